This design comes from an exercise in tuning for small area, a short achievable clock period and few clock cycles per item on the open sky130 flow, not from production work.
The RTL was checked by simulation tests, not by an equivalence proof against the original design.
The runs stand in the order in which they began. Some may have run side by side, so a run need not build on the results above it, and the first need not be the original design.
Some runs may be left out. An edit can pass the tests and still lose a function that they never use.
Power figures rest on the tool's default switching activity, not on a simulated workload.

==> design.v <==
module div_unit (
    input  wire        clk,
    input  wire        rst,           
    input  wire        in_valid,
    output wire        in_ready,
    input  wire [63:0] in_a,          
    input  wire [63:0] in_b,          
    input  wire        in_signed,
    input  wire        in_w32,
    output reg         out_valid,
    output reg  [63:0] out_q,         
    output reg  [63:0] out_r,         
    output reg         out_z,
    output reg         out_n,
    output reg         out_c,
    output reg         out_v
);
    localparam S_IDLE = 2'd0;
    localparam S_STEP = 2'd1;
    localparam S_FIX  = 2'd2;
    reg  [1:0]  state;
    reg  [5:0]  step;        
    reg  [63:0] ga;          
    reg  [63:0] gb;          
    reg  [64:0] rem;         
    reg         sgn;         
    reg         w32;         
    reg         nega;        
    assign in_ready = (state == S_IDLE);
    wire [5:0] full = w32 ? 6'd16 : 6'd32;
    wire [63:0] b_ext  = w32 ? (sgn ? {{32{gb[31]}}, gb[31:0]} : {32'd0, gb[31:0]})
                             : gb;
    wire        b_neg  = sgn & b_ext[63];
    wire [63:0] dm     = b_neg ? (~b_ext + 64'd1) : b_ext;
    wire [64:0] dm65   = {1'b0, dm};
    wire [63:0] x      = w32 ? (sgn ? {{32{ga[31]}}, ga[31:0]} : {32'd0, ga[31:0]})
                             : ga;
    wire        x_neg  = sgn & x[63];
    wire [63:0] x_mag  = x_neg ? (~x + 64'd1) : x;
    wire [63:0] a_init = w32 ? {x_mag[31:0], 32'd0} : x_mag;
    wire        first  = (step == 6'd0);
    wire [63:0] a0     = first ? a_init : ga;
    wire [64:0] r0     = first ? 65'd0  : rem;
    wire [64:0] s1 = {r0[63:0], a0[63]};           
    wire [64:0] r1 = r0[64] ? (s1 + dm65) : (s1 - dm65);
    wire [63:0] a1 = {a0[62:0], ~r1[64]};
    wire [64:0] s2 = {r1[63:0], a1[63]};
    wire [64:0] r2 = r1[64] ? (s2 + dm65) : (s2 - dm65);
    wire [63:0] a2 = {a1[62:0], ~r2[64]};
    wire [64:0] r_cor  = rem[64] ? (rem + dm65) : rem;
    wire [63:0] r_mag  = r_cor[63:0];
    wire        dz     = (dm == 64'd0);
    wire        q_neg  = sgn & (nega ^ b_neg);
    wire [63:0] q_sgn  = q_neg ? (~ga + 64'd1) : ga;
    reg         q_ovf;
    always @(*) begin
        if (!sgn)
            q_ovf = 1'b0;
        else if (w32)
            q_ovf = (ga[63:32] != 32'd0) ||
                    (q_neg ? (ga[31:0] > 32'h8000_0000) : ga[31]);
        else
            q_ovf = q_neg ? (ga > 64'h8000_0000_0000_0000) : ga[63];
    end
    wire [63:0] q_full = dz ? 64'hFFFF_FFFF_FFFF_FFFF : q_sgn;
    wire [63:0] r_full = (sgn & nega) ? (~r_mag + 64'd1) : r_mag;
    wire [63:0] q_fin  = w32 ? (sgn ? {{32{q_full[31]}}, q_full[31:0]} : {32'd0, q_full[31:0]})
                             : q_full;
    wire [63:0] r_fin  = w32 ? (sgn ? {{32{r_full[31]}}, r_full[31:0]} : {32'd0, r_full[31:0]})
                             : r_full;
    always @(posedge clk) begin
        if (rst) begin
            state     <= S_IDLE;
            out_valid <= 1'b0;
        end else begin
            out_valid <= 1'b0;
            case (state)
                S_IDLE: begin
                    if (in_valid) begin
                        ga    <= in_a;
                        gb    <= in_b;
                        sgn   <= in_signed;
                        w32   <= in_w32;
                        step  <= 6'd0;
                        state <= S_STEP;
                    end
                end
                S_STEP: begin
                    if (first)
                        nega <= x_neg;
                    ga   <= a2;
                    rem  <= r2;
                    step <= step + 6'd1;
                    if (step + 6'd1 == full)
                        state <= S_FIX;
                end
                S_FIX: begin
                    out_q     <= q_fin;
                    out_r     <= r_fin;
                    out_z     <= (r_fin == 64'd0);
                    out_n     <= q_fin[63];
                    out_c     <= dz;
                    out_v     <= dz | q_ovf;
                    out_valid <= 1'b1;
                    state     <= S_IDLE;
                end
                default: state <= S_IDLE;
            endcase
        end
    end
endmodule
==> run.sh <==
#!/bin/bash
# synth_recipe.tcl (not shown) runs the flow's synth.tcl, then flattens the netlist and writes it again
# the make line also repeats each setting of config.mk as NAME=value (left out here)
make -C /OpenROAD-flow-scripts/flow DESIGN_CONFIG=/design/flow/config.mk WORK_HOME=/design/flow/orfs CLKGATE_MAP_FILE= SYNTH_SCRIPT=/design/flow/synth_recipe.tcl finish
==> config.mk <==
export PLATFORM = sky130hd
export DESIGN_NAME = div_unit
export DESIGN_NICKNAME = div_unit
export VERILOG_FILES = /design/flow/design.v
export SDC_FILE = /design/flow/constraint.sdc
export NUM_CORES = 4
export LEC_CHECK = 0
export CAP_MARGIN = 20
export CORE_MARGIN = 2
export CORE_UTILIZATION = 40
export PLACE_DENSITY = 0.6
export SLEW_MARGIN = 20
==> constraint.sdc <==
create_clock -name core_clock -period 11.5 [get_ports {clk}]
set_input_delay 2.3000 -clock core_clock [delete_from_list [all_inputs] [get_ports {clk}]]
set_output_delay 2.3000 -clock core_clock [all_outputs]
set_load 0.01 [all_outputs]
==> results.tsv, run 1 <==
stage	metric	value	unit
status	status	complete, no violations	
clock_tree	clkSinkCount	336	
floorplan	initial_core_util	40.4	%
global_route	grt_first_pass_wirelength	181	mm
logic_synthesis	synth_edf_count	333	
worst_setup_path	r2r_start	ga[2]$_DFFE_PP_	
flow_run	drv_cap	0	
floorplan	dieArea	86900	sq um
clock_tree	numCtsBuffers	43	
global_route	grt.overflow.total	0	
cells_and_area	fin_area	41700	sq um
cells_and_area	layout-area-overhead-vs-synth	23.3	%
logic_synthesis	synth_cells	4157	
global_route	grt_pass1_vias	31100	
logic_synthesis	syn_area_per_cell	8.13	sq um
sta	hold_violations	0	
clock_tree	clk_latency	0.62	ns
hold_path	min_from	state[1]$_SDFFE_PP0P_	
placement	place_area	39800	sq um
worst_setup_path	crit_type	flip-flop to flip-flop	
worst_setup_path	path_max_fanout	5	
worst_setup_path	rrSetupSlack	0.28	ns
logic_synthesis	synth-seq-area-share	29.8	%
worst_setup_path	max_stage_delay	0.43	ns
logic_synthesis	synth-seq-cells	336	
logic_synthesis	synth_area	33800	sq um
cells_and_area	nets	4946	
placement	dp_hpwl	93.7	mm
global_route	grt_max_degree	146	
worst_setup_path	critPathArrivalTime	11.56	ns
worst_setup_path	startpoint_type	flip-flop	
clock_tree	clk_pin_slew	0.06	ns
sta	finalSetupViolations	0	
clock_tree	cts_tree	built	
floorplan	die_x	295	um
sta	drv_slew	0	
drt	wl_per_cell	20.6	um
hold_path	hold_depth	1	
logic_synthesis	synth_ff_type	edfxtp_1	
logic_synthesis	synth-async-reset-ratio	0	%
clock_tree	clk_path_buf_depth	3	
worst_setup_path	rr_endpoint	ga[0]$_DFFE_PP_	
clock_tree	cts_root_buffer	clkbuf_16	
placement	place_inst	5692	
sta	fin_crit	11.22	ns
cells_and_area	postLayoutCoreUtil	49.8	%
hold_path	min_to	out_valid$_SDFF_PP0_	
worst_setup_path	worst_setup_path_end_kind	flip-flop	
cells_and_area	fin_cells	5782	
drt	postRouteAntennaNets	0	
floorplan	ios	267	
logic_synthesis	syn-num-nets	4490	
sta	period_share	97.5	%
worst_setup_path	cp.required	11.85	ns
drt	drtPass1Iterations	6	
sta	fin_skew	0.0339	ns
clock_tree	htreeDepth	2	
clock_tree	postCtsHoldBufs	0	
drt	vias	33000	
worst_setup_path	slowest_stage	or4_4	
floorplan	core	83700	sq um
cells_and_area	n_antenna_cell	0	
global_route	grt_usage	26.7	%
sta	maxSlewHeadroom	29.0	%
drt	drc	0	
placement	io_buffers	266	
sta	tightest_slew	1.06	ns
floorplan	rows	106	
drt	finalWirelength	119	mm
sta	fmax	89.2	MHz
floorplan	fp.dieH	295	um
worst_setup_path	r2r_cells	52	
cells_and_area	drive_above_1_share	12.3	%
logic_synthesis	yosys_warnings	1	
drt	drt_iter0_drc	2789	
global_route	antenna_found_initial	2	
drt	via_per_inst	5.71	
sta	setup_tns	0	ns
logic_synthesis	yosysUniqueCellTypes	109	
placement	gp_congestion	0.951	
hold_path	hp-class	flip-flop to flip-flop	
-- cell usage in the layout (no fill, tap or decap), types with 102 or more instances in the layout --
cell	n
buf_4	359
edfxtp_1	333
a21oi_1	295
o21ai_0	275
nor3_1	111
nand2_1	493
a21o_1	140
inv_1	102
xnor2_1	306
clkdlybuf4s50_1	266
ha_1	196
nor2_1	419
xor2_1	164
-- state kept, by name (all words and copies together) (netlist names) --
| name | count |
|---|---|
| out_z | 1 |
| out_q | 64 |
| nega | 1 |
| rem | 65 |
| out_r | 64 |
| gb | 64 |
| out_v | 1 |
| sgn | 1 |
| ga | 64 |
| out_valid | 1 |
| state | 2 |
| w32 | 1 |
| out_c | 1 |
| step | 6 |
-- synth_stat cells (all sizes together) (26+ instances only) --
| cell | count | area share (%) |
|---|---|---|
| nand2b | 38 | 0.70 |
| a221oi | 26 | 0.73 |
| xnor2 | 310 | 8.1 |
| inv | 105 | 1.2 |
| xor2 | 164 | 4.2 |
| nand4 | 54 | 1.0 |
| nor2b | 40 | 0.74 |
| edfxtp | 333 | 30 |
| nand3 | 78 | 1.2 |
| a31oi | 48 | 0.89 |
| nor4 | 45 | 0.97 |
| nand2 | 494 | 5.5 |
| nor2 | 428 | 4.8 |
| o31ai | 44 | 1.0 |
| or3 | 64 | 1.2 |
| o21ai | 310 | 4.6 |
| a21o | 140 | 3.1 |
| nor3 | 118 | 1.8 |
| a211oi | 27 | 0.63 |
| o21bai | 40 | 0.89 |
| and3 | 31 | 0.57 |
| and2 | 91 | 1.7 |
| clkbuf | 176 | 2.0 |
| mux2i | 33 | 0.98 |
| o21a | 42 | 0.93 |
| a21oi | 306 | 4.5 |
| buf | 49 | 0.70 |
| ha | 197 | 7.3 |
-- metal layers --
metal	track usage (%)	vias up	routed length [um]
met5	0	-	0
met3	3.03	181	8500
met4	8.89	0	4090
met1	37.5	15500	53800
met2	42.7	1223	52900
li1	-	16100	-
-- per-stage QoR --
stage	hold slack, ns	setup slack (ns)
final	0.596	0.285
after detailed placement	0.596	-0.585
after CTS	0.599	0.0214
after floorplan	0.495	0.00382
after global placement	0.593	-0.441
after global routing	0.614	-0.0967
-- cells by family after synthesis --
logic type / Yosys count / synth area share, %
xor gates and xnor gates: 474 / 12.3
and+or+nand+nor: 1578 / 22.5
muxes: 41 / 1.24
DFF: 336 / 29.8
buffers and inverters: 330 / 3.82
adders and majority gates: 200 / 7.47
AOI/OAI and AO/OA: 1198 / 23.0
-- worst max-delay path: cells and delay by family, from the launching register on --
family                     cells  cell delay (ns)
adders and majority gates      3             0.62
DFF                            1             0.41
buffers and inverters          5             0.73
AOI/OAI and AO/OA             28             5.48
xor gates and xnor gates       5             0.86
and+or+nand+nor               11             2.79
-- cell type report --
| type | instances | area [sq um] |
|---|---|---|
| Timing Repair Buffer | 636 | 5540 |
| Sequential cell | 336 | 10100 |
| Multi-Input combinational cell | 3491 | 22900 |
| Clock inverter | 34 | 352 |
| Tap cell | 1134 | 1420 |
| Clock buffer | 46 | 1090 |
| Fill cell | 8118 | 42000 |
| Inverter | 105 | 394 |
-- what timing repair did --
action	in CTS	in global routing
gates cloned	0	1
endpoints found under the hold margin	0	0
setup endpoints to repair	10	15
pin swaps	9	45
resized for setup	11	72
setup buffers	1	9
-- how the worst max path moves through the flow --
stage                            endpoint  slack, ns       startpoint  cells past startpoint
after floorplan           ga[0]$_DFFE_PP_      0.004  ga[2]$_DFFE_PP_                     51
after global placement    ga[0]$_DFFE_PP_      -0.44  ga[0]$_DFFE_PP_                     54
after detailed placement  ga[0]$_DFFE_PP_      -0.59  ga[1]$_DFFE_PP_                     54
after CTS                 ga[0]$_DFFE_PP_       0.02  ga[1]$_DFFE_PP_                     54
after global routing      ga[0]$_DFFE_PP_       -0.1  ga[2]$_DFFE_PP_                     52
final                     ga[0]$_DFFE_PP_       0.28  ga[2]$_DFFE_PP_                     52
Testbench counts, summed over its fixed seeds: cycles 208,728, divs 8,000.
Power of run 1 is not shown: default switching activity piles up to over one toggle a cycle in this logic, so the estimate is an artifact.
==> run 2: changes to the inputs <==
==> design.v (replaced) <==
module div_unit (
    input  wire        clk,
    input  wire        rst,           
    input  wire        in_valid,
    output wire        in_ready,
    input  wire [63:0] in_a,          
    input  wire [63:0] in_b,          
    input  wire        in_signed,
    input  wire        in_w32,
    output reg         out_valid,
    output wire [63:0] out_q,         
    output wire [63:0] out_r,         
    output reg         out_z,
    output reg         out_n,
    output reg         out_c,
    output reg         out_v
);
    localparam P_IDLE = 2'd0;
    localparam P_PREP = 2'd1;
    localparam P_STEP = 2'd2;
    localparam P_FIX  = 2'd3;
    reg  [1:0]  phase;
    reg  [5:0]  cnt;
    reg  [63:0] a;           
    reg  [63:0] r;           
    reg  [63:0] qd;          
    reg         cin;         
    reg         sgn, w32, nega, qneg, dz;
    assign in_ready = (phase == P_IDLE);
    assign out_q    = a;
    assign out_r    = r;
    wire [63:0] neg_a = ~a + 64'd1;
    wire [63:0] neg_r = ~r + 64'd1;
    wire        a_neg  = sgn & (w32 ? a[31] : a[63]);
    wire [63:0] x_mag  = a_neg ? neg_a : a;
    wire [63:0] a_init = w32 ? {x_mag[31:0], 32'd0} : x_mag;
    wire        d_neg  = sgn & (w32 ? qd[31] : qd[63]);
    wire [63:0] d_ext  = w32 ? {{32{d_neg}}, qd[31:0]} : qd;
    wire [65:0] s    = {1'b0, r, a[63]} + {2'b11, qd} + {65'd0, cin};
    wire        qbit = ~s[65];
    wire [63:0] r_nx = qbit ? s[63:0] : {r[62:0], a[63]};
    wire        last = (cnt[4:0] == 5'd31) & (w32 | cnt[5]);
    wire [63:0] q_full = dz ? 64'hFFFF_FFFF_FFFF_FFFF : (qneg ? neg_a : a);
    wire [63:0] r_full = nega ? neg_r : r;
    wire [63:0] q_fin  = w32 ? {{32{sgn & q_full[31]}}, q_full[31:0]} : q_full;
    wire [63:0] r_fin  = w32 ? {{32{sgn & r_full[31]}}, r_full[31:0]} : r_full;
    wire        q_ovf  = sgn & (w32 ? (qneg ? (a[31] & (a[30:0] != 31'd0)) : a[31])
                                    : (qneg ? (a[63] & (a[62:0] != 63'd0)) : a[63]));
    always @(posedge clk) begin
        if (rst) begin
            phase     <= P_IDLE;
            out_valid <= 1'b0;
        end else begin
            out_valid <= 1'b0;
            case (phase)
                P_IDLE: begin
                    if (in_valid) begin
                        a     <= in_a;
                        qd    <= in_b;
                        sgn   <= in_signed;
                        w32   <= in_w32;
                        phase <= P_PREP;
                    end
                end
                P_PREP: begin
                    nega  <= a_neg;
                    qneg  <= a_neg ^ d_neg;
                    a     <= a_init;
                    qd    <= d_neg ? d_ext : ~d_ext;
                    cin   <= ~d_neg;
                    dz    <= (d_ext == 64'd0);
                    r     <= 64'd0;
                    cnt   <= 6'd0;
                    phase <= P_STEP;
                end
                P_STEP: begin
                    r     <= r_nx;
                    a     <= {a[62:0], qbit};
                    cnt   <= cnt + 6'd1;
                    if (last)
                        phase <= P_FIX;
                end
                P_FIX: begin
                    a         <= q_fin;
                    r         <= r_fin;
                    out_z     <= (r == 64'd0);
                    out_n     <= q_fin[63];
                    out_c     <= dz;
                    out_v     <= dz | q_ovf;
                    out_valid <= 1'b1;
                    phase     <= P_IDLE;
                end
            endcase
        end
    end
endmodule
==> run 2 against run 1 <==
Effect of this change: synthesized cell count shrank 50%; clock skew is 0.017 ns lower; register-to-register slack improved by 5.7 ns; routed wire length shrank 48%; maximum frequency rose by 100%; via count fell by 49%; highest routed layer unchanged.
==> results.tsv, run 2 <==
stage	metric	value	unit
floorplan	fp.dieH	216	um
hold_path	min_to	phase[0]$_SDFFE_PP0P_	
sta	setup_tns	0	ns
clock_tree	cts_resized	0	
global_route	grt_max_degree	80	
cells_and_area	nets	2449	
placement	dp_hpwl	43.9	mm
floorplan	ios	267	
global_route	antenna_found_initial	1	
power_and_ir_drop	pwr-share-seq	28.5	%
power_and_ir_drop	combPwrFrac	57.4	%
logic_synthesis	synth-simple-area-share	18.0	%
placement	gp_congestion	0.920	
clock_tree	cts_root_buffer	clkbuf_16	
logic_synthesis	synth_compound_area_share	22.6	%
global_route	grt_pass1_vias	16200	
logic_synthesis	synth_area	17900	sq um
clock_tree	cts_tree	built	
worst_setup_path	startpoint_type	flip-flop	
power_and_ir_drop	clkPwrFrac	14.0	%
cells_and_area	postLayoutCoreUtil	49.4	%
logic_synthesis	synth_area_leaders	edfxtp_1 (35%), a21oi_1 (7.4%), xnor2_1 (6.9%)	
flow_run	drv_cap	0	
power_and_ir_drop	p_int	3.25	mW
sta	tightest_slew	1.11	ns
cells_and_area	drive_above_1_share	7.11	%
cells_and_area	layout-area-overhead-vs-synth	22.0	%
floorplan	die_x	216	um
floorplan	initial_core_util	40.5	%
floorplan	dieArea	46500	sq um
worst_setup_path	rr_endpoint	r[57]$_DFFE_PP_	
floorplan	rows	77	
worst_setup_path	worst_setup_path_end_kind	flip-flop	
logic_synthesis	synth_ff_type	edfxtp_1	
drt	vias	16900	
clock_tree	clk_path_buf_depth	3	
logic_synthesis	synth.mux.area_fraction	3.17	%
logic_synthesis	synth-async-reset-ratio	0	%
status	status	complete, no violations	
logic_synthesis	synth_edf_count	208	
clock_tree	post_cts_buffers	0	
sta	setup_slack	6.03	ns
worst_setup_path	r2r_cells	14	
cells_and_area	fillers	4228	
sta	maxSlewHeadroom	24.4	%
drt	drc	0	
drt	drtPass1Iterations	6	
global_route	grt_usage	25.4	%
logic_synthesis	synth-seq-cells	211	
placement	io_buffers	266	
worst_setup_path	path_max_fanout	70	
power_and_ir_drop	total_power	6.04	mW
worst_setup_path	cp.required	11.88	ns
cells_and_area	fin_cells	2856	
logic_synthesis	synth_comb_area_leader	compound AO/OA/AOI/OAI gates	
logic_synthesis	synth-seq-area-share	35.2	%
logic_synthesis	synth_cells	2059	
sta	fin_crit	5.47	ns
cells_and_area	largestRegisters	a (64), qd (64), r (64)	
clock_tree	postCtsHoldBufs	0	
logic_synthesis	synth_top_area_share	34.9	%
drt	via_per_inst	5.91	
worst_setup_path	critPathBufInv	2	
worst_setup_path	max_stage_delay	1.01	ns
sta	rsz0062_at_grt	false	
logic_synthesis	syn_area_per_cell	8.69	sq um
hold_path	min_from	phase[0]$_SDFFE_PP0P_	
logic_synthesis	yosys.area_share.adder	5.19	%
placement	place_inst	2806	
drt	postRouteAntennaNets	0	
sta	fin_skew	0.0173	ns
global_route	grt_first_pass_wirelength	94.8	mm
drt	wl_per_cell	21.6	um
logic_synthesis	syn-num-nets	2265	
worst_setup_path	rrSetupSlack	6.03	ns
worst_setup_path	r2r_start	a[63]$_DFFE_PP_	
logic_synthesis	synth_area_leader_cell	edfxtp_1	
sta	finalSetupViolations	0	
logic_synthesis	yosys.cell_count.top_type	nor2_1	
cells_and_area	final_cell_mix	nor2_1 (270), clkdlybuf4s50_1 (266), a21oi_1 (264)	
power_and_ir_drop	swShare	46.1	%
floorplan	core	44200	sq um
worst_setup_path	crit_family	compound AO/OA/AOI/OAI gates	
clock_tree	clk_latency	0.57	ns
worst_setup_path	crit_type	flip-flop to flip-flop	
cells_and_area	final_common_cell	nor2_1	
worst_setup_path	slowest_stage	a2111oi_0	
power_and_ir_drop	ir_drop	0.109	mV
hold_path	hold_depth	2	
clock_tree	htreeDepth	1	
sta	hold_violations	0	
worst_setup_path	crit_path_start	a[63]$_DFFE_PP_	
logic_synthesis	ys_top_cells_by_count	nor2_1 (270), a21oi_1 (265), edfxtp_1 (208)	
logic_synthesis	yosysUniqueCellTypes	85	
worst_setup_path	critPathArrivalTime	5.85	ns
sta	drv_slew	0	
logic_synthesis	synth_xor_area_share	11.7	%
clock_tree	clkSinkCount	211	
power_and_ir_drop	p_leak	7.64	nW
sta	period_share	47.6	%
hold_path	hp-class	flip-flop to flip-flop	
drt	drt_iter0_drc	1693	
global_route	grt.overflow.total	0	
worst_setup_path	worstPathCellList	inv_1 -> fa_1 -> nand2b_1 -> a21oi_1 -> o21ai_0 -> a21oi_1 -> o21ai_0 -> a2111oi_0 -> nor3_2 -> o21ai_2 -> a21oi_4 -> buf_4 -> nand2b_1 -> o221ai_1	
logic_synthesis	yosys_warnings	1	
sta	fmax	183	MHz
drt	finalWirelength	61.5	mm
power_and_ir_drop	p_sw	2.79	mW
clock_tree	numCtsBuffers	27	
clock_tree	clk_pin_slew	0.06	ns
power_and_ir_drop	p_per_area	277	nW/um^2
placement	dp_slack	6.12	ns
## run 2: cell types whose count changed after synthesis, moves of 56 or more
cell	change
nor2_1	-155
nor3_1	-77
and2_1	-81
clkbuf_1	-77
xor2_1	-65
ha_1	-126
o21ai_0	-206
nand3_1	-56
xnor2_1	-168
a21o_1	-96
nand2_1	-355
edfxtp_1	-125
## run 2: kinds of logic (layout without fill, tap and decap cells)
logic type	Yosys count	after routing
flip-flops	211	211
adder cells (fa/ha/maj)	73	73
AND/OR/NAND/NOR	662	662
XOR/XNOR	240	240
AO/OA/AOI/OAI	642	642
multiplexers	51	51
buffers and inverters	180	384
other	0	1
## run 2: cell type report
type                    count  area [sq um]  area share (%)
multi-input cells        1668         10900            50.1
flip-flops and latches    211          6310            28.9
repair buffers            287          2820            12.9
well taps                 592           741            3.39
clock buffers              34           722            3.31
inverters                  48           180           0.825
clock inverters            15           129           0.590
diodes                      1          2.50          0.0115
## run 2: worst max-delay path by stage
stage / cells past startpoint / end
after global placement: 14 / r[48]$_DFFE_PP_
after global routing: 13 / r[60]$_DFFE_PP_
after floorplan: 4 / qd[0]$_DFFE_PP_
after CTS: 14 / r[57]$_DFFE_PP_
final: 14 / r[57]$_DFFE_PP_
after detailed placement: 14 / r[48]$_DFFE_PP_
## run 2: metal layers
metal	part of all wire, %	vias to the layer above	GRT usage (%)
met3	6.9	72	3.14
met4	1.9	0	5.89
met5	0	-	0
met2	47	664	42.5
met1	44	8163	35.1
li1	-	7974	-
## run 2: worst reg2reg max path: stages (launching register included)
cell and delay (ns):
edfxtp_1 0.45, inv_1 0.13, fa_1 0.47, nand2b_1 0.19, a21oi_1 0.29, o21ai_0 0.18, a21oi_1 0.27, o21ai_0 0.28
a2111oi_0 1.01, nor3_2 0.13, o21ai_2 0.26, a21oi_4 0.23, buf_4 0.44, nand2b_1 0.59, o221ai_1 0.36
## run 2: power groups by stage
stage | logic (mW) | registers, mW | clock network (mW)
floorplan | 2.36 | 1.64 | 0
global route | 3.79 | 1.76 | 0.888
detailed placement | 3.42 | 1.73 | 0
global placement | 3.41 | 1.72 | 0
finish | 3.47 | 1.72 | 0.848
CTS | 3.45 | 1.71 | 0.860
## run 2: stage by stage
stage | area, sq um | hold WS [ns]
after CTS | 21800 | 0.579
after detailed placement | 21000 | 0.569
after floorplan | 17900 | 0.424
after global placement | 21000 | 0.557
final | 21800 | 0.578
after global routing | 21800 | 0.597
Testbench counts for the RTL of run 2, summed over its fixed seeds: cycles 409,448, divs 8,000.
==> run 3: changes to the inputs <==
==> design.v (replaced) <==
module div_unit (
    input  wire        clk,
    input  wire        rst,           
    input  wire        in_valid,
    output wire        in_ready,
    input  wire [63:0] in_a,          
    input  wire [63:0] in_b,          
    input  wire        in_signed,
    input  wire        in_w32,
    output reg         out_valid,
    output wire [63:0] out_q,         
    output wire [63:0] out_r,         
    output wire        out_z,
    output wire        out_n,
    output wire        out_c,
    output wire        out_v
);
    reg         busy;
    reg  [4:0]  cnt;
    reg  [63:0] a;           
    reg  [63:0] r;           
    reg  [63:0] qd;          
    reg         cin;         
    reg         sgn, w32, nega, qneg, dz;
    assign in_ready = ~busy;
    wire        x_neg  = in_signed & (in_w32 ? in_a[31] : in_a[63]);
    wire [63:0] x_mag  = x_neg ? (~in_a + 64'd1) : in_a;
    wire [63:0] a_init = in_w32 ? {x_mag[31:0], 32'd0} : x_mag;
    wire        d_neg  = in_signed & (in_w32 ? in_b[31] : in_b[63]);
    wire [63:0] d_ext  = in_w32 ? {{32{d_neg}}, in_b[31:0]} : in_b;
    wire [67:0] p  = {2'b00, r, a[63:62]};
    wire [67:0] m1 = {4'b1111, qd};
    wire [67:0] m2 = {3'b111, qd, cin};
    wire [67:0] s1 = p + m1 + {67'd0, cin};
    wire [67:0] s2 = p + m2 + {67'd0, cin};
    wire [67:0] cs_s = p ^ m1 ^ m2;
    wire [67:0] cs_c = (p & m1) | (p & m2) | (m1 & m2);
    wire [67:0] s3 = cs_s + {cs_c[66:0], cin} + {67'd0, cin};
    wire        d1 = ~s1[67];
    wire        d2 = ~s2[67];
    wire        d3 = ~s3[67];
    wire [63:0] r_nx = d3 ? s3[63:0] : d2 ? s2[63:0] : d1 ? s1[63:0] : p[63:0];
    wire [1:0]  qdig = {d2, d3 | (d1 & ~d2)};
    wire        last = (cnt[3:0] == 4'd15) & (w32 | cnt[4]);
    wire [63:0] q_full = dz ? 64'hFFFF_FFFF_FFFF_FFFF : (qneg ? (~a + 64'd1) : a);
    wire [63:0] r_full = nega ? (~r + 64'd1) : r;
    wire        q_ovf  = sgn & (w32 ? (qneg ? (a[31] & (a[30:0] != 31'd0)) : a[31])
                                    : (qneg ? (a[63] & (a[62:0] != 63'd0)) : a[63]));
    assign out_q = w32 ? {{32{sgn & q_full[31]}}, q_full[31:0]} : q_full;
    assign out_r = w32 ? {{32{sgn & r_full[31]}}, r_full[31:0]} : r_full;
    assign out_z = (r == 64'd0);
    assign out_n = out_q[63];
    assign out_c = dz;
    assign out_v = dz | q_ovf;
    always @(posedge clk) begin
        if (busy) begin
            a   <= {a[61:0], qdig};
            r   <= r_nx;
            cnt <= cnt + 5'd1;
        end else begin
            a    <= a_init;
            r    <= 64'd0;
            cnt  <= 5'd0;
            qd   <= d_neg ? d_ext : ~d_ext;
            cin  <= ~d_neg;
            dz   <= (d_ext == 64'd0);
            sgn  <= in_signed;
            w32  <= in_w32;
            nega <= x_neg;
            qneg <= x_neg ^ d_neg;
        end
    end
    always @(posedge clk) begin
        if (rst) begin
            busy      <= 1'b0;
            out_valid <= 1'b0;
        end else begin
            out_valid <= busy & last;
            if (busy)
                busy <= ~last;
            else
                busy <= in_valid;
        end
    end
endmodule
==> run 3 against run 2 <==
Effect of this change: routed wire length increased by 64%; setup slack worse by 2.1 ns; register-to-register slack worse by 0.91 ns; power increased by 22%; first-iteration DRC count up 55%; sequential power shrank 31%.
==> results.tsv, run 3 <==
stage	metric	value	unit
global_route	grt_first_pass_wirelength	154	mm
floorplan	rows	93	
placement	place_inst	4378	
drt	finalWirelength	101	mm
drt	dr_wl_met2	43.1	mm
global_route	grt_pass1_vias	25300	
sta	finalSetupViolations	0	
clock_tree	cts_root_buffer	clkbuf_16	
power_and_ir_drop	clkPwrFrac	11.2	%
floorplan	ios	267	
logic_synthesis	synth_top_area_share	10.3	%
drt	via_per_inst	6.07	
logic_synthesis	synth_area_leaders	dfxtp_1 (10%), ha_1 (9.7%), edfxtp_1 (8.0%)	
power_and_ir_drop	combPwrFrac	72.9	%
clock_tree	clk_latency	0.54	ns
clock_tree	clk_pin_slew	0.06	ns
power_and_ir_drop	pwr-share-seq	15.9	%
clock_tree	clkSinkCount	205	
flow_run	drv_cap	0	
clock_tree	cts_tree	built	
drt	routed-wl-met3	8.35	mm
clock_tree	cts_resized	0	
placement	io_buffers	266	
global_route	grt_usage	29.4	%
cells_and_area	fillers	6532	
worst_setup_path	path_max_fanout	8	
drt	drc	0	
sta	hold_violations	0	
clock_tree	post_cts_buffers	0	
worst_setup_path	critPathArrivalTime	5.30	ns
logic_synthesis	yosys_warnings	1	
global_route	grt.overflow.total	0	
status	status	complete, no violations	
worst_setup_path	worst_setup_path_end_kind	primary output	
sta	tightest_slew	1.02	ns
logic_synthesis	syn_area_per_cell	7.64	sq um
power_and_ir_drop	p_int	3.49	mW
logic_synthesis	synth_area_leader_cell	dfxtp_1	
sta	maxSlewHeadroom	30.4	%
cells_and_area	layout-area-overhead-vs-synth	15.4	%
power_and_ir_drop	ir_drop	0.143	mV
sta	fmax	132	MHz
worst_setup_path	r2r_start	cin$_DFFE_PN_	
power_and_ir_drop	p_per_area	245	nW/um^2
logic_synthesis	synth_cells	3429	
floorplan	dieArea	67500	sq um
worst_setup_path	crit_type	flip-flop to primary output	
cells_and_area	postLayoutCoreUtil	46.8	%
global_route	grt_max_degree	88	
sta	setup_tns	0	ns
worst_setup_path	cp.required	9.20	ns
logic_synthesis	synth-seq-cells	205	
placement	dp_hpwl	82.3	mm
power_and_ir_drop	p_leak	12.0	nW
cells_and_area	final_common_cell	o21ai_0	
logic_synthesis	yosys.cell_count.top_type	o21ai_0	
sta	fin_crit	7.60	ns
drt	vias	26800	
clock_tree	postCtsHoldBufs	0	
logic_synthesis	synth_ff_type	dfxtp_1	
placement	gp_congestion	1.05	
logic_synthesis	yosysUniqueCellTypes	78	
floorplan	fp.dieH	260	um
cells_and_area	drive_above_1_share	3.37	%
cells_and_area	largestRegisters	a (64), qd (64), r (64)	
drt	drt_iter0_drc	2624	
sta	holdWs	0.437	ns
worst_setup_path	startpoint_type	flip-flop	
logic_synthesis	syn-num-nets	3831	
sta	rsz0062_at_grt	false	
power_and_ir_drop	total_power	7.40	mW
global_route	antenna_found_initial	15	
sta	drv_slew	0	
logic_synthesis	synth-async-reset-ratio	0	%
cells_and_area	fin_cells	4420	
worst_setup_path	crit_path_start	a[11]$_DFF_P_	
cells_and_area	nets	3950	
floorplan	die_x	260	um
cells_and_area	final_cell_mix	o21ai_0 (342), a21oi_1 (322), nand2_1 (321)	
power_and_ir_drop	p_sw	3.91	mW
hold_path	min_from	cnt[0]$_SDFF_PN0_	
clock_tree	htreeDepth	1	
drt	highest_layer	met5	
hold_path	hp-class	flip-flop to flip-flop	
floorplan	initial_core_util	40.5	%
logic_synthesis	synth_edf_count	70	
logic_synthesis	synth-seq-area-share	18.3	%
drt	wirelength_met1	46.0	mm
drt	postRouteAntennaNets	0	
logic_synthesis	synth_area	26200	sq um
drt	drtPass1Iterations	6	
power_and_ir_drop	swShare	52.8	%
floorplan	core	64600	sq um
clock_tree	numCtsBuffers	23	
logic_synthesis	ys_top_cells_by_count	o21ai_0 (342), nand2_1 (323), a21oi_1 (322)	
sta	fin_skew	0.0224	ns
clock_tree	clk_path_buf_depth	3	
sta	period_share	66.1	%
drt	wl_per_cell	22.9	um
## run 3: cells by family after synthesis
group / synth area share [%]
adder cells (fa/ha/maj): 14.8
buffers and inverters: 3.74
flip-flops: 18.3
AND/OR/NAND/NOR: 20.0
XOR/XNOR: 13.8
AO/OA/AOI/OAI: 27.4
multiplexers: 1.94
## run 3: path summary, 6_finish.rpt
kind / to / slack, ns / cells after the start
setup / recovery: out_q[55] / 3.90 / 12
hold / removal: cnt[0]$_SDFF_PN0_ / 0.44 / 1
setup reg to reg: r[58]$_SDFF_PN0_ / 5.12 / 15
hold reg to reg: cnt[0]$_SDFF_PN0_ / 0.44 / 1
## run 3: final cells by class
| type | instances | area [sq um] | share of cell area, % |
|---|---|---|---|
| Tap cell | 855 | 1070 | 3.54 |
| Sequential cell | 205 | 4810 | 15.9 |
| Inverter | 62 | 238 | 0.787 |
| Clock buffer | 31 | 637 | 2.11 |
| Multi-Input combinational cell | 2968 | 20500 | 67.7 |
| Antenna cell | 1 | 2.50 | 0.00828 |
| Timing Repair Buffer | 288 | 2820 | 9.34 |
| Clock inverter | 10 | 184 | 0.609 |
## run 3: through the flow
stage               worst slack [ns]  instance area (sq um)
global route                    3.67                  30200
CTS                             3.89                  30200
detailed placement              4.50                  29400
global placement                4.52                  29400
finish                          3.90                  30200
floorplan                       5.50                  26200
## run 3: power by group through the flow
stage          combinational, mW  sequential (mW)  clock (mW)
6_report                    5.39             1.18       0.829
3_5_place_dp                5.24             1.18           0
4_1_cts                     5.28             1.17       0.845
3_3_place_gp                5.27             1.18           0
2_1_floorplan               3.65             1.06           0
5_1_grt                     5.87             1.20       0.873
## run 3: per-layer routing
layer / track usage (%) / vias up
li1: - / 12900
met1: 42.0 / 12700
met2: 44.3 / 1105
met3: 5.09 / 165
met4: 9.77 / 26
met5: 0 / -
## run 3: worst max-delay path: stages, from the launching register on
cell and delay [ns]:
dfxtp_1 0.35, or3_1 0.43, nor3_1 0.53, nand4_1 0.55
or4_4 0.70, nand2b_4 0.18, or4_1 0.43, or4_4 0.46
o31ai_4 0.20, xnor2_1 0.15, nor2_1 0.05, o21ai_1 0.14
clkdlybuf4s50_1 0.59
Testbench counts for the RTL of run 3, summed over its fixed seeds: cycles 200,728, divs 8,000.
==> run 4: changes to the inputs <==
--- a/config.mk
+++ b/config.mk
@@ -11,2 +11,3 @@
 export PLACE_DENSITY = 0.6
+export SETUP_SLACK_MARGIN = 5
 export SLEW_MARGIN = 20
==> run 4 against run 3 <==
Effect of this change: count of clock-buffer cells in the layout stayed put; setup slack better by 0.93 ns; area after synthesis stayed put; synthesized cell count stayed put; global-route usage is 0.31 points higher; critical path type unchanged; critical endpoint unchanged.
==> results.tsv, run 4 <==
stage	metric	value	unit
status	status	complete, no violations	
drt	via_per_inst	6.09	
logic_synthesis	synth_cells	3429	
clock_tree	clkSinkCount	205	
cells_and_area	nets	3975	
logic_synthesis	yosysUniqueCellTypes	78	
sta	holdWs	0.437	ns
global_route	grt.overflow.total	0	
clock_tree	postCtsHoldBufs	0	
sta	maxSlewHeadroom	30.9	%
floorplan	core	64600	sq um
floorplan	rows	93	
worst_setup_path	startpoint_type	flip-flop	
sta	rsz0062_at_grt	true	
cells_and_area	largestRegisters	a (64), qd (64), r (64)	
logic_synthesis	synth_area_leaders	dfxtp_1 (10%), ha_1 (9.7%), edfxtp_1 (8.0%)	
global_route	antenna_found_initial	14	
worst_setup_path	rrSetupSlack	5.33	ns
global_route	grt_max_degree	88	
clock_tree	clk_path_buf_depth	3	
drt	wl_per_cell	23.0	um
logic_synthesis	synth_area	26200	sq um
clock_tree	cts_root_buffer	clkbuf_16	
cells_and_area	layout-area-overhead-vs-synth	17.4	%
clock_tree	numCtsBuffers	23	
clock_tree	clk_pin_slew	0.06	ns
logic_synthesis	synth_edf_count	70	
clock_tree	clk_latency	0.54	ns
logic_synthesis	yosys.cell_count.top_type	o21ai_0	
flow_run	drv_cap	0	
sta	fmax	150	MHz
sta	drv_slew	0	
cells_and_area	drive_above_1_share	5.63	%
placement	place_area	29400	sq um
global_route	grt_usage	29.7	%
worst_setup_path	critPathArrivalTime	4.37	ns
floorplan	fp.dieH	260	um
logic_synthesis	synth-seq-cells	205	
worst_setup_path	worst_setup_path_end_kind	primary output	
logic_synthesis	syn_area_per_cell	7.64	sq um
worst_setup_path	cp.required	9.20	ns
sta	fin_skew	0.0196	ns
clock_tree	htreeDepth	1	
sta	fin_crit	6.67	ns
drt	drtPass1Iterations	5	
global_route	grt_first_pass_wirelength	155	mm
global_route	grt_pass1_vias	25500	
floorplan	die_x	260	um
floorplan	initial_core_util	40.5	%
drt	postRouteAntennaNets	0	
cells_and_area	final_cell_mix	o21ai_0 (330), a21oi_1 (321), nand2_1 (320)	
logic_synthesis	synth-seq-area-share	18.3	%
logic_synthesis	synth-async-reset-ratio	0	%
logic_synthesis	syn-num-nets	3831	
worst_setup_path	crit_type	flip-flop to primary output	
drt	finalWirelength	102	mm
power_and_ir_drop	p_per_area	243	nW/um^2
sta	tightest_slew	1.02	ns
hold_path	hp-class	flip-flop to flip-flop	
sta	setup_tns	0	ns
power_and_ir_drop	p_leak	12.3	nW
sta	period_share	58.0	%
worst_setup_path	path_max_fanout	5	
sta	hold_violations	0	
logic_synthesis	yosys_warnings	1	
cells_and_area	postLayoutCoreUtil	47.6	%
logic_synthesis	synth_top_area_share	10.3	%
drt	vias	27100	
logic_synthesis	synth_ff_type	dfxtp_1	
drt	drt_iter0_drc	2705	
placement	dp_hpwl	82.3	mm
drt	drc	0	
floorplan	ios	267	
logic_synthesis	synth_area_leader_cell	dfxtp_1	
logic_synthesis	ys_top_cells_by_count	o21ai_0 (342), nand2_1 (323), a21oi_1 (322)	
cells_and_area	final_common_cell	o21ai_0	
placement	io_buffers	266	
clock_tree	cts_tree	built	
placement	gp_congestion	1.05	
cells_and_area	fin_area	30700	sq um
power_and_ir_drop	ir_drop	0.144	mV
sta	finalSetupViolations	0	
floorplan	dieArea	67500	sq um
-- run 4: cell counts after synthesis --
Identical to the previous run, type by type.
-- run 4: final timing paths --
kind | from | end | cells after the start
setup / recovery | a[31]$_DFF_P_ | out_q[55] | 12
hold / removal | cnt[0]$_SDFF_PN0_ | cnt[0]$_SDFF_PN0_ | 1
setup reg to reg | cin$_DFFE_PN_ | r[58]$_SDFF_PN0_ | 15
hold reg to reg | cnt[0]$_SDFF_PN0_ | cnt[0]$_SDFF_PN0_ | 1
-- run 4: critical path, stage by stage, from the launching register on --
cell	delay [ns]
dfxtp_2	0.32
or4_4	0.54
or4_4	0.44
or3_4	0.36
or4_4	0.44
nand2b_4	0.17
or4_4	0.43
or4_4	0.46
o31ai_4	0.20
xnor2_1	0.14
nor2_1	0.05
o21ai_1	0.13
buf_2	0.16
-- run 4: through the flow --
| stage | instances | total power, mW | worst slack, ns |
|---|---|---|---|
| 2_1_floorplan | 3429 | 4.71 | 5.50 |
| 3_3_place_gp | 4378 | 6.45 | 4.52 |
| 3_5_place_dp | 4378 | 6.42 | 4.50 |
| 4_1_cts | 4435 | 7.32 | 4.80 |
| 5_1_grt | 4444 | 8.00 | 4.68 |
| 6_report | 4446 | 7.46 | 4.83 |
-- run 4: kinds of logic after synthesis --
kind of cell / after synthesis / share of synthesized area [%]
AOI/OAI and AO/OA: 1160 / 27.4
xor gates and xnor gates: 413 / 13.8
adders and majority gates: 269 / 14.8
buffers and inverters: 256 / 3.74
DFF: 205 / 18.3
muxes: 50 / 1.94
and+or+nand+nor: 1076 / 20.0
-- run 4: repair_timing --
action | 4_1_cts | 5_1_grt
pin swaps | 13 | 5
setup buffers | 15 | 9
resized for setup | 115 | 39
endpoints found under the setup margin | 67 | 65
gates cloned | 1 | 0
-- run 4: final cells by class --
type	count	area, sq um
antenna	2	5.00
clock buffer	31	637
clock inverter	10	184
fill	6471	33800
inverter	62	238
multi-input combinational	2969	20800
sequential	205	4830
tap	855	1070
timing repair buffer	312	2970
-- run 4: per-layer routing --
metal	up-vias	part of all wire, %	global-route usage (%)
met5	-	0.14	0
met4	24	4.0	11.0
met3	187	8.6	5.38
met2	1137	43	44.7
met1	12800	45	42.0
li1	12900	-	-
-- run 4: where the power goes --
part           internal [mW]  leakage [nW]  switching [mW]  total (mW)
clock                  0.501         0.405           0.327       0.828
combinational           2.12          10.1            3.33        5.44
sequential             0.886          1.80           0.301        1.19
==> run 5: changes to the inputs <==
--- a/design.v
+++ b/design.v
@@ -17,2 +17,3 @@
 );
+    genvar gi;
     reg         busy;
@@ -26,3 +27,34 @@
     wire        x_neg  = in_signed & (in_w32 ? in_a[31] : in_a[63]);
-    wire [63:0] x_mag  = x_neg ? (~in_a + 64'd1) : in_a;
+    wire [63:0] x_mag_o0 = in_a;
+    wire [63:0] x_mag_o1;
+    generate for (gi = 0; gi < 64; gi = gi + 1) begin : x_mag_l0
+        if (gi >= 1) assign x_mag_o1[gi] = x_mag_o0[gi] | x_mag_o0[gi-1];
+        else assign x_mag_o1[gi] = x_mag_o0[gi];
+    end endgenerate
+    wire [63:0] x_mag_o2;
+    generate for (gi = 0; gi < 64; gi = gi + 1) begin : x_mag_l1
+        if (gi >= 2) assign x_mag_o2[gi] = x_mag_o1[gi] | x_mag_o1[gi-2];
+        else assign x_mag_o2[gi] = x_mag_o1[gi];
+    end endgenerate
+    wire [63:0] x_mag_o3;
+    generate for (gi = 0; gi < 64; gi = gi + 1) begin : x_mag_l2
+        if (gi >= 4) assign x_mag_o3[gi] = x_mag_o2[gi] | x_mag_o2[gi-4];
+        else assign x_mag_o3[gi] = x_mag_o2[gi];
+    end endgenerate
+    wire [63:0] x_mag_o4;
+    generate for (gi = 0; gi < 64; gi = gi + 1) begin : x_mag_l3
+        if (gi >= 8) assign x_mag_o4[gi] = x_mag_o3[gi] | x_mag_o3[gi-8];
+        else assign x_mag_o4[gi] = x_mag_o3[gi];
+    end endgenerate
+    wire [63:0] x_mag_o5;
+    generate for (gi = 0; gi < 64; gi = gi + 1) begin : x_mag_l4
+        if (gi >= 16) assign x_mag_o5[gi] = x_mag_o4[gi] | x_mag_o4[gi-16];
+        else assign x_mag_o5[gi] = x_mag_o4[gi];
+    end endgenerate
+    wire [63:0] x_mag_o6;
+    generate for (gi = 0; gi < 64; gi = gi + 1) begin : x_mag_l5
+        if (gi >= 32) assign x_mag_o6[gi] = x_mag_o5[gi] | x_mag_o5[gi-32];
+        else assign x_mag_o6[gi] = x_mag_o5[gi];
+    end endgenerate
+    wire [63:0] x_mag = x_mag_o0 ^ ({64{x_neg}} & {x_mag_o6[62:0], 1'b0});
     wire [63:0] a_init = in_w32 ? {x_mag[31:0], 32'd0} : x_mag;
@@ -33,7 +65,227 @@
     wire [67:0] m2 = {3'b111, qd, cin};
-    wire [67:0] s1 = p + m1 + {67'd0, cin};
-    wire [67:0] s2 = p + m2 + {67'd0, cin};
+    wire [67:0] s1_p = p ^ m1;
+    wire [68:0] s1_g0 = {p & m1, cin};
+    wire [68:0] s1_t0 = {s1_p, 1'b0};
+    wire [68:0] s1_g1, s1_t1;
+    generate for (gi = 0; gi < 69; gi = gi + 1) begin : s1_l0
+        if (gi >= 1) begin
+            assign s1_g1[gi] = s1_g0[gi] | (s1_t0[gi] & s1_g0[gi-1]);
+            assign s1_t1[gi] = s1_t0[gi] & s1_t0[gi-1];
+        end else begin
+            assign s1_g1[gi] = s1_g0[gi];
+            assign s1_t1[gi] = s1_t0[gi];
+        end
+    end endgenerate
+    wire [68:0] s1_g2, s1_t2;
+    generate for (gi = 0; gi < 69; gi = gi + 1) begin : s1_l1
+        if (gi >= 2) begin
+            assign s1_g2[gi] = s1_g1[gi] | (s1_t1[gi] & s1_g1[gi-2]);
+            assign s1_t2[gi] = s1_t1[gi] & s1_t1[gi-2];
+        end else begin
+            assign s1_g2[gi] = s1_g1[gi];
+            assign s1_t2[gi] = s1_t1[gi];
+        end
+    end endgenerate
+    wire [68:0] s1_g3, s1_t3;
+    generate for (gi = 0; gi < 69; gi = gi + 1) begin : s1_l2
+        if (gi >= 4) begin
+            assign s1_g3[gi] = s1_g2[gi] | (s1_t2[gi] & s1_g2[gi-4]);
+            assign s1_t3[gi] = s1_t2[gi] & s1_t2[gi-4];
+        end else begin
+            assign s1_g3[gi] = s1_g2[gi];
+            assign s1_t3[gi] = s1_t2[gi];
+        end
+    end endgenerate
+    wire [68:0] s1_g4, s1_t4;
+    generate for (gi = 0; gi < 69; gi = gi + 1) begin : s1_l3
+        if (gi >= 8) begin
+            assign s1_g4[gi] = s1_g3[gi] | (s1_t3[gi] & s1_g3[gi-8]);
+            assign s1_t4[gi] = s1_t3[gi] & s1_t3[gi-8];
+        end else begin
+            assign s1_g4[gi] = s1_g3[gi];
+            assign s1_t4[gi] = s1_t3[gi];
+        end
+    end endgenerate
+    wire [68:0] s1_g5, s1_t5;
+    generate for (gi = 0; gi < 69; gi = gi + 1) begin : s1_l4
+        if (gi >= 16) begin
+            assign s1_g5[gi] = s1_g4[gi] | (s1_t4[gi] & s1_g4[gi-16]);
+            assign s1_t5[gi] = s1_t4[gi] & s1_t4[gi-16];
+        end else begin
+            assign s1_g5[gi] = s1_g4[gi];
+            assign s1_t5[gi] = s1_t4[gi];
+        end
+    end endgenerate
+    wire [68:0] s1_g6, s1_t6;
+    generate for (gi = 0; gi < 69; gi = gi + 1) begin : s1_l5
+        if (gi >= 32) begin
+            assign s1_g6[gi] = s1_g5[gi] | (s1_t5[gi] & s1_g5[gi-32]);
+            assign s1_t6[gi] = s1_t5[gi] & s1_t5[gi-32];
+        end else begin
+            assign s1_g6[gi] = s1_g5[gi];
+            assign s1_t6[gi] = s1_t5[gi];
+        end
+    end endgenerate
+    wire [68:0] s1_g7, s1_t7;
+    generate for (gi = 0; gi < 69; gi = gi + 1) begin : s1_l6
+        if (gi >= 64) begin
+            assign s1_g7[gi] = s1_g6[gi] | (s1_t6[gi] & s1_g6[gi-64]);
+            assign s1_t7[gi] = s1_t6[gi] & s1_t6[gi-64];
+        end else begin
+            assign s1_g7[gi] = s1_g6[gi];
+            assign s1_t7[gi] = s1_t6[gi];
+        end
+    end endgenerate
+    wire [67:0] s1 = s1_p ^ s1_g7[67:0];
+    wire [67:0] s2_p = p ^ m2;
+    wire [68:0] s2_g0 = {p & m2, cin};
+    wire [68:0] s2_t0 = {s2_p, 1'b0};
+    wire [68:0] s2_g1, s2_t1;
+    generate for (gi = 0; gi < 69; gi = gi + 1) begin : s2_l0
+        if (gi >= 1) begin
+            assign s2_g1[gi] = s2_g0[gi] | (s2_t0[gi] & s2_g0[gi-1]);
+            assign s2_t1[gi] = s2_t0[gi] & s2_t0[gi-1];
+        end else begin
+            assign s2_g1[gi] = s2_g0[gi];
+            assign s2_t1[gi] = s2_t0[gi];
+        end
+    end endgenerate
+    wire [68:0] s2_g2, s2_t2;
+    generate for (gi = 0; gi < 69; gi = gi + 1) begin : s2_l1
+        if (gi >= 2) begin
+            assign s2_g2[gi] = s2_g1[gi] | (s2_t1[gi] & s2_g1[gi-2]);
+            assign s2_t2[gi] = s2_t1[gi] & s2_t1[gi-2];
+        end else begin
+            assign s2_g2[gi] = s2_g1[gi];
+            assign s2_t2[gi] = s2_t1[gi];
+        end
+    end endgenerate
+    wire [68:0] s2_g3, s2_t3;
+    generate for (gi = 0; gi < 69; gi = gi + 1) begin : s2_l2
+        if (gi >= 4) begin
+            assign s2_g3[gi] = s2_g2[gi] | (s2_t2[gi] & s2_g2[gi-4]);
+            assign s2_t3[gi] = s2_t2[gi] & s2_t2[gi-4];
+        end else begin
+            assign s2_g3[gi] = s2_g2[gi];
+            assign s2_t3[gi] = s2_t2[gi];
+        end
+    end endgenerate
+    wire [68:0] s2_g4, s2_t4;
+    generate for (gi = 0; gi < 69; gi = gi + 1) begin : s2_l3
+        if (gi >= 8) begin
+            assign s2_g4[gi] = s2_g3[gi] | (s2_t3[gi] & s2_g3[gi-8]);
+            assign s2_t4[gi] = s2_t3[gi] & s2_t3[gi-8];
+        end else begin
+            assign s2_g4[gi] = s2_g3[gi];
+            assign s2_t4[gi] = s2_t3[gi];
+        end
+    end endgenerate
+    wire [68:0] s2_g5, s2_t5;
+    generate for (gi = 0; gi < 69; gi = gi + 1) begin : s2_l4
+        if (gi >= 16) begin
+            assign s2_g5[gi] = s2_g4[gi] | (s2_t4[gi] & s2_g4[gi-16]);
+            assign s2_t5[gi] = s2_t4[gi] & s2_t4[gi-16];
+        end else begin
+            assign s2_g5[gi] = s2_g4[gi];
+            assign s2_t5[gi] = s2_t4[gi];
+        end
+    end endgenerate
+    wire [68:0] s2_g6, s2_t6;
+    generate for (gi = 0; gi < 69; gi = gi + 1) begin : s2_l5
+        if (gi >= 32) begin
+            assign s2_g6[gi] = s2_g5[gi] | (s2_t5[gi] & s2_g5[gi-32]);
+            assign s2_t6[gi] = s2_t5[gi] & s2_t5[gi-32];
+        end else begin
+            assign s2_g6[gi] = s2_g5[gi];
+            assign s2_t6[gi] = s2_t5[gi];
+        end
+    end endgenerate
+    wire [68:0] s2_g7, s2_t7;
+    generate for (gi = 0; gi < 69; gi = gi + 1) begin : s2_l6
+        if (gi >= 64) begin
+            assign s2_g7[gi] = s2_g6[gi] | (s2_t6[gi] & s2_g6[gi-64]);
+            assign s2_t7[gi] = s2_t6[gi] & s2_t6[gi-64];
+        end else begin
+            assign s2_g7[gi] = s2_g6[gi];
+            assign s2_t7[gi] = s2_t6[gi];
+        end
+    end endgenerate
+    wire [67:0] s2 = s2_p ^ s2_g7[67:0];
     wire [67:0] cs_s = p ^ m1 ^ m2;
     wire [67:0] cs_c = (p & m1) | (p & m2) | (m1 & m2);
-    wire [67:0] s3 = cs_s + {cs_c[66:0], cin} + {67'd0, cin};
+    wire [67:0] cs_cc = {cs_c[66:0], cin};
+    wire [67:0] s3_p = cs_s ^ cs_cc;
+    wire [68:0] s3_g0 = {cs_s & cs_cc, cin};
+    wire [68:0] s3_t0 = {s3_p, 1'b0};
+    wire [68:0] s3_g1, s3_t1;
+    generate for (gi = 0; gi < 69; gi = gi + 1) begin : s3_l0
+        if (gi >= 1) begin
+            assign s3_g1[gi] = s3_g0[gi] | (s3_t0[gi] & s3_g0[gi-1]);
+            assign s3_t1[gi] = s3_t0[gi] & s3_t0[gi-1];
+        end else begin
+            assign s3_g1[gi] = s3_g0[gi];
+            assign s3_t1[gi] = s3_t0[gi];
+        end
+    end endgenerate
+    wire [68:0] s3_g2, s3_t2;
+    generate for (gi = 0; gi < 69; gi = gi + 1) begin : s3_l1
+        if (gi >= 2) begin
+            assign s3_g2[gi] = s3_g1[gi] | (s3_t1[gi] & s3_g1[gi-2]);
+            assign s3_t2[gi] = s3_t1[gi] & s3_t1[gi-2];
+        end else begin
+            assign s3_g2[gi] = s3_g1[gi];
+            assign s3_t2[gi] = s3_t1[gi];
+        end
+    end endgenerate
+    wire [68:0] s3_g3, s3_t3;
+    generate for (gi = 0; gi < 69; gi = gi + 1) begin : s3_l2
+        if (gi >= 4) begin
+            assign s3_g3[gi] = s3_g2[gi] | (s3_t2[gi] & s3_g2[gi-4]);
+            assign s3_t3[gi] = s3_t2[gi] & s3_t2[gi-4];
+        end else begin
+            assign s3_g3[gi] = s3_g2[gi];
+            assign s3_t3[gi] = s3_t2[gi];
+        end
+    end endgenerate
+    wire [68:0] s3_g4, s3_t4;
+    generate for (gi = 0; gi < 69; gi = gi + 1) begin : s3_l3
+        if (gi >= 8) begin
+            assign s3_g4[gi] = s3_g3[gi] | (s3_t3[gi] & s3_g3[gi-8]);
+            assign s3_t4[gi] = s3_t3[gi] & s3_t3[gi-8];
+        end else begin
+            assign s3_g4[gi] = s3_g3[gi];
+            assign s3_t4[gi] = s3_t3[gi];
+        end
+    end endgenerate
+    wire [68:0] s3_g5, s3_t5;
+    generate for (gi = 0; gi < 69; gi = gi + 1) begin : s3_l4
+        if (gi >= 16) begin
+            assign s3_g5[gi] = s3_g4[gi] | (s3_t4[gi] & s3_g4[gi-16]);
+            assign s3_t5[gi] = s3_t4[gi] & s3_t4[gi-16];
+        end else begin
+            assign s3_g5[gi] = s3_g4[gi];
+            assign s3_t5[gi] = s3_t4[gi];
+        end
+    end endgenerate
+    wire [68:0] s3_g6, s3_t6;
+    generate for (gi = 0; gi < 69; gi = gi + 1) begin : s3_l5
+        if (gi >= 32) begin
+            assign s3_g6[gi] = s3_g5[gi] | (s3_t5[gi] & s3_g5[gi-32]);
+            assign s3_t6[gi] = s3_t5[gi] & s3_t5[gi-32];
+        end else begin
+            assign s3_g6[gi] = s3_g5[gi];
+            assign s3_t6[gi] = s3_t5[gi];
+        end
+    end endgenerate
+    wire [68:0] s3_g7, s3_t7;
+    generate for (gi = 0; gi < 69; gi = gi + 1) begin : s3_l6
+        if (gi >= 64) begin
+            assign s3_g7[gi] = s3_g6[gi] | (s3_t6[gi] & s3_g6[gi-64]);
+            assign s3_t7[gi] = s3_t6[gi] & s3_t6[gi-64];
+        end else begin
+            assign s3_g7[gi] = s3_g6[gi];
+            assign s3_t7[gi] = s3_t6[gi];
+        end
+    end endgenerate
+    wire [67:0] s3 = s3_p ^ s3_g7[67:0];
     wire        d1 = ~s1[67];
@@ -44,4 +296,67 @@
     wire        last = (cnt[3:0] == 4'd15) & (w32 | cnt[4]);
-    wire [63:0] q_full = dz ? 64'hFFFF_FFFF_FFFF_FFFF : (qneg ? (~a + 64'd1) : a);
-    wire [63:0] r_full = nega ? (~r + 64'd1) : r;
+    wire [63:0] q_sgn_o0 = a;
+    wire [63:0] q_sgn_o1;
+    generate for (gi = 0; gi < 64; gi = gi + 1) begin : q_sgn_l0
+        if (gi >= 1) assign q_sgn_o1[gi] = q_sgn_o0[gi] | q_sgn_o0[gi-1];
+        else assign q_sgn_o1[gi] = q_sgn_o0[gi];
+    end endgenerate
+    wire [63:0] q_sgn_o2;
+    generate for (gi = 0; gi < 64; gi = gi + 1) begin : q_sgn_l1
+        if (gi >= 2) assign q_sgn_o2[gi] = q_sgn_o1[gi] | q_sgn_o1[gi-2];
+        else assign q_sgn_o2[gi] = q_sgn_o1[gi];
+    end endgenerate
+    wire [63:0] q_sgn_o3;
+    generate for (gi = 0; gi < 64; gi = gi + 1) begin : q_sgn_l2
+        if (gi >= 4) assign q_sgn_o3[gi] = q_sgn_o2[gi] | q_sgn_o2[gi-4];
+        else assign q_sgn_o3[gi] = q_sgn_o2[gi];
+    end endgenerate
+    wire [63:0] q_sgn_o4;
+    generate for (gi = 0; gi < 64; gi = gi + 1) begin : q_sgn_l3
+        if (gi >= 8) assign q_sgn_o4[gi] = q_sgn_o3[gi] | q_sgn_o3[gi-8];
+        else assign q_sgn_o4[gi] = q_sgn_o3[gi];
+    end endgenerate
+    wire [63:0] q_sgn_o5;
+    generate for (gi = 0; gi < 64; gi = gi + 1) begin : q_sgn_l4
+        if (gi >= 16) assign q_sgn_o5[gi] = q_sgn_o4[gi] | q_sgn_o4[gi-16];
+        else assign q_sgn_o5[gi] = q_sgn_o4[gi];
+    end endgenerate
+    wire [63:0] q_sgn_o6;
+    generate for (gi = 0; gi < 64; gi = gi + 1) begin : q_sgn_l5
+        if (gi >= 32) assign q_sgn_o6[gi] = q_sgn_o5[gi] | q_sgn_o5[gi-32];
+        else assign q_sgn_o6[gi] = q_sgn_o5[gi];
+    end endgenerate
+    wire [63:0] q_sgn = q_sgn_o0 ^ ({64{qneg}} & {q_sgn_o6[62:0], 1'b0});
+    wire [63:0] r_full_o0 = r;
+    wire [63:0] r_full_o1;
+    generate for (gi = 0; gi < 64; gi = gi + 1) begin : r_full_l0
+        if (gi >= 1) assign r_full_o1[gi] = r_full_o0[gi] | r_full_o0[gi-1];
+        else assign r_full_o1[gi] = r_full_o0[gi];
+    end endgenerate
+    wire [63:0] r_full_o2;
+    generate for (gi = 0; gi < 64; gi = gi + 1) begin : r_full_l1
+        if (gi >= 2) assign r_full_o2[gi] = r_full_o1[gi] | r_full_o1[gi-2];
+        else assign r_full_o2[gi] = r_full_o1[gi];
+    end endgenerate
+    wire [63:0] r_full_o3;
+    generate for (gi = 0; gi < 64; gi = gi + 1) begin : r_full_l2
+        if (gi >= 4) assign r_full_o3[gi] = r_full_o2[gi] | r_full_o2[gi-4];
+        else assign r_full_o3[gi] = r_full_o2[gi];
+    end endgenerate
+    wire [63:0] r_full_o4;
+    generate for (gi = 0; gi < 64; gi = gi + 1) begin : r_full_l3
+        if (gi >= 8) assign r_full_o4[gi] = r_full_o3[gi] | r_full_o3[gi-8];
+        else assign r_full_o4[gi] = r_full_o3[gi];
+    end endgenerate
+    wire [63:0] r_full_o5;
+    generate for (gi = 0; gi < 64; gi = gi + 1) begin : r_full_l4
+        if (gi >= 16) assign r_full_o5[gi] = r_full_o4[gi] | r_full_o4[gi-16];
+        else assign r_full_o5[gi] = r_full_o4[gi];
+    end endgenerate
+    wire [63:0] r_full_o6;
+    generate for (gi = 0; gi < 64; gi = gi + 1) begin : r_full_l5
+        if (gi >= 32) assign r_full_o6[gi] = r_full_o5[gi] | r_full_o5[gi-32];
+        else assign r_full_o6[gi] = r_full_o5[gi];
+    end endgenerate
+    wire [63:0] r_full = r_full_o0 ^ ({64{nega}} & {r_full_o6[62:0], 1'b0});
+    wire [63:0] q_full = dz ? 64'hFFFF_FFFF_FFFF_FFFF : q_sgn;
     wire        q_ovf  = sgn & (w32 ? (qneg ? (a[31] & (a[30:0] != 31'd0)) : a[31])
==> run 5 against run 4 <==
Effect of this change: global-route usage increased by 0.34 points; design area increased by 0.68%; first-iteration DRC count decreased by 9.0%; area after synthesis decreased by 0.58%; routed wire length increased by 1.7%; combinational power decreased by 1%; count of clock-buffer cells in the layout decreased by 1; die area decreased by 0.57%; sequential cell count unchanged; clock power increased by 7.6%; largest power group unchanged; still clean; register-to-register slack got worse by 0.07 ns; critical path depth unchanged.
==> results.tsv, run 5 <==
stage	metric	value	unit
drt	vias	26900	
logic_synthesis	synth_cells	3410	
worst_setup_path	crit_path_start	r[2]$_SDFF_PN0_	
cells_and_area	layout-area-overhead-vs-synth	18.9	%
cells_and_area	final_cell_mix	a21oi_1 (344), nand2_1 (324), o21ai_0 (289)	
sta	maxSlewHeadroom	17.0	%
logic_synthesis	synth_top_area_share	10.4	%
sta	finalSetupViolations	0	
placement	io_buffers	266	
worst_setup_path	startpoint_type	flip-flop	
logic_synthesis	synth-async-reset-ratio	0	%
power_and_ir_drop	p_int	3.50	mW
cells_and_area	final_common_cell	a21oi_1	
drt	wl_per_cell	23.3	um
power_and_ir_drop	total_power	7.44	mW
floorplan	fp.dieH	259	um
logic_synthesis	synth-seq-area-share	18.5	%
worst_setup_path	path_max_fanout	4	
floorplan	ios	267	
power_and_ir_drop	clkPwrFrac	12.0	%
logic_synthesis	yosys.cell_count.top_type	a21oi_1	
floorplan	initial_core_util	40.5	%
worst_setup_path	r2r_start	a[62]$_DFF_P_	
sta	fin_crit	7.22	ns
placement	dp_hpwl	81.5	mm
logic_synthesis	synth_area_leader_cell	dfxtp_1	
sta	fin_skew	0.0142	ns
logic_synthesis	synth_area_leaders	dfxtp_1 (10%), ha_1 (9.6%), edfxtp_1 (8.1%)	
sta	rsz0062_at_grt	true	
global_route	grt.overflow.total	0	
drt	postRouteAntennaNets	0	
clock_tree	cts_tree	built	
logic_synthesis	yosys_warnings	1	
logic_synthesis	synth_area	26000	sq um
drt	drt_iter0_drc	2461	
sta	holdWs	0.440	ns
sta	hold_violations	0	
cells_and_area	n_antenna_cell	0	
hold_path	min_from	cnt[0]$_SDFF_PN0_	
placement	gp_congestion	0.990	
cells_and_area	fillers	6449	
worst_setup_path	cp.required	9.20	ns
power_and_ir_drop	p_per_area	240	nW/um^2
cells_and_area	nets	3990	
logic_synthesis	synth_ff_type	dfxtp_1	
clock_tree	cts_root_buffer	clkbuf_16	
cells_and_area	drive_above_1_share	9.13	%
power_and_ir_drop	p_leak	12.6	nW
global_route	grt_max_degree	84	
global_route	grt_first_pass_wirelength	156	mm
logic_synthesis	syn_area_per_cell	7.63	sq um
sta	period_share	62.8	%
logic_synthesis	yosysUniqueCellTypes	87	
power_and_ir_drop	p_sw	3.93	mW
global_route	grt_pass1_vias	25600	
flow_run	drv_cap	0	
logic_synthesis	synth-seq-cells	205	
logic_synthesis	syn-num-nets	3806	
worst_setup_path	worst_setup_path_end_kind	primary output	
global_route	antenna_found_initial	14	
sta	fmax	139	MHz
logic_synthesis	synth_edf_count	70	
worst_setup_path	crit_type	flip-flop to primary output	
clock_tree	numCtsBuffers	27	
floorplan	die_x	259	um
worst_setup_path	critPathArrivalTime	4.92	ns
logic_synthesis	ys_top_cells_by_count	a21oi_1 (344), o21ai_0 (334), nand2_1 (332)	
drt	drc	0	
clock_tree	clk_pin_slew	0.06	ns
drt	via_per_inst	6.03	
floorplan	core	64300	sq um
clock_tree	clk_latency	0.57	ns
floorplan	dieArea	67100	sq um
cells_and_area	largestRegisters	a (64), qd (64), r (64)	
sta	tightest_slew	1.24	ns
clock_tree	clk_path_buf_depth	3	
clock_tree	clkSinkCount	205	
hold_path	hp-class	flip-flop to flip-flop	
global_route	grt_usage	30.0	%
worst_setup_path	r2r_cells	16	
power_and_ir_drop	swShare	52.9	%
sta	drv_slew	0	
power_and_ir_drop	combPwrFrac	72.0	%
clock_tree	htreeDepth	1	
status	status	complete, no violations	
hold_path	hold_depth	1	
power_and_ir_drop	pwr-share-seq	16.0	%
placement	place_area	29200	sq um
drt	drtPass1Iterations	6	
power_and_ir_drop	ir_drop	0.122	mV
drt	finalWirelength	104	mm
cells_and_area	fin_area	31000	sq um
floorplan	rows	93	
sta	setup_tns	0	ns
-- run 5: cell count changes after synthesis, sizes merged, moves of 15 or more --
cell / before / now
nand2b: 53 / 80
nor2: 265 / 220
a211oi: 57 / 30
mux2i: 44 / 21
inv: 61 / 87
a21oi: 322 / 344
o221ai: 3 / 18
-- run 5: power by group through the flow --
stage | Combinational, mW | Clock [mW] | Sequential (mW)
6_report | 5.36 | 0.891 | 1.19
3_5_place_dp | 5.15 | 0 | 1.18
4_1_cts | 5.22 | 0.903 | 1.18
5_1_grt | 5.82 | 0.926 | 1.21
2_1_floorplan | 3.59 | 0 | 1.06
3_3_place_gp | 5.19 | 0 | 1.18
-- run 5: area by class of cell --
| cell class | count | area (sq um) | area share, % |
|---|---|---|---|
| clock buffers | 30 | 718 | 2.32 |
| clock inverters | 19 | 188 | 0.606 |
| inverters | 87 | 329 | 1.06 |
| multi-input cells | 2930 | 20700 | 67.0 |
| flip-flops and latches | 205 | 4820 | 15.6 |
| well taps | 855 | 1070 | 3.46 |
| repair buffers | 343 | 3070 | 9.93 |
-- run 5: through the flow --
stage / setup WS (ns) / utilization, % / instances
after floorplan: 5.00 / - / 3410
after global placement: 3.91 / 45.4 / 4360
after detailed placement: 3.88 / 45.4 / 4360
after CTS: 4.30 / 47.5 / 4445
after global routing: 4.20 / 48.1 / 4469
final: 4.28 / 48.1 / 4469
-- run 5: final timing paths --
| check | to | slack (ns) |
|---|---|---|
| worst min-delay path | cnt[0]$_SDFF_PN0_ | 0.44 |
| worst min register to register | cnt[0]$_SDFF_PN0_ | 0.44 |
| worst max register to register | r[58]$_SDFF_PN0_ | 5.26 |
| worst max-delay path | out_r[63] | 4.28 |
-- run 5: critical path: stages, from the launching register on --
cell and delay (ns):
dfxtp_4 0.34, or4_4 0.57, nor4_4 0.19, or4b_4 0.57
or4_4 0.50, or3_4 0.38, or4_4 0.44, or4_4 0.47
nand2b_4 0.18, o21ai_4 0.21, xor2_4 0.25, o21ai_1 0.09
buf_2 0.16
-- run 5: routing by layer --
metal	vias up	track usage, %	part of all wire, %
li1	12900	-	-
met1	12800	41.8	44
met2	1085	45.7	43
met3	180	6.67	9.1
met4	26	10.2	3.7
met5	-	0	0.16
-- run 5: cell families (layout without fill, tap and decap cells) --
kind of cell | Yosys count | in the layout | synth area share (%)
AO/OA/AOI/OAI | 1183 | 1183 | 28.2
XOR/XNOR | 419 | 419 | 14.1
adder cells (fa/ha/maj) | 263 | 263 | 14.5
buffers and inverters | 279 | 479 | 4.06
flip-flops | 205 | 205 | 18.5
multiplexers | 31 | 31 | 1.24
AND/OR/NAND/NOR | 1030 | 1034 | 19.5
-- run 5: what timing repair did --
action	CTS	global route
hold buffers	0	0
hold endpoints to repair	0	0
gates cloned	2	3
resized for setup	232	169
setup buffers	34	20
pin swaps	17	21
setup endpoints to repair	81	87
Testbench counts for the RTL of run 5, summed over its fixed seeds: cycles 200,728, divs 8,000.
==> run 6: changes to the inputs <==
==> design.v (replaced) <==
module div_unit (
    input  wire        clk,
    input  wire        rst,           
    input  wire        in_valid,
    output wire        in_ready,
    input  wire [63:0] in_a,          
    input  wire [63:0] in_b,          
    input  wire        in_signed,
    input  wire        in_w32,
    output reg         out_valid,
    output wire [63:0] out_q,         
    output wire [63:0] out_r,         
    output reg         out_z,
    output reg         out_n,
    output reg         out_c,
    output reg         out_v
);
    reg         busy;        
    reg         fix;         
    reg  [4:0]  cnt;
    reg  [63:0] a;           
    reg  [63:0] r;           
    reg  [63:0] qd;          
    reg         cin;         
    reg         sgn, w32, nega, qneg, dz;
    assign in_ready = ~busy & ~fix;
    assign out_q    = a;
    assign out_r    = r;
    wire        x_neg  = in_signed & (in_w32 ? in_a[31] : in_a[63]);
    wire [63:0] n_in   = fix ? a : in_a;
    wire        n_en   = fix ? qneg : x_neg;
    wire [63:0] n_out  = n_en ? (~n_in + 64'd1) : n_in;
    wire [63:0] a_init = in_w32 ? {n_out[31:0], 32'd0} : n_out;
    wire        d_neg  = in_signed & (in_w32 ? in_b[31] : in_b[63]);
    wire [63:0] d_ext  = in_w32 ? {{32{d_neg}}, in_b[31:0]} : in_b;
    wire [67:0] p  = {2'b00, r, a[63:62]};
    wire [67:0] m1 = {4'b1111, qd};
    wire [67:0] m2 = {3'b111, qd, cin};
    wire [67:0] s1 = p + m1 + {67'd0, cin};
    wire [67:0] s2 = p + m2 + {67'd0, cin};
    wire [67:0] cs_s = p ^ m1 ^ m2;
    wire [67:0] cs_c = (p & m1) | (p & m2) | (m1 & m2);
    wire [67:0] s3 = cs_s + {cs_c[66:0], cin} + {67'd0, cin};
    wire        d1 = ~s1[67];
    wire        d2 = ~s2[67];
    wire        d3 = ~s3[67];
    wire [63:0] r_nx = d3 ? s3[63:0] : d2 ? s2[63:0] : d1 ? s1[63:0] : p[63:0];
    wire [1:0]  qdig = {d2, d3 | (d1 & ~d2)};
    wire        last = (cnt[3:0] == 4'd15) & (w32 | cnt[4]);
    wire [63:0] q_full = dz ? 64'hFFFF_FFFF_FFFF_FFFF : n_out;
    wire [63:0] r_full = nega ? (~r + 64'd1) : r;
    wire [63:0] q_fin  = w32 ? {{32{sgn & q_full[31]}}, q_full[31:0]} : q_full;
    wire [63:0] r_fin  = w32 ? {{32{sgn & r_full[31]}}, r_full[31:0]} : r_full;
    wire        q_ovf  = sgn & (w32 ? (qneg ? (a[31] & (a[30:0] != 31'd0)) : a[31])
                                    : (qneg ? (a[63] & (a[62:0] != 63'd0)) : a[63]));
    always @(posedge clk) begin
        if (busy) begin
            a   <= {a[61:0], qdig};
            r   <= r_nx;
            cnt <= cnt + 5'd1;
        end else if (fix) begin
            a     <= q_fin;
            r     <= r_fin;
            out_z <= (r == 64'd0);
            out_n <= q_fin[63];
            out_c <= dz;
            out_v <= dz | q_ovf;
        end else begin
            a    <= a_init;
            r    <= 64'd0;
            cnt  <= 5'd0;
            qd   <= d_neg ? d_ext : ~d_ext;
            cin  <= ~d_neg;
            dz   <= (d_ext == 64'd0);
            sgn  <= in_signed;
            w32  <= in_w32;
            nega <= x_neg;
            qneg <= x_neg ^ d_neg;
        end
    end
    always @(posedge clk) begin
        if (rst) begin
            busy      <= 1'b0;
            fix       <= 1'b0;
            out_valid <= 1'b0;
        end else begin
            out_valid <= fix;
            fix       <= busy & last;
            if (busy)
                busy <= ~last;
            else
                busy <= in_valid & ~fix;
        end
    end
endmodule
==> run 6 against run 5 <==
Effect of this change: sequential power is 13% higher; combinational power hardly changed; die area is 4.5% higher; critical path depth stayed put; non-clock buffer count is 42 lower; sequential share of layout area is 2.3 points higher; routed wire length is 9.2% higher; clock power is 13% higher; area after synthesis is 4.5% higher; critical endpoint is now r[52]$_DFFE_PP_; maximum frequency is 20% higher; still clean; highest routed layer unchanged.
==> results.tsv, run 6 <==
stage	metric	value	unit
logic_synthesis	yosys.area_share.adder	14.2	%
sta	drv_slew	0	
power_and_ir_drop	p_leak	12.3	nW
logic_synthesis	synth_area	27200	sq um
sta	tightest_slew	1.11	ns
worst_setup_path	startpoint_type	flip-flop	
worst_setup_path	cpMostUsedCell	o21ai_1	
drt	drt_iter0_drc	3069	
sta	fin_skew	0.0248	ns
clock_tree	clk_latency	0.61	ns
logic_synthesis	ys_top_cells_by_count	nand2_1 (337), a21oi_1 (321), o21ai_0 (248)	
drt	via_per_inst	6.35	
logic_synthesis	syn-num-nets	3774	
worst_setup_path	slowest_stage	buf_4	
cells_and_area	postLayoutCoreUtil	46.7	%
logic_synthesis	synth_ff_type	edfxtp_1	
clock_tree	clkSinkCount	210	
worst_setup_path	path_depth	12	
floorplan	fp.dieH	265	um
logic_synthesis	synth_area_leaders	edfxtp_1 (16%), ha_1 (9.2%), xnor2_1 (6.9%)	
logic_synthesis	synth_area_leader_cell	edfxtp_1	
logic_synthesis	yosysUniqueCellTypes	102	
drt	vias	28000	
worst_setup_path	path_max_fanout	34	
sta	setup_tns	0	ns
logic_synthesis	synth_xor_area_share	11.6	%
logic_synthesis	syn_area_per_cell	8.07	sq um
clock_tree	htreeDepth	1	
cells_and_area	final_common_cell	nand2_1	
drt	drtPass1Iterations	8	
worst_setup_path	critPathArrivalTime	6.31	ns
logic_synthesis	yosys.cell_count.top_type	nand2_1	
floorplan	core	67300	sq um
global_route	antenna_found_initial	6	
floorplan	die_x	265	um
sta	fmax	167	MHz
worst_setup_path	worst_setup_path_end_kind	flip-flop	
logic_synthesis	synth-async-reset-ratio	0	%
placement	gp_congestion	1.01	
logic_synthesis	synth_cells	3373	
clock_tree	numCtsBuffers	31	
worst_setup_path	max_stage_delay	0.68	ns
drt	wl_per_cell	25.8	um
floorplan	initial_core_util	40.5	%
floorplan	dieArea	70100	sq um
sta	hold_violations	0	
clock_tree	cts_root_buffer	clkbuf_16	
logic_synthesis	synth_comb_area_leader	compound AO/OA/AOI/OAI gates	
sta	period_share	52.1	%
placement	place_inst	4342	
worst_setup_path	rrSetupSlack	5.51	ns
placement	dp_hpwl	88.1	mm
logic_synthesis	synth-seq-cells	210	
placement	io_buffers	266	
logic_synthesis	synth-seq-area-share	20.7	%
sta	finalSetupViolations	0	
cells_and_area	fin_cells	4401	
worst_setup_path	worstPathCellList	ha_1 -> and4_1 -> nand4_1 -> nor4_2 -> o21ai_1 -> and3_1 -> a2111o_1 -> nand2_2 -> buf_4 -> mux2_2 -> a221oi_1 -> o21ai_1	
worst_setup_path	cp.required	11.82	ns
clock_tree	clk_path_buf_depth	3	
drt	drc	0	
clock_tree	postCtsHoldBufs	0	
logic_synthesis	yosys_warnings	1	
logic_synthesis	synth-simple-area-share	18.2	%
drt	finalWirelength	114	mm
power_and_ir_drop	total_power	7.69	mW
hold_path	hold_depth	2	
clock_tree	cts_tree	built	
floorplan	ios	267	
drt	postRouteAntennaNets	0	
clock_tree	cts_resized	0	
flow_run	drv_cap	0	
hold_path	hp-class	flip-flop to flip-flop	
sta	maxSlewHeadroom	25.9	%
sta	fin_crit	5.99	ns
logic_synthesis	synth.mux.area_fraction	4.40	%
cells_and_area	largestRegisters	a (64), qd (64), r (64)	
logic_synthesis	synth_top_area_share	15.7	%
cells_and_area	final_cell_mix	nand2_1 (334), a21oi_1 (321), clkdlybuf4s50_1 (266)	
worst_setup_path	critPathBufInv	1	
worst_setup_path	crit_family	simple AND/OR/NAND/NOR gates	
logic_synthesis	synth_edf_count	142	
clock_tree	post_cts_buffers	0	
global_route	grt_usage	31.3	%
worst_setup_path	r2r_cells	12	
status	status	complete, no violations	
cells_and_area	drive_above_1_share	4.91	%
sta	rsz0062_at_grt	false	
global_route	grt_max_degree	74	
floorplan	rows	95	
worst_setup_path	crit_type	flip-flop to flip-flop	
power_and_ir_drop	ir_drop	0.121	mV
global_route	grt.overflow.total	0	
logic_synthesis	synth_compound_area_share	26.6	%
cells_and_area	layout-area-overhead-vs-synth	15.5	%
cells_and_area	nets	3903	
global_route	grt_first_pass_wirelength	169	mm
global_route	grt_pass1_vias	26700	
clock_tree	clk_pin_slew	0.06	ns
power_and_ir_drop	p_per_area	245	nW/um^2
[run 6: cell count changes after synthesis, sizes merged, moves of 21 or more]
cell / delta
xor2: -48
mux2i: +72
buf: +60
o21ai: -53
inv: -21
edfxtp: +72
dfxtp: -67
clkbuf: -47
nor3: +32
nor2: +21
nand2b: -64
[run 6: worst paths after layout]
| path | startpoint | to |
|---|---|---|
| setup reg to reg | r[25]$_DFFE_PP_ | r[52]$_DFFE_PP_ |
| hold reg to reg | a[10]$_DFF_P_ | a[12]$_DFF_P_ |
| hold / removal | a[10]$_DFF_P_ | a[12]$_DFF_P_ |
| setup / recovery | r[25]$_DFFE_PP_ | r[52]$_DFFE_PP_ |
[run 6: metrics by stage]
stage | setup WS, ns | cell area (sq um) | hold slack, ns
4_1_cts | 5.62 | 31400 | 0.534
3_3_place_gp | 5.24 | 30400 | 0.531
3_5_place_dp | 5.59 | 30400 | 0.521
2_1_floorplan | 5.96 | 27200 | 0.461
6_report | 5.51 | 31400 | 0.530
5_1_grt | 5.30 | 31400 | 0.557
[run 6: kinds of logic after synthesis]
logic type                 count (synthesis)
adders and majority gates                268
DFF                                      210
AOI/OAI and AO/OA                       1121
muxes                                    116
and+or+nand+nor                         1023
xor gates and xnor gates                 362
buffers and inverters                    273
[run 6: final cells by class]
cell class                 instances  area (sq um)
inverter                          68           258
fill                            6669         35800
timing repair buffer             301          2930
multi-input combinational       2890         20500
clock inverter                    15           144
tap                              873          1090
sequential                       210          5630
clock buffer                      42           900
antenna                            2          5.00
[run 6: per-layer routing]
metal,up-vias,GRT usage (%),wire (um)
li1,12900,-,-
met5,-,0,34
met2,1572,48.9,49300
met4,6,14.2,5770
met1,13200,42.3,47400
met3,276,5.42,11200
[run 6: worst reg2reg max path: stages, from the launching register on]
cell and delay, ns:
edfxtp_1 0.62, ha_1 0.55, and4_1 0.36, nand4_1 0.20, nor4_2 0.59, o21ai_1 0.37, and3_1 0.39, a2111o_1 0.58
nand2_2 0.58, buf_4 0.69, mux2_2 0.41, a221oi_1 0.27, o21ai_1 0.10
[run 6: power by group]
| group | internal (mW) | total (mW) | switching, mW | leakage [nW] |
|---|---|---|---|---|
| clock | 0.591 | 1.01 | 0.415 | 0.507 |
| combinational | 2.08 | 5.35 | 3.27 | 9.68 |
| sequential | 0.980 | 1.34 | 0.355 | 2.10 |
Testbench counts for the RTL of run 6, summed over its fixed seeds: cycles 208,728, divs 8,000.
==> run 7: changes to the inputs <==
==> design.v: back to that of run 3 <==
==> flow/run.sh (new file) <==
#!/bin/bash
set -euo pipefail
export SETUP_SLACK_MARGIN=7
bash standard.sh > standard.log 2>&1
==> standard.sh (new file) <==
#!/bin/bash
# synth_recipe.tcl (not shown) runs the flow's synth.tcl, then flattens the netlist and writes it again
# the make line also repeats each setting of config.mk as NAME=value (left out here)
make -C /OpenROAD-flow-scripts/flow DESIGN_CONFIG=/design/flow/config.mk WORK_HOME=/design/flow/orfs CLKGATE_MAP_FILE= SYNTH_SCRIPT=/design/flow/synth_recipe.tcl "${@:-finish}"
--- a/config.mk
+++ b/config.mk
@@ -11,3 +11,2 @@
 export PLACE_DENSITY = 0.6
-export SETUP_SLACK_MARGIN = 5
 export SLEW_MARGIN = 20
removed: run.sh
==> run 7 against run 6 <==
Effect of this change: non-clock buffer count up 189; sequential share of layout area fell by 4.0 points; critical path depth unchanged; design area is 11% higher; clock skew is 0.0019 ns higher; sequential cell count down 5; routed wire length shrank 5.1%; count of clock-buffer cells in the layout is 9 lower; synthesized cell count rose by 1.7%; setup slack lost 0.76 ns; sequential power is 9.7% lower; first-iteration DRC count is 13% lower; critical path type is now flip-flop to primary output; largest cell class unchanged; largest power group unchanged.
==> results.tsv, run 7 <==
stage	metric	value	unit
status	status	complete, no violations	
worst_setup_path	cp.required	9.20	ns
sta	setup_slack	4.75	ns
clock_tree	clkSinkCount	205	
power_and_ir_drop	pwr-share-seq	14.8	%
power_and_ir_drop	swShare	52.5	%
sta	finalSetupViolations	0	
drt	drc	0	
floorplan	core	64600	sq um
cells_and_area	multiInputGateArea	23300	sq um
global_route	grt_first_pass_wirelength	158	mm
global_route	grt_pass1_vias	26200	
cells_and_area	layout-area-overhead-vs-synth	33.5	%
cells_and_area	largestRegisters	a (64), qd (64), r (64)	
sta	fin_skew	0.0267	ns
global_route	grt_max_degree	88	
cells_and_area	nets	4159	
logic_synthesis	synth_area	26200	sq um
worst_setup_path	crit_type	flip-flop to primary output	
clock_tree	numCtsBuffers	26	
power_and_ir_drop	p_leak	14.2	nW
cells_and_area	seq_area	4880	sq um
sta	holdWs	0.432	ns
floorplan	dieArea	67500	sq um
power_and_ir_drop	total_power	8.16	mW
floorplan	initial_core_util	40.5	%
logic_synthesis	synth-async-reset-ratio	0	%
placement	gp_congestion	0.991	
sta	fmax	148	MHz
drt	finalWirelength	108	mm
drt	wl_per_cell	23.3	um
logic_synthesis	yosysUniqueCellTypes	78	
placement	dp_slack	4.72	ns
logic_synthesis	synth_area_leaders	dfxtp_1 (10%), ha_1 (9.7%), edfxtp_1 (8.0%)	
logic_synthesis	synth_cells	3429	
sta	drv_slew	0	
logic_synthesis	yosys.cell_count.top_type	o21ai_0	
sta	hold_violations	0	
logic_synthesis	syn-num-nets	3831	
sta	rsz0062_at_grt	true	
placement	io_buffers	266	
global_route	grt.overflow.total	0	
floorplan	ios	267	
cells_and_area	fin_cells	4634	
cells_and_area	final_cell_mix	a21oi_1 (301), nand2_1 (300), nor2_1 (252)	
logic_synthesis	synth_top_area_share	10.3	%
worst_setup_path	critPathArrivalTime	4.45	ns
floorplan	rows	93	
logic_synthesis	synth-seq-cells	205	
cells_and_area	final_common_cell	a21oi_1	
logic_synthesis	synth-seq-area-share	18.3	%
clock_tree	clk_latency	0.57	ns
clock_tree	clk_pin_slew	0.06	ns
clock_tree	cts_root_buffer	clkbuf_16	
sta	maxSlewHeadroom	24.5	%
sta	period_share	58.7	%
cells_and_area	fillers	5997	
drt	via_per_inst	6.15	
clock_tree	cts_tree	built	
global_route	grt_usage	30.1	%
drt	drt_iter0_drc	2660	
worst_setup_path	startpoint_type	flip-flop	
sta	tightest_slew	1.12	ns
logic_synthesis	syn_area_per_cell	7.64	sq um
drt	drtPass1Iterations	9	
drt	postRouteAntennaNets	0	
clock_tree	htreeDepth	1	
power_and_ir_drop	p_per_area	233	nW/um^2
placement	dp_hpwl	80.6	mm
power_and_ir_drop	p_sw	4.28	mW
flow_run	drv_cap	0	
logic_synthesis	ys_top_cells_by_count	o21ai_0 (342), nand2_1 (323), a21oi_1 (322)	
logic_synthesis	synth_edf_count	70	
hold_path	hp-class	flip-flop to flip-flop	
worst_setup_path	path_max_fanout	4	
power_and_ir_drop	ir_drop	0.166	mV
logic_synthesis	synth_ff_type	dfxtp_1	
power_and_ir_drop	clkPwrFrac	10.8	%
floorplan	die_x	260	um
sta	fin_crit	6.75	ns
placement	place_inst	4379	
worst_setup_path	worst_setup_path_end_kind	primary output	
power_and_ir_drop	p_int	3.88	mW
global_route	antenna_found_initial	10	
sta	setup_tns	0	ns
logic_synthesis	synth_area_leader_cell	dfxtp_1	
floorplan	fp.dieH	260	um
logic_synthesis	yosys_warnings	1	
drt	vias	28500	
power_and_ir_drop	combPwrFrac	74.3	%
clock_tree	clk_path_buf_depth	3	
cells_and_area	drive_above_1_share	22.1	%
run 7: cell count changes after synthesis, moves of 20 or more:
cell	change
clkbuf_1	+39
o41ai_1	+20
nor3_1	-23
dfxtp_1	+67
o21ai_0	+94
nor2_1	+24
xor2_1	+45
mux2i_1	-47
o21ai_1	-34
buf_2	-47
o31ai_1	+31
edfxtp_1	-72
nand2b_1	+36
a211oi_1	+23
run 7: cells by family (layout without fill, tap and decap cells):
kind of cell	count (synthesis)	count (layout)	synth area share (%)
flops	205	205	18.3
compound gates	1160	1160	27.4
fa+ha+maj	269	269	14.8
buf+inv	256	600	3.74
mux	50	50	1.94
other cells	0	2	0
xor+xnor	413	413	13.8
simple gates	1076	1080	20.0
run 7: path summary, 6_finish.rpt:
| check | from | to | slack (ns) | cells past startpoint |
|---|---|---|---|---|
| worst max-delay path | a[32]$_DFF_P_ | out_q[55] | 4.75 | 12 |
| worst min-delay path | cnt[0]$_SDFF_PN0_ | cnt[0]$_SDFF_PN0_ | 0.43 | 1 |
| worst max register to register | qd[4]$_DFFE_PN_ | r[61]$_SDFF_PN0_ | 7.09 | 13 |
| worst min register to register | cnt[0]$_SDFF_PN0_ | cnt[0]$_SDFF_PN0_ | 0.43 | 1 |
run 7: final cells by class:
| class | count | share of cell area (%) |
|---|---|---|
| multi-input cells | 2972 | 66.5 |
| flip-flops and latches | 205 | 14.0 |
| repair buffers | 490 | 13.2 |
| well taps | 855 | 3.06 |
| clock buffers | 33 | 2.15 |
| inverters | 62 | 0.723 |
| clock inverters | 15 | 0.426 |
| diodes | 2 | 0.0143 |
run 7: metal layers:
layer  GRT usage, %  up-vias  wire length [um]
met3           4.54      233              9500
met5              0        -               101
met1           42.2    13600             46700
li1               -    13300                 -
met4           9.32       16              4270
met2           47.4     1323             47300
run 7: what timing repair did:
item                       in CTS  in global routing
gates resized for setup       688                346
setup buffers                 102                 91
pin swaps                      96                141
gates cloned                    8                  4
setup endpoints to repair     238                228
hold buffers                    0                  0
run 7: through the flow:
| stage | utilization [%] | instance area [sq um] |
|---|---|---|
| 2_1_floorplan | - | 27000 |
| 5_1_grt | 54.1 | 35000 |
| 3_3_place_gp | 46.6 | 30100 |
| 6_report | 54.1 | 35000 |
| 3_5_place_dp | 46.7 | 30100 |
| 4_1_cts | 51.1 | 33000 |
run 7: critical path, cell delays in order, from the launching register on:
cell,delay [ns]
dfxtp_2,0.32
or4_4,0.53
or4_4,0.45
or3_4,0.38
or4_4,0.51
nand2b_4,0.16
or4_4,0.43
or4_4,0.45
o31ai_4,0.19
xnor2_1,0.14
nor2_1,0.07
o21ai_2,0.13
buf_2,0.15
run 7: power groups by stage:
stage               logic [mW]  clock network [mW]  registers (mW)
floorplan                 3.75                   0            1.07
global placement          5.27                   0            1.19
detailed placement        5.25                   0            1.19
CTS                       5.66               0.894            1.19
global route              6.52               0.918            1.23
finish                    6.07               0.884            1.21
Testbench counts for the RTL of run 7, summed over its fixed seeds: cycles 200,728, divs 8,000.
==> run 8: changes to the inputs <==
==> design.v: back to that of run 6 <==
==> run.sh (new file) <==
#!/bin/bash
# synth_recipe.tcl (not shown) runs the flow's synth.tcl, then flattens the netlist and writes it again
# the make line also repeats each setting of config.mk as NAME=value (left out here)
make -C /OpenROAD-flow-scripts/flow DESIGN_CONFIG=/design/flow/config.mk WORK_HOME=/design/flow/orfs CLKGATE_MAP_FILE= SYNTH_SCRIPT=/design/flow/synth_recipe.tcl finish
--- a/config.mk
+++ b/config.mk
@@ -9,4 +9,5 @@
 export CORE_MARGIN = 2
-export CORE_UTILIZATION = 40
-export PLACE_DENSITY = 0.6
+export CORE_UTILIZATION = 60
+export PLACE_DENSITY = 0.8
+export SETUP_SLACK_MARGIN = 5
 export SLEW_MARGIN = 20
removed: flow/run.sh
removed: standard.sh
==> run 8 against run 7 <==
Effect of this change: power fell by 6.5%; sequential cell count rose by 5; die area fell by 30%; highest routed layer unchanged; hold slack improved by 0.11 ns; largest cell class unchanged; first-iteration DRC count rose by 71%; largest power group unchanged; clock skew fell by 0.0047 ns; non-clock buffer count fell by 193; combinational power fell by 11%; sequential power rose by 9.9%.
==> results.tsv, run 8 <==
stage	metric	value	unit
placement	dp_slack	5.53	ns
clock_tree	clk_pin_slew	0.07	ns
logic_synthesis	synth_xor_area_share	11.6	%
cells_and_area	fin_cells	4115	
logic_synthesis	synth_area_leaders	edfxtp_1 (16%), ha_1 (9.2%), xnor2_1 (6.9%)	
floorplan	core	45100	sq um
floorplan	initial_core_util	60.4	%
sta	maxSlewHeadroom	27.3	%
logic_synthesis	ys_top_cells_by_count	nand2_1 (337), a21oi_1 (321), o21ai_0 (248)	
worst_setup_path	crit_path_start	cin$_DFFE_PP_	
worst_setup_path	critPathBufInv	4	
cells_and_area	final_cell_mix	nand2_1 (334), a21oi_1 (321), clkdlybuf4s50_1 (266)	
worst_setup_path	r2r_start	cin$_DFFE_PP_	
sta	finalSetupViolations	0	
worst_setup_path	crit_end	r[52]$_DFFE_PP_	
logic_synthesis	syn-num-nets	3774	
floorplan	ios	267	
drt	wl_per_cell	27.1	um
clock_tree	cts_resized	0	
worst_setup_path	slowest_stage	a21boi_0	
clock_tree	clkSinkCount	210	
logic_synthesis	yosysUniqueCellTypes	102	
drt	drt_iter0_drc	4556	
cells_and_area	largestRegisters	a (64), qd (64), r (64)	
logic_synthesis	yosys_warnings	1	
logic_synthesis	syn_area_per_cell	8.07	sq um
worst_setup_path	startpoint_type	flip-flop	
clock_tree	clk_latency	0.60	ns
cells_and_area	drive_above_1_share	4.58	%
worst_setup_path	cp.required	11.94	ns
drt	vias	29700	
placement	place_area	30000	sq um
logic_synthesis	synth-seq-area-share	20.7	%
logic_synthesis	synth-simple-area-share	18.2	%
sta	fmax	160	MHz
worst_setup_path	r2r_cells	17	
sta	fin_skew	0.0220	ns
worst_setup_path	rr_endpoint	r[52]$_DFFE_PP_	
cells_and_area	final_common_cell	nand2_1	
worst_setup_path	worst_setup_path_end_kind	flip-flop	
worst_setup_path	critPathArrivalTime	6.67	ns
worst_setup_path	crit_family	compound AO/OA/AOI/OAI gates	
clock_tree	cts_tree	built	
flow_run	drv_cap	0	
logic_synthesis	synth_area	27200	sq um
drt	finalWirelength	111	mm
worst_setup_path	max_stage_delay	0.56	ns
logic_synthesis	yosys.area_share.adder	14.2	%
sta	setup_tns	0	ns
sta	holdWs	0.543	ns
worst_setup_path	path_depth	17	
power_and_ir_drop	p_leak	12.2	nW
logic_synthesis	synth-seq-cells	210	
placement	gp_congestion	1.09	
cells_and_area	seq_area	5630	sq um
drt	via_per_inst	7.22	
power_and_ir_drop	p_per_area	247	nW/um^2
global_route	grt_first_pass_wirelength	166	mm
cells_and_area	fin_area	30900	sq um
clock_tree	postCtsHoldBufs	0	
floorplan	die_x	217	um
clock_tree	htreeDepth	1	
sta	setup_slack	5.26	ns
sta	tightest_slew	1.09	ns
logic_synthesis	yosys.cell_count.top_type	nand2_1	
placement	dp_hpwl	85.0	mm
cells_and_area	fillers	3697	
clock_tree	cts_root_buffer	clkbuf_16	
sta	hold_violations	0	
logic_synthesis	synth_top_area_share	15.7	%
clock_tree	clk_path_buf_depth	3	
global_route	grt_pass1_vias	27700	
cells_and_area	layout-area-overhead-vs-synth	13.6	%
logic_synthesis	synth_edf_count	142	
sta	rsz0062_at_grt	false	
drt	postRouteAntennaNets	0	
global_route	grt_usage	45.6	%
drt	drtPass1Iterations	9	
placement	place_inst	4063	
logic_synthesis	synth-async-reset-ratio	0	%
global_route	grt.overflow.total	0	
logic_synthesis	synth_area_leader_cell	edfxtp_1	
worst_setup_path	worstPathCellList	inv_1 -> fa_1 -> inv_1 -> ha_1 -> a211oi_1 -> o21ai_1 -> a21boi_0 -> o31ai_2 -> o31ai_1 -> o21bai_1 -> a31oi_2 -> buf_4 -> nand2_1 -> buf_4 -> nor2_1 -> a221oi_1 -> o21ai_1	
global_route	grt_max_degree	62	
cells_and_area	nets	3895	
worst_setup_path	rrSetupSlack	5.26	ns
power_and_ir_drop	ir_drop	0.215	mV
logic_synthesis	synth_ff_type	edfxtp_1	
global_route	antenna_found_initial	3	
drt	drc	0	
status	status	complete, no violations	
sta	drv_slew	0	
logic_synthesis	synth.mux.area_fraction	4.40	%
cells_and_area	multiInputGateArea	20500	sq um
placement	io_buffers	266	
worst_setup_path	crit_type	flip-flop to flip-flop	
hold_path	hp-class	flip-flop to flip-flop	
floorplan	fp.dieH	217	um
worst_setup_path	path_max_fanout	29	
logic_synthesis	synth_comb_area_leader	compound AO/OA/AOI/OAI gates	
logic_synthesis	synth_compound_area_share	26.6	%
logic_synthesis	synth_cells	3373	
sta	fin_crit	6.24	ns
sta	period_share	54.2	%
floorplan	dieArea	47100	sq um
clock_tree	numCtsBuffers	27	
clock_tree	post_cts_buffers	0	
floorplan	rows	78	
-- run 8: logic make-up (layout without fill, tap and decap cells) --
kind of cell | Yosys count | count (layout)
other cells | 0 | 1
mux | 116 | 116
flops | 210 | 210
compound gates | 1121 | 1121
buf+inv | 273 | 414
fa+ha+maj | 268 | 268
simple gates | 1023 | 1023
xor+xnor | 362 | 362
-- run 8: layout make-up --
class / count / area share [%]
sequential: 210 / 18.2
timing repair buffer: 297 / 9.42
antenna: 1 / 0.00810
clock buffer: 32 / 2.31
clock inverter: 17 / 0.587
tap: 600 / 2.43
inverter: 68 / 0.830
multi-input combinational: 2890 / 66.2
-- run 8: worst min-delay path, delay by kind of cell (launching register included) --
kind / cells / cell delay [ns]
flops: 1 / 0.35
simple gates: 1 / 0.08
compound gates: 1 / 0.07
-- run 8: worst min path at each step --
stage | startpoint | endpoint | slack (ns) | cells after the start
3_5_place_dp | a[22]$_DFF_P_ | a[24]$_DFF_P_ | 0.53 | 2
3_3_place_gp | a[16]$_DFF_P_ | a[18]$_DFF_P_ | 0.52 | 2
5_1_grt | a[16]$_DFF_P_ | a[18]$_DFF_P_ | 0.57 | 2
4_1_cts | a[22]$_DFF_P_ | a[24]$_DFF_P_ | 0.53 | 2
2_1_floorplan | dz$_DFFE_PP_ | out_c$_DFFE_PP_ | 0.46 | 0
6_report | a[22]$_DFF_P_ | a[24]$_DFF_P_ | 0.54 | 2
-- run 8: metal layers --
layer,wire [um],global-route usage (%)
met3,15800,10.9
met1,42300,61.4
met4,6470,22.5
met5,13,0
met2,46800,68.4
-- run 8: where the power goes --
group          total [mW]  switching [mW]  internal, mW
combinational        5.41            3.33          2.08
sequential           1.33           0.348         0.980
clock               0.893           0.383         0.510
total                7.63            4.06          3.57
-- run 8: per-stage QoR --
stage,utilization [%],power [mW]
final,68.6,7.63
after global routing,68.6,7.98
after CTS,68.5,7.38
after detailed placement,66.5,6.46
after global placement,66.5,6.37
after floorplan,-,4.88
Testbench counts for the RTL of run 8, summed over its fixed seeds: cycles 208,728, divs 8,000.
==> run 9: changes to the inputs <==
==> flow/run.sh (new file) <==
#!/bin/bash
set -euo pipefail
export SETUP_SLACK_MARGIN=6.5
bash standard.sh > standard.log 2>&1
==> standard.sh (new file) <==
#!/bin/bash
# synth_recipe.tcl (not shown) runs the flow's synth.tcl, then flattens the netlist and writes it again
# the make line also repeats each setting of config.mk as NAME=value (left out here)
make -C /OpenROAD-flow-scripts/flow DESIGN_CONFIG=/design/flow/config.mk WORK_HOME=/design/flow/orfs CLKGATE_MAP_FILE= SYNTH_SCRIPT=/design/flow/synth_recipe.tcl "${@:-finish}"
--- a/config.mk
+++ b/config.mk
@@ -9,5 +9,4 @@
 export CORE_MARGIN = 2
-export CORE_UTILIZATION = 60
-export PLACE_DENSITY = 0.8
-export SETUP_SLACK_MARGIN = 5
+export CORE_UTILIZATION = 40
+export PLACE_DENSITY = 0.6
 export SLEW_MARGIN = 20
removed: run.sh
==> run 9 against run 8 <==
Effect of this change: still clean on timing, DRC and antenna; critical endpoint is now r[62]$_DFFE_PP_; hold slack got worse by 0.020 ns; sequential share of layout area fell by 0.62 points; die area increased by 49%; power increased by 3.2%; via count decreased by 5.4%; design area rose by 3.6%; maximum frequency up 25%; non-clock buffer count is 36 higher; register-to-register slack improved by 1.3 ns; global-route usage is 14 points lower.
==> results.tsv, run 9 <==
stage	metric	value	unit
global_route	grt_pass1_vias	26900	
floorplan	core	67300	sq um
drt	drt_iter0_drc	3118	
sta	maxSlewHeadroom	22.9	%
floorplan	die_x	265	um
worst_setup_path	crit_type	flip-flop to flip-flop	
drt	vias	28100	
sta	rsz0062_at_grt	true	
cells_and_area	final_cell_mix	nand2_1 (333), a21oi_1 (318), clkdlybuf4s50_1 (266)	
sta	fmax	201	MHz
drt	finalWirelength	115	mm
floorplan	rows	95	
cells_and_area	fin_cells	4431	
sta	fin_skew	0.0173	ns
worst_setup_path	r2r_start	r[36]$_DFFE_PP_	
logic_synthesis	synth-async-reset-ratio	0	%
logic_synthesis	synth_cells	3373	
hold_path	min_from	a[10]$_DFF_P_	
cells_and_area	final_common_cell	nand2_1	
sta	tightest_slew	1.15	ns
worst_setup_path	path_max_fanout	33	
drt	drtPass1Iterations	6	
drt	via_per_inst	6.35	
logic_synthesis	yosysUniqueCellTypes	102	
power_and_ir_drop	p_leak	12.6	nW
floorplan	initial_core_util	40.5	%
global_route	grt_usage	31.4	%
worst_setup_path	max_stage_delay	0.62	ns
drt	drc	0	
worst_setup_path	cpMostUsedCell	a21oi_1	
placement	dp_hpwl	87.9	mm
worst_setup_path	critPathArrivalTime	5.31	ns
drt	highest_layer	met5	
power_and_ir_drop	p_per_area	246	nW/um^2
worst_setup_path	worstPathCellList	fa_1 -> ha_1 -> a21oi_1 -> o21ai_1 -> a221oi_1 -> o31a_1 -> a21oi_1 -> a211o_1 -> a31oi_4 -> buf_6 -> nor2_4 -> buf_4 -> nand2_1 -> mux2i_1 -> or4_1	
worst_setup_path	crit_family	compound AO/OA/AOI/OAI gates	
worst_setup_path	cp.required	11.83	ns
logic_synthesis	yosys_warnings	1	
placement	place_inst	4339	
clock_tree	clk_latency	0.60	ns
clock_tree	cts_tree	built	
sta	holdWs	0.522	ns
clock_tree	clk_path_buf_depth	3	
clock_tree	htreeDepth	1	
logic_synthesis	synth-seq-cells	210	
clock_tree	clkSinkCount	210	
drt	routed-wl-met3	11.1	mm
logic_synthesis	synth_ff_type	edfxtp_1	
sta	drv_slew	0	
clock_tree	cts_root_buffer	clkbuf_16	
hold_path	hold_depth	2	
placement	gp_congestion	1.01	
clock_tree	numCtsBuffers	29	
worst_setup_path	worst_setup_path_end_kind	flip-flop	
worst_setup_path	rr_endpoint	r[62]$_DFFE_PP_	
logic_synthesis	synth_edf_count	142	
placement	io_buffers	266	
worst_setup_path	rrSetupSlack	6.52	ns
sta	setup_tns	0	ns
worst_setup_path	startpoint_type	flip-flop	
floorplan	dieArea	70100	sq um
logic_synthesis	yosys.cell_count.top_type	nand2_1	
global_route	antenna_found_initial	10	
worst_setup_path	path_depth	15	
logic_synthesis	syn_area_per_cell	8.07	sq um
drt	wl_per_cell	26.0	um
logic_synthesis	ys_top_cells_by_count	nand2_1 (337), a21oi_1 (321), o21ai_0 (248)	
global_route	grt_first_pass_wirelength	170	mm
sta	hold_violations	0	
worst_setup_path	r2r_cells	15	
cells_and_area	largestRegisters	a (64), qd (64), r (64)	
sta	fin_crit	4.98	ns
sta	period_share	43.3	%
floorplan	fp.dieH	265	um
sta	finalSetupViolations	0	
global_route	grt_max_degree	69	
power_and_ir_drop	ir_drop	0.140	mV
clock_tree	clk_pin_slew	0.07	ns
placement	place_area	30400	sq um
status	status	complete, no violations	
worst_setup_path	critPathBufInv	2	
drt	dr_wl_met2	50.5	mm
floorplan	ios	267	
logic_synthesis	syn-num-nets	3774	
logic_synthesis	synth_area_leaders	edfxtp_1 (16%), ha_1 (9.2%), xnor2_1 (6.9%)	
drt	postRouteAntennaNets	0	
logic_synthesis	synth_area	27200	sq um
cells_and_area	nets	3935	
logic_synthesis	synth-seq-area-share	20.7	%
worst_setup_path	slowest_stage	edfxtp_1	
global_route	grt.overflow.total	0	
flow_run	drv_cap	0	
logic_synthesis	synth_area_leader_cell	edfxtp_1	
clock_tree	postCtsHoldBufs	0	
logic_synthesis	synth_top_area_share	15.7	%
hold_path	hp-class	flip-flop to flip-flop	
drt	wirelength_met1	47.5	mm
cells_and_area	drive_above_1_share	6.72	%
hold_path	min_to	a[12]$_DFF_P_	
cells_and_area	fin_area	32000	sq um
cells_and_area	layout-area-overhead-vs-synth	17.6	%
## run 9: changes by cell type in the layout (fill, tap and decap cells not counted), moves of 5 or more
cell and change:
clkinvlp_4 -6, ha_1 -5, ha_2 +5, buf_6 +5, clkbuf_8 +5, buf_4 +31
## run 9: cell families (layout without fill, tap and decap cells)
group / Yosys count / count (layout) / synth area share, %
compound gates: 1121 / 1122 / 26.6
simple gates: 1023 / 1024 / 18.2
xor+xnor: 362 / 362 / 11.6
buf+inv: 273 / 454 / 4.29
fa+ha+maj: 268 / 268 / 14.2
flops: 210 / 210 / 20.7
mux: 116 / 116 / 4.40
other cells: 0 / 2 / 0
## run 9: layout make-up
cell class              instances  area [sq um]
fillers                      6653         35300
multi-input cells            2892         20800
flip-flops and latches        210          5640
repair buffers                333          3210
well taps                     873          1090
clock buffers                  42           866
inverters                      68           260
clock inverters                11           134
diodes                          2          5.00
## run 9: worst max path at each step
stage,from,end,slack [ns]
finish,r[36]$_DFFE_PP_,r[62]$_DFFE_PP_,6.52
floorplan,fix$_SDFF_PP0_,in_ready,6.66
CTS,qd[0]$_DFFE_PP_,r[62]$_DFFE_PP_,6.51
global placement,r[25]$_DFFE_PP_,r[52]$_DFFE_PP_,5.12
detailed placement,cin$_DFFE_PP_,r[9]$_DFFE_PP_,5.45
global route,r[27]$_DFFE_PP_,r[62]$_DFFE_PP_,6.43
## run 9: power breakdown
part / internal, mW / switching (mW) / total (mW)
sequential: 0.980 / 0.321 / 1.30
combinational: 2.17 / 3.42 / 5.59
clock: 0.585 / 0.397 / 0.982
total: 3.74 / 4.14 / 7.88
## run 9: timing repair
item / in CTS / in global routing
endpoints found under the setup margin: 81 / 63
endpoints found under the hold margin: 0 / 0
gates resized for setup: 31 / 34
cloned: 0 / 2
pin swaps: 5 / 9
setup buffers: 17 / 18
## run 9: routing by layer
| metal | GRT usage, % | vias to the layer above |
|---|---|---|
| met5 | 0 | - |
| met4 | 14.3 | 14 |
| met3 | 6.08 | 285 |
| met2 | 48.8 | 1463 |
| met1 | 42.1 | 13400 |
| li1 | - | 12900 |
## run 9: through the flow
step / worst slack, ns / power (mW) / util, %
after floorplan: 6.66 / 4.88 / -
after detailed placement: 5.45 / 6.54 / 45.2
after global routing: 6.43 / 8.33 / 47.6
after CTS: 6.51 / 7.63 / 47.1
final: 6.52 / 7.88 / 47.6
after global placement: 5.12 / 6.57 / 45.1
## run 9: worst reg2reg max path, cell delays in order (launching register included)
cell,delay (ns)
edfxtp_1,0.62
fa_1,0.57
ha_1,0.42
a21oi_1,0.22
o21ai_1,0.12
a221oi_1,0.35
o31a_1,0.24
a21oi_1,0.18
a211o_1,0.38
a31oi_4,0.17
buf_6,0.32
nor2_4,0.05
buf_4,0.35
nand2_1,0.15
mux2i_1,0.07
or4_1,0.51
==> run 10: changes to the inputs <==
==> flow/run.sh (replaced) <==
#!/bin/bash
set -euo pipefail
export SETUP_SLACK_MARGIN=7.5
bash standard.sh > standard.log 2>&1
==> run 10 against run 9 <==
Effect of this change: still clean; maximum frequency up 11%; sequential cell count unchanged; register-to-register slack better by 0.51 ns; global-route usage up 3.2 points; combinational power up about 30%; die area unchanged; hold slack worse by 0.0014 ns; largest power group unchanged.
==> results.tsv, run 10 <==
stage	metric	value	unit
cells_and_area	largestRegisters	a (64), qd (64), r (64)	
cells_and_area	final_common_cell	buf_4	
logic_synthesis	yosys_warnings	1	
clock_tree	numCtsBuffers	30	
logic_synthesis	synth_top_area_share	15.7	%
logic_synthesis	yosysUniqueCellTypes	102	
global_route	antenna_found_initial	11	
sta	fin_crit	4.47	ns
sta	period_share	38.9	%
status	status	complete, no violations	
global_route	grt.overflow.total	0	
sta	fin_skew	0.0249	ns
clock_tree	htreeDepth	1	
logic_synthesis	ys_top_cells_by_count	nand2_1 (337), a21oi_1 (321), o21ai_0 (248)	
cells_and_area	fillers	6022	
cells_and_area	nets	4324	
clock_tree	clk_latency	0.62	ns
logic_synthesis	synth_cells	3373	
drt	drc	0	
power_and_ir_drop	ir_drop	0.165	mV
global_route	grt_usage	34.6	%
clock_tree	clkSinkCount	210	
worst_setup_path	crit_family	simple AND/OR/NAND/NOR gates	
logic_synthesis	syn_area_per_cell	8.07	sq um
power_and_ir_drop	p_per_area	248	nW/um^2
floorplan	core	67300	sq um
floorplan	rows	95	
worst_setup_path	max_stage_delay	0.46	ns
worst_setup_path	path_max_fanout	8	
logic_synthesis	syn-num-nets	3774	
drt	finalWirelength	129	mm
placement	gp_congestion	0.977	
floorplan	die_x	265	um
clock_tree	cts_tree	built	
logic_synthesis	synth-seq-cells	210	
worst_setup_path	worstPathCellList	buf_4 -> buf_4 -> ha_1 -> nand4_1 -> nor2_1 -> nand4_1 -> o32ai_1 -> a21oi_2 -> o211ai_1 -> a41oi_2 -> nor4_2 -> mux2i_1 -> a21oi_1 -> or4_1	
cells_and_area	drive_above_1_share	25.6	%
sta	drv_slew	0	
floorplan	initial_core_util	40.5	%
sta	finalSetupViolations	0	
worst_setup_path	critPathBufInv	2	
floorplan	dieArea	70100	sq um
logic_synthesis	synth_area_leader_cell	edfxtp_1	
floorplan	ios	267	
placement	dp_hpwl	87.4	mm
worst_setup_path	startpoint_type	flip-flop	
cells_and_area	layout-area-overhead-vs-synth	40.2	%
hold_path	hp-class	flip-flop to flip-flop	
drt	drtPass1Iterations	6	
sta	hold_violations	0	
global_route	grt_max_degree	79	
logic_synthesis	synth_edf_count	142	
flow_run	drv_cap	0	
worst_setup_path	slowest_stage	edfxtp_1	
clock_tree	clk_pin_slew	0.06	ns
logic_synthesis	synth-seq-area-share	20.7	%
worst_setup_path	critPathArrivalTime	4.81	ns
sta	maxSlewHeadroom	23.8	%
clock_tree	cts_root_buffer	clkbuf_16	
drt	vias	30600	
drt	via_per_inst	6.34	
logic_synthesis	synth-async-reset-ratio	0	%
sta	fmax	224	MHz
clock_tree	clk_path_buf_depth	3	
worst_setup_path	worst_setup_path_end_kind	flip-flop	
logic_synthesis	synth_area_leaders	edfxtp_1 (16%), ha_1 (9.2%), xnor2_1 (6.9%)	
sta	tightest_slew	1.13	ns
worst_setup_path	cp.required	11.84	ns
sta	rsz0062_at_grt	true	
drt	drt_iter0_drc	3683	
cells_and_area	final_cell_mix	buf_4 (351), nand2_1 (321), a21oi_1 (269)	
drt	postRouteAntennaNets	0	
global_route	grt_first_pass_wirelength	186	mm
sta	setup_tns	0	ns
logic_synthesis	synth_ff_type	edfxtp_1	
logic_synthesis	yosys.cell_count.top_type	nand2_1	
worst_setup_path	crit_type	flip-flop to flip-flop	
placement	io_buffers	266	
drt	wl_per_cell	26.7	um
global_route	grt_pass1_vias	29200	
logic_synthesis	synth_area	27200	sq um
sta	holdWs	0.521	ns
floorplan	fp.dieH	265	um
power_and_ir_drop	p_leak	15.6	nW
## run 10: cell counts after synthesis
Identical to the previous run, type by type.
## run 10: layout make-up
class / instances / area, sq um / share of cell area [%]
Multi-Input combinational cell: 2893 / 23300 / 61.0
Antenna cell: 2 / 5.00 / 0.0131
Timing Repair inverter: 3 / 48.8 / 0.128
Clock inverter: 10 / 61.3 / 0.161
Clock buffer: 46 / 978 / 2.56
Tap cell: 873 / 1090 / 2.86
Timing Repair Buffer: 717 / 6750 / 17.7
Sequential cell: 210 / 5690 / 14.9
Inverter: 68 / 282 / 0.738
## run 10: worst register-to-register path, cell delays in order (launching register included)
cell,delay [ns]
edfxtp_1,0.46
buf_4,0.19
buf_4,0.13
ha_1,0.45
nand4_1,0.21
nor2_1,0.19
nand4_1,0.24
o32ai_1,0.41
a21oi_2,0.12
o211ai_1,0.39
a41oi_2,0.28
nor4_2,0.35
mux2i_1,0.24
a21oi_1,0.08
or4_1,0.46
## run 10: metrics by stage
stage | utilization (%) | instance area, sq um | instances | worst slack (ns) | total power, mW
2_1_floorplan | - | 27500 | 3373 | 7.04 | 4.89
3_3_place_gp | 45.5 | 30600 | 4338 | 5.61 | 6.57
3_5_place_dp | 45.5 | 30600 | 4338 | 5.37 | 6.54
4_1_cts | 54.4 | 36600 | 4750 | 6.80 | 8.81
5_1_grt | 56.7 | 38200 | 4821 | 6.89 | 9.89
6_report | 56.7 | 38200 | 4822 | 7.03 | 9.47
## run 10: kinds of logic (layout without fill, tap and decap cells)
kind of cell	count (synthesis)	after routing	share of synthesized area (%)
AO/OA/AOI/OAI	1121	1122	26.6
XOR/XNOR	362	362	11.6
adder cells (fa/ha/maj)	268	268	14.2
buffers and inverters	273	844	4.29
flip-flops	210	210	20.7
multiplexers	116	116	4.40
other	0	2	0
AND/OR/NAND/NOR	1023	1025	18.2
## run 10: timing repair
action	in CTS	in global routing
hold buffers	0	0
cloned	15	4
resized for setup	581	241
setup buffers	341	66
setup endpoints to repair	216	140
pin swaps	126	118
## run 10: path summary, 6_finish.rpt
check / startpoint / to / slack, ns / depth (start not counted)
min: a[22]$_DFF_P_ / a[24]$_DFF_P_ / 0.52 / 2
max reg2reg: qd[17]$_DFFE_PP_ / r[62]$_DFFE_PP_ / 7.03 / 14
min reg2reg: a[22]$_DFF_P_ / a[24]$_DFF_P_ / 0.52 / 2
max: qd[17]$_DFFE_PP_ / r[62]$_DFFE_PP_ / 7.03 / 14
## run 10: layer usage
layer	global-route usage (%)	up-vias	share of wire, %
met1	44.7	14600	39
met3	6.34	427	9.8
met2	55.4	1824	44
li1	-	13700	-
met4	17.5	16	6.4
met5	0	-	0.082
## run 10: power by group
part,switching (mW),internal [mW],total [mW]
registers,0.198,0.983,1.18
logic,4.16,3.12,7.28
clock network,0.424,0.585,1.01
==> run 11: changes to the inputs <==
==> design.v: back to that of run 2 <==
==> flow/run.sh (replaced) <==
#!/bin/bash
set -euo pipefail
export SETUP_SLACK_MARGIN=7.8
bash standard.sh > standard.log 2>&1
==> run 11 against run 10 <==
Effect of this change: still clean on timing, DRC and antenna; combinational power is 35% lower; count of clock-buffer cells in the layout shrank 14; clock power is 11% lower; sequential share of layout area rose by 10 points; critical path depth fell by 12; sequential power rose by 29%.
==> results.tsv, run 11 <==
stage	metric	value	unit
sta	period_share	33.1	%
logic_synthesis	synth-seq-cells	211	
worst_setup_path	critPathBufInv	2	
placement	io_buffers	266	
status	status	complete, no violations	
worst_setup_path	rrSetupSlack	7.74	ns
cells_and_area	layout-area-overhead-vs-synth	39.8	%
power_and_ir_drop	combPwrFrac	66.0	%
sta	fin_crit	3.80	ns
power_and_ir_drop	ir_drop	0.129	mV
worst_setup_path	r2r_start	r[25]$_DFFE_PP_	
clock_tree	cts_root_buffer	clkbuf_16	
floorplan	fp.dieH	216	um
logic_synthesis	yosys.cell_count.top_type	nor2_1	
worst_setup_path	crit_family	flip-flops	
hold_path	hp-class	flip-flop to flip-flop	
worst_setup_path	crit_type	flip-flop to primary output	
cells_and_area	fin_area	25000	sq um
logic_synthesis	yosys_warnings	1	
power_and_ir_drop	swShare	46.0	%
global_route	grt_pass1_vias	17700	
logic_synthesis	synth_ff_type	edfxtp_1	
floorplan	rows	77	
worst_setup_path	worst_setup_path_end_kind	primary output	
floorplan	core	44200	sq um
sta	fin_skew	0.0226	ns
clock_tree	htreeDepth	1	
drt	drtPass1Iterations	5	
worst_setup_path	slowest_stage	edfxtp_1	
placement	gp_congestion	0.908	
floorplan	initial_core_util	40.5	%
cells_and_area	largestRegisters	a (64), qd (64), r (64)	
power_and_ir_drop	p_leak	9.41	nW
floorplan	die_x	216	um
drt	finalWirelength	70.1	mm
worst_setup_path	cp.required	9.20	ns
sta	setup_tns	0	ns
worst_setup_path	r2r_cells	18	
cells_and_area	postLayoutCoreUtil	56.6	%
sta	fmax	263	MHz
power_and_ir_drop	pwr-share-seq	21.3	%
logic_synthesis	syn_area_per_cell	8.69	sq um
clock_tree	clk_path_buf_depth	3	
worst_setup_path	startpoint_type	flip-flop	
logic_synthesis	syn-num-nets	2265	
sta	tightest_slew	1.15	ns
power_and_ir_drop	p_int	3.85	mW
global_route	grt_first_pass_wirelength	103	mm
logic_synthesis	synth_cells	2059	
cells_and_area	fin_cells	3100	
flow_run	drv_cap	0	
floorplan	dieArea	46500	sq um
sta	hold_violations	0	
sta	drv_slew	0	
hold_path	hold_depth	1	
worst_setup_path	worstPathCellList	buf_4 -> clkdlybuf4s15_1	
clock_tree	numCtsBuffers	28	
logic_synthesis	synth-async-reset-ratio	0	%
clock_tree	clkSinkCount	211	
worst_setup_path	max_stage_delay	0.47	ns
floorplan	ios	267	
global_route	grt.overflow.total	0	
logic_synthesis	synth_area_leader_cell	edfxtp_1	
global_route	grt_max_degree	81	
global_route	grt_usage	28.1	%
cells_and_area	nets	2693	
worst_setup_path	rr_endpoint	r[49]$_DFFE_PP_	
sta	finalSetupViolations	0	
global_route	antenna_found_initial	1	
sta	maxSlewHeadroom	23.5	%
clock_tree	cts_tree	built	
logic_synthesis	synth_area_leaders	edfxtp_1 (35%), a21oi_1 (7.4%), xnor2_1 (6.9%)	
cells_and_area	drive_above_1_share	23.2	%
logic_synthesis	yosysUniqueCellTypes	85	
drt	postRouteAntennaNets	0	
power_and_ir_drop	p_sw	3.28	mW
logic_synthesis	synth_edf_count	208	
placement	place_area	21000	sq um
worst_setup_path	path_max_fanout	3	
placement	dp_hpwl	43.8	mm
logic_synthesis	synth-seq-area-share	35.2	%
drt	drc	0	
placement	place_inst	2802	
hold_path	min_from	cnt[0]$_SDFFCE_PN0P_	
cells_and_area	multiInputGateArea	12100	sq um
drt	wl_per_cell	22.6	um
drt	via_per_inst	5.94	
cells_and_area	final_common_cell	nor2_1	
power_and_ir_drop	total_power	7.13	mW
worst_setup_path	critPathArrivalTime	1.50	ns
cells_and_area	seq_area	6310	sq um
cells_and_area	fillers	3996	
drt	vias	18400	
clock_tree	clk_latency	0.59	ns
logic_synthesis	synth_top_area_share	34.9	%
sta	rsz0062_at_grt	true	
drt	drt_iter0_drc	1890	
power_and_ir_drop	p_per_area	285	nW/um^2
logic_synthesis	synth_area	17900	sq um
clock_tree	clk_pin_slew	0.06	ns
logic_synthesis	ys_top_cells_by_count	nor2_1 (270), a21oi_1 (265), edfxtp_1 (208)	
hold_path	min_to	cnt[0]$_SDFFCE_PN0P_	
cells_and_area	final_cell_mix	nor2_1 (247), a21oi_1 (226), buf_4 (223)	
power_and_ir_drop	clkPwrFrac	12.6	%
## run 11: kinds of logic (layout without fill, tap and decap cells)
group | Yosys count | in the layout | share of synthesized area, %
compound gates | 642 | 647 | 22.6
xor+xnor | 240 | 240 | 11.7
fa+ha+maj | 73 | 73 | 5.19
buf+inv | 180 | 619 | 4.03
flops | 211 | 211 | 35.2
mux | 51 | 51 | 3.17
other cells | 0 | 1 | 0
simple gates | 662 | 666 | 18.0
## run 11: cell type report
| type | count | share of cell area (%) |
|---|---|---|
| antenna | 1 | 0.0100 |
| timing repair buffer | 521 | 19.2 |
| sequential | 211 | 25.2 |
| inverter | 48 | 0.730 |
| clock inverter | 18 | 0.680 |
| tap | 592 | 2.96 |
| multi-input combinational | 1677 | 48.3 |
| clock buffer | 32 | 2.95 |
## run 11: worst reg2reg max path, cell delays in order, from the launching register on
cell and delay [ns]:
edfxtp_1 0.47, buf_6 0.16, ha_4 0.23, a21o_1 0.20
a21o_1 0.17, a21oi_2 0.19, o22ai_2 0.13, a2111oi_4 0.44
a2111oi_4 0.14, nor3_2 0.23, o21ai_2 0.13, a21oi_4 0.19
buf_12 0.18, buf_12 0.12, clkbuf_16 0.16, buf_12 0.11
nor2_4 0.03, a21oi_2 0.10, o22ai_1 0.08
## run 11: layer usage
layer  track usage (%)  vias to the layer above  share of wire (%)
li1                  -                     8496                  -
met1              36.1                     8910                 41
met2              47.2                      856                 48
met3              4.33                      161                7.5
met4              12.0                        0                4.2
met5                 0                        -                  0
## run 11: worst max-delay path by stage
stage | startpoint | endpoint | slack [ns] | cells after the start
3_5_place_dp | rst | qd[26]$_DFFE_PP_ | 6.63 | 5
4_1_cts | rst | r[46]$_DFFE_PP_ | 7.54 | 3
3_3_place_gp | rst | qd[26]$_DFFE_PP_ | 6.42 | 4
6_report | r[25]$_DFFE_PP_ | out_r[25] | 7.70 | 2
5_1_grt | r[25]$_DFFE_PP_ | r[49]$_DFFE_PP_ | 7.66 | 18
2_1_floorplan | rst | qd[0]$_DFFE_PP_ | 7.51 | 4
## run 11: power groups by stage
| stage | clock (mW) | combinational, mW | sequential (mW) |
|---|---|---|---|
| finish | 0.902 | 4.71 | 1.52 |
| global route | 0.939 | 5.06 | 1.55 |
| CTS | 0.911 | 4.16 | 1.52 |
| detailed placement | 0 | 3.43 | 1.75 |
| global placement | 0 | 3.38 | 1.74 |
| floorplan | 0 | 2.37 | 1.63 |
## run 11: metrics by stage
| stage | setup slack, ns | hold WS (ns) |
|---|---|---|
| CTS | 7.54 | 0.605 |
| global route | 7.66 | 0.657 |
| floorplan | 7.51 | 0.424 |
| global placement | 6.42 | 0.555 |
| finish | 7.70 | 0.615 |
| detailed placement | 6.63 | 0.575 |
## run 11: repair_timing
action / CTS / global route
hold buffers: 0 / 0
endpoints found under the setup margin: 380 / 213
gates resized for setup: 265 / 173
setup buffers: 189 / 38
pin swaps: 25 / 67
cloned: 9 / 11
Testbench counts for the RTL of run 11, summed over its fixed seeds: cycles 409,448, divs 8,000.
==> run 12: changes to the inputs <==
==> design.v: back to that of run 6 <==
==> flow/run.sh (replaced) <==
#!/bin/bash
set -euo pipefail
export SETUP_SLACK_MARGIN=7.0
bash standard.sh > standard.log 2>&1
==> run 12 against run 11 <==
Effect of this change: global-route usage up 4.8 points; power rose by 16%; via count increased by 59%; clock power is about 10% higher; count of clock-buffer cells in the layout grew 9; combinational power is 29% higher; design area grew 38%; critical path depth grew 14; maximum frequency down 16%; setup slack worse by 0.74 ns; clock skew decreased by 0.0063 ns; sequential share of layout area shrank 8.9 points; critical path type is now flip-flop to flip-flop; highest routed layer is now met5.
==> results.tsv, run 12 <==
stage	metric	value	unit
clock_tree	cts_tree	built	
global_route	grt.overflow.total	0	
floorplan	ios	267	
placement	gp_congestion	0.984	
power_and_ir_drop	p_per_area	241	nW/um^2
logic_synthesis	yosys_warnings	1	
worst_setup_path	worst_setup_path_end_kind	flip-flop	
sta	drv_slew	0	
sta	fmax	220	MHz
drt	drc	0	
global_route	grt_usage	33.0	%
cells_and_area	multiInputGateArea	21600	sq um
drt	postRouteAntennaNets	0	
sta	setup_tns	0	ns
global_route	grt_max_degree	96	
sta	fin_crit	4.54	ns
logic_synthesis	syn-num-nets	3774	
cells_and_area	seq_area	5640	sq um
logic_synthesis	yosysUniqueCellTypes	102	
clock_tree	htreeDepth	1	
floorplan	dieArea	70100	sq um
flow_run	drv_cap	0	
logic_synthesis	synth-seq-area-share	20.7	%
power_and_ir_drop	p_int	4.01	mW
sta	period_share	39.5	%
cells_and_area	drive_above_1_share	14.5	%
worst_setup_path	startpoint_type	flip-flop	
floorplan	initial_core_util	40.5	%
floorplan	fp.dieH	265	um
logic_synthesis	yosys.cell_count.top_type	nand2_1	
global_route	grt_first_pass_wirelength	178	mm
clock_tree	clkSinkCount	210	
placement	io_buffers	266	
sta	fin_skew	0.0163	ns
logic_synthesis	synth_edf_count	142	
floorplan	core	67300	sq um
logic_synthesis	syn_area_per_cell	8.07	sq um
placement	dp_hpwl	88.3	mm
clock_tree	postCtsHoldBufs	0	
logic_synthesis	synth-async-reset-ratio	0	%
floorplan	rows	95	
logic_synthesis	synth_ff_type	edfxtp_1	
power_and_ir_drop	p_leak	14.0	nW
sta	maxSlewHeadroom	25.7	%
clock_tree	numCtsBuffers	30	
logic_synthesis	synth-seq-cells	210	
logic_synthesis	ys_top_cells_by_count	nand2_1 (337), a21oi_1 (321), o21ai_0 (248)	
cells_and_area	fillers	6528	
worst_setup_path	crit_type	flip-flop to flip-flop	
sta	rsz0062_at_grt	true	
hold_path	hp-class	flip-flop to flip-flop	
cells_and_area	final_cell_mix	nand2_1 (329), a21oi_1 (304), clkdlybuf4s50_1 (242)	
cells_and_area	final_common_cell	nand2_1	
floorplan	die_x	265	um
logic_synthesis	synth_area_leader_cell	edfxtp_1	
global_route	grt_pass1_vias	28000	
drt	drt_iter0_drc	3067	
drt	drtPass1Iterations	7	
sta	tightest_slew	1.11	ns
drt	via_per_inst	6.35	
cells_and_area	layout-area-overhead-vs-synth	26.9	%
cells_and_area	nets	4129	
power_and_ir_drop	p_sw	4.29	mW
drt	finalWirelength	121	mm
clock_tree	clk_path_buf_depth	3	
sta	holdWs	0.527	ns
drt	vias	29400	
power_and_ir_drop	ir_drop	0.156	mV
logic_synthesis	synth_cells	3373	
logic_synthesis	synth_top_area_share	15.7	%
drt	wl_per_cell	26.2	um
global_route	antenna_found_initial	6	
logic_synthesis	synth_area	27200	sq um
worst_setup_path	path_max_fanout	3	
worst_setup_path	cp.required	11.86	ns
power_and_ir_drop	pwr-share-seq	14.7	%
clock_tree	clk_latency	0.61	ns
logic_synthesis	synth_area_leaders	edfxtp_1 (16%), ha_1 (9.2%), xnor2_1 (6.9%)	
sta	hold_violations	0	
power_and_ir_drop	swShare	51.7	%
cells_and_area	largestRegisters	a (64), qd (64), r (64)	
clock_tree	cts_root_buffer	clkbuf_16	
sta	finalSetupViolations	0	
status	status	complete, no violations	
power_and_ir_drop	clkPwrFrac	12.0	%
clock_tree	clk_pin_slew	0.06	ns
power_and_ir_drop	combPwrFrac	73.3	%
worst_setup_path	critPathArrivalTime	4.90	ns
-- run 12: cell count changes in the layout (fill, tap and decap cells not counted), sizes merged, moves of 49 or more --
cell           delta
xor2             +50
edfxtp           -66
xnor2            +72
nand2           +192
a21o             +74
ha              +130
a21oi            +58
clkdlybuf4s50   +111
mux2i            +87
nor3             +49
o21ai           +194
dlygate4sd2     -112
fa               +65
dfxtp            +65
-- run 12: cells by family (layout without fill, tap and decap cells) --
group / count (synthesis) / count (layout) / synth area share [%]
multiplexers: 116 / 116 / 4.40
AO/OA/AOI/OAI: 1121 / 1123 / 26.6
AND/OR/NAND/NOR: 1023 / 1024 / 18.2
XOR/XNOR: 362 / 362 / 11.6
buffers and inverters: 273 / 646 / 4.29
adder cells (fa/ha/maj): 268 / 268 / 14.2
other: 0 / 1 / 0
flip-flops: 210 / 210 / 20.7
-- run 12: worst max-delay path, cell delays in order, from the launching register on --
cell	delay (ns)
edfxtp_1	0.44
fa_1	0.57
inv_2	0.05
fa_2	0.36
nand2b_4	0.17
a21oi_4	0.16
a41o_1	0.30
a21oi_4	0.11
o41a_1	0.41
o41ai_4	0.24
buf_6	0.17
a31oi_4	0.12
o41ai_4	0.38
buf_4	0.21
a41oi_2	0.13
xnor2_1	0.17
a221o_1	0.30
-- run 12: path summary, 6_finish.rpt --
kind,start,endpoint,slack (ns),cells past startpoint
max,qd[1]$_DFFE_PP_,r[60]$_DFFE_PP_,6.96,16
min,a[18]$_DFF_P_,a[20]$_DFF_P_,0.53,2
max reg2reg,qd[1]$_DFFE_PP_,r[60]$_DFFE_PP_,6.96,16
min reg2reg,a[18]$_DFF_P_,a[20]$_DFF_P_,0.53,2
-- run 12: layout make-up --
cell class / count / area share [%]
multi-input combinational: 2893 / 62.5
sequential: 210 / 16.3
timing repair buffer: 524 / 14.2
tap: 873 / 3.16
clock buffer: 41 / 2.51
inverter: 68 / 0.815
clock inverter: 12 / 0.417
timing repair inverter: 1 / 0.0471
antenna: 1 / 0.00725
-- run 12: power groups by stage --
stage / sequential, mW / combinational [mW] / clock, mW
finish: 1.22 / 6.09 / 0.996
global route: 1.23 / 6.49 / 1.03
CTS: 1.24 / 5.68 / 1.00
detailed placement: 1.33 / 5.18 / 0
global placement: 1.34 / 5.21 / 0
floorplan: 1.23 / 3.65 / 0
-- run 12: what timing repair did --
action	CTS	global route
gates cloned	5	3
resized for setup	126	144
setup buffers	133	87
setup endpoints to repair	113	89
pin swaps	51	62
-- run 12: per-layer routing --
layer  track usage (%)  vias up  routed length [um]
met2              52.0     1626               53600
met1              42.4    14100               48400
met5                 0        -                  68
met3              6.86      341               11700
li1                  -    13300                   -
met4              17.1       10                7290
-- run 12: per-stage QoR --
stage	std cells	instance area [sq um]	power, mW	setup WS (ns)	util, %
2_1_floorplan	3373	27300	4.88	7.00	-
6_report	4623	34500	8.31	6.96	51.3
5_1_grt	4622	34500	8.75	6.87	51.3
4_1_cts	4532	33200	7.92	6.94	49.3
3_5_place_dp	4341	30400	6.51	5.36	45.2
3_3_place_gp	4341	30400	6.55	5.33	45.2
Testbench counts for the RTL of run 12, summed over its fixed seeds: cycles 208,728, divs 8,000.
==> run 13: changes to the inputs <==
==> flow/run.sh (replaced) <==
#!/bin/bash
set -euo pipefail
export SETUP_SLACK_MARGIN=6.0
bash standard.sh > standard.log 2>&1
==> run 13 against run 12 <==
Effect of this change: non-clock buffer count fell by 225; cell count fell by 4.9%; critical endpoint unchanged; register-to-register slack got worse by 0.78 ns; critical path type unchanged; routed wire length fell by 6.0%; die area did not move; utilization fell by 4.5 points; largest cell class unchanged; still clean on timing, DRC and antenna; maximum frequency fell by 15%.
==> results.tsv, run 13 <==
stage	metric	value	unit
floorplan	core	67300	sq um
worst_setup_path	path_depth	15	
worst_setup_path	critPathBufInv	2	
hold_path	hp-class	flip-flop to flip-flop	
worst_setup_path	rr_endpoint	r[60]$_DFFE_PP_	
cells_and_area	nets	3899	
drt	drtPass1Iterations	7	
sta	drv_slew	0	
cells_and_area	layout-area-overhead-vs-synth	15.7	%
sta	hold_violations	0	
placement	dp_hpwl	87.9	mm
sta	setup_tns	0	ns
worst_setup_path	slowest_stage	o41a_1	
worst_setup_path	r2r_start	cin$_DFFE_PP_	
hold_path	hold_depth	2	
sta	setup_slack	6.17	ns
worst_setup_path	critPathArrivalTime	5.67	ns
power_and_ir_drop	p_per_area	245	nW/um^2
power_and_ir_drop	swShare	52.6	%
cells_and_area	final_cell_mix	nand2_1 (333), a21oi_1 (321), clkdlybuf4s50_1 (266)	
worst_setup_path	r2r_cells	15	
drt	via_per_inst	6.38	
cells_and_area	final_common_cell	nand2_1	
logic_synthesis	synth_area_leader_cell	edfxtp_1	
power_and_ir_drop	combPwrFrac	70.2	%
clock_tree	postCtsHoldBufs	0	
drt	drt_iter0_drc	3065	
logic_synthesis	yosys_warnings	1	
power_and_ir_drop	ir_drop	0.143	mV
drt	vias	28000	
placement	io_buffers	266	
sta	tightest_slew	1.16	ns
cells_and_area	drive_above_1_share	5.03	%
clock_tree	cts_tree	built	
sta	rsz0062_at_grt	false	
sta	maxSlewHeadroom	22.9	%
clock_tree	clk_path_buf_depth	3	
logic_synthesis	syn_area_per_cell	8.07	sq um
worst_setup_path	startpoint_type	flip-flop	
clock_tree	htreeDepth	1	
cells_and_area	largestRegisters	a (64), qd (64), r (64)	
clock_tree	clk_latency	0.59	ns
flow_run	drv_cap	0	
worst_setup_path	rrSetupSlack	6.17	ns
floorplan	dieArea	70100	sq um
worst_setup_path	cp.required	11.85	ns
sta	fmax	188	MHz
sta	period_share	46.3	%
power_and_ir_drop	total_power	7.72	mW
logic_synthesis	synth-async-reset-ratio	0	%
global_route	antenna_found_initial	10	
placement	place_inst	4339	
floorplan	ios	267	
worst_setup_path	crit_type	flip-flop to flip-flop	
cells_and_area	fin_cells	4396	
logic_synthesis	synth_ff_type	edfxtp_1	
logic_synthesis	synth-seq-area-share	20.7	%
logic_synthesis	synth_area	27200	sq um
logic_synthesis	synth_area_leaders	edfxtp_1 (16%), ha_1 (9.2%), xnor2_1 (6.9%)	
clock_tree	cts_root_buffer	clkbuf_16	
logic_synthesis	synth_edf_count	142	
global_route	grt_usage	31.3	%
drt	postRouteAntennaNets	0	
sta	fin_skew	0.0166	ns
worst_setup_path	max_stage_delay	0.54	ns
sta	fin_crit	5.33	ns
logic_synthesis	yosys.cell_count.top_type	nand2_1	
sta	finalSetupViolations	0	
global_route	grt.overflow.total	0	
power_and_ir_drop	p_int	3.66	mW
drt	wl_per_cell	25.9	um
power_and_ir_drop	p_sw	4.06	mW
placement	dp_slack	5.45	ns
logic_synthesis	ys_top_cells_by_count	nand2_1 (337), a21oi_1 (321), o21ai_0 (248)	
status	status	complete, no violations	
clock_tree	numCtsBuffers	29	
logic_synthesis	synth_cells	3373	
placement	gp_congestion	1.01	
logic_synthesis	syn-num-nets	3774	
worst_setup_path	crit_path_start	cin$_DFFE_PP_	
power_and_ir_drop	p_leak	12.3	nW
floorplan	rows	95	
drt	finalWirelength	114	mm
worst_setup_path	crit_family	compound AO/OA/AOI/OAI gates	
floorplan	fp.dieH	265	um
drt	drc	0	
power_and_ir_drop	pwr-share-seq	17.1	%
worst_setup_path	crit_end	r[60]$_DFFE_PP_	
worst_setup_path	worstPathCellList	inv_1 -> fa_1 -> fa_1 -> nand2b_1 -> a21oi_2 -> a41o_1 -> a21oi_1 -> o41a_1 -> o41ai_4 -> a31oi_1 -> o41ai_4 -> buf_4 -> a41oi_1 -> xnor2_1 -> a221o_1	
global_route	grt_max_degree	69	
worst_setup_path	path_max_fanout	8	
power_and_ir_drop	clkPwrFrac	12.7	%
logic_synthesis	synth-seq-cells	210	
floorplan	initial_core_util	40.5	%
floorplan	die_x	265	um
worst_setup_path	worst_setup_path_end_kind	flip-flop	
clock_tree	clk_pin_slew	0.07	ns
global_route	grt_first_pass_wirelength	169	mm
clock_tree	clkSinkCount	210	
logic_synthesis	synth_top_area_share	15.7	%
global_route	grt_pass1_vias	26700	
logic_synthesis	yosysUniqueCellTypes	102	
## run 13: cell types whose count changed in the layout (fill, tap and decap cells not counted), sizes merged, moves of 2 or more
| cell | before | now |
|---|---|---|
| buf | 254 | 33 |
| clkbuf | 45 | 42 |
| clkdlybuf4s50 | 242 | 266 |
| clkinv | 11 | 9 |
| diode | 1 | 3 |
| dlygate4sd2 | 2 | 0 |
| dlymetal6s2s | 20 | 0 |
## run 13: layout make-up
type | count | area, sq um
Fill cell | 6686 | 35800
Multi-Input combinational cell | 2890 | 20600
Sequential cell | 210 | 5630
Timing Repair Buffer | 299 | 2910
Tap cell | 873 | 1090
Clock buffer | 42 | 866
Inverter | 68 | 258
Clock inverter | 11 | 134
Antenna cell | 3 | 7.51
## run 13: worst register-to-register path: cells and delay by family, from the launching register on
family	cells	cell delay (ns)
XOR/XNOR	1	0.16
AO/OA/AOI/OAI	9	2.94
buffers and inverters	2	0.37
AND/OR/NAND/NOR	1	0.18
flip-flops	1	0.50
adder cells (fa/ha/maj)	2	0.95
## run 13: worst min-delay path by stage
stage,to,startpoint,slack [ns]
after floorplan,out_c$_DFFE_PP_,dz$_DFFE_PP_,0.46
after global placement,a[12]$_DFF_P_,a[10]$_DFF_P_,0.51
after detailed placement,a[12]$_DFF_P_,a[10]$_DFF_P_,0.53
after CTS,a[12]$_DFF_P_,a[10]$_DFF_P_,0.53
after global routing,a[16]$_DFF_P_,a[14]$_DFF_P_,0.59
final,a[12]$_DFF_P_,a[10]$_DFF_P_,0.52
## run 13: kinds of logic after synthesis
group,count (synthesis),share of synthesized area [%]
fa+ha+maj,268,14.2
compound gates,1121,26.6
simple gates,1023,18.2
mux,116,4.40
buf+inv,273,4.29
xor+xnor,362,11.6
flops,210,20.7
## run 13: power groups by stage
stage | registers (mW) | clock network [mW] | logic (mW)
6_report | 1.32 | 0.983 | 5.42
2_1_floorplan | 1.23 | 0 | 3.65
5_1_grt | 1.34 | 1.01 | 5.82
3_5_place_dp | 1.32 | 0 | 5.22
4_1_cts | 1.31 | 0.991 | 5.26
3_3_place_gp | 1.33 | 0 | 5.24
## run 13: metrics by stage
stage / hold WS (ns) / area [sq um] / util (%)
after floorplan: 0.461 / 27200 / -
after global placement: 0.512 / 30400 / 45.1
after detailed placement: 0.526 / 30400 / 45.2
after CTS: 0.531 / 31400 / 46.7
after global routing: 0.587 / 31500 / 46.8
final: 0.522 / 31500 / 46.8
## run 13: repair_timing
item | 4_1_cts | 5_1_grt
gates resized for setup | 7 | 11
setup buffers | 0 | 1
cloned | 0 | 0
pin swaps | 0 | 2
setup endpoints to repair | 58 | 37
## run 13: metal layers
metal | global-route usage, % | part of all wire (%)
met1 | 42.0 | 42
met2 | 48.6 | 44
met3 | 6.27 | 9.4
met4 | 14.3 | 5.2
met5 | 0 | 0.070
==> run 14: changes to the inputs <==
==> flow/run.sh (replaced) <==
#!/bin/bash
set -euo pipefail
export SETUP_SLACK_MARGIN=7.25
bash standard.sh > standard.log 2>&1
==> run 14 against run 13 <==
Effect of this change: cell count rose by 7.1%; non-clock buffer count increased by 308; first-iteration DRC count up 32%; synthesized cell count unchanged; sequential share of layout area shrank 2.2 points; utilization up 6.8 points; area after synthesis stayed put; still clean; critical path type unchanged; clock power barely moved; count of clock-buffer cells in the layout fell by 9; design area grew 14%.
==> results.tsv, run 14 <==
stage	metric	value	unit
status	status	complete, no violations	
logic_synthesis	synth-seq-area-share	20.7	%
logic_synthesis	synth-seq-cells	210	
placement	io_buffers	266	
sta	holdWs	0.558	ns
logic_synthesis	yosys.cell_count.top_type	nand2_1	
worst_setup_path	max_stage_delay	0.58	ns
clock_tree	clkSinkCount	210	
logic_synthesis	synth_area	27200	sq um
sta	rsz0062_at_grt	true	
worst_setup_path	path_max_fanout	3	
power_and_ir_drop	ir_drop	0.156	mV
logic_synthesis	synth_area_leaders	edfxtp_1 (16%), ha_1 (9.2%), xnor2_1 (6.9%)	
sta	hold_violations	0	
sta	maxSlewHeadroom	26.5	%
clock_tree	cts_root_buffer	clkbuf_16	
floorplan	initial_core_util	40.5	%
cells_and_area	largestRegisters	a (64), qd (64), r (64)	
clock_tree	htreeDepth	1	
power_and_ir_drop	total_power	8.85	mW
clock_tree	clk_latency	0.61	ns
sta	tightest_slew	1.09	ns
drt	vias	30100	
placement	dp_hpwl	86.2	mm
floorplan	fp.dieH	265	um
clock_tree	clk_path_buf_depth	3	
logic_synthesis	syn_area_per_cell	8.07	sq um
drt	drtPass1Iterations	8	
cells_and_area	final_cell_mix	nand2_1 (328), buf_4 (298), a21oi_1 (294)	
worst_setup_path	worst_setup_path_end_kind	flip-flop	
logic_synthesis	synth_cells	3373	
worst_setup_path	startpoint_type	flip-flop	
global_route	grt_max_degree	93	
logic_synthesis	synth_ff_type	edfxtp_1	
floorplan	ios	267	
sta	fin_crit	4.60	ns
clock_tree	postCtsHoldBufs	0	
cells_and_area	postLayoutCoreUtil	53.6	%
global_route	grt.overflow.total	0	
floorplan	rows	95	
logic_synthesis	ys_top_cells_by_count	nand2_1 (337), a21oi_1 (321), o21ai_0 (248)	
cells_and_area	drive_above_1_share	19.3	%
floorplan	core	67300	sq um
global_route	antenna_found_initial	9	
worst_setup_path	crit_type	flip-flop to flip-flop	
cells_and_area	fin_cells	4710	
logic_synthesis	synth_edf_count	142	
floorplan	die_x	265	um
worst_setup_path	cpMostUsedCell	a21oi_4	
global_route	grt_first_pass_wirelength	178	mm
sta	setup_tns	0	ns
hold_path	hp-class	flip-flop to flip-flop	
floorplan	dieArea	70100	sq um
placement	gp_congestion	1.05	
cells_and_area	final_common_cell	nand2_1	
drt	postRouteAntennaNets	0	
drt	drc	0	
sta	fin_skew	0.0213	ns
drt	drt_iter0_drc	4060	
sta	period_share	40.0	%
worst_setup_path	cp.required	11.85	ns
cells_and_area	layout-area-overhead-vs-synth	32.4	%
sta	drv_slew	0	
worst_setup_path	critPathArrivalTime	4.95	ns
logic_synthesis	synth-async-reset-ratio	0	%
clock_tree	numCtsBuffers	30	
worst_setup_path	slowest_stage	fa_1	
cells_and_area	nets	4214	
logic_synthesis	yosys_warnings	1	
logic_synthesis	synth_top_area_share	15.7	%
power_and_ir_drop	p_per_area	246	nW/um^2
global_route	grt_pass1_vias	28000	
placement	place_inst	4341	
power_and_ir_drop	p_leak	14.6	nW
logic_synthesis	synth_area_leader_cell	edfxtp_1	
flow_run	drv_cap	0	
drt	finalWirelength	123	mm
logic_synthesis	syn-num-nets	3774	
clock_tree	cts_tree	built	
logic_synthesis	yosysUniqueCellTypes	102	
sta	finalSetupViolations	0	
global_route	grt_usage	33.1	%
drt	via_per_inst	6.38	
worst_setup_path	worstPathCellList	fa_1 -> inv_1 -> fa_2 -> nand2b_4 -> a21oi_4 -> a41o_4 -> a21oi_4 -> o41a_1 -> o41ai_4 -> buf_6 -> buf_6 -> buf_6 -> buf_12 -> a21oi_4 -> o21ai_4 -> a21oi_4 -> mux2i_1 -> or4_1	
drt	wl_per_cell	26.1	um
clock_tree	clk_pin_slew	0.07	ns
sta	fmax	217	MHz
==> run 14: cell count changes in the layout (fill, tap and decap cells not counted), sizes merged, moves of 2 or more <==
cell,before,now
dlygate4sd2,0,5
clkdlybuf4s50,266,224
clkinv,9,13
clkbuf,42,51
dlymetal6s2s,0,13
clkinvlp,0,9
clkdlybuf4s15,0,3
bufbuf,0,6
diode,3,1
buf,33,338
==> run 14: what timing repair did <==
item,in CTS,in global routing
pin swaps,105,100
gates cloned,12,2
endpoints found under the setup margin,136,105
setup buffers,192,107
gates resized for setup,298,176
==> run 14: path summary, 6_finish.rpt <==
path	slack, ns	cells past startpoint	start	end
max	6.90	18	qd[0]$_DFFE_PP_	r[62]$_DFFE_PP_
min	0.56	2	a[58]$_DFF_P_	a[60]$_DFF_P_
max reg2reg	6.90	18	qd[0]$_DFFE_PP_	r[62]$_DFFE_PP_
min reg2reg	0.56	2	a[58]$_DFF_P_	a[60]$_DFF_P_
==> run 14: stage by stage <==
step,area (sq um),worst slack (ns)
2_1_floorplan,27400,7.04
3_3_place_gp,30600,5.43
3_5_place_dp,30600,5.20
4_1_cts,34600,6.88
5_1_grt,36000,6.81
6_report,36000,6.90
==> run 14: worst max-delay path: cells and delay by family (launching register included) <==
| family | cells | cell delay [ns] |
|---|---|---|
| AO/OA/AOI/OAI | 8 | 1.74 |
| adder cells (fa/ha/maj) | 2 | 0.94 |
| AND/OR/NAND/NOR | 2 | 0.55 |
| buffers and inverters | 5 | 0.51 |
| flip-flops | 1 | 0.45 |
| multiplexers | 1 | 0.14 |
==> run 14: kinds of logic after synthesis <==
group	after synthesis	share of synthesized area, %
adder cells (fa/ha/maj)	268	14.2
multiplexers	116	4.40
AO/OA/AOI/OAI	1121	26.6
XOR/XNOR	362	11.6
AND/OR/NAND/NOR	1023	18.2
flip-flops	210	20.7
buffers and inverters	273	4.29
==> run 14: cell type report <==
cell class	instances	area [sq um]
fill	6249	31200
inverter	68	282
multi-input combinational	2894	22300
tap	873	1090
sequential	210	5640
clock buffer	33	793
clock inverter	22	243
timing repair buffer	607	5660
timing repair inverter	2	32.5
antenna	1	2.50
==> run 14: layer usage <==
metal  global-route usage [%]  vias to the layer above  share of wire (%)
met1                     44.0                    14300                 41
met3                     5.78                      384                9.8
li1                         -                    13500                  -
met4                     17.5                       16                6.1
met2                     51.3                     1874                 43
met5                        0                        -              0.090
==> run 14: power by group <==
| group | internal (mW) | switching, mW | total (mW) |
|---|---|---|---|
| sequential | 0.979 | 0.245 | 1.22 |
| combinational | 2.77 | 3.84 | 6.61 |
| clock | 0.587 | 0.425 | 1.01 |
==> run 15: changes to the inputs <==
==> flow/run.sh (replaced) <==
#!/bin/bash
set -euo pipefail
export SETUP_SLACK_MARGIN=6.75
bash standard.sh > standard.log 2>&1
==> run 15 against run 14 <==
Effect of this change: clock skew down 0.0070 ns; maximum frequency fell by 2.2%; clock power is essentially flat; area after synthesis did not move; hold slack lost 0.052 ns; die area is the same; non-clock buffer count decreased by 200; register-to-register slack got worse by 0.10 ns; largest power group unchanged; highest routed layer unchanged.
==> results.tsv, run 15 <==
stage	metric	value	unit
worst_setup_path	slowest_stage	nor3_1	
cells_and_area	postLayoutCoreUtil	49.1	%
sta	hold_violations	0	
drt	wl_per_cell	25.5	um
cells_and_area	seq_area	5640	sq um
cells_and_area	final_common_cell	nand2_1	
drt	drt_iter0_drc	3174	
logic_synthesis	synth-async-reset-ratio	0	%
drt	vias	28400	
sta	tightest_slew	1.41	ns
drt	drc	0	
logic_synthesis	synth-seq-cells	210	
power_and_ir_drop	p_leak	13.1	nW
cells_and_area	drive_above_1_share	10.1	%
worst_setup_path	cpMostUsedCell	a211o_1	
logic_synthesis	synth_cells	3373	
logic_synthesis	synth_area_leaders	edfxtp_1 (16%), ha_1 (9.2%), xnor2_1 (6.9%)	
clock_tree	clkSinkCount	210	
logic_synthesis	yosysUniqueCellTypes	102	
worst_setup_path	max_stage_delay	0.68	ns
global_route	grt_first_pass_wirelength	169	mm
flow_run	drv_cap	0	
global_route	grt_max_degree	96	
floorplan	dieArea	70100	sq um
cells_and_area	fillers	6568	
sta	rsz0062_at_grt	true	
worst_setup_path	critPathArrivalTime	5.05	ns
worst_setup_path	r2r_cells	15	
floorplan	rows	95	
placement	io_buffers	266	
logic_synthesis	synth_area_leader_cell	edfxtp_1	
logic_synthesis	syn-num-nets	3774	
cells_and_area	layout-area-overhead-vs-synth	21.3	%
logic_synthesis	synth_edf_count	142	
logic_synthesis	yosys.cell_count.top_type	nand2_1	
clock_tree	htreeDepth	1	
cells_and_area	final_cell_mix	nand2_1 (330), a21oi_1 (312), clkdlybuf4s50_1 (264)	
sta	period_share	40.9	%
placement	dp_hpwl	87.6	mm
logic_synthesis	synth-seq-area-share	20.7	%
logic_synthesis	synth_ff_type	edfxtp_1	
floorplan	fp.dieH	265	um
logic_synthesis	syn_area_per_cell	8.07	sq um
logic_synthesis	yosys_warnings	1	
sta	fin_crit	4.71	ns
floorplan	ios	267	
worst_setup_path	path_max_fanout	9	
cells_and_area	nets	4009	
floorplan	die_x	265	um
placement	gp_congestion	1.01	
drt	drtPass1Iterations	6	
global_route	grt.overflow.total	0	
logic_synthesis	synth_top_area_share	15.7	%
clock_tree	cts_tree	built	
cells_and_area	largestRegisters	a (64), qd (64), r (64)	
worst_setup_path	worstPathCellList	fa_1 -> inv_1 -> fa_2 -> nand2b_1 -> a21oi_2 -> a41o_1 -> buf_4 -> a31o_2 -> a31oi_1 -> nor3_1 -> a211o_1 -> a41oi_2 -> xor2_2 -> o22ai_1 -> a211o_1	
global_route	grt_usage	31.3	%
sta	maxSlewHeadroom	5.40	%
worst_setup_path	cp.required	11.84	ns
clock_tree	clk_latency	0.59	ns
drt	postRouteAntennaNets	0	
worst_setup_path	startpoint_type	flip-flop	
sta	setup_tns	0	ns
hold_path	hp-class	flip-flop to flip-flop	
clock_tree	postCtsHoldBufs	0	
sta	drv_slew	0	
floorplan	initial_core_util	40.5	%
worst_setup_path	crit_type	flip-flop to flip-flop	
status	status	complete, no violations	
clock_tree	cts_root_buffer	clkbuf_16	
logic_synthesis	ys_top_cells_by_count	nand2_1 (337), a21oi_1 (321), o21ai_0 (248)	
drt	finalWirelength	115	mm
global_route	antenna_found_initial	6	
worst_setup_path	worst_setup_path_end_kind	flip-flop	
global_route	grt_pass1_vias	26300	
hold_path	hold_depth	2	
floorplan	core	67300	sq um
sta	fin_skew	0.0143	ns
clock_tree	clk_path_buf_depth	3	
sta	finalSetupViolations	0	
clock_tree	numCtsBuffers	28	
clock_tree	clk_pin_slew	0.06	ns
logic_synthesis	synth_area	27200	sq um
drt	via_per_inst	6.30	
cells_and_area	multiInputGateArea	21100	sq um
power_and_ir_drop	ir_drop	0.123	mV
sta	fmax	213	MHz
power_and_ir_drop	p_per_area	245	nW/um^2
run 15: cell counts after synthesis:
Identical to the previous run, type by type.
run 15: per-stage QoR:
stage / total power [mW] / area, sq um / std cells / setup WS, ns / hold WS, ns
floorplan: 4.88 / 27200 / 3373 / 6.78 / 0.461
global placement: 6.55 / 30300 / 4335 / 5.39 / 0.497
detailed placement: 6.52 / 30400 / 4336 / 5.43 / 0.501
CTS: 7.74 / 32100 / 4434 / 6.66 / 0.511
global route: 8.53 / 33000 / 4503 / 6.67 / 0.537
finish: 8.08 / 33000 / 4505 / 6.79 / 0.506
run 15: report_power, final:
part / internal, mW / leakage [nW] / total, mW / switching (mW)
Sequential: 0.980 / 2.10 / 1.28 / 0.300
Combinational: 2.30 / 10.5 / 5.81 / 3.51
Clock: 0.599 / 0.488 / 0.987 / 0.388
Total: 3.88 / 13.1 / 8.08 / 4.20
run 15: logic make-up (layout without fill, tap and decap cells):
logic type	after synthesis	after routing	share of synthesized area [%]
XOR/XNOR	362	362	11.6
buffers and inverters	273	527	4.29
multiplexers	116	116	4.40
other	0	2	0
AO/OA/AOI/OAI	1121	1123	26.6
adder cells (fa/ha/maj)	268	268	14.2
flip-flops	210	210	20.7
AND/OR/NAND/NOR	1023	1024	18.2
run 15: worst paths after layout:
check	from	to	slack, ns
min reg2reg	a[10]$_DFF_P_	a[12]$_DFF_P_	0.51
min	a[10]$_DFF_P_	a[12]$_DFF_P_	0.51
max reg2reg	a[63]$_DFF_P_	r[36]$_DFFE_PP_	6.79
max	a[63]$_DFF_P_	r[36]$_DFFE_PP_	6.79
run 15: repair_timing:
action,CTS,global route
gates cloned,2,1
setup buffers,44,68
gates resized for setup,73,78
setup endpoints to repair,101,87
pin swaps,13,31
run 15: final cells by class:
class	instances	area share, %
multi-input combinational	2893	64.1
timing repair buffer	407	11.6
inverter	68	0.811
antenna	2	0.0152
sequential	210	17.1
clock inverter	15	0.656
tap	873	3.31
clock buffer	37	2.41
run 15: per-layer routing:
metal	part of all wire (%)	GRT usage, %	vias up
met5	0.056	0	-
met4	4.7	12.9	10
met3	8.5	4.89	249
met2	44	49.4	1455
met1	42	42.7	13600
li1	-	-	13100
run 15: worst max-delay path: cells and delay by family (launching register included):
kind | cells | cell delay [ns]
AND/OR/NAND/NOR | 2 | 0.85
adder cells (fa/ha/maj) | 2 | 0.94
buffers and inverters | 2 | 0.22
flip-flops | 1 | 0.39
AO/OA/AOI/OAI | 8 | 1.69
XOR/XNOR | 1 | 0.37
==> run 16: changes to the inputs <==
==> flow/run.sh (replaced) <==
#!/bin/bash
set -euo pipefail
export SETUP_SLACK_MARGIN=7.0
bash standard.sh > standard.log 2>&1
--- a/config.mk
+++ b/config.mk
@@ -12 +12,2 @@
 export SLEW_MARGIN = 20
+export TNS_END_PERCENT = 50
==> run 16 against run 15 <==
Effect of this change: highest routed layer unchanged; clock skew up 0.0033 ns; power increased by 2.7%; still clean; via count increased by 3.6%; setup slack improved by 0.14 ns; design area increased by 4.5%; count of clock-buffer cells in the layout grew 4; clock power is 1% higher; first-iteration DRC count is 4.0% lower.
==> results.tsv, run 16 <==
stage	metric	value	unit
global_route	grt_pass1_vias	27900	
global_route	grt.overflow.total	0	
logic_synthesis	synth_area_leaders	edfxtp_1 (16%), ha_1 (9.2%), xnor2_1 (6.9%)	
logic_synthesis	synth-seq-area-share	20.7	%
cells_and_area	fin_area	34500	sq um
floorplan	core	67300	sq um
flow_run	drv_cap	0	
worst_setup_path	startpoint_type	flip-flop	
floorplan	dieArea	70100	sq um
sta	fin_skew	0.0176	ns
sta	fmax	219	MHz
clock_tree	clkSinkCount	210	
worst_setup_path	critPathArrivalTime	4.92	ns
global_route	grt_usage	32.8	%
sta	drv_slew	0	
clock_tree	numCtsBuffers	30	
cells_and_area	drive_above_1_share	14.2	%
drt	drt_iter0_drc	3048	
drt	drtPass1Iterations	8	
clock_tree	cts_tree	built	
global_route	grt_first_pass_wirelength	177	mm
cells_and_area	fillers	6535	
logic_synthesis	synth_ff_type	edfxtp_1	
placement	dp_hpwl	88.3	mm
drt	drc	0	
floorplan	initial_core_util	40.5	%
sta	period_share	39.7	%
logic_synthesis	ys_top_cells_by_count	nand2_1 (337), a21oi_1 (321), o21ai_0 (248)	
cells_and_area	n_antenna_cell	0	
logic_synthesis	syn_area_per_cell	8.07	sq um
drt	vias	29400	
logic_synthesis	synth_area_leader_cell	edfxtp_1	
sta	fin_crit	4.56	ns
sta	rsz0062_at_grt	true	
floorplan	die_x	265	um
placement	io_buffers	266	
logic_synthesis	synth_area	27200	sq um
cells_and_area	final_cell_mix	nand2_1 (329), a21oi_1 (303), o21ai_0 (242)	
logic_synthesis	yosys.cell_count.top_type	nand2_1	
worst_setup_path	max_stage_delay	0.57	ns
placement	dp_slack	5.36	ns
logic_synthesis	synth_edf_count	142	
sta	setup_tns	0	ns
logic_synthesis	synth-seq-cells	210	
worst_setup_path	cp.required	11.86	ns
worst_setup_path	worst_setup_path_end_kind	flip-flop	
clock_tree	clk_path_buf_depth	3	
placement	gp_congestion	0.984	
logic_synthesis	yosysUniqueCellTypes	102	
power_and_ir_drop	p_leak	14.0	nW
floorplan	fp.dieH	265	um
worst_setup_path	slowest_stage	fa_1	
global_route	antenna_found_initial	6	
floorplan	ios	267	
power_and_ir_drop	p_per_area	240	nW/um^2
sta	setup_slack	6.94	ns
cells_and_area	nets	4122	
worst_setup_path	critPathBufInv	3	
logic_synthesis	synth_top_area_share	15.7	%
sta	tightest_slew	1.11	ns
drt	finalWirelength	121	mm
hold_path	hp-class	flip-flop to flip-flop	
power_and_ir_drop	ir_drop	0.156	mV
cells_and_area	layout-area-overhead-vs-synth	26.7	%
sta	hold_violations	0	
sta	maxSlewHeadroom	25.3	%
floorplan	rows	95	
logic_synthesis	synth_cells	3373	
worst_setup_path	crit_type	flip-flop to flip-flop	
worst_setup_path	rrSetupSlack	6.94	ns
cells_and_area	final_common_cell	nand2_1	
clock_tree	clk_pin_slew	0.06	ns
global_route	grt_max_degree	96	
sta	finalSetupViolations	0	
clock_tree	cts_root_buffer	clkbuf_16	
drt	via_per_inst	6.37	
cells_and_area	largestRegisters	a (64), qd (64), r (64)	
logic_synthesis	synth-async-reset-ratio	0	%
clock_tree	clk_latency	0.61	ns
clock_tree	htreeDepth	1	
worst_setup_path	worstPathCellList	fa_1 -> inv_2 -> fa_2 -> nand2b_4 -> a21oi_4 -> a41o_1 -> a21oi_4 -> o41a_1 -> o41ai_4 -> buf_6 -> a31oi_4 -> o41ai_4 -> buf_4 -> a41oi_2 -> xnor2_1 -> a221o_1	
worst_setup_path	crit_family	compound AO/OA/AOI/OAI gates	
worst_setup_path	path_max_fanout	4	
logic_synthesis	syn-num-nets	3774	
clock_tree	postCtsHoldBufs	0	
drt	wl_per_cell	26.2	um
drt	postRouteAntennaNets	0	
logic_synthesis	yosys_warnings	1	
placement	place_area	30400	sq um
cells_and_area	postLayoutCoreUtil	51.3	%
status	status	complete, no violations	
[run 16: worst paths after layout]
kind / start / endpoint / depth (start not counted)
worst max-delay path: qd[1]$_DFFE_PP_ / r[60]$_DFFE_PP_ / 16
worst min-delay path: a[18]$_DFF_P_ / a[20]$_DFF_P_ / 2
worst max register to register: qd[1]$_DFFE_PP_ / r[60]$_DFFE_PP_ / 16
worst min register to register: a[18]$_DFF_P_ / a[20]$_DFF_P_ / 2
[run 16: area by class of cell]
cell class	count	area, sq um	area share (%)
Timing Repair inverter	1	16.3	0.0472
Inverter	68	282	0.816
Tap cell	873	1090	3.17
Clock buffer	41	866	2.51
Sequential cell	210	5640	16.3
Multi-Input combinational cell	2894	21600	62.7
Timing Repair Buffer	516	4830	14.0
Clock inverter	12	144	0.417
[run 16: power by group]
group,internal [mW],switching [mW],total (mW)
Clock,0.589,0.409,0.998
Combinational,2.43,3.64,6.07
Sequential,0.979,0.246,1.22
[run 16: stage by stage]
step | hold slack [ns] | power [mW] | cells
3_3_place_gp | 0.507 | 6.55 | 4341
3_5_place_dp | 0.531 | 6.51 | 4341
5_1_grt | 0.559 | 8.74 | 4615
2_1_floorplan | 0.461 | 4.88 | 3373
6_report | 0.524 | 8.30 | 4615
4_1_cts | 0.533 | 7.92 | 4522
[run 16: cell families (layout without fill, tap and decap cells)]
| family | Yosys count | after routing | synth area share [%] |
|---|---|---|---|
| buffers and inverters | 273 | 638 | 4.29 |
| flip-flops | 210 | 210 | 20.7 |
| AO/OA/AOI/OAI | 1121 | 1123 | 26.6 |
| XOR/XNOR | 362 | 362 | 11.6 |
| multiplexers | 116 | 116 | 4.40 |
| adder cells (fa/ha/maj) | 268 | 268 | 14.2 |
| AND/OR/NAND/NOR | 1023 | 1025 | 18.2 |
[run 16: metal layers]
metal,global-route usage [%],wire length (um)
met1,42.2,48400
met2,51.6,53100
met3,6.99,12200
met4,17.3,7340
met5,0,59
[run 16: worst register-to-register path, cell delays in order (launching register included)]
cell      delay (ns)
edfxtp_1        0.44
fa_1            0.57
inv_2           0.05
fa_2            0.36
nand2b_4        0.17
a21oi_4         0.16
a41o_1          0.31
a21oi_4         0.11
o41a_1          0.41
o41ai_4         0.24
buf_6           0.18
a31oi_4         0.13
o41ai_4         0.38
buf_4           0.21
a41oi_2         0.13
xnor2_1         0.18
a221o_1         0.30
[run 16: repair_timing]
item / in CTS / in global routing
setup endpoints to repair: 113 / 87
pin swaps: 47 / 62
resized for setup: 120 / 152
gates cloned: 4 / 3
setup buffers: 124 / 90
==> run 17: changes to the inputs <==
==> flow/run.sh (replaced) <==
#!/bin/bash
set -euo pipefail
export SETUP_SLACK_MARGIN=6.9
bash standard.sh > standard.log 2>&1
--- a/config.mk
+++ b/config.mk
@@ -12,2 +12 @@
 export SLEW_MARGIN = 20
-export TNS_END_PERCENT = 50
==> run 17 against run 16 <==
Effect of this change: power grew 0.31%; non-clock buffer count is 68 lower; design area fell by 2.4%; first-iteration DRC count rose by 7.7%; register-to-register slack got worse by 0.05 ns; area after synthesis unchanged; cell count decreased by 1.4%; still clean; sequential share of layout area is 0.41 points higher; via count fell by 1.7%; largest cell class unchanged; clock power grew 9%; count of clock-buffer cells in the layout fell by 1; setup slack worse by 0.048 ns.
==> results.tsv, run 17 <==
stage	metric	value	unit
status	status	complete, no violations	
logic_synthesis	synth_area_leader_cell	edfxtp_1	
power_and_ir_drop	p_int	4.03	mW
global_route	grt_usage	32.1	%
worst_setup_path	crit_end	r[62]$_DFFE_PP_	
drt	drc	0	
hold_path	hp-class	flip-flop to flip-flop	
sta	setup_tns	0	ns
logic_synthesis	synth_top_area_share	15.7	%
worst_setup_path	crit_path_start	r[53]$_DFFE_PP_	
power_and_ir_drop	ir_drop	0.153	mV
placement	io_buffers	266	
cells_and_area	seq_area	5640	sq um
logic_synthesis	synth-seq-cells	210	
power_and_ir_drop	swShare	51.5	%
floorplan	die_x	265	um
logic_synthesis	synth_edf_count	142	
clock_tree	clkSinkCount	210	
drt	vias	28900	
worst_setup_path	path_depth	13	
drt	postRouteAntennaNets	0	
power_and_ir_drop	p_leak	13.5	nW
power_and_ir_drop	combPwrFrac	71.9	%
flow_run	drv_cap	0	
clock_tree	clk_path_buf_depth	3	
sta	maxSlewHeadroom	12.7	%
drt	via_per_inst	6.35	
cells_and_area	fin_cells	4552	
worst_setup_path	rr_endpoint	r[62]$_DFFE_PP_	
logic_synthesis	ys_top_cells_by_count	nand2_1 (337), a21oi_1 (321), o21ai_0 (248)	
sta	hold_violations	0	
worst_setup_path	path_max_fanout	29	
sta	fin_crit	4.61	ns
power_and_ir_drop	clkPwrFrac	13.1	%
logic_synthesis	syn_area_per_cell	8.07	sq um
logic_synthesis	yosysUniqueCellTypes	102	
placement	place_inst	4337	
global_route	grt_first_pass_wirelength	173	mm
cells_and_area	final_common_cell	nand2_1	
sta	period_share	40.1	%
worst_setup_path	rrSetupSlack	6.89	ns
worst_setup_path	critPathBufInv	1	
cells_and_area	nets	4052	
worst_setup_path	crit_type	flip-flop to flip-flop	
placement	gp_congestion	1.03	
worst_setup_path	crit_family	simple AND/OR/NAND/NOR gates	
logic_synthesis	synth-seq-area-share	20.7	%
worst_setup_path	max_stage_delay	0.60	ns
cells_and_area	layout-area-overhead-vs-synth	23.7	%
drt	wl_per_cell	26.0	um
clock_tree	clk_latency	0.61	ns
sta	fin_skew	0.0143	ns
drt	drtPass1Iterations	7	
global_route	grt.overflow.total	0	
drt	finalWirelength	118	mm
sta	fmax	217	MHz
logic_synthesis	synth_area	27200	sq um
logic_synthesis	yosys.cell_count.top_type	nand2_1	
worst_setup_path	slowest_stage	edfxtp_1	
sta	rsz0062_at_grt	true	
power_and_ir_drop	pwr-share-seq	14.9	%
cells_and_area	fillers	6527	
worst_setup_path	startpoint_type	flip-flop	
placement	dp_hpwl	87.5	mm
placement	place_area	30400	sq um
sta	drv_slew	0	
worst_setup_path	worstPathCellList	fa_1 -> ha_1 -> and3_1 -> nand4_1 -> nor2_2 -> and3_1 -> a211o_1 -> a31oi_4 -> buf_12 -> and2_4 -> nand4_1 -> mux2i_1 -> or4_1	
cells_and_area	postLayoutCoreUtil	50.0	%
sta	finalSetupViolations	0	
worst_setup_path	r2r_start	r[53]$_DFFE_PP_	
global_route	antenna_found_initial	9	
power_and_ir_drop	p_per_area	247	nW/um^2
drt	drt_iter0_drc	3282	
floorplan	fp.dieH	265	um
clock_tree	cts_tree	built	
floorplan	dieArea	70100	sq um
worst_setup_path	cp.required	11.86	ns
clock_tree	clk_pin_slew	0.07	ns
floorplan	rows	95	
worst_setup_path	critPathArrivalTime	4.97	ns
floorplan	initial_core_util	40.5	%
sta	tightest_slew	1.30	ns
cells_and_area	fin_area	33700	sq um
floorplan	core	67300	sq um
cells_and_area	final_cell_mix	nand2_1 (331), a21oi_1 (309), clkdlybuf4s50_1 (260)	
cells_and_area	multiInputGateArea	21200	sq um
worst_setup_path	r2r_cells	13	
logic_synthesis	yosys_warnings	1	
global_route	grt_pass1_vias	27000	
logic_synthesis	synth_cells	3373	
logic_synthesis	synth_ff_type	edfxtp_1	
power_and_ir_drop	total_power	8.32	mW
worst_setup_path	worst_setup_path_end_kind	flip-flop	
clock_tree	cts_root_buffer	clkbuf_16	
logic_synthesis	syn-num-nets	3774	
clock_tree	htreeDepth	1	
logic_synthesis	synth_area_leaders	edfxtp_1 (16%), ha_1 (9.2%), xnor2_1 (6.9%)	
cells_and_area	drive_above_1_share	11.3	%
cells_and_area	largestRegisters	a (64), qd (64), r (64)	
clock_tree	numCtsBuffers	30	
global_route	grt_max_degree	80	
power_and_ir_drop	p_sw	4.29	mW
floorplan	ios	267	
logic_synthesis	synth-async-reset-ratio	0	%
## run 17: area by class of cell
| cell class | count | share of cell area (%) |
|---|---|---|
| repair buffers | 448 | 12.6 |
| flip-flops and latches | 210 | 16.8 |
| clock inverters | 16 | 0.602 |
| clock buffers | 40 | 2.81 |
| well taps | 873 | 3.25 |
| diodes | 4 | 0.0297 |
| inverters | 68 | 0.836 |
| multi-input cells | 2893 | 63.1 |
## run 17: power groups by stage
| stage | registers [mW] | logic (mW) | clock network [mW] |
|---|---|---|---|
| final | 1.24 | 5.99 | 1.09 |
| after floorplan | 1.23 | 3.65 | 0 |
| after CTS | 1.26 | 5.65 | 1.10 |
| after detailed placement | 1.34 | 5.19 | 0 |
| after global placement | 1.34 | 5.21 | 0 |
| after global routing | 1.26 | 6.38 | 1.13 |
## run 17: worst register-to-register path, stage by stage (launching register included)
cell      delay, ns
edfxtp_1       0.60
fa_1           0.50
ha_1           0.48
and3_1         0.29
nand4_1        0.24
nor2_2         0.34
and3_1         0.36
a211o_1        0.29
a31oi_4        0.06
buf_12         0.20
and2_4         0.31
nand4_1        0.11
mux2i_1        0.08
or4_1          0.51
## run 17: layer usage
metal	up-vias	track usage [%]	wire (um)
met5	-	0	91
met4	14	15.0	6340
met3	303	6.13	11400
met2	1579	50.6	52000
met1	13800	42.5	48500
li1	13200	-	-
## run 17: how the worst min path moves through the flow
stage,slack (ns),depth (start not counted),start,end
6_report,0.52,2,a[10]$_DFF_P_,a[12]$_DFF_P_
5_1_grt,0.56,2,a[10]$_DFF_P_,a[12]$_DFF_P_
4_1_cts,0.53,2,a[10]$_DFF_P_,a[12]$_DFF_P_
3_5_place_dp,0.52,2,a[10]$_DFF_P_,a[12]$_DFF_P_
3_3_place_gp,0.52,2,a[10]$_DFF_P_,a[12]$_DFF_P_
2_1_floorplan,0.46,0,dz$_DFFE_PP_,out_c$_DFFE_PP_
## run 17: repair_timing
item | CTS | global route
cloned | 3 | 2
hold buffers | 0 | 0
setup buffers | 74 | 76
resized for setup | 102 | 66
endpoints found under the setup margin | 103 | 94
pin swaps | 29 | 36
## run 17: cell families (layout without fill, tap and decap cells)
logic type      Yosys count  in the layout  synth area share, %
compound gates         1121           1123                 26.6
simple gates           1023           1024                 18.2
xor+xnor                362            362                 11.6
buf+inv                 273            572                 4.29
fa+ha+maj               268            268                 14.2
flops                   210            210                 20.7
mux                     116            116                 4.40
other cells               0              4                    0
## run 17: per-stage QoR
step           hold slack [ns]  setup slack, ns
6_report                 0.524             6.89
5_1_grt                  0.556             6.81
4_1_cts                  0.531             6.86
3_5_place_dp             0.522             5.61
3_3_place_gp             0.520             5.14
2_1_floorplan            0.461             6.93

afterwards: timing with drivers on the ports:
The results above use ideal ports. As a check the final layouts listed here were re-extracted and re-timed, cells and wires unchanged. Step 1 assumes that a clkbuf_16 drives the clock port and a buf_2 every other input. Step 2, shift: input delay + t, output delay - t, t = (earliest + latest rising clock arrival at the registers) / 2. This alone moves slack from input paths to output paths. Slacks: ideal / step 1 / step 2; pairs: ideal / step 1.
| run | t (ns) | setup slack, ns | latest minus earliest clock arrival (ns) | slew at the worst register clock pin (ns) | pins driven straight from the clock port |
|---|---|---|---|---|---|
| run 1 | 0.667 | 0.285 / 0.285 / 0.285 | 0.034 / 0.035 | 0.07 / 0.07 | 1 |
| run 2 | 0.621 | 6.028 / 6.028 / 6.028 | 0.017 / 0.017 | 0.06 / 0.06 | 1 |
| run 3 | 0.589 | 3.897 / 3.839 / 4.429 | 0.023 / 0.023 | 0.07 / 0.07 | 1 |
| run 4 | 0.597 | 4.829 / 4.767 / 4.903 | 0.020 / 0.020 | 0.07 / 0.07 | 1 |
| run 5 | 0.619 | 4.281 / 4.221 / 4.654 | 0.014 / 0.014 | 0.07 / 0.07 | 1 |
| run 6 | 0.663 | 5.506 / 5.506 / 5.506 | 0.024 / 0.024 | 0.07 / 0.07 | 1 |
| run 7 | 0.619 | 4.747 / 4.690 / 5.309 | 0.027 / 0.026 | 0.07 / 0.07 | 1 |
| run 8 | 0.648 | 5.263 / 5.263 / 5.263 | 0.022 / 0.022 | 0.07 / 0.07 | 1 |
| run 9 | 0.659 | 6.519 / 6.519 / 6.041 | 0.017 / 0.017 | 0.07 / 0.07 | 1 |
| run 10 | 0.675 | 7.027 / 7.027 / 6.595 | 0.025 / 0.025 | 0.07 / 0.07 | 1 |
| run 11 | 0.634 | 7.697 / 7.641 / 7.382 | 0.025 / 0.026 | 0.07 / 0.07 | 1 |
| run 12 | 0.670 | 6.956 / 6.956 / 6.451 | 0.017 / 0.016 | 0.07 / 0.07 | 1 |
| run 13 | 0.657 | 6.172 / 6.172 / 5.645 | 0.016 / 0.017 | 0.07 / 0.07 | 1 |
| run 14 | 0.667 | 6.896 / 6.896 / 6.634 | 0.021 / 0.021 | 0.07 / 0.07 | 1 |
| run 15 | 0.647 | 6.794 / 6.777 / 6.228 | 0.016 / 0.015 | 0.07 / 0.07 | 1 |
| run 16 | 0.672 | 6.939 / 6.915 / 6.408 | 0.018 / 0.018 | 0.07 / 0.07 | 1 |
| run 17 | 0.671 | 6.891 / 6.891 / 6.302 | 0.015 / 0.015 | 0.07 / 0.07 | 1 |
After both steps every run listed still meets setup and hold. For run 17, which loses most, drivers alone change the setup slack by 0.000 ns; drivers and shift together by -0.589 ns.
